Context: an optimization exercise on an open-source flow, tuned for small area, a short achievable clock period and few clock cycles. The choices shown serve that exercise and are no tape-out recipe.
At most, simulation tests tie the RTL to the original design; equivalence was not proved.
Runs are listed by start time; runs that overlapped did not see each other's results, and the first one shown may already differ from the original design.
The series may have gaps, and a smaller design here may also do less where the tests do not look.
Only the layout flow was run in runs 2, 3 and 5; the RTL was not checked for function there.

[flow/design.v]
module tally_alu (
    input  wire [3:0]  op,
    input  wire [31:0] a,
    input  wire [31:0] b,
    input  wire        c_in,        
    output reg  [31:0] result,
    output wire        cout,        
    output wire        vout
);
    wire        inv  = (op == 4'd2) || (op == 4'd3) || (op == 4'd14);
    wire        cin  = (op == 4'd1) ? 1'b0 : (op == 4'd13 || op == 4'd14) ? c_in : 1'b1;
    wire [31:0] bb   = inv ? ~b : b;
    wire [32:0] sum  = {1'b0, a} + {1'b0, bb} + {32'd0, cin};
    assign vout = (a[31] == bb[31]) && (sum[31] != a[31]);
    wire        left = (op == 4'd8);
    wire        arith = (op == 4'd10);
    reg  [31:0] ra;
    integer     i;
    always @* for (i = 0; i < 32; i = i + 1) ra[i] = a[31 - i];
    wire [31:0] sx   = left ? ra : a;
    wire [33:0] sh   = $signed({arith & a[31], sx, 1'b0}) >>> b[4:0];
    reg  [31:0] rs;
    always @* for (i = 0; i < 32; i = i + 1) rs[i] = sh[32 - i];
    wire [31:0] sres = left ? rs : sh[32:1];
    wire        is_sh = (op == 4'd8) || (op == 4'd9) || (op == 4'd10);
    assign cout = is_sh ? sh[0] : sum[32];
    reg [5:0] lz;
    always @* begin
        lz = 6'd32;
        for (i = 0; i < 32; i = i + 1)
            if (b[i]) lz = 6'd31 - i[5:0];
    end
    always @* begin
        case (op)
            4'd0:                               result = b;
            4'd1, 4'd2, 4'd3, 4'd13, 4'd14:     result = sum[31:0];
            4'd4, 4'd7:                         result = a & b;
            4'd5:                               result = a | b;
            4'd6:                               result = a ^ b;
            4'd8, 4'd9, 4'd10:                  result = sres;
            4'd15:                              result = {26'd0, lz};
            default:                            result = 32'd0;
        endcase
    end
endmodule
module tally_core (
    input  wire        clk,
    input  wire        rst,
    output wire [15:0] imem_addr,
    input  wire [13:0] imem_rdata,
    output wire        dmem_req,
    output wire        dmem_we,
    output wire        dmem_pair,
    output wire        dmem_ap,
    output wire [47:0] dmem_addr,
    output wire [63:0] dmem_wdata,
    input  wire        dmem_ack,
    input  wire        dmem_err,
    input  wire [63:0] dmem_rdata,
    input  wire        ev_door,    
    input  wire [6:0]  ev_set,     
    output wire        fatal
);
    localparam [31:0] EVACK_ADDR = 32'h0004_0010;
    reg [15:0] pc;           
    reg        fv;           
    reg [13:0] ir;           
    reg        irv;
    reg [13:0] bw;           
    reg        bv;
    reg [35:0] ext;          
    reg [1:0]  npre;         
    reg        st_mem, st_mul, st_wait;
    reg [2:0]  mcnt;
    reg [31:0] rf [0:15];
    reg        fN, fZ, fC, fV, ie, pie, vr;
    reg [15:0] epc;
    reg [1:0]  ecause;
    reg [31:0] eaddr;
    reg [16:0] apbase;
    reg [7:1]  evp;
    reg [7:0]  evmask;
    reg [31:0] steps;
    reg [31:0] m_addr;       
    reg [31:0] mhi, mlo;     
    reg        fatal_r;
    wire [7:0] evpend = {evp, ev_door};
    wire [13:0] w      = ir;
    wire [1:0]  fmt    = w[13:12];
    wire [1:0]  sub    = w[11:10];
    wire [3:0]  r_op   = w[11:8];
    wire [1:0]  i_op   = w[11:10];
    wire [5:0]  imm6   = w[9:4];
    wire [1:0]  kind   = w[9:8];
    wire [3:0]  cond   = w[9:6];
    wire [5:0]  disp6  = w[5:0];
    wire        link   = w[9];
    wire [8:0]  disp9  = w[8:0];
    wire [3:0]  sysop  = w[9:6];
    wire [15:0] pc_m1  = pc - 16'd1;     
    wire [15:0] pc_m2  = pc - 16'd2;     
    wire [15:0] ipc    = pc_m2 - {14'd0, npre};    
    reg [31:0] imm_s, imm_z;
    reg [29:0] moff;
    reg [15:0] bdisp, jdisp;
    reg        xidx_ok;
    reg [2:0]  xidx;
    always @* begin
        case (npre)
            2'd0: begin
                imm_s = {{26{imm6[5]}}, imm6};
                imm_z = {26'd0, imm6};
                moff  = 30'd0;
                bdisp = {{10{disp6[5]}}, disp6};
                jdisp = {{7{disp9[8]}}, disp9};
            end
            2'd1: begin
                imm_s = {{14{ext[11]}}, ext[11:0], imm6};
                imm_z = {14'd0, ext[11:0], imm6};
                moff  = {{18{ext[11]}}, ext[11:0]};
                bdisp = {ext[9:0], disp6};
                jdisp = {ext[6:0], disp9};
            end
            2'd2: begin
                imm_s = {{2{ext[23]}}, ext[23:0], imm6};
                imm_z = {2'd0, ext[23:0], imm6};
                moff  = {{6{ext[23]}}, ext[23:0]};
                bdisp = {ext[9:0], disp6};
                jdisp = {ext[6:0], disp9};
            end
            default: begin
                imm_s = {ext[25:0], imm6};
                imm_z = {ext[25:0], imm6};
                moff  = ext[29:0];
                bdisp = {ext[9:0], disp6};
                jdisp = {ext[6:0], disp9};
            end
        endcase
        xidx_ok = (npre == 2'd0) || (ext[35:3] == 33'd0);
        xidx    = (npre == 2'd0) ? 3'd0 : ext[2:0];
    end
    reg taken;
    always @* begin
        case (cond)
            4'd0:  taken = fZ;
            4'd1:  taken = !fZ;
            4'd2:  taken = fC;
            4'd3:  taken = !fC;
            4'd4:  taken = fN;
            4'd5:  taken = !fN;
            4'd6:  taken = fV;
            4'd7:  taken = !fV;
            4'd8:  taken = fC && !fZ;
            4'd9:  taken = !fC || fZ;
            4'd10: taken = (fN == fV);
            4'd11: taken = (fN != fV);
            4'd12: taken = !fZ && (fN == fV);
            4'd13: taken = fZ || (fN != fV);
            4'd14: taken = 1'b1;
            default: taken = 1'b0;
        endcase
    end
    wire [3:0]  ra_a = (fmt == 2'b01) ? w[3:0] : w[7:4];
    wire [3:0]  ra_b = st_mem ? {w[7:5], 1'b1} : w[3:0];
    wire [31:0] rda  = rf[ra_a];
    wire [31:0] rdb  = rf[ra_b];
    reg  [3:0]  alu_op;
    always @* begin
        if (fmt == 2'b00) alu_op = r_op;
        else case (i_op)
            2'd0:    alu_op = 4'd0;   
            2'd1:    alu_op = 4'd1;   
            2'd2:    alu_op = 4'd3;   
            default: alu_op = 4'd4;   
        endcase
    end
    wire [31:0] alu_b = (fmt == 2'b00) ? rdb : ((i_op == 2'd3) ? imm_z : imm_s);
    wire [31:0] alu_res;
    wire        alu_cout, alu_vout;
    tally_alu u_alu (
        .op(alu_op), .a(rda), .b(alu_b), .c_in(fC),
        .result(alu_res), .cout(alu_cout), .vout(alu_vout)
    );
    wire        mul_first = !st_mul;
    wire [31:0] mul_src   = mul_first ? rdb : mlo;
    wire [31:0] mul_acc   = mul_first ? 32'd0 : mhi;
    wire [39:0] mul_sum   = {8'd0, mul_acc} + rda * mul_src[7:0];
    wire        mul_last  = (mcnt == 3'd4);
    wire [31:0] mul_res   = w[8] ? mlo : mhi;    
    wire        mem_pair = kind[1];
    wire [31:0] mem_addr = rdb + (mem_pair ? {moff[28:0], 3'b000}
                                           : {moff[29:0], 2'b00});
    wire        mem_populated = (mem_addr[31:17] == 15'd0) ||
                                (mem_addr[31:12] == 20'h00040) ||
                                (mem_addr[31:11] == 21'h00082) ||
                                mem_addr[31];
    wire        mem_fault = !mem_populated ||
                            (mem_pair ? (mem_addr[2:0] != 3'd0 || w[4])
                                      : (mem_addr[1:0] != 2'd0));
    wire        mem_evack = (kind == 2'd1) && (mem_addr == EVACK_ADDR);
    reg [31:0] xval;
    always @* begin
        case (xidx)
            3'd0: xval = {25'd0, vr, pie, ie, fN, fZ, fC, fV};
            3'd1: xval = {16'd0, epc};
            3'd2: xval = {30'd0, ecause};
            3'd3: xval = eaddr;
            3'd4: xval = {15'd0, apbase};
            3'd5: xval = {24'd0, evpend};
            3'd6: xval = {24'd0, evmask};
            default: xval = steps;
        endcase
        if (!xidx_ok) xval = 32'd0;
    end
    wire unpopulated_pc = !pc_m2[15] && (pc_m2[14:13] != 2'b00);
    wire irq = ie && ((evpend & evmask) != 8'd0);
    wire wait_ok = (evpend & rdb[7:0]) != 8'd0;
    assign imem_addr  = pc;
    assign dmem_req   = st_mem;
    assign dmem_we    = kind[0];
    assign dmem_pair  = kind[1];
    assign dmem_ap    = m_addr[31];
    assign dmem_addr  = {apbase & {17{m_addr[31]}}, m_addr[30:0]};
    assign dmem_wdata = {rdb, rda};
    assign fatal      = fatal_r;
    wire active = irv && !fatal_r;
    wire first  = active && !st_mem && !st_mul && !st_wait;
    reg        done;         
    reg        redir;        
    reg [15:0] tgt;
    reg        exc;          
    reg [1:0]  cause;
    reg [31:0] exc_addr;
    reg        clr_pre;      
    reg [2:0]  sinc;         
    reg        we;           
    reg [3:0]  waddr;
    reg [31:0] wdata;
    reg        we_hi;        
    reg        set_nz, set_zonly, set_cv, set_c;
    reg [31:0] fres;         
    reg        go_mem, go_mul, go_wait;
    reg        do_pre, do_mtx, do_reti, do_evack;
    always @* begin
        done = 1'b0; redir = 1'b0; tgt = pc_m1 + bdisp;
        exc = 1'b0; cause = 2'd1; exc_addr = mem_addr;
        clr_pre = 1'b0; sinc = 3'd0;
        we = 1'b0; waddr = w[7:4]; wdata = alu_res; we_hi = 1'b0;
        set_nz = 1'b0; set_zonly = 1'b0; set_cv = 1'b0; set_c = 1'b0;
        fres = alu_res;
        go_mem = 1'b0; go_mul = 1'b0; go_wait = 1'b0;
        do_pre = 1'b0; do_mtx = 1'b0; do_reti = 1'b0; do_evack = 1'b0;
        if (!active) begin
            done = 1'b0;
        end else if (st_mem) begin
            if (dmem_ack) begin
                if (dmem_err) begin
                    exc = 1'b1; cause = 2'd2; exc_addr = m_addr;
                end else begin
                    done = 1'b1; sinc = 3'd1;
                    we = !kind[0]; wdata = dmem_rdata[31:0];
                    we_hi = !kind[0] && kind[1];
                end
            end
        end else if (st_mul) begin
            if (mul_last) begin
                done = 1'b1; sinc = 3'd3;
                we = 1'b1; wdata = mul_res;
                set_nz = 1'b1; fres = mul_res;
            end
        end else if (st_wait) begin
            if (wait_ok) begin done = 1'b1; sinc = 3'd1; end
        end else if (npre == 2'd0 && irq) begin
            exc = 1'b1; cause = 2'd3;
        end else if (unpopulated_pc) begin
            exc = 1'b1; sinc = 3'd1;
        end else begin
            sinc = 3'd1;
            case (fmt)
            2'b11: begin  
                if (npre == 2'd3) exc = 1'b1;
                else begin done = 1'b1; do_pre = 1'b1; end
            end
            2'b00, 2'b01: begin  
                if (fmt == 2'b00 && npre != 2'd0) begin
                    exc = 1'b1;
                end else if (fmt == 2'b00 && (r_op == 4'd11 || r_op == 4'd12)) begin
                    go_mul = 1'b1; sinc = 3'd0;
                end else begin
                    done = 1'b1;
                    waddr = (fmt == 2'b00) ? w[7:4] : w[3:0];
                    we = !(alu_op == 4'd3 || alu_op == 4'd7);
                    case (alu_op)
                        4'd0:               ;
                        4'd1, 4'd2, 4'd3, 4'd13, 4'd14: begin set_nz = 1'b1; set_cv = 1'b1; end
                        4'd8, 4'd9, 4'd10:  begin set_nz = 1'b1; set_c = (alu_b[4:0] != 5'd0); end
                        4'd15:              set_zonly = 1'b1;
                        default:            set_nz = 1'b1;
                    endcase
                end
            end
            default: begin  
                case (sub)
                2'b00: begin  
                    if (mem_fault) begin
                        exc = 1'b1; cause = 2'd2;
                    end else if (mem_evack) begin
                        done = 1'b1; do_evack = 1'b1; sinc = 3'd2;
                    end else begin
                        go_mem = 1'b1;
                    end
                end
                2'b01: begin  
                    if (taken) begin redir = 1'b1; sinc = 3'd3; end
                    else done = 1'b1;
                end
                2'b10: begin  
                    redir = 1'b1; sinc = 3'd3; tgt = pc_m1 + jdisp;
                    we = link; waddr = 4'd15; wdata = {16'd0, pc_m1};
                end
                default: begin  
                    if (w[5:4] != 2'b00 || sysop > 4'd6 ||
                        (npre != 2'd0 && sysop != 4'd3 && sysop != 4'd4)) begin
                        exc = 1'b1;
                    end else begin
                        case (sysop)
                        4'd0: begin  
                            redir = 1'b1; sinc = 3'd3; tgt = rdb[15:0];
                        end
                        4'd1: begin  
                            redir = 1'b1; sinc = 3'd3; tgt = rdb[15:0];
                            we = 1'b1; waddr = 4'd15; wdata = {16'd0, pc_m1};
                        end
                        4'd2: begin  
                            redir = 1'b1; sinc = 3'd3; tgt = epc; do_reti = 1'b1;
                        end
                        4'd3: begin  
                            done = 1'b1; we = 1'b1; waddr = w[3:0]; wdata = xval;
                        end
                        4'd4: begin  
                            done = 1'b1; do_mtx = xidx_ok;
                        end
                        4'd5: begin  
                            if (wait_ok) done = 1'b1;
                            else begin go_wait = 1'b1; sinc = 3'd0; end
                        end
                        default: done = 1'b1;  
                        endcase
                    end
                end
                endcase
            end
            endcase
        end
        if (done || redir || exc) clr_pre = !do_pre;
    end
    wire dfault = exc && cause != 2'd3 && !ie;           
    wire adv    = !irv || done;
    wire newpc  = redir || (exc && !dfault);
    wire [15:0] newtgt = exc ? {vr, 11'd0, cause, 2'b00} : tgt;
    integer k;
    always @(posedge clk) begin
        if (!rst && !fatal_r) begin
            for (k = 0; k < 16; k = k + 1) begin
                if (we && !exc && waddr == k[3:0])
                    rf[k] <= wdata;
                else if (we_hi && {waddr[3:1], 1'b1} == k[3:0])
                    rf[k] <= dmem_rdata[63:32];
            end
        end
    end
    always @(posedge clk) begin
        if (rst) begin
            pc      <= 16'h0000;
            fv      <= 1'b0;
            ir      <= 14'd0;
            irv     <= 1'b0;
            bw      <= 14'd0;
            bv      <= 1'b0;
            ext     <= 36'd0;
            npre    <= 2'd0;
            st_mem  <= 1'b0;
            st_mul  <= 1'b0;
            st_wait <= 1'b0;
            mcnt    <= 3'd0;
            {fN, fZ, fC, fV, ie, pie, vr} <= 7'd0;
            epc     <= 16'd0;
            ecause  <= 2'd0;
            eaddr   <= 32'd0;
            apbase  <= 17'h001FC;
            evp     <= 7'd0;
            evmask  <= 8'd0;
            steps   <= 32'd0;
            m_addr  <= 32'd0;
            mhi     <= 32'd0;
            mlo     <= 32'd0;
            fatal_r <= 1'b0;
        end else begin
            if (do_evack) evp <= (evp & ~rda[7:1]) | ev_set;
            else          evp <= evp | ev_set;
            if (!fatal_r) begin
                if (dfault) begin
                    fatal_r <= 1'b1;
                    st_mem  <= 1'b0;
                end else if (newpc) begin
                    pc  <= newtgt;
                    fv  <= 1'b0;
                    irv <= 1'b0;
                    bv  <= 1'b0;
                end else if (adv) begin
                    ir  <= bv ? bw : imem_rdata;
                    irv <= bv || fv;
                    bv  <= 1'b0;
                    pc  <= pc + 16'd1;
                    fv  <= 1'b1;
                end else if (!bv) begin
                    bw  <= imem_rdata;
                    bv  <= 1'b1;
                end
                steps <= steps + {29'd0, sinc};
                if (do_pre) begin
                    ext  <= {ext[23:0], w[11:0]};
                    npre <= npre + 2'd1;
                end else if (clr_pre) begin
                    ext  <= 36'd0;
                    npre <= 2'd0;
                end
                if (!exc) begin
                    if (set_nz) begin
                        fN <= fres[31];
                        fZ <= (fres == 32'd0);
                    end
                    if (set_zonly) fZ <= (fres == 32'd0);
                    if (set_cv) begin
                        fC <= alu_cout;
                        fV <= alu_vout;
                    end
                    if (set_c) fC <= alu_cout;
                end
                if (go_mem) begin
                    st_mem <= 1'b1;
                    m_addr <= mem_addr;
                end
                if (st_mem && dmem_ack) st_mem <= 1'b0;
                if (go_mul || st_mul) begin
                    mhi  <= mul_sum[39:8];
                    mlo  <= {mul_sum[7:0], mul_src[31:8]};
                end
                if (go_mul) begin
                    st_mul <= 1'b1;
                    mcnt   <= 3'd1;
                end else if (st_mul) begin
                    mcnt <= mcnt + 3'd1;
                    if (mul_last) st_mul <= 1'b0;
                end
                if (go_wait) st_wait <= 1'b1;
                if (st_wait && wait_ok) st_wait <= 1'b0;
                if (exc && !dfault) begin
                    epc    <= ipc;
                    ecause <= cause;
                    if (cause == 2'd2) eaddr <= exc_addr;
                    pie    <= ie;
                    ie     <= 1'b0;
                end
                if (do_reti) ie <= pie;
                if (do_mtx) begin
                    case (xidx)
                    3'd0: {vr, pie, ie, fN, fZ, fC, fV} <= rdb[6:0];
                    3'd1: epc    <= rdb[15:0];
                    3'd4: apbase <= rdb[16:0];
                    3'd6: evmask <= rdb[7:0];
                    default: ;
                    endcase
                end
            end
        end
    end
endmodule
[flow/run.sh]
#!/bin/bash
# synth_recipe.tcl (not shown) runs the flow's synth.tcl, then flattens the netlist and writes it again
# the make line also repeats each setting of config.mk as NAME=value (left out here)
make -C /OpenROAD-flow-scripts/flow DESIGN_CONFIG=/design/flow/config.mk WORK_HOME=/design/flow/orfs CLKGATE_MAP_FILE= SYNTH_SCRIPT=/design/flow/synth_recipe.tcl finish
[flow/config.mk]
export PLATFORM = sky130hd
export DESIGN_NAME = tally_core
export DESIGN_NICKNAME = tally_core
export VERILOG_FILES = /design/flow/design.v
export SDC_FILE = /design/flow/constraint.sdc
export NUM_CORES = 4
export LEC_CHECK = 0
export ABC_CLOCK_PERIOD_IN_PS = 5000
export CAP_MARGIN = 20
export CORE_MARGIN = 2
export CORE_UTILIZATION = 40
export SLEW_MARGIN = 20
[flow/constraint.sdc]
create_clock -name core_clock -period 20.0 [get_ports {clk}]
set_input_delay 4.0000 -clock core_clock [delete_from_list [all_inputs] [get_ports {clk}]]
set_output_delay 4.0000 -clock core_clock [all_outputs]
set_load 0.01 [all_outputs]
==> impl_metrics.json, run 1 <==
{
  "status": "no timing/DRC/antenna violations",
  "die_y_um": 411,
  "fin_crit_sh_pct": 59.6,
  "synth-compound-area-share_pct": 24.2,
  "detail-route-antenna-nets": 0,
  "grt_pass1_wl_um": 577000,
  "syn_area_um2": 66100,
  "grt_max_degree": 89,
  "synth_top_flop_cell": "edfxtp_1",
  "io_pins": 223,
  "cts_buffers": 95,
  "synth.distinct_cells": 135,
  "grt_usage_pct": 49.6,
  "synth_comb_area_leader": "compound AO/OA/AOI/OAI gates",
  "io_buffer_count": 222,
  "synth_edf_count": 512,
  "endpoint_kind": "flip-flop",
  "cts_setup_buffers": 0,
  "yosys_warnings": 3,
  "htreeDepth": 3,
  "grt_overflow": 0,
  "yosysTopAreaCellShare_pct": 23.2,
  "viasPerCell": 7.19,
  "drive_gt1_share_pct": 11.8,
  "crit_fanout": 33,
  "vias": 71600,
  "grt_pass1_vias": 66000,
  "finalHoldViolCount": 0,
  "clock_latency_ps": 780,
  "core-area_um2": 165000,
  "worst-endpoint-arrival_ps": 12610,
  "synth_area_leaders": "edfxtp_1 23%, dfxtp_1 9.4%, fa_1 6.6%",
  "synthToLayoutAreaGrowth_pct": 13.7,
  "finClkSkew_ps": 49.1,
  "clockBufferDepth": 3,
  "slew_headroom_pct": 13.6,
  "tightestPinTransition_ps": 1300,
  "dr.pass1.iters": 10,
  "num-nets-final": 8205,
  "synth_fa_ha_area_share_pct": 10.9,
  "synth_mux_area_share_pct": 6.47,
  "routed_wirelength_um": 433000,
  "synthSimpleGateAreaFrac_pct": 17.6,
  "cpPeakStageDelay_ps": 900,
  "setup_tns_ps": 0,
  "cp.required_ps": 20690,
  "cts_num_sinks": 821,
  "synth_common_cells": "894 x nand2_1, 716 x nor2_1, 512 x edfxtp_1",
  "drtIter0Drc": 12800,
  "worst-setup-path-type": "flip-flop to flip-flop",
  "synth-xor-area-share_pct": 2.54,
  "wl_per_cell_um": 43.5,
  "setup_violations": 0,
  "synth.avg_cell_area_um2": 8.77,
  "fin_crit_ps": 11920,
  "crit_slowest_cell": "nand2_1",
  "route.detailed.drc": 0,
  "die_area_um2": 169000,
  "root_buffer": "clkbuf_16",
  "fmax_mhz": 83.9,
  "clk_pin_slew_ps": 60,
  "rsz0062_at_grt": "false",
  "cts_tree": "done",
  "rows": 149,
  "drv_cap": 0,
  "cp_common_cell": "buf_4",
  "die_w_um": 411,
  "hp-class": "flip-flop to flip-flop",
  "dp_hpwl_um": 322000,
  "ys_seq_area_share_pct": 32.6,
  "syn_nets": 8079,
  "pre_cts_slack_ps": 8610,
  "netlist.top_cell.by_area": "edfxtp_1",
  "ys_async_sr_fraction_pct": 0,
  "ctsHoldBuffers": 0,
  "yosysMostFrequentCell": "nand2_1",
  "antenna_found_initial": 34,
  "place_congestion": 1.10,
  "cts_resized": 0,
  "ys_ff_latch": 821,
  "netlist_instances": 7545,
  "maxSlewViolCount": 0,
  "final_util_pct": 45.7,
  "finalWorstSetupSlack_ps": 8080,
  "start_util_pct": 40.2,
  "start_kind": "flip-flop"
}
==> path summary, 6_finish.rpt <==
| kind | startpoint | to | slack, ps | cells after the start |
|---|---|---|---|---|
| worst max-delay path | ir[3]$_SDFFE_PP0P_ | mhi[31]$_SDFFE_PP0P_ | 8080 | 35 |
| worst max register to register | ir[3]$_SDFFE_PP0P_ | mhi[31]$_SDFFE_PP0P_ | 8080 | 35 |
| worst min register to register | m_addr[21]$_SDFFE_PP0P_ | m_addr[21]$_SDFFE_PP0P_ | 470 | 2 |
| worst min-delay path | m_addr[21]$_SDFFE_PP0P_ | m_addr[21]$_SDFFE_PP0P_ | 470 | 2 |
==> state kept, by name (all words and copies together), names as in the netlist, 16 cells and up <==
signal  flops
mlo        32
eaddr      32
mhi        32
apbase     17
m_addr     32
ext        36
pc         16
epc        16
steps      32
rf        512
==> layer usage <==
layer	track usage (%)	vias up	part of all wire [%]
li1	-	28300	-
met1	62.4	35400	37
met2	68.6	6183	40
met3	18.3	1659	14
met4	37.7	14	9.4
met5	0.113	-	0.022
==> cell type report <==
class,count,area [um2]
multi-input combinational,5813,41400
inverter,373,1400
sequential,821,21600
clock buffer,127,2640
clock inverter,45,448
tap,2189,2740
fill,16000,89400
timing repair buffer,567,4890
antenna,26,65.1
==> cell usage in the layout, fill, tap and decap left out, types with 68 or more instances in the layout <==
| master | synthesis | routed |
|---|---|---|
| fa_1 | 218 | 218 |
| dfxtp_1 | 309 | 298 |
| ha_1 | 226 | 226 |
| nor3_1 | 154 | 152 |
| clkdlybuf4s50_1 | 0 | 221 |
| xor2_1 | 71 | 71 |
| a22oi_1 | 293 | 292 |
| a211oi_1 | 122 | 120 |
| o22ai_1 | 99 | 99 |
| inv_1 | 361 | 361 |
| a21oi_1 | 426 | 414 |
| clkbuf_16 | 0 | 99 |
| buf_4 | 35 | 338 |
| o21ai_0 | 363 | 361 |
| a221oi_1 | 101 | 101 |
| nand2b_1 | 68 | 68 |
| xnor2_1 | 121 | 121 |
| mux2i_1 | 205 | 198 |
| and3_1 | 103 | 103 |
| mux2_2 | 176 | 176 |
| a22o_1 | 104 | 104 |
| nor2_1 | 716 | 693 |
| nand3_1 | 159 | 158 |
| edfxtp_1 | 512 | 512 |
| nand2_1 | 894 | 890 |
==> worst max-delay path, delay by kind of cell, from the launching register on <==
kind	cells	cell delay [ps]
flops	1	740
simple gates	7	2170
compound gates	15	4270
mux	1	740
fa+ha+maj	5	2030
buf+inv	7	1800
==> cells by family (layout without fill, tap and decap cells) <==
family,Yosys count,count (layout)
other,0,26
flip-flops,821,821
adder cells (fa/ha/maj),444,444
multiplexers,398,398
buffers and inverters,911,1112
XOR/XNOR,192,192
AND/OR/NAND/NOR,2510,2510
AO/OA/AOI/OAI,2269,2269
==> metrics by stage <==
| step | hold slack (ps) | instances | area (um2) |
|---|---|---|---|
| final | 468 | 9961 | 75200 |
| after global routing | 487 | 9936 | 75200 |
| after CTS | 463 | 9926 | 75000 |
| after detailed placement | 454 | 9754 | 71900 |
| after global placement | 445 | 9753 | 71900 |
| after floorplan | 436 | 7545 | 66100 |
Testbench counts, summed over its fixed seeds: cycles 59,142.
Power of run 1 is not shown: default switching activity piles up to over one toggle a cycle in this logic, so the estimate is an artifact.
==> run 2, diff against run 1 <==
--- a/flow/design.v
+++ b/flow/design.v
@@ -63,14 +63,21 @@
 );
     localparam [31:0] EVACK_ADDR = 32'h0004_0010;
     reg [15:0] pc;           
+    reg [15:0] npc;          
     reg        fv;           
     reg [13:0] ir;           
     reg        irv;
+    reg [15:0] tgt_q;        
+    reg [15:0] sel_a, sel_b; 
     reg [13:0] bw;           
     reg        bv;
     reg [35:0] ext;          
     reg [1:0]  npre;         
-    reg        st_mem, st_mul, st_wait;
+    reg        st_mem;       
+    reg        st_pre;       
+    reg        st_mf;        
+    reg        st_ev;        
+    reg        st_mul, st_wait;
     reg [2:0]  mcnt;
     reg [31:0] rf [0:15];
     reg        fN, fZ, fC, fV, ie, pie, vr;
@@ -82,9 +89,12 @@
     reg [7:0]  evmask;
     reg [31:0] steps;
     reg [31:0] m_addr;       
+    reg [31:0] wlo, whi;     
     reg [31:0] mhi, mlo;     
+    reg        door_q;       
+    reg        fresh;        
     reg        fatal_r;
-    wire [7:0] evpend = {evp, ev_door};
+    wire [7:0] evpend = {evp, door_q};
     wire [13:0] w      = ir;
     wire [1:0]  fmt    = w[13:12];
     wire [1:0]  sub    = w[11:10];
@@ -93,16 +103,12 @@
     wire [5:0]  imm6   = w[9:4];
     wire [1:0]  kind   = w[9:8];
     wire [3:0]  cond   = w[9:6];
-    wire [5:0]  disp6  = w[5:0];
     wire        link   = w[9];
-    wire [8:0]  disp9  = w[8:0];
     wire [3:0]  sysop  = w[9:6];
-    wire [15:0] pc_m1  = pc - 16'd1;     
-    wire [15:0] pc_m2  = pc - 16'd2;     
-    wire [15:0] ipc    = pc_m2 - {14'd0, npre};    
+    wire [15:0] pc_m2  = npc - 16'd1;                  
+    wire [15:0] ipc    = pc_m2 - {14'd0, npre};        
     reg [31:0] imm_s, imm_z;
     reg [29:0] moff;
-    reg [15:0] bdisp, jdisp;
     reg        xidx_ok;
     reg [2:0]  xidx;
     always @* begin
@@ -111,29 +117,21 @@
                 imm_s = {{26{imm6[5]}}, imm6};
                 imm_z = {26'd0, imm6};
                 moff  = 30'd0;
-                bdisp = {{10{disp6[5]}}, disp6};
-                jdisp = {{7{disp9[8]}}, disp9};
             end
             2'd1: begin
                 imm_s = {{14{ext[11]}}, ext[11:0], imm6};
                 imm_z = {14'd0, ext[11:0], imm6};
                 moff  = {{18{ext[11]}}, ext[11:0]};
-                bdisp = {ext[9:0], disp6};
-                jdisp = {ext[6:0], disp9};
             end
             2'd2: begin
                 imm_s = {{2{ext[23]}}, ext[23:0], imm6};
                 imm_z = {2'd0, ext[23:0], imm6};
                 moff  = {{6{ext[23]}}, ext[23:0]};
-                bdisp = {ext[9:0], disp6};
-                jdisp = {ext[6:0], disp9};
             end
             default: begin
                 imm_s = {ext[25:0], imm6};
                 imm_z = {ext[25:0], imm6};
                 moff  = ext[29:0];
-                bdisp = {ext[9:0], disp6};
-                jdisp = {ext[6:0], disp9};
             end
         endcase
         xidx_ok = (npre == 2'd0) || (ext[35:3] == 33'd0);
@@ -160,10 +158,16 @@
             default: taken = 1'b0;
         endcase
     end
-    wire [3:0]  ra_a = (fmt == 2'b01) ? w[3:0] : w[7:4];
-    wire [3:0]  ra_b = st_mem ? {w[7:5], 1'b1} : w[3:0];
-    wire [31:0] rda  = rf[ra_a];
-    wire [31:0] rdb  = rf[ra_b];
+    reg [31:0] rda, rdb;
+    integer j;
+    always @* begin
+        rda = 32'd0;
+        rdb = 32'd0;
+        for (j = 0; j < 16; j = j + 1) begin
+            rda = rda | (rf[j] & {32{sel_a[j]}});
+            rdb = rdb | (rf[j] & {32{sel_b[j]}});
+        end
+    end
     reg  [3:0]  alu_op;
     always @* begin
         if (fmt == 2'b00) alu_op = r_op;
@@ -183,8 +187,30 @@
     );
     wire        mul_first = !st_mul;
     wire [31:0] mul_src   = mul_first ? rdb : mlo;
-    wire [31:0] mul_acc   = mul_first ? 32'd0 : mhi;
-    wire [39:0] mul_sum   = {8'd0, mul_acc} + rda * mul_src[7:0];
+    wire [39:0] mul_acc   = mul_first ? 40'd0 : {8'd0, mhi};
+    wire [39:0] pp0 = {8'd0, rda & {32{mul_src[0]}}};
+    wire [39:0] pp1 = {7'd0, rda & {32{mul_src[1]}}, 1'd0};
+    wire [39:0] pp2 = {6'd0, rda & {32{mul_src[2]}}, 2'd0};
+    wire [39:0] pp3 = {5'd0, rda & {32{mul_src[3]}}, 3'd0};
+    wire [39:0] pp4 = {4'd0, rda & {32{mul_src[4]}}, 4'd0};
+    wire [39:0] pp5 = {3'd0, rda & {32{mul_src[5]}}, 5'd0};
+    wire [39:0] pp6 = {2'd0, rda & {32{mul_src[6]}}, 6'd0};
+    wire [39:0] pp7 = {1'd0, rda & {32{mul_src[7]}}, 7'd0};
+    wire [39:0] s1a = mul_acc ^ pp0 ^ pp1;
+    wire [39:0] c1a = {(mul_acc[38:0] & pp0[38:0]) | (mul_acc[38:0] & pp1[38:0]) | (pp0[38:0] & pp1[38:0]), 1'b0};
+    wire [39:0] s1b = pp2 ^ pp3 ^ pp4;
+    wire [39:0] c1b = {(pp2[38:0] & pp3[38:0]) | (pp2[38:0] & pp4[38:0]) | (pp3[38:0] & pp4[38:0]), 1'b0};
+    wire [39:0] s1c = pp5 ^ pp6 ^ pp7;
+    wire [39:0] c1c = {(pp5[38:0] & pp6[38:0]) | (pp5[38:0] & pp7[38:0]) | (pp6[38:0] & pp7[38:0]), 1'b0};
+    wire [39:0] s2a = s1a ^ c1a ^ s1b;
+    wire [39:0] c2a = {(s1a[38:0] & c1a[38:0]) | (s1a[38:0] & s1b[38:0]) | (c1a[38:0] & s1b[38:0]), 1'b0};
+    wire [39:0] s2b = c1b ^ s1c ^ c1c;
+    wire [39:0] c2b = {(c1b[38:0] & s1c[38:0]) | (c1b[38:0] & c1c[38:0]) | (s1c[38:0] & c1c[38:0]), 1'b0};
+    wire [39:0] s3  = s2a ^ c2a ^ s2b;
+    wire [39:0] c3  = {(s2a[38:0] & c2a[38:0]) | (s2a[38:0] & s2b[38:0]) | (c2a[38:0] & s2b[38:0]), 1'b0};
+    wire [39:0] s4  = s3 ^ c3 ^ c2b;
+    wire [39:0] c4  = {(s3[38:0] & c3[38:0]) | (s3[38:0] & c2b[38:0]) | (c3[38:0] & c2b[38:0]), 1'b0};
+    wire [39:0] mul_sum   = s4 + c4;
     wire        mul_last  = (mcnt == 3'd4);
     wire [31:0] mul_res   = w[8] ? mlo : mhi;    
     wire        mem_pair = kind[1];
@@ -215,22 +241,22 @@
     wire unpopulated_pc = !pc_m2[15] && (pc_m2[14:13] != 2'b00);
     wire irq = ie && ((evpend & evmask) != 8'd0);
     wire wait_ok = (evpend & rdb[7:0]) != 8'd0;
-    assign imem_addr  = pc;
-    assign dmem_req   = st_mem;
-    assign dmem_we    = kind[0];
-    assign dmem_pair  = kind[1];
-    assign dmem_ap    = m_addr[31];
-    assign dmem_addr  = {apbase & {17{m_addr[31]}}, m_addr[30:0]};
-    assign dmem_wdata = {rdb, rda};
-    assign fatal      = fatal_r;
     wire active = irv && !fatal_r;
-    wire first  = active && !st_mem && !st_mul && !st_wait;
+    wire door_use = (ie && evmask[0] && npre == 2'd0) ||
+                    (fmt == 2'b10 && sub == 2'b11 &&
+                     (sysop == 4'd5 || (sysop == 4'd3 && xidx_ok && xidx == 3'd5)));
+    wire hold1  = fresh && door_use;
+    wire busy   = st_mem || st_pre || st_mf || st_ev || st_mul || st_wait;
+    wire first  = active && !busy && !hold1;
+    wire        early  = first && (fmt == 2'b10) &&
+                         ((sub == 2'b01 && taken) || sub == 2'b10 ||
+                          (sub == 2'b11 && sysop == 4'd2 && w[5:4] == 2'b00 && npre == 2'd0));
+    wire [15:0] etgt   = (sub == 2'b11) ? epc : tgt_q;
     reg        done;         
     reg        redir;        
-    reg [15:0] tgt;
+    reg        fast;         
     reg        exc;          
     reg [1:0]  cause;
-    reg [31:0] exc_addr;
     reg        clr_pre;      
     reg [2:0]  sinc;         
     reg        we;           
@@ -242,8 +268,8 @@
     reg        go_mem, go_mul, go_wait;
     reg        do_pre, do_mtx, do_reti, do_evack;
     always @* begin
-        done = 1'b0; redir = 1'b0; tgt = pc_m1 + bdisp;
-        exc = 1'b0; cause = 2'd1; exc_addr = mem_addr;
+        done = 1'b0; redir = 1'b0; fast = 1'b0;
+        exc = 1'b0; cause = 2'd1;
         clr_pre = 1'b0; sinc = 3'd0;
         we = 1'b0; waddr = w[7:4]; wdata = alu_res; we_hi = 1'b0;
         set_nz = 1'b0; set_zonly = 1'b0; set_cv = 1'b0; set_c = 1'b0;
@@ -253,15 +279,14 @@
         if (!active) begin
             done = 1'b0;
         end else if (st_mem) begin
-            if (dmem_ack) begin
-                if (dmem_err) begin
-                    exc = 1'b1; cause = 2'd2; exc_addr = m_addr;
-                end else begin
-                    done = 1'b1; sinc = 3'd1;
-                    we = !kind[0]; wdata = dmem_rdata[31:0];
-                    we_hi = !kind[0] && kind[1];
-                end
+            sinc = 3'd1;             
+            if (dmem_ack && !dmem_err) begin
+                done = 1'b1;
+                we = !kind[0]; wdata = dmem_rdata[31:0];
+                we_hi = !kind[0] && kind[1];
             end
+        end else if (st_pre) begin
+            done = 1'b0;
         end else if (st_mul) begin
             if (mul_last) begin
                 done = 1'b1; sinc = 3'd3;
@@ -270,6 +295,12 @@
             end
         end else if (st_wait) begin
             if (wait_ok) begin done = 1'b1; sinc = 3'd1; end
+        end else if (st_mf) begin
+            exc = 1'b1; cause = 2'd2;
+        end else if (st_ev) begin
+            done = 1'b1; do_evack = 1'b1; sinc = 3'd1;
+        end else if (hold1) begin
+            done = 1'b0;
         end else if (npre == 2'd0 && irq) begin
             exc = 1'b1; cause = 2'd3;
         end else if (unpopulated_pc) begin
@@ -302,21 +333,15 @@
             default: begin  
                 case (sub)
                 2'b00: begin  
-                    if (mem_fault) begin
-                        exc = 1'b1; cause = 2'd2;
-                    end else if (mem_evack) begin
-                        done = 1'b1; do_evack = 1'b1; sinc = 3'd2;
-                    end else begin
-                        go_mem = 1'b1;
-                    end
+                    go_mem = 1'b1;
                 end
                 2'b01: begin  
-                    if (taken) begin redir = 1'b1; sinc = 3'd3; end
+                    if (taken) begin redir = 1'b1; fast = 1'b1; sinc = 3'd3; end
                     else done = 1'b1;
                 end
                 2'b10: begin  
-                    redir = 1'b1; sinc = 3'd3; tgt = pc_m1 + jdisp;
-                    we = link; waddr = 4'd15; wdata = {16'd0, pc_m1};
+                    redir = 1'b1; fast = 1'b1; sinc = 3'd3;
+                    we = link; waddr = 4'd15; wdata = {16'd0, npc};
                 end
                 default: begin  
                     if (w[5:4] != 2'b00 || sysop > 4'd6 ||
@@ -325,14 +350,14 @@
                     end else begin
                         case (sysop)
                         4'd0: begin  
-                            redir = 1'b1; sinc = 3'd3; tgt = rdb[15:0];
+                            redir = 1'b1; sinc = 3'd3;
                         end
                         4'd1: begin  
-                            redir = 1'b1; sinc = 3'd3; tgt = rdb[15:0];
-                            we = 1'b1; waddr = 4'd15; wdata = {16'd0, pc_m1};
+                            redir = 1'b1; sinc = 3'd3;
+                            we = 1'b1; waddr = 4'd15; wdata = {16'd0, npc};
                         end
                         4'd2: begin  
-                            redir = 1'b1; sinc = 3'd3; tgt = epc; do_reti = 1'b1;
+                            redir = 1'b1; fast = 1'b1; sinc = 3'd3; do_reti = 1'b1;
                         end
                         4'd3: begin  
                             done = 1'b1; we = 1'b1; waddr = w[3:0]; wdata = xval;
@@ -357,12 +382,26 @@
     wire dfault = exc && cause != 2'd3 && !ie;           
     wire adv    = !irv || done;
     wire newpc  = redir || (exc && !dfault);
-    wire [15:0] newtgt = exc ? {vr, 11'd0, cause, 2'b00} : tgt;
+    wire [15:0] newtgt = exc ? {vr, 11'd0, cause, 2'b00} : rdb[15:0];
+    wire [13:0] nw      = bv ? bw : imem_rdata;
+    wire        ctx_pre = irv && (fmt == 2'b11);       
+    wire [15:0] ndisp   = nw[11] ? (ctx_pre ? {ir[6:0], nw[8:0]} : {{7{nw[8]}}, nw[8:0]})
+                                 : (ctx_pre ? {ir[9:0], nw[5:0]} : {{10{nw[5]}}, nw[5:0]});
+    wire [15:0] ntgt    = pc + ndisp;
+    wire [3:0]  nra_a   = (nw[13:12] == 2'b01) ? nw[3:0] : nw[7:4];
+    assign imem_addr  = early ? etgt : pc;
+    assign dmem_req   = st_mem;
+    assign dmem_we    = kind[0];
+    assign dmem_pair  = kind[1];
+    assign dmem_ap    = m_addr[31];
+    assign dmem_addr  = {apbase & {17{m_addr[31]}}, m_addr[30:0]};
+    assign dmem_wdata = {whi, wlo};
+    assign fatal      = fatal_r;
     integer k;
     always @(posedge clk) begin
         if (!rst && !fatal_r) begin
             for (k = 0; k < 16; k = k + 1) begin
-                if (we && !exc && waddr == k[3:0])
+                if (we && waddr == k[3:0])
                     rf[k] <= wdata;
                 else if (we_hi && {waddr[3:1], 1'b1} == k[3:0])
                     rf[k] <= dmem_rdata[63:32];
@@ -370,16 +409,28 @@
         end
     end
     always @(posedge clk) begin
+        door_q <= ev_door;
+        wlo    <= rda;
+        whi    <= rdb;
+    end
+    always @(posedge clk) begin
         if (rst) begin
             pc      <= 16'h0000;
+            npc     <= 16'h0000;
             fv      <= 1'b0;
             ir      <= 14'd0;
             irv     <= 1'b0;
+            tgt_q   <= 16'd0;
+            sel_a   <= 16'd0;
+            sel_b   <= 16'd0;
             bw      <= 14'd0;
             bv      <= 1'b0;
             ext     <= 36'd0;
             npre    <= 2'd0;
             st_mem  <= 1'b0;
+            st_pre  <= 1'b0;
+            st_mf   <= 1'b0;
+            st_ev   <= 1'b0;
             st_mul  <= 1'b0;
             st_wait <= 1'b0;
             mcnt    <= 3'd0;
@@ -394,30 +445,42 @@
             m_addr  <= 32'd0;
             mhi     <= 32'd0;
             mlo     <= 32'd0;
+            fresh   <= 1'b0;
             fatal_r <= 1'b0;
         end else begin
             if (do_evack) evp <= (evp & ~rda[7:1]) | ev_set;
             else          evp <= evp | ev_set;
+            fresh <= st_mem && dmem_ack;
             if (!fatal_r) begin
                 if (dfault) begin
                     fatal_r <= 1'b1;
                     st_mem  <= 1'b0;
+                end else if (redir && fast) begin
+                    pc  <= etgt + 16'd1;
+                    fv  <= 1'b1;
+                    irv <= 1'b0;
+                    bv  <= 1'b0;
                 end else if (newpc) begin
                     pc  <= newtgt;
                     fv  <= 1'b0;
                     irv <= 1'b0;
                     bv  <= 1'b0;
                 end else if (adv) begin
-                    ir  <= bv ? bw : imem_rdata;
-                    irv <= bv || fv;
-                    bv  <= 1'b0;
-                    pc  <= pc + 16'd1;
-                    fv  <= 1'b1;
+                    ir    <= nw;
+                    irv   <= bv || fv;
+                    tgt_q <= ntgt;
+                    sel_a <= 16'd1 << nra_a;
+                    sel_b <= 16'd1 << nw[3:0];
+                    bv    <= 1'b0;
+                    pc    <= pc + 16'd1;
+                    npc   <= pc;
+                    fv    <= 1'b1;
                 end else if (!bv) begin
                     bw  <= imem_rdata;
                     bv  <= 1'b1;
                 end
-                steps <= steps + {29'd0, sinc};
+                if (!st_mem || (dmem_ack && !dmem_err))
+                    steps <= steps + {29'd0, sinc};
                 if (do_pre) begin
                     ext  <= {ext[23:0], w[11:0]};
                     npre <= npre + 2'd1;
@@ -425,22 +488,25 @@
                     ext  <= 36'd0;
                     npre <= 2'd0;
                 end
-                if (!exc) begin
-                    if (set_nz) begin
-                        fN <= fres[31];
-                        fZ <= (fres == 32'd0);
-                    end
-                    if (set_zonly) fZ <= (fres == 32'd0);
-                    if (set_cv) begin
-                        fC <= alu_cout;
-                        fV <= alu_vout;
-                    end
-                    if (set_c) fC <= alu_cout;
-                end
+                if (set_nz) begin
+                    fN <= fres[31];
+                    fZ <= (fres == 32'd0);
+                end
+                if (set_zonly) fZ <= (fres == 32'd0);
+                if (set_cv) begin
+                    fC <= alu_cout;
+                    fV <= alu_vout;
+                end
+                if (set_c) fC <= alu_cout;
+                st_mf  <= (go_mem && mem_fault) || (st_mem && dmem_ack && dmem_err);
+                st_ev  <= go_mem && mem_evack;
+                st_pre <= go_mem && !mem_fault && kind == 2'd3;
                 if (go_mem) begin
-                    st_mem <= 1'b1;
+                    st_mem <= !mem_fault && !mem_evack && kind != 2'd3;
                     m_addr <= mem_addr;
+                    if (kind == 2'd3) sel_b <= 16'd1 << {w[7:5], 1'b1};
                 end
+                if (st_pre) st_mem <= 1'b1;
                 if (st_mem && dmem_ack) st_mem <= 1'b0;
                 if (go_mul || st_mul) begin
                     mhi  <= mul_sum[39:8];
@@ -458,7 +524,7 @@
                 if (exc && !dfault) begin
                     epc    <= ipc;
                     ecause <= cause;
-                    if (cause == 2'd2) eaddr <= exc_addr;
+                    if (cause == 2'd2) eaddr <= m_addr;
                     pie    <= ie;
                     ie     <= 1'b0;
                 end
--- a/flow/config.mk
+++ b/flow/config.mk
@@ -5,7 +5,6 @@
 export SDC_FILE = /design/flow/constraint.sdc
 export NUM_CORES = 4
 export LEC_CHECK = 0
-export ABC_CLOCK_PERIOD_IN_PS = 5000
 export CAP_MARGIN = 20
 export CORE_MARGIN = 2
 export CORE_UTILIZATION = 40
==> run 2 against run 1 <==
Compared with the run above:
- highest routed layer unchanged
- final cell count decreased by 6.8%
- sequential share of layout area is 4.3 points higher
- non-clock buffer count is 112 lower
- still clean
- flip-flop and latch count increased by 133
- utilization about the same
- die area shrank 1.7%
==> impl_metrics.json, run 2 <==
{
  "status": "no timing/DRC/antenna violations",
  "yosysTopAreaCellShare_pct": 23.7,
  "cts_resized": 0,
  "cp.required_ps": 16000,
  "io_buffer_count": 222,
  "synth_top_flop_cell": "edfxtp_1",
  "clk_pin_slew_ps": 60,
  "cts_setup_buffers": 0,
  "cts_tree": "done",
  "clock_latency_ps": 780,
  "grt_pass1_vias": 57500,
  "syn_nets": 7486,
  "grt_use_met1_pct": 48.3,
  "num-nets-final": 7551,
  "fin_crit_sh_pct": 46.4,
  "slew_headroom_pct": 19.4,
  "root_buffer": "clkbuf_16",
  "clockBufferDepth": 3,
  "yosys_warnings": 3,
  "io_pins": 223,
  "fmax_mhz": 108,
  "use_met3_pct": 8.05,
  "finalHoldViolCount": 0,
  "core-area_um2": 161000,
  "vias": 60900,
  "worst-endpoint-arrival_ps": 5290,
  "setup_tns_ps": 0,
  "grt_overflow": 0,
  "fill_cells": 15400,
  "reg_top3": "rf: 512 flops, ext: 36 flops",
  "start_kind": "flip-flop",
  "syn_area_um2": 65000,
  "tightestPinTransition_ps": 1210,
  "synth_common_cells": "812 x nand2_1, 613 x nor2_1, 512 x edfxtp_1",
  "wl_per_cell_um": 33.6,
  "rsz0062_at_grt": "false",
  "start_util_pct": 40.4,
  "mostFrequentLayoutCell": "nand2_1",
  "route.detailed.drc": 0,
  "viasPerCell": 6.56,
  "fin_crit_ps": 9290,
  "synth_edf_count": 512,
  "synthToLayoutAreaGrowth_pct": 13.2,
  "drv_cap": 0,
  "antenna_found_initial": 12,
  "busiest_layer": "met2",
  "ys_ff_latch": 954,
  "ys_seq_area_share_pct": 37.3,
  "synth.distinct_cells": 102,
  "yosysMostFrequentCell": "nand2_1",
  "grt_pass1_wl_um": 437000,
  "hp-class": "flip-flop to flip-flop",
  "netlist_instances": 6967,
  "grt_max_degree": 97,
  "netlist.top_cell.by_area": "edfxtp_1",
  "endpoint_kind": "output port",
  "dr.pass1.iters": 7,
  "die_y_um": 407,
  "rows": 147,
  "ys_async_sr_fraction_pct": 0,
  "synth.avg_cell_area_um2": 9.33,
  "mostFrequentLayoutCells": "811 x nand2_1, 608 x nor2_1, 512 x edfxtp_1, 416 x a21oi_1, 409 x dfxtp_1",
  "routed_wirelength_um": 312000,
  "synth_area_leaders": "edfxtp_1 24%, dfxtp_1 14%, fa_1 6.8%",
  "drtIter0Drc": 9336,
  "dp_hpwl_um": 219000,
  "top_register": "rf",
  "maxSlewViolCount": 0,
  "die_w_um": 407,
  "worst-setup-path-type": "flip-flop to output port",
  "place_congestion": 1.05,
  "crit_fanout": 32,
  "ctsHoldBuffers": 0,
  "finalWorstSetupSlack_ps": 10710,
  "cts_buffers": 108,
  "grtUsageMet2_pct": 53.6,
  "largest_reg_flops": 512,
  "setup_violations": 0,
  "cts_num_sinks": 954,
  "grt_usage_pct": 36.3,
  "htreeDepth": 3,
  "drive_gt1_share_pct": 11.9,
  "pre_cts_slack_ps": 11430,
  "hold_slack_ps": 453,
  "finClkSkew_ps": 70.5,
  "die_area_um2": 166000,
  "detail-route-antenna-nets": 0
}
run 2: routing by layer:
| layer | part of all wire, % | vias to the layer above |
|---|---|---|
| met2 | 42 | 4249 |
| met4 | 7.5 | 8 |
| met3 | 11 | 1034 |
| met1 | 39 | 29900 |
| li1 | - | 25800 |
| met5 | 0.020 | - |
run 2: path summary, 6_finish.rpt:
kind	from	depth (start not counted)	end	slack, ps
worst max-delay path	npre[1]$_SDFFE_PP0P_	11	imem_addr[3]	10710
worst min-delay path	tgt_q[15]$_SDFFE_PP0P_	2	tgt_q[15]$_SDFFE_PP0P_	450
worst max register to register	sel_b[3]$_SDFFE_PP0N_	28	mhi[30]$_SDFFE_PP0P_	11220
worst min register to register	tgt_q[15]$_SDFFE_PP0P_	2	tgt_q[15]$_SDFFE_PP0P_	450
run 2: cell type report:
type,count,area (um2),area share (%)
timing repair buffer,455,3970,5.40
tap,2160,2700,3.67
sequential,954,24300,33.0
inverter,373,1400,1.90
clock buffer,135,2890,3.92
antenna,2,5.00,0.00680
clock inverter,66,823,1.12
multi-input combinational,5140,37500,51.0
run 2: per-stage QoR:
stage	std cells	utilization [%]	cell area [um2]
6_report	9285	45.7	73600
5_1_grt	9283	45.7	73600
4_1_cts	9282	45.7	73600
3_5_place_dp	9081	43.4	69900
3_3_place_gp	9081	43.4	69900
2_1_floorplan	6967	-	65000
run 2: cells by family after synthesis:
group	synth area share, %
muxes	8.45
buffers and inverters	5.35
xor gates and xnor gates	2.68
and+or+nand+nor	14.5
DFF	37.3
adders and majority gates	10.8
AOI/OAI and AO/OA	20.9
run 2: critical path, stage by stage (launching register included):
cell and delay (ps):
dfxtp_1 420, inv_1 200, ha_1 520, inv_1 370, o31ai_1 150, buf_4 190
a32oi_1 190, o21ai_1 170, a21oi_1 260, nand3_1 770, o21ai_0 650, clkdlybuf4s50_1 620
Power of run 2 is not shown: the default activity estimate is doubtful for this run.
==> run 3, diff against run 2 <==
--- a/flow/design.v
+++ b/flow/design.v
@@ -67,7 +67,7 @@
     reg        fv;           
     reg [13:0] ir;           
     reg        irv;
-    reg [15:0] tgt_q;        
+    reg        pred;         
     reg [15:0] sel_a, sel_b; 
     reg [13:0] bw;           
     reg        bv;
@@ -90,7 +90,11 @@
     reg [31:0] steps;
     reg [31:0] m_addr;       
     reg [31:0] wlo, whi;     
-    reg [31:0] mhi, mlo;     
+    reg [31:0] ms, mc;       
+    reg        mcy;          
+    reg [31:0] mlo;          
+    reg        m_we, m_pair;
+    reg [15:0] ldsel;        
     reg        door_q;       
     reg        fresh;        
     reg        fatal_r;
@@ -187,7 +191,8 @@
     );
     wire        mul_first = !st_mul;
     wire [31:0] mul_src   = mul_first ? rdb : mlo;
-    wire [39:0] mul_acc   = mul_first ? 40'd0 : {8'd0, mhi};
+    wire [39:0] acs = mul_first ? 40'd0 : {8'd0, ms};
+    wire [39:0] acc = mul_first ? 40'd0 : {8'd0, mc};
     wire [39:0] pp0 = {8'd0, rda & {32{mul_src[0]}}};
     wire [39:0] pp1 = {7'd0, rda & {32{mul_src[1]}}, 1'd0};
     wire [39:0] pp2 = {6'd0, rda & {32{mul_src[2]}}, 2'd0};
@@ -196,12 +201,12 @@
     wire [39:0] pp5 = {3'd0, rda & {32{mul_src[5]}}, 5'd0};
     wire [39:0] pp6 = {2'd0, rda & {32{mul_src[6]}}, 6'd0};
     wire [39:0] pp7 = {1'd0, rda & {32{mul_src[7]}}, 7'd0};
-    wire [39:0] s1a = mul_acc ^ pp0 ^ pp1;
-    wire [39:0] c1a = {(mul_acc[38:0] & pp0[38:0]) | (mul_acc[38:0] & pp1[38:0]) | (pp0[38:0] & pp1[38:0]), 1'b0};
-    wire [39:0] s1b = pp2 ^ pp3 ^ pp4;
-    wire [39:0] c1b = {(pp2[38:0] & pp3[38:0]) | (pp2[38:0] & pp4[38:0]) | (pp3[38:0] & pp4[38:0]), 1'b0};
-    wire [39:0] s1c = pp5 ^ pp6 ^ pp7;
-    wire [39:0] c1c = {(pp5[38:0] & pp6[38:0]) | (pp5[38:0] & pp7[38:0]) | (pp6[38:0] & pp7[38:0]), 1'b0};
+    wire [39:0] s1a = acs ^ acc ^ pp0;
+    wire [39:0] c1a = {(acs[38:0] & acc[38:0]) | (acs[38:0] & pp0[38:0]) | (acc[38:0] & pp0[38:0]), 1'b0};
+    wire [39:0] s1b = pp1 ^ pp2 ^ pp3;
+    wire [39:0] c1b = {(pp1[38:0] & pp2[38:0]) | (pp1[38:0] & pp3[38:0]) | (pp2[38:0] & pp3[38:0]), 1'b0};
+    wire [39:0] s1c = pp4 ^ pp5 ^ pp6;
+    wire [39:0] c1c = {(pp4[38:0] & pp5[38:0]) | (pp4[38:0] & pp6[38:0]) | (pp5[38:0] & pp6[38:0]), 1'b0};
     wire [39:0] s2a = s1a ^ c1a ^ s1b;
     wire [39:0] c2a = {(s1a[38:0] & c1a[38:0]) | (s1a[38:0] & s1b[38:0]) | (c1a[38:0] & s1b[38:0]), 1'b0};
     wire [39:0] s2b = c1b ^ s1c ^ c1c;
@@ -210,9 +215,12 @@
     wire [39:0] c3  = {(s2a[38:0] & c2a[38:0]) | (s2a[38:0] & s2b[38:0]) | (c2a[38:0] & s2b[38:0]), 1'b0};
     wire [39:0] s4  = s3 ^ c3 ^ c2b;
     wire [39:0] c4  = {(s3[38:0] & c3[38:0]) | (s3[38:0] & c2b[38:0]) | (c3[38:0] & c2b[38:0]), 1'b0};
-    wire [39:0] mul_sum   = s4 + c4;
+    wire [39:0] s5  = s4 ^ c4 ^ pp7;
+    wire [39:0] c5  = {(s4[38:0] & c4[38:0]) | (s4[38:0] & pp7[38:0]) | (c4[38:0] & pp7[38:0]), 1'b0};
+    wire [8:0]  mul_lo8   = {1'b0, s5[7:0]} + {1'b0, c5[7:0]} + {8'd0, mul_first ? 1'b0 : mcy};
     wire        mul_last  = (mcnt == 3'd4);
-    wire [31:0] mul_res   = w[8] ? mlo : mhi;    
+    wire [31:0] mul_hi    = ms + mc + {31'd0, mcy};
+    wire [31:0] mul_res   = w[8] ? mlo : mul_hi;    
     wire        mem_pair = kind[1];
     wire [31:0] mem_addr = rdb + (mem_pair ? {moff[28:0], 3'b000}
                                            : {moff[29:0], 2'b00});
@@ -248,10 +256,6 @@
     wire hold1  = fresh && door_use;
     wire busy   = st_mem || st_pre || st_mf || st_ev || st_mul || st_wait;
     wire first  = active && !busy && !hold1;
-    wire        early  = first && (fmt == 2'b10) &&
-                         ((sub == 2'b01 && taken) || sub == 2'b10 ||
-                          (sub == 2'b11 && sysop == 4'd2 && w[5:4] == 2'b00 && npre == 2'd0));
-    wire [15:0] etgt   = (sub == 2'b11) ? epc : tgt_q;
     reg        done;         
     reg        redir;        
     reg        fast;         
@@ -262,7 +266,6 @@
     reg        we;           
     reg [3:0]  waddr;
     reg [31:0] wdata;
-    reg        we_hi;        
     reg        set_nz, set_zonly, set_cv, set_c;
     reg [31:0] fres;         
     reg        go_mem, go_mul, go_wait;
@@ -271,7 +274,7 @@
         done = 1'b0; redir = 1'b0; fast = 1'b0;
         exc = 1'b0; cause = 2'd1;
         clr_pre = 1'b0; sinc = 3'd0;
-        we = 1'b0; waddr = w[7:4]; wdata = alu_res; we_hi = 1'b0;
+        we = 1'b0; waddr = w[7:4]; wdata = alu_res;
         set_nz = 1'b0; set_zonly = 1'b0; set_cv = 1'b0; set_c = 1'b0;
         fres = alu_res;
         go_mem = 1'b0; go_mul = 1'b0; go_wait = 1'b0;
@@ -280,11 +283,7 @@
             done = 1'b0;
         end else if (st_mem) begin
             sinc = 3'd1;             
-            if (dmem_ack && !dmem_err) begin
-                done = 1'b1;
-                we = !kind[0]; wdata = dmem_rdata[31:0];
-                we_hi = !kind[0] && kind[1];
-            end
+            if (dmem_ack && !dmem_err) done = 1'b1;
         end else if (st_pre) begin
             done = 1'b0;
         end else if (st_mul) begin
@@ -337,6 +336,7 @@
                 end
                 2'b01: begin  
                     if (taken) begin redir = 1'b1; fast = 1'b1; sinc = 3'd3; end
+                    else if (pred) redir = 1'b1;
                     else done = 1'b1;
                 end
                 2'b10: begin  
@@ -382,29 +382,35 @@
     wire dfault = exc && cause != 2'd3 && !ie;           
     wire adv    = !irv || done;
     wire newpc  = redir || (exc && !dfault);
-    wire [15:0] newtgt = exc ? {vr, 11'd0, cause, 2'b00} : rdb[15:0];
+    wire [15:0] newtgt = exc ? {vr, 11'd0, cause, 2'b00} :
+                         (fmt == 2'b10 && sub == 2'b01) ? npc : rdb[15:0];
     wire [13:0] nw      = bv ? bw : imem_rdata;
     wire        ctx_pre = irv && (fmt == 2'b11);       
     wire [15:0] ndisp   = nw[11] ? (ctx_pre ? {ir[6:0], nw[8:0]} : {{7{nw[8]}}, nw[8:0]})
                                  : (ctx_pre ? {ir[9:0], nw[5:0]} : {{10{nw[5]}}, nw[5:0]});
     wire [15:0] ntgt    = pc + ndisp;
+    wire        n_brj   = (nw[13:12] == 2'b10) &&
+                          ((nw[11:10] == 2'b01 && nw[9:6] != 4'd15) || nw[11:10] == 2'b10);
+    wire        n_reti  = (nw[13:10] == 4'b1011) && (nw[9:6] == 4'd2);
+    wire        epc_w   = do_mtx && xidx == 3'd1;
+    wire [15:0] epc_f   = epc_w ? rdb[15:0] : epc;
     wire [3:0]  nra_a   = (nw[13:12] == 2'b01) ? nw[3:0] : nw[7:4];
-    assign imem_addr  = early ? etgt : pc;
+    assign imem_addr  = pc;
     assign dmem_req   = st_mem;
-    assign dmem_we    = kind[0];
-    assign dmem_pair  = kind[1];
+    assign dmem_we    = m_we;
+    assign dmem_pair  = m_pair;
     assign dmem_ap    = m_addr[31];
     assign dmem_addr  = {apbase & {17{m_addr[31]}}, m_addr[30:0]};
     assign dmem_wdata = {whi, wlo};
     assign fatal      = fatal_r;
+    wire ld_ok = st_mem && dmem_ack && !dmem_err;
     integer k;
     always @(posedge clk) begin
         if (!rst && !fatal_r) begin
             for (k = 0; k < 16; k = k + 1) begin
-                if (we && waddr == k[3:0])
-                    rf[k] <= wdata;
-                else if (we_hi && {waddr[3:1], 1'b1} == k[3:0])
-                    rf[k] <= dmem_rdata[63:32];
+                if ((we && waddr == k[3:0]) || (ld_ok && ldsel[k]))
+                    rf[k] <= !st_mem ? wdata :
+                             (k[0] && m_pair) ? dmem_rdata[63:32] : dmem_rdata[31:0];
             end
         end
     end
@@ -420,7 +426,7 @@
             fv      <= 1'b0;
             ir      <= 14'd0;
             irv     <= 1'b0;
-            tgt_q   <= 16'd0;
+            pred    <= 1'b0;
             sel_a   <= 16'd0;
             sel_b   <= 16'd0;
             bw      <= 14'd0;
@@ -443,8 +449,13 @@
             evmask  <= 8'd0;
             steps   <= 32'd0;
             m_addr  <= 32'd0;
-            mhi     <= 32'd0;
+            ms      <= 32'd0;
+            mc      <= 32'd0;
+            mcy     <= 1'b0;
             mlo     <= 32'd0;
+            m_we    <= 1'b0;
+            m_pair  <= 1'b0;
+            ldsel   <= 16'd0;
             fresh   <= 1'b0;
             fatal_r <= 1'b0;
         end else begin
@@ -456,7 +467,7 @@
                     fatal_r <= 1'b1;
                     st_mem  <= 1'b0;
                 end else if (redir && fast) begin
-                    pc  <= etgt + 16'd1;
+                    pc  <= pc + 16'd1;       
                     fv  <= 1'b1;
                     irv <= 1'b0;
                     bv  <= 1'b0;
@@ -468,11 +479,12 @@
                 end else if (adv) begin
                     ir    <= nw;
                     irv   <= bv || fv;
-                    tgt_q <= ntgt;
                     sel_a <= 16'd1 << nra_a;
                     sel_b <= 16'd1 << nw[3:0];
                     bv    <= 1'b0;
-                    pc    <= pc + 16'd1;
+                    pred  <= (bv || fv) && (n_brj || n_reti);
+                    pc    <= !(bv || fv) ? pc + 16'd1 :
+                             n_brj ? ntgt : n_reti ? epc_f : pc + 16'd1;
                     npc   <= pc;
                     fv    <= 1'b1;
                 end else if (!bv) begin
@@ -504,13 +516,19 @@
                 if (go_mem) begin
                     st_mem <= !mem_fault && !mem_evack && kind != 2'd3;
                     m_addr <= mem_addr;
+                    m_we   <= kind[0];
+                    m_pair <= kind[1];
+                    ldsel  <= kind[0] ? 16'd0 :
+                              (16'd1 << w[7:4]) | (kind[1] ? (16'd1 << {w[7:5], 1'b1}) : 16'd0);
                     if (kind == 2'd3) sel_b <= 16'd1 << {w[7:5], 1'b1};
                 end
                 if (st_pre) st_mem <= 1'b1;
                 if (st_mem && dmem_ack) st_mem <= 1'b0;
                 if (go_mul || st_mul) begin
-                    mhi  <= mul_sum[39:8];
-                    mlo  <= {mul_sum[7:0], mul_src[31:8]};
+                    ms   <= s5[39:8];
+                    mc   <= c5[39:8];
+                    mcy  <= mul_lo8[8];
+                    mlo  <= {mul_lo8[7:0], mul_src[31:8]};
                 end
                 if (go_mul) begin
                     st_mul <= 1'b1;
==> run 3 against run 2 <==
Compared with the run above:
- worst hold slack barely moved
- utilization rose by 0.14 points
- area after synthesis is 1.3% lower
- flip-flop and latch count rose by 35
- worst setup slack better by 810 ps
- first-iteration DRC count fell by 5.7%
- clock skew down 21 ps
- maximum frequency rose by 9.6%
- largest cell class unchanged
- highest routed layer unchanged
==> impl_metrics.json, run 3 <==
{
  "rsz0062_at_grt": "false",
  "wl_per_cell_um": 33.1,
  "cts_buffers": 111,
  "grt_max_degree": 172,
  "io_pins": 223,
  "yosysTopAreaCellShare_pct": 24.0,
  "finalHoldViolCount": 0,
  "fmax_mhz": 118,
  "cp.required_ps": 20390,
  "synth_fa_ha_area_share_pct": 12.0,
  "clockBufferDepth": 3,
  "hp-class": "flip-flop to flip-flop",
  "synth-xor-area-share_pct": 2.59,
  "grt_usage_pct": 35.8,
  "cts_resized": 0,
  "synth_area_leaders": "edfxtp_1 24%, dfxtp_1 15%, fa_1 7.9%",
  "yosysMostFrequentCell": "nand2_1",
  "crit_fanout": 32,
  "largest_reg_flops": 512,
  "die_y_um": 404,
  "fin_crit_ps": 8480,
  "synth_top_flop_cell": "edfxtp_1",
  "ctsHoldBuffers": 0,
  "setup_tns_ps": 0,
  "htreeDepth": 3,
  "synth_common_cells": "796 x nand2_1, 753 x nor2_1, 512 x edfxtp_1",
  "core-area_um2": 159000,
  "yosys_warnings": 3,
  "cp_top_family": "compound AO/OA/AOI/OAI gates",
  "antenna_found_initial": 19,
  "busiest_layer": "met2",
  "finClkSkew_ps": 49.6,
  "synthToLayoutAreaGrowth_pct": 13.5,
  "syn_nets": 7436,
  "root_buffer": "clkbuf_16",
  "top_register": "rf",
  "rows": 146,
  "crit_slowest_cell": "mux2i_1",
  "finalWorstSetupSlack_ps": 11520,
  "synth_mux_area_share_pct": 4.79,
  "tightestPinTransition_ps": 1220,
  "netlist_instances": 6882,
  "ff_latch_area_um2": 25000,
  "setup_violations": 0,
  "grt_pass1_vias": 56900,
  "drv_cap": 0,
  "cts_num_sinks": 989,
  "die_w_um": 404,
  "drtIter0Drc": 8808,
  "grt_pass1_wl_um": 423000,
  "synth_edf_count": 512,
  "cpPeakStageDelay_ps": 810,
  "fill_cells": 15100,
  "detail-route-antenna-nets": 0,
  "vias": 60100,
  "ys_async_sr_fraction_pct": 0,
  "mostFrequentLayoutCells": "795 x nand2_1, 730 x nor2_1, 512 x edfxtp_1, 445 x dfxtp_1, 413 x a21oi_1",
  "cts_setup_buffers": 0,
  "dr.pass1.iters": 7,
  "mostFrequentLayoutCell": "nand2_1",
  "io_buffer_count": 222,
  "route.detailed.drc": 0,
  "routed_wirelength_um": 302000,
  "synth.avg_cell_area_um2": 9.32,
  "worst-endpoint-arrival_ps": 8870,
  "dp_hpwl_um": 207000,
  "worst-setup-path-type": "flip-flop to flip-flop",
  "drive_gt1_share_pct": 8.65,
  "cp_common_cell": "a21oi_1",
  "clock_latency_ps": 780,
  "path_cells": "or2_2 > mux2i_1 > or3b_2 > buf_4 > xnor2_1 > fa_1 > a21oi_1 > o211ai_1 > o221ai_1 > a21oi_1 > a211oi_1 > nor3_1 > a41o_1 > o311ai_0 > a21oi_1 > a31oi_1 > o221a_2 > o211ai_1 > a211oi_1 > a21oi_1",
  "endpoint_kind": "flip-flop",
  "status": "no timing/DRC/antenna violations",
  "num-nets-final": 7496,
  "grt_use_met1_pct": 46.3,
  "fin_crit_sh_pct": 42.4,
  "grtUsageMet2_pct": 52.1,
  "synthSimpleGateAreaFrac_pct": 15.0,
  "cts_tree": "done",
  "syn_area_um2": 64200,
  "pre_cts_slack_ps": 11970,
  "synth_comb_area_leader": "compound AO/OA/AOI/OAI gates",
  "slew_headroom_pct": 16.6,
  "place_congestion": 1.07,
  "ys_ff_latch": 989,
  "reg_top3": "rf: 512 flops, ext: 36 flops",
  "netlist.top_cell.by_area": "edfxtp_1",
  "path_buf_inv": 1,
  "start_util_pct": 40.4,
  "start_kind": "flip-flop",
  "ys_seq_area_share_pct": 38.8,
  "grt_overflow": 0,
  "synth.distinct_cells": 101,
  "maxSlewViolCount": 0,
  "clk_pin_slew_ps": 70,
  "die_area_um2": 164000,
  "multi_input_area_um2": 36200,
  "use_met3_pct": 12.0,
  "viasPerCell": 6.58,
  "synth-compound-area-share_pct": 21.6
}
==> run 3: path summary, 6_finish.rpt <==
path	end	slack, ps	cells after the start	from
max	rf[4][31]$_DFFE_PP_	11520	20	ir[12]$_SDFFE_PP0P_
min reg2reg	eaddr[5]$_SDFFE_PP0P_	450	2	eaddr[5]$_SDFFE_PP0P_
max reg2reg	rf[4][31]$_DFFE_PP_	11520	20	ir[12]$_SDFFE_PP0P_
min	eaddr[5]$_SDFFE_PP0P_	450	2	eaddr[5]$_SDFFE_PP0P_
==> run 3: per-layer routing <==
layer	vias to the layer above	share of wire (%)
met5	-	0.035
met4	18	6.7
met3	1026	14
met2	4444	41
met1	29200	38
li1	25300	-
==> run 3: tightest hold or removal path, cell delays in order, from the launching register on <==
cell and delay (ps):
dfxtp_1 310, nand2_1 50, a21oi_1 50
==> run 3: cell type report <==
type	count	area share [%]
multi-input cells	5072	49.8
flip-flops and latches	989	34.3
repair buffers	421	5.13
clock buffers	130	4.05
well taps	2072	3.56
inverters	347	1.79
clock inverters	79	1.37
diodes	13	0.0447
==> run 3: through the flow <==
stage / cell area (um2) / cells / hold slack (ps) / util [%]
final: 72800 / 9123 / 453 / 45.9
after global routing: 72800 / 9111 / 477 / 45.9
after CTS: 72800 / 9109 / 454 / 45.8
after detailed placement: 68800 / 8900 / 446 / 43.4
after global placement: 68800 / 8899 / 440 / 43.3
after floorplan: 64200 / 6882 / 432 / -
==> run 3: cells by family (layout without fill, tap and decap cells) <==
group / after synthesis / after routing
fa+ha+maj: 464 / 464
compound gates: 1964 / 1964
simple gates: 2163 / 2163
mux: 291 / 291
buf+inv: 821 / 977
flops: 989 / 989
xor+xnor: 190 / 190
other cells: 0 / 13
Power of run 3 is not shown: the default activity estimate is doubtful for this run.
==> run 4, diff against run 3 <==
--- a/flow/design.v
+++ b/flow/design.v
@@ -2,46 +2,157 @@
     input  wire [3:0]  op,
     input  wire [31:0] a,
     input  wire [31:0] b,
+    input  wire [31:0] bs,          
     input  wire        c_in,        
     output reg  [31:0] result,
+    output wire [31:0] sum,         
+    output wire        zero,        
     output wire        cout,        
     output wire        vout
 );
+    wire        is_add = (op == 4'd1) || (op == 4'd2) || (op == 4'd3) || (op == 4'd13) || (op == 4'd14);
     wire        inv  = (op == 4'd2) || (op == 4'd3) || (op == 4'd14);
     wire        cin  = (op == 4'd1) ? 1'b0 : (op == 4'd13 || op == 4'd14) ? c_in : 1'b1;
     wire [31:0] bb   = inv ? ~b : b;
-    wire [32:0] sum  = {1'b0, a} + {1'b0, bb} + {32'd0, cin};
-    assign vout = (a[31] == bb[31]) && (sum[31] != a[31]);
+    wire [32:0] s33;
+    tally_add #(.W(32)) u_add (.a(a), .b(bb), .ci(cin), .s(s33));
+    assign sum = s33[31:0];
+    assign vout = (a[31] == bb[31]) && (s33[31] != a[31]);
+    wire        zadd = &((a ^ bb) ~^ {(a[30:0] | bb[30:0]), cin});
     wire        left = (op == 4'd8);
     wire        arith = (op == 4'd10);
     reg  [31:0] ra;
     integer     i;
     always @* for (i = 0; i < 32; i = i + 1) ra[i] = a[31 - i];
     wire [31:0] sx   = left ? ra : a;
-    wire [33:0] sh   = $signed({arith & a[31], sx, 1'b0}) >>> b[4:0];
+    wire [33:0] sh   = $signed({arith & a[31], sx, 1'b0}) >>> bs[4:0];
     reg  [31:0] rs;
     always @* for (i = 0; i < 32; i = i + 1) rs[i] = sh[32 - i];
     wire [31:0] sres = left ? rs : sh[32:1];
     wire        is_sh = (op == 4'd8) || (op == 4'd9) || (op == 4'd10);
-    assign cout = is_sh ? sh[0] : sum[32];
+    assign cout = is_sh ? sh[0] : s33[32];
     reg [5:0] lz;
     always @* begin
         lz = 6'd32;
         for (i = 0; i < 32; i = i + 1)
-            if (b[i]) lz = 6'd31 - i[5:0];
+            if (bs[i]) lz = 6'd31 - i[5:0];
     end
+    reg [31:0] rest;
     always @* begin
         case (op)
-            4'd0:                               result = b;
-            4'd1, 4'd2, 4'd3, 4'd13, 4'd14:     result = sum[31:0];
-            4'd4, 4'd7:                         result = a & b;
-            4'd5:                               result = a | b;
-            4'd6:                               result = a ^ b;
-            4'd8, 4'd9, 4'd10:                  result = sres;
-            4'd15:                              result = {26'd0, lz};
-            default:                            result = 32'd0;
+            4'd0:                               rest = b;
+            4'd4, 4'd7:                         rest = a & b;
+            4'd5:                               rest = a | b;
+            4'd6:                               rest = a ^ b;
+            4'd8, 4'd9, 4'd10:                  rest = sres;
+            4'd15:                              rest = {26'd0, lz};
+            default:                            rest = 32'd0;
         endcase
+        result = is_add ? s33[31:0] : rest;
     end
+    assign zero = is_add ? zadd : (rest == 32'd0);
+endmodule
+module tally_add #(parameter W = 32) (
+    input  wire [W-1:0] a,
+    input  wire [W-1:0] b,
+    input  wire         ci,
+    output wire [W:0]   s
+);
+    wire [W+1:0] t = {1'b0, a, 1'b1} + {1'b0, b, ci};    
+    assign s = t[W+1:1];
+endmodule
+module tally_tgt (
+    input  wire [15:0] pc,
+    input  wire [9:0]  irp,       
+    input  wire        ctx_pre,   
+    input  wire [11:0] iw,
+    output wire [15:0] tgt
+);
+    wire       ij     = iw[11];                         
+    wire [8:0] lo_add = ij ? iw[8:0] : {(ctx_pre ? irp[2:0] : {3{iw[5]}}), iw[5:0]};
+    wire [9:0] lo_sum = {1'b0, pc[8:0]} + {1'b0, lo_add};
+    wire       lo_c   = lo_sum[9];
+    wire       sgn    = ij ? iw[8] : iw[5];
+    wire [6:0] ph     = pc[15:9];
+    wire [6:0] hb0 = ph + irp[9:3];
+    wire [6:0] hb1 = ph + irp[9:3] + 7'd1;
+    wire [6:0] hj0 = ph + irp[6:0];
+    wire [6:0] hj1 = ph + irp[6:0] + 7'd1;
+    wire [6:0] hm1 = ph - 7'd1;
+    wire [6:0] hp1 = ph + 7'd1;
+    wire [6:0] hi  = ctx_pre ? (ij ? (lo_c ? hj1 : hj0) : (lo_c ? hb1 : hb0))
+                             : (sgn ? (lo_c ? ph : hm1) : (lo_c ? hp1 : ph));
+    assign tgt = {hi, lo_sum[8:0]};
+endmodule
+module tally_mulstep (
+    input  wire [31:0] a,
+    input  wire [7:0]  b8,
+    input  wire        first,
+    input  wire [31:0] ms,
+    input  wire [31:0] mc,
+    input  wire        mcy,
+    output wire [31:0] ms_n,
+    output wire [31:0] mc_n,
+    output wire [7:0]  lo8,
+    output wire        cy_n
+);
+    wire [39:0] acs = first ? 40'd0 : {8'd0, ms};
+    wire [39:0] acc = first ? 40'd0 : {8'd0, mc};
+    wire [39:0] pp0 = {8'd0, a & {32{b8[0]}}};
+    wire [39:0] pp1 = {7'd0, a & {32{b8[1]}}, 1'd0};
+    wire [39:0] pp2 = {6'd0, a & {32{b8[2]}}, 2'd0};
+    wire [39:0] pp3 = {5'd0, a & {32{b8[3]}}, 3'd0};
+    wire [39:0] pp4 = {4'd0, a & {32{b8[4]}}, 4'd0};
+    wire [39:0] pp5 = {3'd0, a & {32{b8[5]}}, 5'd0};
+    wire [39:0] pp6 = {2'd0, a & {32{b8[6]}}, 6'd0};
+    wire [39:0] pp7 = {1'd0, a & {32{b8[7]}}, 7'd0};
+    wire [39:0] s1a = acs ^ acc ^ pp0;
+    wire [39:0] c1a = {(acs[38:0] & acc[38:0]) | (acs[38:0] & pp0[38:0]) | (acc[38:0] & pp0[38:0]), 1'b0};
+    wire [39:0] s1b = pp1 ^ pp2 ^ pp3;
+    wire [39:0] c1b = {(pp1[38:0] & pp2[38:0]) | (pp1[38:0] & pp3[38:0]) | (pp2[38:0] & pp3[38:0]), 1'b0};
+    wire [39:0] s1c = pp4 ^ pp5 ^ pp6;
+    wire [39:0] c1c = {(pp4[38:0] & pp5[38:0]) | (pp4[38:0] & pp6[38:0]) | (pp5[38:0] & pp6[38:0]), 1'b0};
+    wire [39:0] s2a = s1a ^ c1a ^ s1b;
+    wire [39:0] c2a = {(s1a[38:0] & c1a[38:0]) | (s1a[38:0] & s1b[38:0]) | (c1a[38:0] & s1b[38:0]), 1'b0};
+    wire [39:0] s2b = c1b ^ s1c ^ c1c;
+    wire [39:0] c2b = {(c1b[38:0] & s1c[38:0]) | (c1b[38:0] & c1c[38:0]) | (s1c[38:0] & c1c[38:0]), 1'b0};
+    wire [39:0] s3  = s2a ^ c2a ^ s2b;
+    wire [39:0] c3  = {(s2a[38:0] & c2a[38:0]) | (s2a[38:0] & s2b[38:0]) | (c2a[38:0] & s2b[38:0]), 1'b0};
+    wire [39:0] s4  = s3 ^ c3 ^ c2b;
+    wire [39:0] c4  = {(s3[38:0] & c3[38:0]) | (s3[38:0] & c2b[38:0]) | (c3[38:0] & c2b[38:0]), 1'b0};
+    wire [39:0] s5  = s4 ^ c4 ^ pp7;
+    wire [39:0] c5  = {(s4[38:0] & c4[38:0]) | (s4[38:0] & pp7[38:0]) | (c4[38:0] & pp7[38:0]), 1'b0};
+    wire [8:0]  lo  = {1'b0, s5[7:0]} + {1'b0, c5[7:0]} + {8'd0, !first && mcy};
+    assign ms_n = s5[39:8];
+    assign mc_n = c5[39:8];
+    assign lo8  = lo[7:0];
+    assign cy_n = lo[8];
+endmodule
+module tally_nextpc (
+    input  wire [15:0] pc,
+    input  wire [9:0]  irp,
+    input  wire        ctx_pre,
+    input  wire [13:0] iw,
+    input  wire        fv,
+    input  wire        bv,
+    input  wire        bw_brj,
+    input  wire        bw_reti,
+    input  wire [15:0] tb_q,
+    input  wire [15:0] epc_f,
+    input  wire [15:0] pc_other,
+    input  wire        adv,
+    output wire [15:0] itgt,
+    output wire [15:0] pc_d
+);
+    tally_tgt u_tgt (.pc(pc), .irp(irp), .ctx_pre(ctx_pre), .iw(iw[11:0]), .tgt(itgt));
+    wire i_brj  = (iw[13:12] == 2'b10) &&
+                  ((iw[11:10] == 2'b01 && iw[9:6] != 4'd15) || iw[11:10] == 2'b10);
+    wire i_reti = (iw[13:10] == 4'b1011) && (iw[9:6] == 4'd2);
+    wire brj    = bv ? bw_brj : (fv && i_brj);
+    wire reti   = bv ? bw_reti : (fv && i_reti);
+    wire [15:0] pc_inc = pc + 16'd1;
+    wire [15:0] pc_seq = brj ? (bv ? tb_q : itgt) : reti ? epc_f : pc_inc;
+    assign pc_d = adv ? pc_seq : pc_other;
 endmodule
 module tally_core (
     input  wire        clk,
@@ -68,6 +179,10 @@
     reg [13:0] ir;           
     reg        irv;
     reg        pred;         
+    reg [3:0]  aop;          
+    reg        q_bimm;       
+    reg        q_alu;        
+    reg [15:0] tb_q;         
     reg [15:0] sel_a, sel_b; 
     reg [13:0] bw;           
     reg        bv;
@@ -88,13 +203,11 @@
     reg [7:1]  evp;
     reg [7:0]  evmask;
     reg [31:0] steps;
-    reg [31:0] m_addr;       
-    reg [31:0] wlo, whi;     
-    reg [31:0] ms, mc;       
+    reg [31:0] xa, xb;       
+    reg [31:0] xc;           
     reg        mcy;          
-    reg [31:0] mlo;          
     reg        m_we, m_pair;
-    reg [15:0] ldsel;        
+    reg        q_mem;        
     reg        door_q;       
     reg        fresh;        
     reg        fatal_r;
@@ -172,58 +285,30 @@
             rdb = rdb | (rf[j] & {32{sel_b[j]}});
         end
     end
-    reg  [3:0]  alu_op;
-    always @* begin
-        if (fmt == 2'b00) alu_op = r_op;
-        else case (i_op)
-            2'd0:    alu_op = 4'd0;   
-            2'd1:    alu_op = 4'd1;   
-            2'd2:    alu_op = 4'd3;   
-            default: alu_op = 4'd4;   
-        endcase
-    end
-    wire [31:0] alu_b = (fmt == 2'b00) ? rdb : ((i_op == 2'd3) ? imm_z : imm_s);
+    wire        mem_pair = kind[1];
+    wire [3:0]  alu_op = aop;
+    wire [31:0] mem_off = mem_pair ? {moff[28:0], 3'b000} : {moff[29:0], 2'b00};
+    wire [31:0] alu_b  = q_bimm ? (q_mem ? mem_off : (aop == 4'd4) ? imm_z : imm_s) : rdb;
     wire [31:0] alu_res;
-    wire        alu_cout, alu_vout;
+    wire        alu_cout, alu_vout, alu_zero;
+    wire [31:0] alu_sum;
     tally_alu u_alu (
-        .op(alu_op), .a(rda), .b(alu_b), .c_in(fC),
-        .result(alu_res), .cout(alu_cout), .vout(alu_vout)
+        .op(alu_op), .a(rda), .b(alu_b), .bs(rdb), .c_in(fC),
+        .result(alu_res), .sum(alu_sum), .zero(alu_zero), .cout(alu_cout), .vout(alu_vout)
     );
     wire        mul_first = !st_mul;
-    wire [31:0] mul_src   = mul_first ? rdb : mlo;
-    wire [39:0] acs = mul_first ? 40'd0 : {8'd0, ms};
-    wire [39:0] acc = mul_first ? 40'd0 : {8'd0, mc};
-    wire [39:0] pp0 = {8'd0, rda & {32{mul_src[0]}}};
-    wire [39:0] pp1 = {7'd0, rda & {32{mul_src[1]}}, 1'd0};
-    wire [39:0] pp2 = {6'd0, rda & {32{mul_src[2]}}, 2'd0};
-    wire [39:0] pp3 = {5'd0, rda & {32{mul_src[3]}}, 3'd0};
-    wire [39:0] pp4 = {4'd0, rda & {32{mul_src[4]}}, 4'd0};
-    wire [39:0] pp5 = {3'd0, rda & {32{mul_src[5]}}, 5'd0};
-    wire [39:0] pp6 = {2'd0, rda & {32{mul_src[6]}}, 6'd0};
-    wire [39:0] pp7 = {1'd0, rda & {32{mul_src[7]}}, 7'd0};
-    wire [39:0] s1a = acs ^ acc ^ pp0;
-    wire [39:0] c1a = {(acs[38:0] & acc[38:0]) | (acs[38:0] & pp0[38:0]) | (acc[38:0] & pp0[38:0]), 1'b0};
-    wire [39:0] s1b = pp1 ^ pp2 ^ pp3;
-    wire [39:0] c1b = {(pp1[38:0] & pp2[38:0]) | (pp1[38:0] & pp3[38:0]) | (pp2[38:0] & pp3[38:0]), 1'b0};
-    wire [39:0] s1c = pp4 ^ pp5 ^ pp6;
-    wire [39:0] c1c = {(pp4[38:0] & pp5[38:0]) | (pp4[38:0] & pp6[38:0]) | (pp5[38:0] & pp6[38:0]), 1'b0};
-    wire [39:0] s2a = s1a ^ c1a ^ s1b;
-    wire [39:0] c2a = {(s1a[38:0] & c1a[38:0]) | (s1a[38:0] & s1b[38:0]) | (c1a[38:0] & s1b[38:0]), 1'b0};
-    wire [39:0] s2b = c1b ^ s1c ^ c1c;
-    wire [39:0] c2b = {(c1b[38:0] & s1c[38:0]) | (c1b[38:0] & c1c[38:0]) | (s1c[38:0] & c1c[38:0]), 1'b0};
-    wire [39:0] s3  = s2a ^ c2a ^ s2b;
-    wire [39:0] c3  = {(s2a[38:0] & c2a[38:0]) | (s2a[38:0] & s2b[38:0]) | (c2a[38:0] & s2b[38:0]), 1'b0};
-    wire [39:0] s4  = s3 ^ c3 ^ c2b;
-    wire [39:0] c4  = {(s3[38:0] & c3[38:0]) | (s3[38:0] & c2b[38:0]) | (c3[38:0] & c2b[38:0]), 1'b0};
-    wire [39:0] s5  = s4 ^ c4 ^ pp7;
-    wire [39:0] c5  = {(s4[38:0] & c4[38:0]) | (s4[38:0] & pp7[38:0]) | (c4[38:0] & pp7[38:0]), 1'b0};
-    wire [8:0]  mul_lo8   = {1'b0, s5[7:0]} + {1'b0, c5[7:0]} + {8'd0, mul_first ? 1'b0 : mcy};
+    wire [31:0] mul_src   = mul_first ? rdb : xc;
+    wire [31:0] ms_n, mc_n;
+    wire [7:0]  mlo8_n;
+    wire        mcy_n;
+    tally_mulstep u_mstep (.a(rda), .b8(mul_src[7:0]), .first(mul_first), .ms(xa), .mc(xb), .mcy(mcy),
+                           .ms_n(ms_n), .mc_n(mc_n), .lo8(mlo8_n), .cy_n(mcy_n));
     wire        mul_last  = (mcnt == 3'd4);
-    wire [31:0] mul_hi    = ms + mc + {31'd0, mcy};
-    wire [31:0] mul_res   = w[8] ? mlo : mul_hi;    
-    wire        mem_pair = kind[1];
-    wire [31:0] mem_addr = rdb + (mem_pair ? {moff[28:0], 3'b000}
-                                           : {moff[29:0], 2'b00});
+    wire [32:0] mul_hs;
+    tally_add #(.W(32)) u_mhi (.a(xa), .b(xb), .ci(mcy), .s(mul_hs));
+    wire [31:0] mul_hi    = mul_hs[31:0];
+    wire [31:0] mul_res   = w[8] ? xc : mul_hi;    
+    wire [31:0] mem_addr = alu_sum;      
     wire        mem_populated = (mem_addr[31:17] == 15'd0) ||
                                 (mem_addr[31:12] == 20'h00040) ||
                                 (mem_addr[31:11] == 21'h00082) ||
@@ -265,18 +350,15 @@
     reg [2:0]  sinc;         
     reg        we;           
     reg [3:0]  waddr;
-    reg [31:0] wdata;
     reg        set_nz, set_zonly, set_cv, set_c;
-    reg [31:0] fres;         
     reg        go_mem, go_mul, go_wait;
     reg        do_pre, do_mtx, do_reti, do_evack;
     always @* begin
         done = 1'b0; redir = 1'b0; fast = 1'b0;
         exc = 1'b0; cause = 2'd1;
         clr_pre = 1'b0; sinc = 3'd0;
-        we = 1'b0; waddr = w[7:4]; wdata = alu_res;
+        we = 1'b0; waddr = w[7:4];
         set_nz = 1'b0; set_zonly = 1'b0; set_cv = 1'b0; set_c = 1'b0;
-        fres = alu_res;
         go_mem = 1'b0; go_mul = 1'b0; go_wait = 1'b0;
         do_pre = 1'b0; do_mtx = 1'b0; do_reti = 1'b0; do_evack = 1'b0;
         if (!active) begin
@@ -289,8 +371,8 @@
         end else if (st_mul) begin
             if (mul_last) begin
                 done = 1'b1; sinc = 3'd3;
-                we = 1'b1; wdata = mul_res;
-                set_nz = 1'b1; fres = mul_res;
+                we = 1'b1;
+                set_nz = 1'b1;
             end
         end else if (st_wait) begin
             if (wait_ok) begin done = 1'b1; sinc = 3'd1; end
@@ -323,7 +405,7 @@
                     case (alu_op)
                         4'd0:               ;
                         4'd1, 4'd2, 4'd3, 4'd13, 4'd14: begin set_nz = 1'b1; set_cv = 1'b1; end
-                        4'd8, 4'd9, 4'd10:  begin set_nz = 1'b1; set_c = (alu_b[4:0] != 5'd0); end
+                        4'd8, 4'd9, 4'd10:  begin set_nz = 1'b1; set_c = (rdb[4:0] != 5'd0); end
                         4'd15:              set_zonly = 1'b1;
                         default:            set_nz = 1'b1;
                     endcase
@@ -341,7 +423,7 @@
                 end
                 2'b10: begin  
                     redir = 1'b1; fast = 1'b1; sinc = 3'd3;
-                    we = link; waddr = 4'd15; wdata = {16'd0, npc};
+                    we = link; waddr = 4'd15;
                 end
                 default: begin  
                     if (w[5:4] != 2'b00 || sysop > 4'd6 ||
@@ -354,13 +436,13 @@
                         end
                         4'd1: begin  
                             redir = 1'b1; sinc = 3'd3;
-                            we = 1'b1; waddr = 4'd15; wdata = {16'd0, npc};
+                            we = 1'b1; waddr = 4'd15;
                         end
                         4'd2: begin  
                             redir = 1'b1; fast = 1'b1; sinc = 3'd3; do_reti = 1'b1;
                         end
                         4'd3: begin  
-                            done = 1'b1; we = 1'b1; waddr = w[3:0]; wdata = xval;
+                            done = 1'b1; we = 1'b1; waddr = w[3:0];
                         end
                         4'd4: begin  
                             done = 1'b1; do_mtx = xidx_ok;
@@ -379,36 +461,50 @@
         end
         if (done || redir || exc) clr_pre = !do_pre;
     end
+    wire [31:0] wdata_o = st_mul ? mul_res :
+                          (sub == 2'b10 || sysop == 4'd1) ? {16'd0, npc} : xval;
+    wire [31:0] wdata   = q_alu ? alu_res : wdata_o;
+    wire [31:0] fres    = q_alu ? alu_res : mul_res;    
+    wire        fzero   = q_alu ? alu_zero : (mul_res == 32'd0);
     wire dfault = exc && cause != 2'd3 && !ie;           
     wire adv    = !irv || done;
     wire newpc  = redir || (exc && !dfault);
     wire [15:0] newtgt = exc ? {vr, 11'd0, cause, 2'b00} :
                          (fmt == 2'b10 && sub == 2'b01) ? npc : rdb[15:0];
     wire [13:0] nw      = bv ? bw : imem_rdata;
+    wire        nwv     = bv || fv;
     wire        ctx_pre = irv && (fmt == 2'b11);       
-    wire [15:0] ndisp   = nw[11] ? (ctx_pre ? {ir[6:0], nw[8:0]} : {{7{nw[8]}}, nw[8:0]})
-                                 : (ctx_pre ? {ir[9:0], nw[5:0]} : {{10{nw[5]}}, nw[5:0]});
-    wire [15:0] ntgt    = pc + ndisp;
     wire        n_brj   = (nw[13:12] == 2'b10) &&
                           ((nw[11:10] == 2'b01 && nw[9:6] != 4'd15) || nw[11:10] == 2'b10);
     wire        n_reti  = (nw[13:10] == 4'b1011) && (nw[9:6] == 4'd2);
     wire        epc_w   = do_mtx && xidx == 3'd1;
     wire [15:0] epc_f   = epc_w ? rdb[15:0] : epc;
-    wire [3:0]  nra_a   = (nw[13:12] == 2'b01) ? nw[3:0] : nw[7:4];
+    wire [15:0] itgt, pc_d;
+    wire [15:0] pc_other = (redir && fast) ? pc + 16'd1 : newpc ? newtgt : pc;
+    wire        bw_brj  = (bw[13:12] == 2'b10) &&
+                          ((bw[11:10] == 2'b01 && bw[9:6] != 4'd15) || bw[11:10] == 2'b10);
+    wire        bw_reti = (bw[13:10] == 4'b1011) && (bw[9:6] == 4'd2);
+    tally_nextpc u_npc (.pc(pc), .irp(ir[9:0]), .ctx_pre(ctx_pre), .iw(imem_rdata), .fv(fv), .bv(bv),
+                        .bw_brj(bw_brj), .bw_reti(bw_reti), .tb_q(tb_q), .epc_f(epc_f),
+                        .pc_other(pc_other), .adv(adv), .itgt(itgt), .pc_d(pc_d));
+    wire        n_mem   = nw[13:10] == 4'b1000;
+    wire [3:0]  nra_a   = (nw[13:12] == 2'b01 || n_mem) ? nw[3:0] : nw[7:4];
+    wire [3:0]  nra_b   = n_mem ? nw[7:4] : nw[3:0];
     assign imem_addr  = pc;
     assign dmem_req   = st_mem;
     assign dmem_we    = m_we;
     assign dmem_pair  = m_pair;
-    assign dmem_ap    = m_addr[31];
-    assign dmem_addr  = {apbase & {17{m_addr[31]}}, m_addr[30:0]};
-    assign dmem_wdata = {whi, wlo};
+    assign dmem_ap    = xc[31];
+    assign dmem_addr  = {apbase & {17{xc[31]}}, xc[30:0]};
+    assign dmem_wdata = {xb, xa};
     assign fatal      = fatal_r;
     wire ld_ok = st_mem && dmem_ack && !dmem_err;
     integer k;
     always @(posedge clk) begin
         if (!rst && !fatal_r) begin
             for (k = 0; k < 16; k = k + 1) begin
-                if ((we && waddr == k[3:0]) || (ld_ok && ldsel[k]))
+                if ((we && waddr == k[3:0]) ||
+                    (ld_ok && !m_we && (w[7:4] == k[3:0] || (m_pair && {w[7:5], 1'b1} == k[3:0]))))
                     rf[k] <= !st_mem ? wdata :
                              (k[0] && m_pair) ? dmem_rdata[63:32] : dmem_rdata[31:0];
             end
@@ -416,8 +512,6 @@
     end
     always @(posedge clk) begin
         door_q <= ev_door;
-        wlo    <= rda;
-        whi    <= rdb;
     end
     always @(posedge clk) begin
         if (rst) begin
@@ -427,6 +521,10 @@
             ir      <= 14'd0;
             irv     <= 1'b0;
             pred    <= 1'b0;
+            aop     <= 4'd0;
+            q_bimm  <= 1'b0;
+            q_alu   <= 1'b0;
+            tb_q    <= 16'd0;
             sel_a   <= 16'd0;
             sel_b   <= 16'd0;
             bw      <= 14'd0;
@@ -448,18 +546,17 @@
             evp     <= 7'd0;
             evmask  <= 8'd0;
             steps   <= 32'd0;
-            m_addr  <= 32'd0;
-            ms      <= 32'd0;
-            mc      <= 32'd0;
+            xa      <= 32'd0;
+            xb      <= 32'd0;
+            xc      <= 32'd0;
             mcy     <= 1'b0;
-            mlo     <= 32'd0;
+            q_mem   <= 1'b0;
             m_we    <= 1'b0;
             m_pair  <= 1'b0;
-            ldsel   <= 16'd0;
             fresh   <= 1'b0;
             fatal_r <= 1'b0;
         end else begin
-            if (do_evack) evp <= (evp & ~rda[7:1]) | ev_set;
+            if (do_evack) evp <= (evp & ~rdb[7:1]) | ev_set;
             else          evp <= evp | ev_set;
             fresh <= st_mem && dmem_ack;
             if (!fatal_r) begin
@@ -467,12 +564,10 @@
                     fatal_r <= 1'b1;
                     st_mem  <= 1'b0;
                 end else if (redir && fast) begin
-                    pc  <= pc + 16'd1;       
                     fv  <= 1'b1;
                     irv <= 1'b0;
                     bv  <= 1'b0;
                 end else if (newpc) begin
-                    pc  <= newtgt;
                     fv  <= 1'b0;
                     irv <= 1'b0;
                     bv  <= 1'b0;
@@ -480,17 +575,24 @@
                     ir    <= nw;
                     irv   <= bv || fv;
                     sel_a <= 16'd1 << nra_a;
-                    sel_b <= 16'd1 << nw[3:0];
+                    sel_b <= 16'd1 << nra_b;
                     bv    <= 1'b0;
                     pred  <= (bv || fv) && (n_brj || n_reti);
-                    pc    <= !(bv || fv) ? pc + 16'd1 :
-                             n_brj ? ntgt : n_reti ? epc_f : pc + 16'd1;
+                    aop   <= (nw[13:12] == 2'b00) ? nw[11:8] : n_mem ? 4'd1 :
+                             (nw[11:10] == 2'd0) ? 4'd0 : (nw[11:10] == 2'd1) ? 4'd1 :
+                             (nw[11:10] == 2'd2) ? 4'd3 : 4'd4;
+                    q_bimm <= nw[13:12] == 2'b01 || n_mem;
+                    q_mem  <= n_mem;
+                    q_alu  <= nw[13:12] == 2'b01 ||
+                              (nw[13:12] == 2'b00 && nw[11:8] != 4'd11 && nw[11:8] != 4'd12);
                     npc   <= pc;
                     fv    <= 1'b1;
                 end else if (!bv) begin
-                    bw  <= imem_rdata;
-                    bv  <= 1'b1;
+                    bw   <= imem_rdata;
+                    tb_q <= itgt;
+                    bv   <= 1'b1;
                 end
+                pc <= pc_d;      
                 if (!st_mem || (dmem_ack && !dmem_err))
                     steps <= steps + {29'd0, sinc};
                 if (do_pre) begin
@@ -502,9 +604,9 @@
                 end
                 if (set_nz) begin
                     fN <= fres[31];
-                    fZ <= (fres == 32'd0);
+                    fZ <= fzero;
                 end
-                if (set_zonly) fZ <= (fres == 32'd0);
+                if (set_zonly) fZ <= fzero;
                 if (set_cv) begin
                     fC <= alu_cout;
                     fV <= alu_vout;
@@ -515,20 +617,22 @@
                 st_pre <= go_mem && !mem_fault && kind == 2'd3;
                 if (go_mem) begin
                     st_mem <= !mem_fault && !mem_evack && kind != 2'd3;
-                    m_addr <= mem_addr;
+                    xc     <= mem_addr;
+                    xa     <= rdb;                   
                     m_we   <= kind[0];
                     m_pair <= kind[1];
-                    ldsel  <= kind[0] ? 16'd0 :
-                              (16'd1 << w[7:4]) | (kind[1] ? (16'd1 << {w[7:5], 1'b1}) : 16'd0);
                     if (kind == 2'd3) sel_b <= 16'd1 << {w[7:5], 1'b1};
                 end
-                if (st_pre) st_mem <= 1'b1;
+                if (st_pre) begin
+                    st_mem <= 1'b1;
+                    xb     <= rdb;                   
+                end
                 if (st_mem && dmem_ack) st_mem <= 1'b0;
                 if (go_mul || st_mul) begin
-                    ms   <= s5[39:8];
-                    mc   <= c5[39:8];
-                    mcy  <= mul_lo8[8];
-                    mlo  <= {mul_lo8[7:0], mul_src[31:8]};
+                    xa   <= ms_n;
+                    xb   <= mc_n;
+                    mcy  <= mcy_n;
+                    xc   <= {mlo8_n, mul_src[31:8]};
                 end
                 if (go_mul) begin
                     st_mul <= 1'b1;
@@ -542,7 +646,7 @@
                 if (exc && !dfault) begin
                     epc    <= ipc;
                     ecause <= cause;
-                    if (cause == 2'd2) eaddr <= m_addr;
+                    if (cause == 2'd2) eaddr <= xc;
                     pie    <= ie;
                     ie     <= 1'b0;
                 end
==> flow/flow/run.sh (new file) <==
#!/bin/bash
# Standard synthesis and layout (standard.sh), with timing repair aimed at a
# shorter period than the constraint and stronger port buffers.
export SETUP_SLACK_MARGIN=14
export BUFFER_PORTS_ARGS="-buffer_cell sky130_fd_sc_hd__buf_4"
bash standard.sh > standard.log 2>&1
==> flow/standard.sh (new file) <==
#!/bin/bash
# synth_recipe.tcl (not shown) runs the flow's synth.tcl, then flattens the netlist and writes it again
# the make line also repeats each setting of config.mk as NAME=value (left out here)
make -C /OpenROAD-flow-scripts/flow DESIGN_CONFIG=/design/flow/config.mk WORK_HOME=/design/flow/orfs CLKGATE_MAP_FILE= SYNTH_SCRIPT=/design/flow/synth_recipe.tcl "${@:-finish}"
--- a/flow/config.mk
+++ b/flow/config.mk
@@ -7,5 +7,7 @@
 export LEC_CHECK = 0
 export CAP_MARGIN = 20
 export CORE_MARGIN = 2
-export CORE_UTILIZATION = 40
+export CORE_UTILIZATION = 50
 export SLEW_MARGIN = 20
+export SYNTH_HIERARCHICAL = 1
+export SYNTH_MINIMUM_KEEP_SIZE = 0
removed: flow/run.sh
==> run 4 against run 3 <==
Compared with the run above:
- still clean
- synthesized cell count is 1.9% higher
- die area is 18% lower
- worst setup slack better by 2300 ps
==> impl_metrics.json, run 4 <==
{
  "io_buffer_count": 222,
  "worst-endpoint-arrival_ps": 6860,
  "dp_hpwl_um": 205000,
  "pre_cts_slack_ps": 12740,
  "drtIter0Drc": 9646,
  "core-area_um2": 130000,
  "finClkSkew_ps": 112,
  "reg_top3": "rf: 512 flops, ext: 36 flops",
  "viasPerCell": 7.02,
  "root_buffer": "clkbuf_16",
  "maxSlewViolCount": 0,
  "ctsHoldBuffers": 0,
  "dr.pass1.iters": 7,
  "clk_pin_slew_ps": 60,
  "mostFrequentLayoutCell": "nand2_1",
  "hp-class": "flip-flop to flip-flop",
  "finalHoldViolCount": 0,
  "die_w_um": 366,
  "cts_buffers": 101,
  "finalWorstSetupSlack_ps": 13790,
  "cpPeakStageDelay_ps": 340,
  "fin_crit_ps": 6210,
  "multi_input_area_um2": 39900,
  "detail-route-antenna-nets": 0,
  "tightestPinTransition_ps": 1200,
  "rrSetupSlack_ps": 13960,
  "die_area_um2": 134000,
  "cp_common_cell": "o21ai_1",
  "setup_tns_ps": 0,
  "final_util_pct": 57.4,
  "clock_latency_ps": 820,
  "cp.required_ps": 20650,
  "largest_reg_flops": 512,
  "grt_overflow": 0,
  "drive_gt1_share_pct": 14.3,
  "grt_pass1_vias": 59300,
  "vias": 62700,
  "fin_crit_sh_pct": 31.1,
  "cts_tree": "done",
  "num-nets-final": 7656,
  "crit_fanout": 5,
  "crit_slowest_cell": "ha_1",
  "yosys_warnings": 9,
  "synthToLayoutAreaGrowth_pct": 13.8,
  "path_cells": "buf_12 > nor2b_4 > a21oi_2 > o21ai_1 > ha_1 > a21o_1 > o21ai_1 > nand2b_1 > or2_4 > mux2_2 > mux2i_1 > o21ai_1 > mux2_2 > nand3_1 > o221ai_1 > mux2i_1 > nor2_1",
  "syn_nets": 7581,
  "wl_per_cell_um": 34.0,
  "worst-setup-path-type": "primary input to flip-flop",
  "netlist_instances": 7012,
  "slew_headroom_pct": 19.9,
  "cp_top_family": "multiplexers",
  "top_register": "rf",
  "clockBufferDepth": 3,
  "endpoint_kind": "flip-flop",
  "drv_cap": 0,
  "syn_area_um2": 65500,
  "routed_wirelength_um": 304000,
  "place_congestion": 1.08,
  "hold_slack_ps": 456,
  "start_util_pct": 50.5,
  "io_pins": 223,
  "ff_latch_area_um2": 23200,
  "grt_usage_pct": 43.6,
  "route.detailed.drc": 0,
  "htreeDepth": 3,
  "die_y_um": 366,
  "rows": 132,
  "fmax_mhz": 161,
  "path_buf_inv": 1,
  "start_kind": "primary input",
  "grt_pass1_wl_um": 427000,
  "mostFrequentLayoutCells": "636 x nand2_1, 536 x nor2_1, 512 x edfxtp_1, 431 x buf_4, 410 x a21oi_1",
  "setup_violations": 0,
  "status": "no timing/DRC/antenna violations",
  "grt_max_degree": 175,
  "cts_num_sinks": 901,
  "antenna_found_initial": 24,
  "rsz0062_at_grt": "true",
  "fill_cells": 11600,
  "synth.avg_cell_area_um2": 9.35
}
[run 4: layout make-up]
class / instances / area share (%)
repair buffers: 473 / 5.24
inverters: 415 / 2.12
diodes: 14 / 0.0470
clock buffers: 123 / 3.66
multi-input cells: 5195 / 53.5
well taps: 1742 / 2.92
flip-flops and latches: 901 / 31.2
clock inverters: 67 / 1.34
[run 4: per-layer routing]
metal  wire length, um  GRT usage [%]  share of wire, %  vias up
met5               142              0             0.047        -
met4             20800           26.0               6.8       20
met3             39800           12.6                13     1065
met2            128000           63.8                42     4771
met1            115000           57.0                38    30700
li1                  -              -                 -    26100
[run 4: repair_timing]
action,in CTS,in global routing
setup buffers,13,31
endpoints found under the setup margin,572,341
pin swaps,13,13
endpoints found under the hold margin,0,0
gates resized for setup,82,113
cloned,4,6
[run 4: through the flow]
stage	std cells	area [um2]
floorplan	7012	65900
global placement	8671	69500
detailed placement	8671	69500
CTS	8878	73700
global route	8916	74500
finish	8930	74600
[run 4: worst reg2reg max path: cells and delay by family, from the launching register on]
family / cells / cell delay [ps]
compound gates: 6 / 1550
mux: 2 / 1220
flops: 1 / 540
simple gates: 7 / 1810
buf+inv: 2 / 750
[run 4: path summary, 6_finish.rpt]
check | endpoint | depth (start not counted) | start
min | eaddr[29]$_SDFFE_PP0P_ | 2 | eaddr[29]$_SDFFE_PP0P_
max reg2reg | fZ$_SDFFE_PP0N_ | 17 | sel_a[11]$_SDFFE_PP0P_
min reg2reg | eaddr[29]$_SDFFE_PP0P_ | 2 | eaddr[29]$_SDFFE_PP0P_
max | pc[10]$_SDFFE_PP0N_ | 17 | imem_rdata[5]
Testbench counts for the RTL of run 4, summed over its fixed seeds: cycles 58,406.
Power of run 4 is not shown: the default activity estimate is doubtful for this run.
==> run 5, diff against run 4 <==
--- a/flow/design.v
+++ b/flow/design.v
@@ -68,21 +68,19 @@
     input  wire [11:0] iw,
     output wire [15:0] tgt
 );
-    wire       ij     = iw[11];                         
-    wire [8:0] lo_add = ij ? iw[8:0] : {(ctx_pre ? irp[2:0] : {3{iw[5]}}), iw[5:0]};
-    wire [9:0] lo_sum = {1'b0, pc[8:0]} + {1'b0, lo_add};
-    wire       lo_c   = lo_sum[9];
-    wire       sgn    = ij ? iw[8] : iw[5];
-    wire [6:0] ph     = pc[15:9];
+    wire       ij = iw[11];                             
+    wire [9:0] sb = {1'b0, pc[8:0]} + {1'b0, (ctx_pre ? irp[2:0] : {3{iw[5]}}), iw[5:0]};
+    wire [9:0] sj = {1'b0, pc[8:0]} + {1'b0, iw[8:0]};
+    wire [6:0] ph  = pc[15:9];
     wire [6:0] hb0 = ph + irp[9:3];
     wire [6:0] hb1 = ph + irp[9:3] + 7'd1;
     wire [6:0] hj0 = ph + irp[6:0];
     wire [6:0] hj1 = ph + irp[6:0] + 7'd1;
     wire [6:0] hm1 = ph - 7'd1;
     wire [6:0] hp1 = ph + 7'd1;
-    wire [6:0] hi  = ctx_pre ? (ij ? (lo_c ? hj1 : hj0) : (lo_c ? hb1 : hb0))
-                             : (sgn ? (lo_c ? ph : hm1) : (lo_c ? hp1 : ph));
-    assign tgt = {hi, lo_sum[8:0]};
+    wire [6:0] hib = ctx_pre ? (sb[9] ? hb1 : hb0) : (iw[5] ? (sb[9] ? ph : hm1) : (sb[9] ? hp1 : ph));
+    wire [6:0] hij = ctx_pre ? (sj[9] ? hj1 : hj0) : (iw[8] ? (sj[9] ? ph : hm1) : (sj[9] ? hp1 : ph));
+    assign tgt = ij ? {hij, sj[8:0]} : {hib, sb[8:0]};
 endmodule
 module tally_mulstep (
     input  wire [31:0] a,
@@ -141,8 +139,11 @@
     input  wire [15:0] epc_f,
     input  wire [15:0] pc_other,
     input  wire        adv,
+    input  wire        rst,
+    input  wire        hold,       
     output wire [15:0] itgt,
-    output wire [15:0] pc_d
+    output wire [15:0] pc_n,       
+    output wire [15:0] pc_o_n      
 );
     tally_tgt u_tgt (.pc(pc), .irp(irp), .ctx_pre(ctx_pre), .iw(iw[11:0]), .tgt(itgt));
     wire i_brj  = (iw[13:12] == 2'b10) &&
@@ -151,8 +152,12 @@
     wire brj    = bv ? bw_brj : (fv && i_brj);
     wire reti   = bv ? bw_reti : (fv && i_reti);
     wire [15:0] pc_inc = pc + 16'd1;
-    wire [15:0] pc_seq = brj ? (bv ? tb_q : itgt) : reti ? epc_f : pc_inc;
-    assign pc_d = adv ? pc_seq : pc_other;
+    wire [15:0] pc_else = adv ? (reti ? epc_f : pc_inc) : pc_other;
+    wire [15:0] tsel    = bv ? tb_q : itgt;
+    wire        take_p  = adv && brj && !rst && !hold;
+    wire        take_o  = adv && brj && !rst;
+    assign pc_n   = take_p ? tsel : (rst ? 16'd0 : hold ? pc : pc_else);
+    assign pc_o_n = take_o ? tsel : (rst ? 16'd0 : pc_else);
 endmodule
 module tally_core (
     input  wire        clk,
@@ -181,6 +186,9 @@
     reg        pred;         
     reg [3:0]  aop;          
     reg        q_bimm;       
+    reg [31:0] bimm;         
+    reg [15:0] pc_o;         
+    reg        req_o;
     reg        q_alu;        
     reg [15:0] tb_q;         
     reg [15:0] sel_a, sel_b; 
@@ -224,33 +232,9 @@
     wire [3:0]  sysop  = w[9:6];
     wire [15:0] pc_m2  = npc - 16'd1;                  
     wire [15:0] ipc    = pc_m2 - {14'd0, npre};        
-    reg [31:0] imm_s, imm_z;
-    reg [29:0] moff;
     reg        xidx_ok;
     reg [2:0]  xidx;
     always @* begin
-        case (npre)
-            2'd0: begin
-                imm_s = {{26{imm6[5]}}, imm6};
-                imm_z = {26'd0, imm6};
-                moff  = 30'd0;
-            end
-            2'd1: begin
-                imm_s = {{14{ext[11]}}, ext[11:0], imm6};
-                imm_z = {14'd0, ext[11:0], imm6};
-                moff  = {{18{ext[11]}}, ext[11:0]};
-            end
-            2'd2: begin
-                imm_s = {{2{ext[23]}}, ext[23:0], imm6};
-                imm_z = {2'd0, ext[23:0], imm6};
-                moff  = {{6{ext[23]}}, ext[23:0]};
-            end
-            default: begin
-                imm_s = {ext[25:0], imm6};
-                imm_z = {ext[25:0], imm6};
-                moff  = ext[29:0];
-            end
-        endcase
         xidx_ok = (npre == 2'd0) || (ext[35:3] == 33'd0);
         xidx    = (npre == 2'd0) ? 3'd0 : ext[2:0];
     end
@@ -287,8 +271,7 @@
     end
     wire        mem_pair = kind[1];
     wire [3:0]  alu_op = aop;
-    wire [31:0] mem_off = mem_pair ? {moff[28:0], 3'b000} : {moff[29:0], 2'b00};
-    wire [31:0] alu_b  = q_bimm ? (q_mem ? mem_off : (aop == 4'd4) ? imm_z : imm_s) : rdb;
+    wire [31:0] alu_b  = q_bimm ? bimm : rdb;
     wire [31:0] alu_res;
     wire        alu_cout, alu_vout, alu_zero;
     wire [31:0] alu_sum;
@@ -479,19 +462,51 @@
     wire        n_reti  = (nw[13:10] == 4'b1011) && (nw[9:6] == 4'd2);
     wire        epc_w   = do_mtx && xidx == 3'd1;
     wire [15:0] epc_f   = epc_w ? rdb[15:0] : epc;
-    wire [15:0] itgt, pc_d;
+    wire [15:0] itgt, pc_n, pc_o_n;
     wire [15:0] pc_other = (redir && fast) ? pc + 16'd1 : newpc ? newtgt : pc;
     wire        bw_brj  = (bw[13:12] == 2'b10) &&
                           ((bw[11:10] == 2'b01 && bw[9:6] != 4'd15) || bw[11:10] == 2'b10);
     wire        bw_reti = (bw[13:10] == 4'b1011) && (bw[9:6] == 4'd2);
     tally_nextpc u_npc (.pc(pc), .irp(ir[9:0]), .ctx_pre(ctx_pre), .iw(imem_rdata), .fv(fv), .bv(bv),
                         .bw_brj(bw_brj), .bw_reti(bw_reti), .tb_q(tb_q), .epc_f(epc_f),
-                        .pc_other(pc_other), .adv(adv), .itgt(itgt), .pc_d(pc_d));
+                        .pc_other(pc_other), .adv(adv), .rst(rst), .hold(fatal_r),
+                        .itgt(itgt), .pc_n(pc_n), .pc_o_n(pc_o_n));
     wire        n_mem   = nw[13:10] == 4'b1000;
     wire [3:0]  nra_a   = (nw[13:12] == 2'b01 || n_mem) ? nw[3:0] : nw[7:4];
     wire [3:0]  nra_b   = n_mem ? nw[7:4] : nw[3:0];
-    assign imem_addr  = pc;
-    assign dmem_req   = st_mem;
+    wire [1:0]  npre_n  = ctx_pre ? npre + 2'd1 : 2'd0;
+    wire [35:0] ext_n   = {ext[23:0], ir[11:0]};
+    wire [5:0]  nimm6   = nw[9:4];
+    reg  [31:0] n_is, n_iz;
+    reg  [29:0] n_mo;
+    always @* begin
+        case (npre_n)
+            2'd0: begin
+                n_is = {{26{nimm6[5]}}, nimm6};
+                n_iz = {26'd0, nimm6};
+                n_mo = 30'd0;
+            end
+            2'd1: begin
+                n_is = {{14{ext_n[11]}}, ext_n[11:0], nimm6};
+                n_iz = {14'd0, ext_n[11:0], nimm6};
+                n_mo = {{18{ext_n[11]}}, ext_n[11:0]};
+            end
+            2'd2: begin
+                n_is = {{2{ext_n[23]}}, ext_n[23:0], nimm6};
+                n_iz = {2'd0, ext_n[23:0], nimm6};
+                n_mo = {{6{ext_n[23]}}, ext_n[23:0]};
+            end
+            default: begin
+                n_is = {ext_n[25:0], nimm6};
+                n_iz = {ext_n[25:0], nimm6};
+                n_mo = ext_n[29:0];
+            end
+        endcase
+    end
+    wire [31:0] bimm_n  = n_mem ? (nw[9] ? {n_mo[28:0], 3'b000} : {n_mo[29:0], 2'b00}) :
+                          (nw[11:10] == 2'd3) ? n_iz : n_is;
+    assign imem_addr  = pc_o;
+    assign dmem_req   = req_o;
     assign dmem_we    = m_we;
     assign dmem_pair  = m_pair;
     assign dmem_ap    = xc[31];
@@ -512,10 +527,13 @@
     end
     always @(posedge clk) begin
         door_q <= ev_door;
+        pc     <= pc_n;
+        pc_o   <= pc_o_n;       
+        req_o  <= !rst && !fatal_r && !dfault &&
+                  (go_mem ? (!mem_fault && !mem_evack && kind != 2'd3) : (st_pre || (st_mem && !dmem_ack)));
     end
     always @(posedge clk) begin
         if (rst) begin
-            pc      <= 16'h0000;
             npc     <= 16'h0000;
             fv      <= 1'b0;
             ir      <= 14'd0;
@@ -523,6 +541,7 @@
             pred    <= 1'b0;
             aop     <= 4'd0;
             q_bimm  <= 1'b0;
+            bimm    <= 32'd0;
             q_alu   <= 1'b0;
             tb_q    <= 16'd0;
             sel_a   <= 16'd0;
@@ -582,6 +601,7 @@
                              (nw[11:10] == 2'd0) ? 4'd0 : (nw[11:10] == 2'd1) ? 4'd1 :
                              (nw[11:10] == 2'd2) ? 4'd3 : 4'd4;
                     q_bimm <= nw[13:12] == 2'b01 || n_mem;
+                    bimm   <= bimm_n;
                     q_mem  <= n_mem;
                     q_alu  <= nw[13:12] == 2'b01 ||
                               (nw[13:12] == 2'b00 && nw[11:8] != 4'd11 && nw[11:8] != 4'd12);
@@ -592,7 +612,6 @@
                     tb_q <= itgt;
                     bv   <= 1'b1;
                 end
-                pc <= pc_d;      
                 if (!st_mem || (dmem_ack && !dmem_err))
                     steps <= steps + {29'd0, sinc};
                 if (do_pre) begin
==> flow/flow/run.sh (replaced) <==
#!/bin/bash
# Standard synthesis and layout (standard.sh), with timing repair aimed at a
# shorter period than the constraint and stronger port buffers.
export SETUP_SLACK_MARGIN=14.3
export BUFFER_PORTS_ARGS="-buffer_cell sky130_fd_sc_hd__buf_4"
bash standard.sh > standard.log 2>&1
==> run 5 against run 4 <==
Compared with the run above:
- still clean on timing, DRC and antenna
- worst setup slack gained 190 ps
- routed wire length grew 10%
- final cell count grew 5.7%
- maximum frequency grew 3.1%
- flip-flop and latch count grew 48
- first-iteration DRC count grew 16%
- via count grew 6.8%
- utilization grew 1.9 points
- clock skew shrank 35 ps
- register-to-register slack gained 140 ps
- area after synthesis grew 3.7%
- sequential share of layout area shrank 0.94 points
==> impl_metrics.json, run 5 <==
{
  "synth.avg_cell_area_um2": 9.20,
  "synthToLayoutAreaGrowth_pct": 18.0,
  "fin_crit_sh_pct": 30.1,
  "setup_tns_ps": 0,
  "dp_hpwl_um": 224000,
  "largest_reg_flops": 512,
  "start_util_pct": 50.3,
  "core-area_um2": 135000,
  "fmax_mhz": 166,
  "vias": 67000,
  "route.detailed.drc": 0,
  "cp.required_ps": 20680,
  "maxSlewViolCount": 0,
  "rows": 135,
  "multi_input_area_um2": 43100,
  "mostFrequentLayoutCell": "nand2_1",
  "grt_max_degree": 93,
  "ctsHoldBuffers": 0,
  "num-nets-final": 8127,
  "drv_cap": 0,
  "slew_headroom_pct": 16.9,
  "antenna_found_initial": 26,
  "grt_pass1_wl_um": 468000,
  "crit_fanout": 6,
  "viasPerCell": 7.10,
  "cpPeakStageDelay_ps": 320,
  "reg_top3": "rf: 512 flops, ext: 36 flops",
  "drtIter0Drc": 11200,
  "worst-setup-path-type": "primary input to flip-flop",
  "dp.cells": 9067,
  "status": "no timing/DRC/antenna violations",
  "finalHoldViolCount": 0,
  "path_buf_inv": 3,
  "cp_top_family": "multiplexers",
  "grt_pass1_vias": 63100,
  "die_w_um": 373,
  "io_buffer_count": 222,
  "routed_wirelength_um": 335000,
  "start_kind": "primary input",
  "detail-route-antenna-nets": 0,
  "ff_latch_area_um2": 24200,
  "tightestPinTransition_ps": 1240,
  "crit_slowest_cell": "mux2_4",
  "wl_per_cell_um": 35.5,
  "hp-class": "flip-flop to flip-flop",
  "mostFrequentLayoutCells": "802 x nand2_1, 512 x edfxtp_1, 506 x nor2_1, 460 x buf_4, 446 x a21oi_1",
  "grt_usage_pct": 46.4,
  "place_congestion": 1.08,
  "cts_num_sinks": 949,
  "die_area_um2": 139000,
  "die_y_um": 373,
  "top_register": "rf",
  "cts_tree": "done",
  "setup_violations": 0,
  "fin_crit_ps": 6020,
  "worst-endpoint-arrival_ps": 6700,
  "dr.pass1.iters": 9,
  "htreeDepth": 3,
  "endpoint_kind": "flip-flop",
  "syn_nets": 7957,
  "final_util_pct": 59.3,
  "path_cells": "buf_12 > nand2b_4 > nand2_4 > ha_4 > a211oi_4 > buf_4 > o211ai_4 > o221ai_4 > buf_12 > mux2_4 > mux2i_1 > xnor2_1 > mux2i_1 > mux2_4 > nor3b_1 > a311o_1",
  "grt_overflow": 0,
  "rsz0062_at_grt": "true",
  "fill_cells": 11900,
  "io_pins": 223,
  "netlist_instances": 7387,
  "finClkSkew_ps": 76.5,
  "clk_pin_slew_ps": 60,
  "instances_no_fill": 9438,
  "drive_gt1_share_pct": 18.2,
  "root_buffer": "clkbuf_16",
  "cts_buffers": 103,
  "clock_latency_ps": 800,
  "yosys_warnings": 9,
  "clockBufferDepth": 3,
  "syn_area_um2": 67900
}
## run 5: changes by cell type in the layout (fill, tap and decap cells not counted), moves of 28 or more
cell,before,now
buf_4,431,460
a221oi_1,244,194
ha_1,222,187
nor2_1,536,506
buf_6,18,69
mux2i_1,269,197
xnor2_1,134,104
nand2_1,636,802
a22o_1,242,184
a22oi_1,179,257
dfxtp_1,346,391
mux2_2,34,62
a21oi_1,410,446
## run 5: final timing paths
check / start / to / slack [ps] / cells after the start
max: imem_rdata[5] / pc[11]$_DFF_P_ / 13980 / 16
min: bimm[0]$_SDFFE_PP0P_ / bimm[0]$_SDFFE_PP0P_ / 450 / 2
max reg2reg: sel_a[10]$_SDFFE_PP0P_ / xc[31]$_SDFFE_PP0P_ / 14100 / 16
min reg2reg: bimm[0]$_SDFFE_PP0P_ / bimm[0]$_SDFFE_PP0P_ / 450 / 2
## run 5: per-layer routing
layer / routed length (um) / track usage (%) / vias up / share of wire, %
li1: - / - / 27700 / -
met1: 122000 / 59.3 / 32600 / 36
met2: 136000 / 65.9 / 5268 / 41
met3: 50000 / 17.2 / 1403 / 15
met4: 26500 / 29.8 / 30 / 7.9
met5: 267 / 0 / - / 0.080
## run 5: worst register-to-register path, delay by kind of cell, from the launching register on
| family | cells | cell delay (ps) |
|---|---|---|
| adder cells (fa/ha/maj) | 6 | 3000 |
| XOR/XNOR | 1 | 160 |
| buffers and inverters | 3 | 850 |
| flip-flops | 1 | 790 |
| AND/OR/NAND/NOR | 2 | 310 |
| AO/OA/AOI/OAI | 4 | 650 |
## run 5: cell type report
| class | count | share of cell area (%) |
|---|---|---|
| Timing Repair inverter | 1 | 0.0109 |
| Timing Repair Buffer | 584 | 6.68 |
| Clock inverter | 52 | 0.940 |
| Inverter | 411 | 1.99 |
| Multi-Input combinational cell | 5507 | 53.8 |
| Tap cell | 1781 | 2.78 |
| Antenna cell | 13 | 0.0406 |
| Clock buffer | 140 | 3.53 |
| Sequential cell | 949 | 30.2 |
## run 5: per-stage QoR
step / hold slack [ps] / worst slack, ps / cell area (um2)
floorplan: 428 / 13540 / 68900
global placement: 441 / 12800 / 72400
detailed placement: 444 / 12740 / 72400
CTS: 451 / 14080 / 78000
global route: 469 / 13910 / 80100
finish: 450 / 13980 / 80200
## run 5: what timing repair did
action                                  4_1_cts  5_1_grt
pin swaps                                    44       75
endpoints found under the setup margin      675      917
setup buffers                                76       62
resized for setup                           231      312
gates cloned                                 20        7
Power of run 5 is not shown: the default activity estimate is doubtful for this run.
==> run 6, diff against run 5 <==
--- a/flow/design.v
+++ b/flow/design.v
@@ -68,19 +68,21 @@
     input  wire [11:0] iw,
     output wire [15:0] tgt
 );
-    wire       ij = iw[11];                             
-    wire [9:0] sb = {1'b0, pc[8:0]} + {1'b0, (ctx_pre ? irp[2:0] : {3{iw[5]}}), iw[5:0]};
-    wire [9:0] sj = {1'b0, pc[8:0]} + {1'b0, iw[8:0]};
-    wire [6:0] ph  = pc[15:9];
+    wire       ij     = iw[11];                         
+    wire [8:0] lo_add = ij ? iw[8:0] : {(ctx_pre ? irp[2:0] : {3{iw[5]}}), iw[5:0]};
+    wire [9:0] lo_sum = {1'b0, pc[8:0]} + {1'b0, lo_add};
+    wire       lo_c   = lo_sum[9];
+    wire       sgn    = ij ? iw[8] : iw[5];
+    wire [6:0] ph     = pc[15:9];
     wire [6:0] hb0 = ph + irp[9:3];
     wire [6:0] hb1 = ph + irp[9:3] + 7'd1;
     wire [6:0] hj0 = ph + irp[6:0];
     wire [6:0] hj1 = ph + irp[6:0] + 7'd1;
     wire [6:0] hm1 = ph - 7'd1;
     wire [6:0] hp1 = ph + 7'd1;
-    wire [6:0] hib = ctx_pre ? (sb[9] ? hb1 : hb0) : (iw[5] ? (sb[9] ? ph : hm1) : (sb[9] ? hp1 : ph));
-    wire [6:0] hij = ctx_pre ? (sj[9] ? hj1 : hj0) : (iw[8] ? (sj[9] ? ph : hm1) : (sj[9] ? hp1 : ph));
-    assign tgt = ij ? {hij, sj[8:0]} : {hib, sb[8:0]};
+    wire [6:0] hi  = ctx_pre ? (ij ? (lo_c ? hj1 : hj0) : (lo_c ? hb1 : hb0))
+                             : (sgn ? (lo_c ? ph : hm1) : (lo_c ? hp1 : ph));
+    assign tgt = {hi, lo_sum[8:0]};
 endmodule
 module tally_mulstep (
     input  wire [31:0] a,
@@ -128,6 +130,7 @@
 endmodule
 module tally_nextpc (
     input  wire [15:0] pc,
+    input  wire [15:0] tbase,      
     input  wire [9:0]  irp,
     input  wire        ctx_pre,
     input  wire [13:0] iw,
@@ -139,25 +142,20 @@
     input  wire [15:0] epc_f,
     input  wire [15:0] pc_other,
     input  wire        adv,
-    input  wire        rst,
-    input  wire        hold,       
+    input  wire        misf,       
+    input  wire [15:0] npc1,
     output wire [15:0] itgt,
-    output wire [15:0] pc_n,       
-    output wire [15:0] pc_o_n      
+    output wire [15:0] pc_d
 );
-    tally_tgt u_tgt (.pc(pc), .irp(irp), .ctx_pre(ctx_pre), .iw(iw[11:0]), .tgt(itgt));
+    tally_tgt u_tgt (.pc(tbase), .irp(irp), .ctx_pre(ctx_pre), .iw(iw[11:0]), .tgt(itgt));
     wire i_brj  = (iw[13:12] == 2'b10) &&
                   ((iw[11:10] == 2'b01 && iw[9:6] != 4'd15) || iw[11:10] == 2'b10);
     wire i_reti = (iw[13:10] == 4'b1011) && (iw[9:6] == 4'd2);
     wire brj    = bv ? bw_brj : (fv && i_brj);
     wire reti   = bv ? bw_reti : (fv && i_reti);
     wire [15:0] pc_inc = pc + 16'd1;
-    wire [15:0] pc_else = adv ? (reti ? epc_f : pc_inc) : pc_other;
-    wire [15:0] tsel    = bv ? tb_q : itgt;
-    wire        take_p  = adv && brj && !rst && !hold;
-    wire        take_o  = adv && brj && !rst;
-    assign pc_n   = take_p ? tsel : (rst ? 16'd0 : hold ? pc : pc_else);
-    assign pc_o_n = take_o ? tsel : (rst ? 16'd0 : pc_else);
+    wire [15:0] pc_seq = brj ? (bv ? tb_q : itgt) : reti ? epc_f : misf ? npc1 : pc_inc;
+    assign pc_d = adv ? pc_seq : pc_other;
 endmodule
 module tally_core (
     input  wire        clk,
@@ -186,9 +184,6 @@
     reg        pred;         
     reg [3:0]  aop;          
     reg        q_bimm;       
-    reg [31:0] bimm;         
-    reg [15:0] pc_o;         
-    reg        req_o;
     reg        q_alu;        
     reg [15:0] tb_q;         
     reg [15:0] sel_a, sel_b; 
@@ -232,9 +227,33 @@
     wire [3:0]  sysop  = w[9:6];
     wire [15:0] pc_m2  = npc - 16'd1;                  
     wire [15:0] ipc    = pc_m2 - {14'd0, npre};        
+    reg [31:0] imm_s, imm_z;
+    reg [29:0] moff;
     reg        xidx_ok;
     reg [2:0]  xidx;
     always @* begin
+        case (npre)
+            2'd0: begin
+                imm_s = {{26{imm6[5]}}, imm6};
+                imm_z = {26'd0, imm6};
+                moff  = 30'd0;
+            end
+            2'd1: begin
+                imm_s = {{14{ext[11]}}, ext[11:0], imm6};
+                imm_z = {14'd0, ext[11:0], imm6};
+                moff  = {{18{ext[11]}}, ext[11:0]};
+            end
+            2'd2: begin
+                imm_s = {{2{ext[23]}}, ext[23:0], imm6};
+                imm_z = {2'd0, ext[23:0], imm6};
+                moff  = {{6{ext[23]}}, ext[23:0]};
+            end
+            default: begin
+                imm_s = {ext[25:0], imm6};
+                imm_z = {ext[25:0], imm6};
+                moff  = ext[29:0];
+            end
+        endcase
         xidx_ok = (npre == 2'd0) || (ext[35:3] == 33'd0);
         xidx    = (npre == 2'd0) ? 3'd0 : ext[2:0];
     end
@@ -271,7 +290,8 @@
     end
     wire        mem_pair = kind[1];
     wire [3:0]  alu_op = aop;
-    wire [31:0] alu_b  = q_bimm ? bimm : rdb;
+    wire [31:0] mem_off = mem_pair ? {moff[28:0], 3'b000} : {moff[29:0], 2'b00};
+    wire [31:0] alu_b  = q_bimm ? (q_mem ? mem_off : (aop == 4'd4) ? imm_z : imm_s) : rdb;
     wire [31:0] alu_res;
     wire        alu_cout, alu_vout, alu_zero;
     wire [31:0] alu_sum;
@@ -324,9 +344,11 @@
     wire hold1  = fresh && door_use;
     wire busy   = st_mem || st_pre || st_mf || st_ev || st_mul || st_wait;
     wire first  = active && !busy && !hold1;
+    wire        misf_ok = fv && !bv;
     reg        done;         
     reg        redir;        
     reg        fast;         
+    reg        misf;         
     reg        exc;          
     reg [1:0]  cause;
     reg        clr_pre;      
@@ -337,7 +359,7 @@
     reg        go_mem, go_mul, go_wait;
     reg        do_pre, do_mtx, do_reti, do_evack;
     always @* begin
-        done = 1'b0; redir = 1'b0; fast = 1'b0;
+        done = 1'b0; redir = 1'b0; fast = 1'b0; misf = 1'b0;
         exc = 1'b0; cause = 2'd1;
         clr_pre = 1'b0; sinc = 3'd0;
         we = 1'b0; waddr = w[7:4];
@@ -401,6 +423,7 @@
                 end
                 2'b01: begin  
                     if (taken) begin redir = 1'b1; fast = 1'b1; sinc = 3'd3; end
+                    else if (pred && misf_ok) begin done = 1'b1; misf = 1'b1; end
                     else if (pred) redir = 1'b1;
                     else done = 1'b1;
                 end
@@ -462,51 +485,25 @@
     wire        n_reti  = (nw[13:10] == 4'b1011) && (nw[9:6] == 4'd2);
     wire        epc_w   = do_mtx && xidx == 3'd1;
     wire [15:0] epc_f   = epc_w ? rdb[15:0] : epc;
-    wire [15:0] itgt, pc_n, pc_o_n;
-    wire [15:0] pc_other = (redir && fast) ? pc + 16'd1 : newpc ? newtgt : pc;
+    wire [15:0] itgt, pc_d;
+    wire [15:0] pc_other = (redir && fast) ? pc + 16'd1 : newpc ? newtgt :
+                           (!bv && !fv) ? pc + 16'd1 : pc;
+    wire        misf_e  = first && fmt == 2'b10 && sub == 2'b01 && pred && !taken && misf_ok;
+    wire [15:0] tbase   = misf_e ? npc + 16'd1 : pc;
+    wire        pctx    = ctx_pre || (!irv && npre != 2'd0);
+    wire [9:0]  pbits   = ctx_pre ? ir[9:0] : ext[9:0];
     wire        bw_brj  = (bw[13:12] == 2'b10) &&
                           ((bw[11:10] == 2'b01 && bw[9:6] != 4'd15) || bw[11:10] == 2'b10);
     wire        bw_reti = (bw[13:10] == 4'b1011) && (bw[9:6] == 4'd2);
-    tally_nextpc u_npc (.pc(pc), .irp(ir[9:0]), .ctx_pre(ctx_pre), .iw(imem_rdata), .fv(fv), .bv(bv),
+    tally_nextpc u_npc (.pc(pc), .tbase(tbase), .irp(pbits), .ctx_pre(pctx), .iw(imem_rdata), .fv(fv), .bv(bv),
                         .bw_brj(bw_brj), .bw_reti(bw_reti), .tb_q(tb_q), .epc_f(epc_f),
-                        .pc_other(pc_other), .adv(adv), .rst(rst), .hold(fatal_r),
-                        .itgt(itgt), .pc_n(pc_n), .pc_o_n(pc_o_n));
+                        .pc_other(pc_other), .adv(adv), .misf(misf), .npc1(npc + 16'd1),
+                        .itgt(itgt), .pc_d(pc_d));
     wire        n_mem   = nw[13:10] == 4'b1000;
     wire [3:0]  nra_a   = (nw[13:12] == 2'b01 || n_mem) ? nw[3:0] : nw[7:4];
     wire [3:0]  nra_b   = n_mem ? nw[7:4] : nw[3:0];
-    wire [1:0]  npre_n  = ctx_pre ? npre + 2'd1 : 2'd0;
-    wire [35:0] ext_n   = {ext[23:0], ir[11:0]};
-    wire [5:0]  nimm6   = nw[9:4];
-    reg  [31:0] n_is, n_iz;
-    reg  [29:0] n_mo;
-    always @* begin
-        case (npre_n)
-            2'd0: begin
-                n_is = {{26{nimm6[5]}}, nimm6};
-                n_iz = {26'd0, nimm6};
-                n_mo = 30'd0;
-            end
-            2'd1: begin
-                n_is = {{14{ext_n[11]}}, ext_n[11:0], nimm6};
-                n_iz = {14'd0, ext_n[11:0], nimm6};
-                n_mo = {{18{ext_n[11]}}, ext_n[11:0]};
-            end
-            2'd2: begin
-                n_is = {{2{ext_n[23]}}, ext_n[23:0], nimm6};
-                n_iz = {2'd0, ext_n[23:0], nimm6};
-                n_mo = {{6{ext_n[23]}}, ext_n[23:0]};
-            end
-            default: begin
-                n_is = {ext_n[25:0], nimm6};
-                n_iz = {ext_n[25:0], nimm6};
-                n_mo = ext_n[29:0];
-            end
-        endcase
-    end
-    wire [31:0] bimm_n  = n_mem ? (nw[9] ? {n_mo[28:0], 3'b000} : {n_mo[29:0], 2'b00}) :
-                          (nw[11:10] == 2'd3) ? n_iz : n_is;
-    assign imem_addr  = pc_o;
-    assign dmem_req   = req_o;
+    assign imem_addr  = pc;
+    assign dmem_req   = st_mem;
     assign dmem_we    = m_we;
     assign dmem_pair  = m_pair;
     assign dmem_ap    = xc[31];
@@ -527,13 +524,10 @@
     end
     always @(posedge clk) begin
         door_q <= ev_door;
-        pc     <= pc_n;
-        pc_o   <= pc_o_n;       
-        req_o  <= !rst && !fatal_r && !dfault &&
-                  (go_mem ? (!mem_fault && !mem_evack && kind != 2'd3) : (st_pre || (st_mem && !dmem_ack)));
     end
     always @(posedge clk) begin
         if (rst) begin
+            pc      <= 16'h0000;
             npc     <= 16'h0000;
             fv      <= 1'b0;
             ir      <= 14'd0;
@@ -541,7 +535,6 @@
             pred    <= 1'b0;
             aop     <= 4'd0;
             q_bimm  <= 1'b0;
-            bimm    <= 32'd0;
             q_alu   <= 1'b0;
             tb_q    <= 16'd0;
             sel_a   <= 16'd0;
@@ -601,17 +594,19 @@
                              (nw[11:10] == 2'd0) ? 4'd0 : (nw[11:10] == 2'd1) ? 4'd1 :
                              (nw[11:10] == 2'd2) ? 4'd3 : 4'd4;
                     q_bimm <= nw[13:12] == 2'b01 || n_mem;
-                    bimm   <= bimm_n;
                     q_mem  <= n_mem;
                     q_alu  <= nw[13:12] == 2'b01 ||
                               (nw[13:12] == 2'b00 && nw[11:8] != 4'd11 && nw[11:8] != 4'd12);
-                    npc   <= pc;
-                    fv    <= 1'b1;
-                end else if (!bv) begin
+                    npc   <= misf ? npc + 16'd1 : pc;
+                    fv    <= !misf;              
+                end else if (!bv && fv) begin
                     bw   <= imem_rdata;
                     tb_q <= itgt;
                     bv   <= 1'b1;
+                end else if (!bv) begin
+                    fv   <= 1'b1;
                 end
+                pc <= pc_d;      
                 if (!st_mem || (dmem_ack && !dmem_err))
                     steps <= steps + {29'd0, sinc};
                 if (do_pre) begin
==> flow/flow/run.sh (replaced) <==
#!/bin/bash
# Standard synthesis and layout (standard.sh), with timing repair aimed at a
# shorter period than the constraint and stronger port buffers.
export SETUP_SLACK_MARGIN=14
export BUFFER_PORTS_ARGS="-buffer_cell sky130_fd_sc_hd__buf_4"
bash standard.sh > standard.log 2>&1
==> run 6 against run 5 <==
Compared with the run above:
- clock skew increased by 37 ps
- synthesized cell count down 0.49%
- flip-flop and latch count decreased by 48
- count of clock-buffer cells in the layout shrank 5
- maximum frequency is 1.7% lower
- via count fell by 2.6%
- worst setup slack worse by 100 ps
- critical path type unchanged
- highest routed layer unchanged
==> impl_metrics.json, run 6 <==
{
  "mostFrequentLayoutCell": "nand2_1",
  "maxSlewViolCount": 0,
  "largest_reg_flops": 512,
  "netlist_instances": 7351,
  "start_util_pct": 50.2,
  "top_register": "rf",
  "hold_end": "eaddr[26]$_SDFFE_PP0P_",
  "synthToLayoutAreaGrowth_pct": 14.3,
  "ctsHoldBuffers": 0,
  "viasPerCell": 7.03,
  "drtIter0Drc": 10100,
  "antenna_found_initial": 9,
  "cts_tree": "done",
  "rows": 134,
  "grt_max_degree": 96,
  "rr_startpoint": "sel_a[11]$_SDFFE_PP0P_",
  "fin_crit_sh_pct": 30.6,
  "clk_pin_slew_ps": 60,
  "grt_pass1_vias": 61100,
  "route.detailed.drc": 0,
  "htreeDepth": 3,
  "routed_wirelength_um": 309000,
  "grt_overflow": 0,
  "die_y_um": 369,
  "endpoint_kind": "flip-flop",
  "finClkSkew_ps": 113,
  "dr.pass1.iters": 9,
  "cts_buffers": 103,
  "drv_cap": 0,
  "holdPathStages": 2,
  "fin_crit_ps": 6120,
  "status": "no timing/DRC/antenna violations",
  "setup_tns_ps": 0,
  "dp_hpwl_um": 212000,
  "setup_violations": 0,
  "hold_slack_ps": 452,
  "slew_headroom_pct": 16.6,
  "rr_worst_depth": 17,
  "num-nets-final": 8001,
  "io_pins": 223,
  "hp-class": "flip-flop to flip-flop",
  "mostFrequentLayoutCells": "750 x nand2_1, 559 x nor2_1, 512 x edfxtp_1, 451 x buf_4, 436 x inv_1",
  "startpoint": "imem_rdata[5]",
  "root_buffer": "clkbuf_16",
  "syn_nets": 7921,
  "die_area_um2": 136000,
  "grt_usage_pct": 43.8,
  "hp-start": "eaddr[26]$_SDFFE_PP0P_",
  "reg_top3": "rf: 512 flops, ext: 36 flops",
  "rrSetupSlack_ps": 14010,
  "vias": 65300,
  "grt_pass1_wl_um": 436000,
  "rsz0062_at_grt": "true",
  "die_w_um": 369,
  "worst-setup-path-type": "primary input to flip-flop",
  "syn_area_um2": 66700,
  "synth.avg_cell_area_um2": 9.08,
  "final_area_um2": 76300,
  "clockBufferDepth": 3,
  "crit_fanout": 6,
  "yosys_warnings": 9,
  "tightestPinTransition_ps": 1250,
  "io_buffer_count": 222,
  "final_util_pct": 57.4,
  "fmax_mhz": 163,
  "core-area_um2": 133000,
  "cts_num_sinks": 901,
  "detail-route-antenna-nets": 0,
  "clock_latency_ps": 810,
  "place_congestion": 1.08,
  "place_area_um2": 70500,
  "timing.rr.end": "rf[11][18]$_DFFE_PP_",
  "cp.required_ps": 20610,
  "finalHoldViolCount": 0,
  "worst-endpoint-arrival_ps": 6730,
  "wl_per_cell_um": 33.3,
  "drive_gt1_share_pct": 14.5,
  "start_kind": "primary input"
}
-- run 6: worst max-delay path, cell delays in order --
cell and delay [ps]:
buf_12 100, nor2b_4 130, a21oi_1 120, o21ai_0 100, ha_1 400, nand4_1 190
a21oi_4 220, or2_4 220, nand4_1 120, xor2_1 170, a221o_1 370, mux2i_1 140
nand2_1 70, o22ai_1 150, a31oi_1 50, mux2i_1 130, nor2_1 50
-- run 6: area by class of cell --
class,count,area [um2]
clock inverter,59,785
clock buffer,135,2860
multi-input combinational,5470,41300
fill,12000,56700
inverter,449,1710
sequential,901,23200
tap,1768,2210
antenna,1,2.50
timing repair buffer,506,4190
-- run 6: stage by stage --
step | setup slack [ps] | instances
5_1_grt | 13710 | 9288
4_1_cts | 13860 | 9240
3_3_place_gp | 12770 | 9001
2_1_floorplan | 13420 | 7351
3_5_place_dp | 12750 | 9002
6_report | 13880 | 9289
-- run 6: routing by layer --
metal / track usage (%) / wire, um / vias up
li1: - / - / 27200
met1: 57.9 / 116000 / 31900
met2: 64.6 / 131000 / 4898
met3: 11.1 / 38700 / 1212
met4: 26.1 / 23100 / 14
met5: 0 / 101 / -
-- run 6: worst max path at each step --
stage,slack (ps),to,cells past startpoint
floorplan,13420,pc[15]$_SDFFE_PP0N_,18
global placement,12770,pc[14]$_SDFFE_PP0N_,18
detailed placement,12750,pc[14]$_SDFFE_PP0N_,18
CTS,13860,pc[14]$_SDFFE_PP0N_,18
global route,13710,pc[13]$_SDFFE_PP0N_,19
finish,13880,pc[14]$_SDFFE_PP0N_,17
-- run 6: timing repair --
action                     in CTS  in global routing
setup endpoints to repair     570                640
gates resized for setup       114                184
setup buffers                  36                 46
gates cloned                    8                  2
pin swaps                      21                 48
Testbench counts for the RTL of run 6, summed over its fixed seeds: cycles 57,701.
Power of run 6 is not shown: the default activity estimate is doubtful for this run.
==> run 7, diff against run 6 <==
--- a/flow/config.mk
+++ b/flow/config.mk
@@ -8,6 +8,8 @@
 export CAP_MARGIN = 20
 export CORE_MARGIN = 2
 export CORE_UTILIZATION = 50
+export CTS_CLUSTER_DIAMETER = 80
+export CTS_CLUSTER_SIZE = 20
 export SLEW_MARGIN = 20
 export SYNTH_HIERARCHICAL = 1
 export SYNTH_MINIMUM_KEEP_SIZE = 0
==> run 7 against run 6 <==
Compared with the run above:
- still clean
- area after synthesis did not move
- worst hold slack better by 3.4 ps
- non-clock buffer count decreased by 3
- synthesized cell count stayed put
- flip-flop and latch count unchanged
- die area did not move
- clock skew barely moved
- via count fell by 1.0%
- count of clock-buffer cells in the layout decreased by 57
- cell area fell by 2.3%
- critical path type unchanged
- highest routed layer unchanged
==> impl_metrics.json, run 7 <==
{
  "route.detailed.drc": 0,
  "grt_pass1_wl_um": 434000,
  "io_pins": 223,
  "rr_worst_depth": 12,
  "holdPathStages": 2,
  "rr_startpoint": "npc[0]$_SDFFE_PP0P_",
  "num-nets-final": 7958,
  "worst-setup-path-type": "primary input to flip-flop",
  "htreeDepth": 2,
  "wl_per_cell_um": 33.4,
  "setup_tns_ps": 0,
  "drtIter0Drc": 10000,
  "io_buffer_count": 222,
  "hp-start": "eaddr[26]$_SDFFE_PP0P_",
  "cts_num_sinks": 901,
  "detail-route-antenna-nets": 0,
  "place_area_um2": 70500,
  "slew_headroom_pct": 14.5,
  "drive_gt1_share_pct": 13.5,
  "dp_hpwl_um": 212000,
  "rrSetupSlack_ps": 14050,
  "drv_cap": 0,
  "dr.pass1.iters": 9,
  "fin_crit_ps": 6120,
  "fmax_mhz": 163,
  "rsz0062_at_grt": "true",
  "hold_end": "eaddr[26]$_SDFFE_PP0P_",
  "multi_input_area_um2": 41200,
  "finalHoldViolCount": 0,
  "cp_common_cell": "mux2i_1",
  "die_w_um": 369,
  "start_util_pct": 50.2,
  "worst-endpoint-arrival_ps": 6760,
  "status": "no timing/DRC/antenna violations",
  "finClkSkew_ps": 113,
  "rows": 134,
  "die_area_um2": 136000,
  "endpoint_kind": "flip-flop",
  "cts_buffers": 61,
  "top_register": "rf",
  "grt_max_degree": 96,
  "core-area_um2": 133000,
  "antenna_found_initial": 11,
  "grt_usage_pct": 43.5,
  "place_congestion": 1.08,
  "start_kind": "primary input",
  "synthToLayoutAreaGrowth_pct": 11.6,
  "clk_pin_slew_ps": 80,
  "fill_cells": 12100,
  "vias": 64600,
  "clockBufferDepth": 3,
  "largest_reg_flops": 512,
  "cp.required_ps": 20630,
  "grt_pass1_vias": 60600,
  "crit_slowest_cell": "a221o_1",
  "syn_area_um2": 66700,
  "hp-class": "flip-flop to flip-flop",
  "clock_latency_ps": 790,
  "yosys_warnings": 9,
  "netlist_instances": 7351,
  "syn_nets": 7921,
  "routed_wirelength_um": 308000,
  "reg_top3": "rf: 512 flops, ext: 36 flops",
  "cts_tree": "done",
  "synth.avg_cell_area_um2": 9.08,
  "cpPeakStageDelay_ps": 410,
  "viasPerCell": 7.02,
  "cp_top_family": "compound AO/OA/AOI/OAI gates",
  "path_buf_inv": 1,
  "mostFrequentLayoutCell": "nand2_1",
  "tightestPinTransition_ps": 1280,
  "die_y_um": 369,
  "mostFrequentLayoutCells": "753 x nand2_1, 561 x nor2_1, 512 x edfxtp_1, 458 x buf_4, 437 x inv_1",
  "ff_latch_area_um2": 23300,
  "maxSlewViolCount": 0,
  "crit_fanout": 6,
  "path_cells": "buf_12 > nor2b_4 > a21oi_2 > o21ai_1 > ha_1 > a21o_1 > o21ai_4 > nand2b_4 > or2_4 > nand4_1 > xor2_1 > a221o_1 > mux2i_1 > nand2_1 > o22ai_2 > a31oi_1 > mux2i_1 > nor2_1",
  "fin_crit_sh_pct": 30.6,
  "grt_overflow": 0,
  "timing.rr.end": "rf[6][26]$_DFFE_PP_",
  "final_area_um2": 74500,
  "setup_violations": 0,
  "root_buffer": "clkbuf_16"
}
==> run 7: cell types whose count changed in the layout (fill, tap and decap cells not counted), sizes merged <==
cell / previous run / this run
or3: 33 / 35
clkinvlp: 16 / 8
clkbuf: 137 / 79
buf: 504 / 502
bufinv: 11 / 0
inv: 445 / 453
clkinv: 36 / 19
diode: 1 / 8
==> run 7: per-stage QoR <==
step,setup slack (ps),util (%),cells,hold slack [ps]
after floorplan,13420,-,7351,428
after global placement,12770,53.0,9001,435
after detailed placement,12750,53.0,9002,441
after CTS,13910,55.2,9151,454
after global routing,13740,56.0,9202,470
final,13880,56.0,9210,456
==> run 7: worst register-to-register path: cells and delay by family (launching register included) <==
family,cells,cell delay [ps]
adder cells (fa/ha/maj),1,330
flip-flops,1,530
AND/OR/NAND/NOR,4,2250
AO/OA/AOI/OAI,5,1440
buffers and inverters,2,920
==> run 7: area by class of cell <==
| type | instances | share of cell area [%] |
|---|---|---|
| Clock buffer | 78 | 2.19 |
| Antenna cell | 8 | 0.0269 |
| Multi-Input combinational cell | 5472 | 55.3 |
| Clock inverter | 31 | 0.487 |
| Tap cell | 1768 | 2.97 |
| Sequential cell | 901 | 31.2 |
| Inverter | 449 | 2.29 |
| Timing Repair Buffer | 503 | 5.51 |
==> run 7: per-layer routing <==
| layer | track usage, % | vias up | wire (um) |
|---|---|---|---|
| met5 | 0 | - | 73 |
| met4 | 26.0 | 10 | 22000 |
| met3 | 11.1 | 1142 | 38400 |
| met2 | 64.3 | 4887 | 131000 |
| met1 | 57.4 | 31500 | 117000 |
| li1 | - | 27100 | - |
==> run 7: worst max-delay path by stage <==
stage / from / end / slack (ps) / cells after the start
after CTS: imem_rdata[5] / pc[14]$_SDFFE_PP0N_ / 13910 / 18
after floorplan: imem_rdata[5] / pc[15]$_SDFFE_PP0N_ / 13420 / 18
after global routing: imem_rdata[5] / pc[15]$_SDFFE_PP0N_ / 13740 / 18
after global placement: imem_rdata[5] / pc[14]$_SDFFE_PP0N_ / 12770 / 18
final: imem_rdata[5] / pc[14]$_SDFFE_PP0N_ / 13880 / 18
after detailed placement: imem_rdata[5] / pc[14]$_SDFFE_PP0N_ / 12750 / 18
==> run 7: timing repair <==
item / in CTS / in global routing
gates cloned: 8 / 3
endpoints found under the setup margin: 567 / 324
pin swaps: 15 / 43
gates resized for setup: 113 / 170
setup buffers: 32 / 48
hold buffers: 0 / 0
Power of run 7 is not shown: the default activity estimate is doubtful for this run.
==> run 8, diff against run 7 <==
--- a/flow/config.mk
+++ b/flow/config.mk
@@ -8,8 +8,8 @@
 export CAP_MARGIN = 20
 export CORE_MARGIN = 2
 export CORE_UTILIZATION = 50
-export CTS_CLUSTER_DIAMETER = 80
-export CTS_CLUSTER_SIZE = 20
+export CTS_CLUSTER_DIAMETER = 60
+export CTS_CLUSTER_SIZE = 15
 export SLEW_MARGIN = 20
 export SYNTH_HIERARCHICAL = 1
 export SYNTH_MINIMUM_KEEP_SIZE = 0
==> run 8 against run 7 <==
Compared with the run above:
- via count grew 0.59%
- final cell count grew 0.75%
- still clean
- first-iteration DRC count grew 8.2%
- maximum frequency grew 0.65%
- synthesized cell count is the same
- global-route usage grew 0.32 points
- routed wire length grew 0.19%
==> impl_metrics.json, run 8 <==
{
  "status": "no timing/DRC/antenna violations",
  "mostFrequentLayoutCells": "753 x nand2_1, 560 x nor2_1, 512 x edfxtp_1, 450 x buf_4, 437 x inv_1",
  "die_y_um": 369,
  "clk_pin_slew_ps": 70,
  "vias": 65000,
  "fill_cells": 12000,
  "detail-route-antenna-nets": 0,
  "crit_slowest_cell": "ha_1",
  "grt_pass1_vias": 61200,
  "slew_headroom_pct": 16.8,
  "pre_cts_slack_ps": 12750,
  "route.detailed.drc": 0,
  "finalWorstSetupSlack_ps": 13920,
  "fin_crit_ps": 6080,
  "synthToLayoutAreaGrowth_pct": 13.7,
  "multi_input_area_um2": 41100,
  "grt_overflow": 0,
  "rows": 134,
  "io_pins": 223,
  "crit_fanout": 5,
  "endpoint_kind": "flip-flop",
  "start_util_pct": 50.2,
  "netlist_instances": 7351,
  "dp_hpwl_um": 212000,
  "mostFrequentLayoutCell": "nand2_1",
  "clockBufferDepth": 3,
  "dr.pass1.iters": 8,
  "tightestPinTransition_ps": 1240,
  "synth.avg_cell_area_um2": 9.08,
  "path_cells": "buf_12 > nor2b_4 > a21oi_2 > o21ai_1 > ha_1 > and3_4 > o21ai_4 > nand2b_4 > nor2_4 > mux2i_1 > xnor2_1 > a221o_1 > mux2i_1 > nand2_1 > o22ai_2 > a31oi_1 > mux2i_1 > nor2_1",
  "fmax_mhz": 164,
  "place_congestion": 1.08,
  "finalHoldViolCount": 0,
  "core-area_um2": 133000,
  "maxSlewViolCount": 0,
  "worst-setup-path-type": "primary input to flip-flop",
  "viasPerCell": 7.01,
  "syn_area_um2": 66700,
  "clock_latency_ps": 790,
  "top_register": "rf",
  "htreeDepth": 3,
  "die_area_um2": 136000,
  "drv_cap": 0,
  "drive_gt1_share_pct": 14.2,
  "hp-class": "flip-flop to flip-flop",
  "setup_tns_ps": 0,
  "num-nets-final": 7994,
  "grt_pass1_wl_um": 437000,
  "rsz0062_at_grt": "true",
  "syn_nets": 7921,
  "grt_max_degree": 96,
  "cp.required_ps": 20640,
  "reg_top3": "rf: 512 flops, ext: 36 flops",
  "cts_buffers": 102,
  "start_kind": "primary input",
  "wl_per_cell_um": 33.2,
  "cpPeakStageDelay_ps": 360,
  "die_w_um": 369,
  "root_buffer": "clkbuf_16",
  "routed_wirelength_um": 308000,
  "instances_no_fill": 9279,
  "grt_usage_pct": 43.8,
  "drtIter0Drc": 10900,
  "worst-endpoint-arrival_ps": 6720,
  "fin_crit_sh_pct": 30.4,
  "cp_common_cell": "mux2i_1",
  "cts_tree": "done",
  "antenna_found_initial": 16,
  "dp.cells": 9002,
  "cts_num_sinks": 901,
  "yosys_warnings": 9,
  "io_buffer_count": 222,
  "ff_latch_area_um2": 23200,
  "largest_reg_flops": 512,
  "setup_violations": 0,
  "finClkSkew_ps": 80.5
}
## run 8: metal layers
| metal | up-vias | global-route usage, % | share of wire [%] |
|---|---|---|---|
| met5 | - | 0 | 0.037 |
| met4 | 18 | 25.9 | 7.1 |
| met3 | 1199 | 11.3 | 12 |
| met2 | 4905 | 64.9 | 43 |
| met1 | 31700 | 57.7 | 38 |
| li1 | 27200 | - | - |
## run 8: layout make-up
| cell class | count | share of cell area, % |
|---|---|---|
| inverters | 449 | 2.25 |
| flip-flops and latches | 901 | 30.6 |
| well taps | 1768 | 2.92 |
| clock buffers | 120 | 3.51 |
| diodes | 6 | 0.0198 |
| repair buffers | 499 | 5.38 |
| multi-input cells | 5471 | 54.2 |
| clock inverters | 65 | 1.05 |
## run 8: final timing paths
kind,from,to,slack (ps),depth (start not counted)
min reg2reg,eaddr[26]$_SDFFE_PP0P_,eaddr[26]$_SDFFE_PP0P_,450,2
min,eaddr[26]$_SDFFE_PP0P_,eaddr[26]$_SDFFE_PP0P_,450,2
max reg2reg,sel_a[7]$_SDFFE_PP0P_,fZ$_SDFFE_PP0N_,14010,19
max,imem_rdata[5],pc[14]$_SDFFE_PP0N_,13920,18
## run 8: repair_timing
action	4_1_cts	5_1_grt
hold buffers	0	0
pin swaps	18	37
gates cloned	8	1
endpoints found under the setup margin	592	422
gates resized for setup	118	149
setup buffers	37	40
## run 8: critical path, delay by kind of cell
kind	cells	cell delay (ps)
AO/OA/AOI/OAI	6	870
AND/OR/NAND/NOR	6	760
buffers and inverters	1	100
XOR/XNOR	1	100
adder cells (fa/ha/maj)	1	360
multiplexers	3	530
## run 8: per-stage QoR
| step | utilization (%) | instance area (um2) | hold slack (ps) |
|---|---|---|---|
| after floorplan | - | 66900 | 428 |
| after global placement | 53.0 | 70500 | 435 |
| after detailed placement | 53.0 | 70500 | 441 |
| after CTS | 56.3 | 74900 | 452 |
| after global routing | 57.0 | 75800 | 468 |
| final | 57.1 | 75900 | 453 |
Power of run 8 is not shown: the default activity estimate is doubtful for this run.
==> run 9, diff against run 8 <==
--- a/flow/config.mk
+++ b/flow/config.mk
@@ -8,8 +8,8 @@
 export CAP_MARGIN = 20
 export CORE_MARGIN = 2
 export CORE_UTILIZATION = 50
-export CTS_CLUSTER_DIAMETER = 60
-export CTS_CLUSTER_SIZE = 15
+export CTS_CLUSTER_DIAMETER = 80
+export CTS_CLUSTER_SIZE = 25
 export SLEW_MARGIN = 20
 export SYNTH_HIERARCHICAL = 1
 export SYNTH_MINIMUM_KEEP_SIZE = 0
==> run 9 against run 8 <==
Compared with the run above:
- worst setup slack lost 83 ps
- global-route usage shrank 0.33 points
- critical endpoint unchanged
- cell area shrank 1.8%
- maximum frequency shrank 1.4%
- synthesized cell count is the same
- via count shrank 0.75%
- flip-flop and latch count is the same
- first-iteration DRC count shrank 8.1%
==> impl_metrics.json, run 9 <==
{
  "reg_top3": "rf: 512 flops, ext: 36 flops",
  "timing.rr.end": "st_mem$_SDFFE_PP0P_",
  "clockBufferDepth": 3,
  "hp-start": "eaddr[31]$_SDFFE_PP0P_",
  "largest_reg_flops": 512,
  "hp-class": "flip-flop to flip-flop",
  "tightestPinTransition_ps": 1370,
  "worst-endpoint-arrival_ps": 6870,
  "viasPerCell": 7.01,
  "fill_cells": 12100,
  "rrSetupSlack_ps": 13970,
  "setup_violations": 0,
  "setup_tns_ps": 0,
  "start_kind": "primary input",
  "antenna_found_initial": 12,
  "rows": 134,
  "final_util_pct": 56.0,
  "drtIter0Drc": 9970,
  "dr.pass1.iters": 9,
  "worst-setup-path-type": "primary input to flip-flop",
  "root_buffer": "clkbuf_16",
  "mostFrequentLayoutCells": "752 x nand2_1, 560 x nor2_1, 512 x edfxtp_1, 455 x buf_4, 437 x inv_1",
  "top_register": "rf",
  "wl_per_cell_um": 33.4,
  "grt_pass1_vias": 60600,
  "grt_pass1_wl_um": 434000,
  "cts_num_sinks": 901,
  "detail-route-antenna-nets": 0,
  "maxSlewViolCount": 0,
  "fmax_mhz": 162,
  "synth.avg_cell_area_um2": 9.08,
  "start_util_pct": 50.2,
  "core-area_um2": 133000,
  "route.detailed.drc": 0,
  "syn_nets": 7921,
  "finalHoldViolCount": 0,
  "netlist_instances": 7351,
  "crit_fanout": 5,
  "die_y_um": 369,
  "place_area_um2": 70500,
  "holdPathStages": 2,
  "hold_end": "eaddr[31]$_SDFFE_PP0P_",
  "cts_buffers": 57,
  "grt_usage_pct": 43.5,
  "io_buffer_count": 222,
  "clk_pin_slew_ps": 90,
  "rsz0062_at_grt": "true",
  "fin_crit_sh_pct": 30.8,
  "grt_max_degree": 96,
  "htreeDepth": 2,
  "cts_tree": "done",
  "finClkSkew_ps": 84.6,
  "hold_slack_ps": 457,
  "clock_latency_ps": 780,
  "dp_hpwl_um": 212000,
  "place_congestion": 1.08,
  "fin_crit_ps": 6170,
  "drv_cap": 0,
  "cp.required_ps": 20700,
  "rr_worst_depth": 22,
  "num-nets-final": 7954,
  "grt_overflow": 0,
  "die_w_um": 369,
  "vias": 64500,
  "mostFrequentLayoutCell": "nand2_1",
  "endpoint_kind": "flip-flop",
  "die_area_um2": 136000,
  "syn_area_um2": 66700,
  "routed_wirelength_um": 307000,
  "drive_gt1_share_pct": 13.3,
  "io_pins": 223,
  "status": "no timing/DRC/antenna violations",
  "rr_startpoint": "sel_b[7]$_SDFFE_PP0N_",
  "yosys_warnings": 9,
  "final_area_um2": 74500,
  "slew_headroom_pct": 8.07,
  "synthToLayoutAreaGrowth_pct": 11.6
}
-- run 9: repair_timing --
item | CTS | global route
setup buffers | 37 | 45
cloned | 7 | 2
hold buffers | 0 | 0
gates resized for setup | 109 | 155
setup endpoints to repair | 573 | 412
pin swaps | 18 | 38
-- run 9: layer usage --
layer  up-vias  wire (um)  global-route usage [%]
met2      4818     130000                    64.4
met1     31500     116000                    57.3
li1      27100          -                       -
met4        14      22200                    25.5
met3      1138      39200                    11.2
met5         -         94                       0
-- run 9: critical path, stage by stage --
cell,delay (ps)
buf_12,100
nor2b_4,130
a21oi_2,110
o21ai_1,90
ha_1,350
buf_6,120
nand4_1,130
a21oi_4,220
nor2_4,100
buf_6,130
or4_4,470
a21oi_2,150
a221o_1,170
mux2i_1,80
nand2_1,120
o22ai_2,70
a31oi_1,140
mux2i_1,80
nor2_1,100
-- run 9: cell type report --
class | count | area (um2) | area share (%)
multi-input cells | 5469 | 41100 | 55.1
flip-flops and latches | 901 | 23200 | 31.2
repair buffers | 506 | 4170 | 5.60
well taps | 1768 | 2210 | 2.97
inverters | 449 | 1710 | 2.30
clock buffers | 67 | 1470 | 1.98
clock inverters | 40 | 599 | 0.805
diodes | 2 | 5.00 | 0.00672
-- run 9: stage by stage --
stage | std cells | setup slack, ps
floorplan | 7351 | 13420
global placement | 9001 | 12770
detailed placement | 9002 | 12750
CTS | 9153 | 13860
global route | 9200 | 13680
finish | 9202 | 13830
-- run 9: worst max path at each step --
stage	slack, ps	cells past startpoint	endpoint	start
2_1_floorplan	13420	18	pc[15]$_SDFFE_PP0N_	imem_rdata[5]
3_3_place_gp	12770	18	pc[14]$_SDFFE_PP0N_	imem_rdata[5]
3_5_place_dp	12750	18	pc[14]$_SDFFE_PP0N_	imem_rdata[5]
4_1_cts	13860	22	pc[14]$_SDFFE_PP0N_	ir[8]$_SDFFE_PP0P_
5_1_grt	13680	19	pc[11]$_SDFFE_PP0N_	imem_rdata[5]
6_report	13830	19	pc[14]$_SDFFE_PP0N_	imem_rdata[5]
Power of run 9 is not shown: the default activity estimate is doubtful for this run.

## re-timing with driven ports
In the flow no input, the clock included, has a driving cell. The finished layouts below were timed again as built, in two steps.
Step 1, drivers: a clkbuf_16 drives clk and a buf_2 each remaining input, both assumed.
Step 2, shift: input delay + t, output delay - t, t = (earliest + latest rising clock arrival at the registers) / 2. This alone moves slack from input paths to output paths.
Three values: no drivers, after step 1, after step 2; two values: the first two.
| run | shift t [ns] | setup WS [ns] | slew at the worst register clock pin (ns) | worst slew at a driven data input, ns | cell pins on the clock port's net |
|---|---|---|---|---|---|
| run 1 | 0.845 | 8.082 / 8.082 / 8.082 | 0.07 / 0.07 | 0.09 | 1 |
| run 2 | 0.826 | 10.710 / 10.625 / 11.217 | 0.07 / 0.07 | 0.07 | 1 |
| run 3 | 0.839 | 11.523 / 11.523 / 11.523 | 0.07 / 0.07 | 0.11 | 1 |
| run 4 | 0.841 | 13.790 / 13.822 / 12.981 | 0.08 / 0.08 | 0.11 | 1 |
| run 5 | 0.845 | 13.979 / 14.013 / 13.168 | 0.07 / 0.07 | 0.08 | 1 |
| run 6 | 0.832 | 13.877 / 13.905 / 13.073 | 0.07 / 0.07 | 0.07 | 1 |
| run 7 | 0.818 | 13.877 / 13.907 / 13.089 | 0.09 / 0.09 | 0.07 | 1 |
| run 8 | 0.832 | 13.916 / 13.947 / 13.115 | 0.07 / 0.07 | 0.07 | 1 |
| run 9 | 0.824 | 13.833 / 13.867 / 13.043 | 0.11 / 0.11 | 0.07 | 1 |
After both steps setup and hold are still met in every run listed. For run 5, which loses most, drivers alone change the setup slack by +0.034 ns; drivers and shift together by -0.811 ns.
